This design comes from an exercise in tuning for small area, a short achievable clock period and few clock cycles per item on the open sky130 flow, not from production work.
RTL that was checked went through simulation tests only; none was proved equivalent to the original.
The runs stand in the order in which they began. Some may have run side by side, so a run need not build on the results above it, and the first need not be the original design.
Not every run is shown, and edits may drop behaviour that the tests do not exercise.
For runs 3 to 5, 7 and 8, only the layout was checked, not whether the RTL still works.

[flow/design.v]
module sm3_round (
    input  wire [5:0]   j,        
    input  wire [255:0] st_in,    
    input  wire [31:0]  w,        
    input  wire [31:0]  wp,       
    output wire [255:0] st_out
);
    wire [31:0] a = st_in[255:224];
    wire [31:0] b = st_in[223:192];
    wire [31:0] c = st_in[191:160];
    wire [31:0] d = st_in[159:128];
    wire [31:0] e = st_in[127:96];
    wire [31:0] f = st_in[95:64];
    wire [31:0] g = st_in[63:32];
    wire [31:0] h = st_in[31:0];
    wire [31:0] t    = (j < 6'd16) ? 32'h79CC4519 : 32'h7A879D8A;
    wire [63:0] t2   = {t, t} << j[4:0];
    wire [31:0] tj   = t2[63:32];
    wire [31:0] a12  = {a[19:0], a[31:20]};
    wire [31:0] sum1 = a12 + e + tj;
    wire [31:0] ss1  = {sum1[24:0], sum1[31:25]};
    wire [31:0] ss2  = ss1 ^ a12;
    wire [31:0] ff   = (j < 6'd16) ? (a ^ b ^ c) : ((a & b) | (a & c) | (b & c));
    wire [31:0] gg   = (j < 6'd16) ? (e ^ f ^ g) : ((e & f) | (~e & g));
    wire [31:0] tt1  = ff + d + ss2 + wp;
    wire [31:0] tt2  = gg + h + ss1 + w;
    wire [31:0] p0   = tt2 ^ {tt2[22:0], tt2[31:23]} ^ {tt2[14:0], tt2[31:15]};
    assign st_out = {tt1, a, {b[22:0], b[31:23]}, c,
                     p0,  e, {f[12:0], f[31:13]}, g};
endmodule
module sm3_wexp (
    input  wire [511:0] win,      
    output wire [31:0]  w_next
);
    wire [31:0] w0  = win[511:480];
    wire [31:0] w3  = win[415:384];
    wire [31:0] w7  = win[287:256];
    wire [31:0] w10 = win[191:160];
    wire [31:0] w13 = win[95:64];
    wire [31:0] x   = w0 ^ w7 ^ {w13[16:0], w13[31:17]};
    wire [31:0] p1  = x ^ {x[16:0], x[31:17]} ^ {x[8:0], x[31:9]};
    assign w_next = p1 ^ {w3[24:0], w3[31:25]} ^ w10;
endmodule
module xr_extend (
    input  wire         clk,
    input  wire         rst,       
    input  wire         start,
    input  wire [255:0] xr_in,     
    input  wire [255:0] d_in,      
    output wire         ready,
    output reg          done,
    output reg  [255:0] xr_out     
);
    localparam [255:0] IV  = 256'h7380166F_4914B2B9_172442D7_DA8A0600_A96F30BC_163138AA_E38DEE4D_B0FB0E4E;
    localparam [511:0] PAD = {32'h80000000, 448'd0, 32'h00000200};
    reg         busy;
    reg         blk;       
    reg [5:0]   j;         
    reg [255:0] st;        
    reg [255:0] v;         
    reg [511:0] win;       
    wire [31:0]  w_next;
    wire [255:0] st_next;
    sm3_wexp u_wexp (
        .win    (win),
        .w_next (w_next)
    );
    sm3_round u_round (
        .j      (j),
        .st_in  (st),
        .w      (win[511:480]),
        .wp     (win[511:480] ^ win[383:352]),
        .st_out (st_next)
    );
    wire [255:0] v_next = v ^ st_next;
    assign ready = !busy;
    always @(posedge clk) begin
        if (rst) begin
            busy <= 1'b0;
            done <= 1'b0;
        end else begin
            done <= 1'b0;
            if (!busy) begin
                if (start) begin
                    busy <= 1'b1;
                    blk  <= 1'b0;
                    j    <= 6'd0;
                    st   <= IV;
                    v    <= IV;
                    win  <= {xr_in, d_in};
                end
            end else begin
                j   <= j + 6'd1;
                win <= {win[479:0], w_next};
                st  <= st_next;
                if (j == 6'd63) begin
                    if (!blk) begin
                        blk <= 1'b1;
                        st  <= v_next;
                        v   <= v_next;
                        win <= PAD;
                    end else begin
                        busy   <= 1'b0;
                        done   <= 1'b1;
                        xr_out <= v_next;
                    end
                end
            end
        end
    end
endmodule
[flow/run.sh]
#!/bin/bash
# synth_recipe.tcl (not shown) runs the flow's synth.tcl, then flattens the netlist and writes it again
# the make line also repeats each setting of config.mk as NAME=value (left out here)
make -C /OpenROAD-flow-scripts/flow DESIGN_CONFIG=/design/flow/config.mk WORK_HOME=/design/flow/orfs CLKGATE_MAP_FILE= SYNTH_SCRIPT=/design/flow/synth_recipe.tcl finish
[flow/config.mk]
export PLATFORM = sky130hd
export DESIGN_NAME = xr_extend
export DESIGN_NICKNAME = xr_extend
export VERILOG_FILES = /design/flow/design.v
export SDC_FILE = /design/flow/constraint.sdc
export NUM_CORES = 4
export LEC_CHECK = 0
export CAP_MARGIN = 20
export CORE_MARGIN = 2
export CORE_UTILIZATION = 40
export PLACE_DENSITY = 0.6
export SLEW_MARGIN = 20
[flow/constraint.sdc]
create_clock -name core_clock -period 9.0 [get_ports {clk}]
set_input_delay 1.8000 -clock core_clock [delete_from_list [all_inputs] [get_ports {clk}]]
set_output_delay 1.8000 -clock core_clock [all_outputs]
set_load 0.01 [all_outputs]
==> summary.md, run 1 <==
| Metric | Value |
|---|---|
| Drt wl/cell | 30.1 um |
| CTS Buf Count | 148 |
| Die height | 424 um |
| Post-Route Skew | 33.2 ps |
| Core ar. | 176000 sq um |
| Post-synth cell types | 114 |
| Final Setup Violations | 0 |
| CP Data Arrival Time | 9180 ps |
| Post-synthesis sequential area ratio | 0.549 |
| Worst slew margin | 0.169 |
| Post-Syn Area per Cell | 12.0 sq um |
| Share of the synthesized area in the top cell type | 0.548 |
| Max Cap Viol | 0 |
| Clk pin slew, worst setup/hold paths | 60 ps |
| Largest cells by area after synthesis | edfxtp_1 55%, o2bb2ai_1 6.3%, fa_1 5.3%, xor2_1 5.3%, nand2_1 4.5% |
| Worst EP required | 9630 ps |
| DRT Pass-1 Iters | 6 |
| Cts hold-fix bufs | 0 |
| Worst Hold Class | reg -> reg |
| Initial Utilization | 0.401 |
| Vias in the first global route | 48600 |
| Synth warn | 1 |
| Pin count of the biggest net entering global routing | 212 |
| Critical path type | reg -> reg |
| Grt ovf | 0 |
| Tightest Pin Transition | 1250 ps |
| Most numerous cell in the Yosys netlist | edfxtp_1 |
| Run status | complete, no violations |
| Final min period | 8550 ps |
| Die X | 424 um |
| Fin nets | 7493 |
| Via count | 50700 |
| Final Cycle Share | 0.950 |
| Area delta synth->final | 22.9% |
| Register bit count reported by yosys | 1289 |
| Post-layout worst setup margin | 452 ps |
| Port buffer count | 772 |
| Crit Path Max Fanout | 4 |
| Clock Path Buffers | 3 |
| Worst skew pair latency | 810 ps |
| Post-route ant nets | 0 |
| Pre-CTS setup slack | 265 ps |
| H-tree depth | 4 |
| Row count | 154 |
| Asr flop ratio synth | 0 |
| # IOs | 773 |
| Die footprint | 180000 sq um |
| Vias/cell | 5.53 |
| Crit end category | flip-flop |
| First-pass GRT wire length | 377 mm |
| Hold Vio Cnt, Final | 0 |
| Crit path top cell by count | fa_1 |
| Top FF cell, synth | edfxtp_1 |
| Root Buffer Master | clkbuf_16 |
| Drc violations | 0 |
| Most frequent cells after synthesis | 1287 x edfxtp_1, 849 x nand2_1, 511 x o2bb2ai_1 |
| Max-slew violations | 0 |
| DP Wirelength | 212 mm |
| F_max | 117 MHz |
| Hold_ws | 572 ps |
| Highest-delay cell along the critical path | fa_1 |
| Share of cells above drive strength 1 | 0.0997 |
| Syn nets | 6687 |
| Post-synth EDFFs | 1287 |
| WL final | 276 mm |
| CTS tree | built |
| Post-Syn Instances | 5885 |
| Iteration-0 DRC Markers | 5573 |
| GRT Total Usage | 0.300 |
| Gp weighted congestion | 0.967 |
| Top cell type by total area after synthesis | edfxtp_1 |
| Num Clock Sinks | 1289 |
| Hold Path Cell Cnt | 2 |
| Initial antenna violation count | 24 |
| Max incr delay on CP | 490 ps |
| Worst Reg-to-Reg Cells | 38 |
| Crit path launch type | flip-flop |
| Area of the mapped netlist | 70500 sq um |
[per-stage QoR]
stage                     instances  area (sq um)   util   TNS, ps
after floorplan                5885         70500      -  -3997080
after global placement         8879         81900  0.466         0
after detailed placement       8879         81900  0.466         0
after CTS                      9139         86500  0.492         0
after global routing           9145         86600  0.493     -40.1
final                          9158         86600  0.493         0
[worst paths after layout]
kind | slack (ps) | endpoint | start
max | 450 | st[245]$_SDFFCE_PN0P_ | j[4]$_SDFFCE_PN0P_
min | 570 | win[140]$_DFFE_PP_ | win[108]$_DFFE_PP_
max reg2reg | 450 | st[245]$_SDFFCE_PN0P_ | j[4]$_SDFFCE_PN0P_
min reg2reg | 570 | win[140]$_DFFE_PP_ | win[108]$_DFFE_PP_
[layer usage]
| layer | routed length (um) | vias to the layer above | track usage |
|---|---|---|---|
| met4 | 12600 | 20 | 0.123 |
| met2 | 134000 | 2074 | 0.500 |
| met3 | 16800 | 391 | 0.0410 |
| met1 | 112000 | 25600 | 0.395 |
| met5 | 130 | - | 0 |
| li1 | - | 22600 | - |
[flip-flops by register name, indices dropped and copies added (netlist names)]
name	count
blk	1
busy	1
done	1
j	6
st	256
v	256
win	512
xr_out	256
[timing repair]
action	in CTS	in global routing
setup buffers	0	2
gates resized for setup	0	25
setup endpoints to repair	0	61
[layout make-up]
class                   instances  area, sq um
clock buffers                 175         3850
well taps                    2340         2930
multi-input cells            4006        29700
repair buffers               1024         9860
clock inverters                85          756
fillers                     15900        89100
flip-flops and latches       1289        38700
diodes                         17         42.5
inverters                     222          847
[cells by family (layout without fill, tap and decap cells)]
logic type                 Yosys count  after routing  share of synthesized area
and+or+nand+nor                   1640           1640                      0.105
muxes                               75             75                     0.0115
adders and majority gates          287            287                     0.0709
xor gates and xnor gates           809            809                      0.108
DFF                               1289           1289                      0.549
other                                0             17                          0
buffers and inverters              590           1506                     0.0326
AOI/OAI and AO/OA                 1195           1195                      0.123
[cells in the final DEF, fill, tap and decap left out, types with 61 or more instances in the layout]
master,n
a21oi_1,236
and2_1,144
and3_1,98
buf_4,233
clkbuf_16,150
clkdlybuf4s50_1,772
edfxtp_1,1287
fa_1,188
ha_1,98
inv_1,217
nand2_1,848
nand3_1,61
nor2_1,252
o21ai_0,226
o2bb2ai_1,510
or2_2,105
xnor2_1,339
xor2_1,427
[critical path, delay by kind of cell, from the launching register on]
family,cells,cell delay (ps)
fa+ha+maj,8,2740
buf+inv,6,620
flops,1,440
xor+xnor,3,570
simple gates,4,630
mux,3,710
compound gates,14,2650
Testbench counts, summed over its fixed seeds: cycles 24,768, items 192.
Power of run 1 is left out: the tool's default activity adds up to more than one toggle a clock period on the data nets, which glitch-free logic cannot reach.
==> run 2: changes to the inputs <==
==> flow/design.v (replaced) <==
module sm3_round (
    input  wire         hi,       
    input  wire [31:0]  tj,       
    input  wire [255:0] st_in,    
    input  wire [31:0]  w,        
    input  wire [31:0]  wp,       
    output wire [255:0] st_out
);
    wire [31:0] a = st_in[255:224];
    wire [31:0] b = st_in[223:192];
    wire [31:0] c = st_in[191:160];
    wire [31:0] d = st_in[159:128];
    wire [31:0] e = st_in[127:96];
    wire [31:0] f = st_in[95:64];
    wire [31:0] g = st_in[63:32];
    wire [31:0] h = st_in[31:0];
    wire [31:0] a12  = {a[19:0], a[31:20]};
    wire [31:0] s0s  = a12 ^ e ^ tj;
    wire [31:0] s0c  = {(a12[30:0] & e[30:0]) | (a12[30:0] & tj[30:0]) | (e[30:0] & tj[30:0]), 1'b0};
    wire [31:0] sum1 = s0s + s0c;
    wire [31:0] ss1  = {sum1[24:0], sum1[31:25]};
    wire [31:0] ss2  = ss1 ^ a12;
    wire [31:0] ff   = hi ? ((a & b) | (a & c) | (b & c)) : (a ^ b ^ c);
    wire [31:0] gg   = hi ? ((e & f) | (~e & g)) : (e ^ f ^ g);
    wire [31:0] p1s  = ff ^ d ^ wp;
    wire [31:0] p1c  = {(ff[30:0] & d[30:0]) | (ff[30:0] & wp[30:0]) | (d[30:0] & wp[30:0]), 1'b0};
    wire [31:0] q1s  = p1s ^ p1c ^ ss2;
    wire [31:0] q1c  = {(p1s[30:0] & p1c[30:0]) | (p1s[30:0] & ss2[30:0]) | (p1c[30:0] & ss2[30:0]), 1'b0};
    wire [31:0] tt1  = q1s + q1c;
    wire [31:0] p2s  = gg ^ h ^ w;
    wire [31:0] p2c  = {(gg[30:0] & h[30:0]) | (gg[30:0] & w[30:0]) | (h[30:0] & w[30:0]), 1'b0};
    wire [31:0] q2s  = p2s ^ p2c ^ ss1;
    wire [31:0] q2c  = {(p2s[30:0] & p2c[30:0]) | (p2s[30:0] & ss1[30:0]) | (p2c[30:0] & ss1[30:0]), 1'b0};
    wire [31:0] tt2  = q2s + q2c;
    wire [31:0] p0   = tt2 ^ {tt2[22:0], tt2[31:23]} ^ {tt2[14:0], tt2[31:15]};
    assign st_out = {tt1, a, {b[22:0], b[31:23]}, c,
                     p0,  e, {f[12:0], f[31:13]}, g};
endmodule
module sm3_wexp (
    input  wire [511:0] win,      
    output wire [31:0]  w_next
);
    wire [31:0] w0  = win[511:480];
    wire [31:0] w3  = win[415:384];
    wire [31:0] w7  = win[287:256];
    wire [31:0] w10 = win[191:160];
    wire [31:0] w13 = win[95:64];
    wire [31:0] x   = w0 ^ w7 ^ {w13[16:0], w13[31:17]};
    wire [31:0] p1  = x ^ {x[16:0], x[31:17]} ^ {x[8:0], x[31:9]};
    assign w_next = p1 ^ {w3[24:0], w3[31:25]} ^ w10;
endmodule
module xr_extend (
    input  wire         clk,
    input  wire         rst,       
    input  wire         start,
    input  wire [255:0] xr_in,     
    input  wire [255:0] d_in,      
    output wire         ready,
    output reg          done,
    output wire [255:0] xr_out     
);
    localparam [255:0] IV  = 256'h7380166F_4914B2B9_172442D7_DA8A0600_A96F30BC_163138AA_E38DEE4D_B0FB0E4E;
    reg         busy;
    reg         blk;       
    reg [5:0]   j;         
    reg [255:0] st;        
    reg [511:0] win;       
    reg [63:0] pw;
    always @(*) begin
        case (j)
            6'd0: pw = 64'h80000000_80000000;
            6'd1: pw = 64'h00000000_00000000;
            6'd2: pw = 64'h00000000_00000000;
            6'd3: pw = 64'h00000000_00000000;
            6'd4: pw = 64'h00000000_00000000;
            6'd5: pw = 64'h00000000_00000000;
            6'd6: pw = 64'h00000000_00000000;
            6'd7: pw = 64'h00000000_00000000;
            6'd8: pw = 64'h00000000_00000000;
            6'd9: pw = 64'h00000000_00000000;
            6'd10: pw = 64'h00000000_00000000;
            6'd11: pw = 64'h00000000_00000200;
            6'd12: pw = 64'h00000000_80404000;
            6'd13: pw = 64'h00000000_00000000;
            6'd14: pw = 64'h00000000_01008080;
            6'd15: pw = 64'h00000200_10005200;
            6'd16: pw = 64'h80404000_80404000;
            6'd17: pw = 64'h00000000_002002A0;
            6'd18: pw = 64'h01008080_AD54DC84;
            6'd19: pw = 64'h10005000_10005000;
            6'd20: pw = 64'h00000000_09582A39;
            6'd21: pw = 64'h002002A0_A02032A0;
            6'd22: pw = 64'hAC545C04_AC545C04;
            6'd23: pw = 64'h00000000_00200280;
            6'd24: pw = 64'h09582A39_AD09723D;
            6'd25: pw = 64'hA0003000_80203040;
            6'd26: pw = 64'h00000000_51609838;
            6'd27: pw = 64'h00200280_30205581;
            6'd28: pw = 64'hA4515804_04517804;
            6'd29: pw = 64'h20200040_20A200EA;
            6'd30: pw = 64'h51609838_3BB5BDE8;
            6'd31: pw = 64'h30005701_3A0E5517;
            6'd32: pw = 64'hA0002000_10F50042;
            6'd33: pw = 64'h008200AA_FAF2731A;
            6'd34: pw = 64'h6AD525D0_4AD525D0;
            6'd35: pw = 64'h0A0E0216_0A8C02BE;
            6'd36: pw = 64'hB0F52042_CAA105D2;
            6'd37: pw = 64'hFA7073B0_D8D273F4;
            6'd38: pw = 64'h20000000_F5D6EBD2;
            6'd39: pw = 64'h008200A8_828257D9;
            6'd40: pw = 64'h7A542590_F07407D0;
            6'd41: pw = 64'h22A20044_968A26EE;
            6'd42: pw = 64'hD5D6EBD2_3F2EA58B;
            6'd43: pw = 64'h82005771_CA98BD88;
            6'd44: pw = 64'h8A202240_08270A7D;
            6'd45: pw = 64'hB42826AA_5A4F5350;
            6'd46: pw = 64'hEAF84E59_4918AEF9;
            6'd47: pw = 64'h4898EAF9_C0B0A273;
            6'd48: pw = 64'h8207283D_A1B37260;
            6'd49: pw = 64'hEE6775FA_8CED573E;
            6'd50: pw = 64'hA3E0E0A0_2E8DE6B5;
            6'd51: pw = 64'h8828488A_B01842F4;
            6'd52: pw = 64'h23B45A5D_CAD63AB8;
            6'd53: pw = 64'h628A22C4_49EAE2E4;
            6'd54: pw = 64'h8D6D0615_DD43D324;
            6'd55: pw = 64'h38300A7E_A6B786C7;
            6'd56: pw = 64'hE96260E5_C8EE581D;
            6'd57: pw = 64'h2B60C020_F7CEFC97;
            6'd58: pw = 64'h502ED531_7A10DB3B;
            6'd59: pw = 64'h9E878CB9_776748D8;
            6'd60: pw = 64'h218C38F8_ADB200C9;
            6'd61: pw = 64'hDCAE3CB7_98049E9F;
            6'd62: pw = 64'h2A3E0E0A_F65EAD81;
            6'd63: pw = 64'hE9E0C461_B863C496;
            default: pw = 64'h0;
        endcase
    end
    reg         hi;        
    reg [31:0]  tj;        
    wire [31:0]  w_next;
    wire [255:0] st_next;
    wire [31:0]  w  = blk ? pw[63:32] : win[511:480];
    wire [31:0]  wp = blk ? pw[31:0]  : (win[511:480] ^ win[383:352]);
    sm3_wexp u_wexp (
        .win    (win),
        .w_next (w_next)
    );
    sm3_round u_round (
        .hi     (hi),
        .tj     (tj),
        .st_in  (st),
        .w      (w),
        .wp     (wp),
        .st_out (st_next)
    );
    wire accept = start & ~busy;
    wire last   = busy & (j == 6'd63);
    wire trans  = last & ~blk;
    wire fin    = last & blk;
    wire catch  = (j[5:2] == 4'd0);
    assign ready = ~busy;
    wire [31:0] u0 = win[511:480], u1 = win[479:448], u2 = win[447:416], u3 = win[415:384];
    wire [31:0] l0 = win[255:224], l1 = win[223:192], l2 = win[191:160], l3 = win[159:128];
    wire [255:0] v = {u3[8:0], u3[31:9], u2[8:0], u2[31:9], u1, u0,
                      l3[18:0], l3[31:19], l2[18:0], l2[31:19], l1, l0};
    assign xr_out = st ^ v;
    always @(posedge clk) begin
        if (accept)     st <= IV;
        else if (trans) st <= st_next ^ IV;
        else            st <= st_next;
        if (accept) begin
            win <= {xr_in, d_in};
        end else if (!blk) begin
            win <= {win[479:0], w_next};
        end else begin
            win[511:288] <= win[479:256];
            win[287:256] <= catch ? st[159:128] : win[511:480];
            win[255:32]  <= win[223:0];
            win[31:0]    <= catch ? st[31:0] : win[255:224];
        end
    end
    always @(posedge clk) begin
        if (rst) begin
            busy <= 1'b0;
            done <= 1'b0;
        end else begin
            done <= fin;
            if (accept) begin
                busy <= 1'b1;
                blk  <= 1'b0;
                j    <= 6'd0;
                hi   <= 1'b0;
                tj   <= 32'h79CC4519;
            end else if (busy) begin
                j  <= j + 6'd1;
                if (j == 6'd15) hi <= 1'b1;
                if (last)       hi <= 1'b0;
                if (last)            tj <= 32'h79CC4519;
                else if (j == 6'd15) tj <= 32'h9D8A7A87;      
                else                 tj <= {tj[30:0], tj[31]};
                if (trans) blk  <= 1'b1;
                if (fin)   busy <= 1'b0;
            end
        end
    end
endmodule
--- a/flow/config.mk
+++ b/flow/config.mk
@@ -5,8 +5,10 @@
 export SDC_FILE = /design/flow/constraint.sdc
 export NUM_CORES = 4
 export LEC_CHECK = 0
+export ABC_CLOCK_PERIOD_IN_PS = 4000
 export CAP_MARGIN = 20
 export CORE_MARGIN = 2
 export CORE_UTILIZATION = 40
 export PLACE_DENSITY = 0.6
+export SETUP_SLACK_MARGIN = 4.0
 export SLEW_MARGIN = 20
==> run 2 against run 1 <==
Against the previous run:
- global-route usage is 14 points higher
- clock skew is 7.5 ps higher
- non-clock buffer count down 100
- critical path depth shrank 15
- register-to-register slack better by 2600 ps
- largest cell class is now multi-input combinational cells
- highest routed layer unchanged
==> summary.md, run 2 <==
| Metric | Value |
|---|---|
| Area of the mapped netlist | 48500 sq um (-31%) |
| Top cell type by total area after synthesis | dfxtp_1 |
| Register bit count reported by yosys | 874 (-32%) |
| Fillers | 11500 (-28%) |
| GRT Total Usage | 0.445 (+0.145) |
| Most flop-heavy register | win |
| R2r startpoint | st[110]$_SDFF_PP0_ |
| Core ar. | 120000 sq um (-32%) |
| Critical path type | reg -> reg |
| Share of cells above drive strength 1 | 0.0946 (-0.00511) |
| Post-synthesis sequential area ratio | 0.369 (-0.179) |
| Row count | 127 (-18%) |
| Post-route ant nets | 0 (unchanged) |
| Area of the multi-input gates | 29900 sq um (+0.86%) |
| Syn nets | 6575 (-1.7%) |
| Post-synth EDFFs | 40 (-97%) |
| H-tree depth | 3 (-1) |
| Post-Syn Instances | 5766 (-2.0%) |
| Most frequent cells after synthesis | 1704 x nand2_1, 834 x dfxtp_1, 413 x xnor2_1 |
| Num Clock Sinks | 874 (-32%) |
| Most common cell after layout, fill and taps aside | nand2_1 |
| First-pass GRT wire length | 377 mm (about the same) |
| Vias in the first global route | 43600 (-10%) |
| Initial antenna violation count | 31 (+29%) |
| RSZ-0062 raised after global routing | yes |
| Post-Syn Area per Cell | 8.40 sq um (-30%) |
| Top FF cell, synth | dfxtp_1 |
| DRT Pass-1 Iters | 6 (unchanged) |
| Most numerous cell in the Yosys netlist | nand2_1 |
| F_max | 167 MHz (+43%) |
| Post-layout worst setup margin | 3030 ps (+2570 ps) |
| CTS Buf Count | 97 (-34%) |
| Iteration-0 DRC Markers | 5717 (+2.6%) |
| XOR/XNOR Fraction of Synth Area | 0.148 (+0.0403) |
| Worst EP required | 9580 ps (-50 ps) |
| Post-synth cell types | 99 (-13%) |
| Max reg flops | 512 (unchanged) |
| Layout Cells excl Fill | 8155 (-11%) |
| CP Data Arrival Time | 6550 ps (-2630 ps) |
| DP Wirelength | 235 mm (+11%) |
| Die height | 352 um (-17%) |
| Clock Path Buffers | 3 (unchanged) |
| Crit path launch type | flip-flop |
| Hold Path End | win[355]$_DFF_P_ |
| Pre-CTS setup slack | 1850 ps (+1580 ps) |
| Largest cells by area after synthesis | dfxtp_1 34%, nand2_1 13%, fa_1 7.8%, xnor2_1 7.5%, xor2_1 7.0% |
| Initial Utilization | 0.403 (+0.00214) |
| Asr flop ratio synth | 0 (unchanged) |
| # IOs | 773 (unchanged) |
| Grt ovf | 0 (unchanged) |
| Hold Path Cell Cnt | 2 (unchanged) |
| Flop2flop setup slack | 3030 ps (+2570 ps) |
| Max Cap Viol | 0 (unchanged) |
| Most frequent cells in the layout | 1701 x nand2_1, 794 x dfxtp_1, 772 x clkdlybuf4s50_1 |
| Compound-gate portion of the synthesized area | 0.106 (-0.0172) |
| Register area | 18000 sq um (-53%) |
| Hold_sp | win[323]$_DFF_P_ |
| Drc violations | 0 (unchanged) |
| Post-Route Skew | 40.7 ps (+7.47 ps) |
| Fin nets | 7264 (-3.1%) |
| Die X | 352 um (-17%) |
| Crit Path Max Fanout | 5 (+1) |
| Inst Count DP | 7899 (-11%) |
| Share of the synthesized area in the top cell type | 0.345 (-0.204) |
| Worst skew pair latency | 730 ps (-80 ps) |
| Die footprint | 124000 sq um (-31%) |
| Setup TNS Final | 0 ps (unchanged) |
| Hold_ws | 424 ps (-149 ps) |
| Area delta synth->final | 30.3% |
| Port buffer count | 772 (unchanged) |
| Worst Reg-to-Reg Cells | 23 (-39%) |
| WL final | 288 mm (+4.4%) |
| Clk pin slew, worst setup/hold paths | 60 ps (about the same) |
| Drt wl/cell | 35.3 um (+17%) |
| Worst slew margin | 0.118 (-0.0511) |
| Final Cycle Share | 0.664 (-0.286) |
| Vias/cell | 5.66 (+2.3%) |
| Root Buffer Master | clkbuf_16 |
| Via count | 46200 (-8.9%) |
| Reg2reg end | st[248]$_SDFF_PP1_ |
| Tightest Pin Transition | 1310 ps (+67.2 ps) |
| Pin count of the biggest net entering global routing | 169 (-20%) |
| Hold Vio Cnt, Final | 0 (unchanged) |
| Final Setup Violations | 0 (unchanged) |
| CTS tree | built |
| Largest family of logic cells by synthesized area | simple AND/OR/NAND/NOR gates |
| Mux cell area share after synthesis | 0.0346 (+0.0231) |
| Adder-cell share of the synthesized area | 0.105 (+0.0341) |
| Max-slew violations | 0 (unchanged) |
| Post-synthesis simple-gate area fraction | 0.193 (+0.0876) |
| Crit end category | flip-flop |
| Gp weighted congestion | 1.06 (+9.5%) |
| Synth warn | 1 (unchanged) |
| Run status | complete, no violations |
| Final min period | 5970 ps (-2570 ps) |
| Worst Hold Class | reg -> reg |
## run 2: area by class of cell
type | instances | area share
Antenna cell | 9 | 0.000357
Clock buffer | 144 | 0.0457
Clock inverter | 34 | 0.00650
Inverter | 218 | 0.0134
Multi-Input combinational cell | 4340 | 0.474
Sequential cell | 874 | 0.285
Tap cell | 1612 | 0.0319
Timing Repair Buffer | 924 | 0.143
## run 2: repair_timing
action,4_1_cts,5_1_grt
setup endpoints to repair,120,85
hold buffers,0,0
setup buffers,43,26
resized for setup,163,124
pin swaps,62,97
## run 2: worst max path at each step
stage                              from            endpoint  slack [ps]
finish               st[110]$_SDFF_PP0_  st[248]$_SDFF_PP1_        3030
global route         st[101]$_SDFF_PP1_  st[248]$_SDFF_PP1_        2860
CTS                 tj[1]$_SDFFCE_PP0P_  st[255]$_SDFF_PP0_        2950
detailed placement   st[251]$_SDFF_PP0_  st[255]$_SDFF_PP0_        1850
global placement     st[251]$_SDFF_PP0_  st[255]$_SDFF_PP0_        1920
floorplan            st[110]$_SDFF_PP0_  st[255]$_SDFF_PP0_        3780
## run 2: logic make-up after synthesis
logic type               after synthesis
AND/OR/NAND/NOR                     2278
buffers and inverters                552
XOR/XNOR                             808
multiplexers                         163
adder cells (fa/ha/maj)              294
flip-flops                           874
AO/OA/AOI/OAI                        797
## run 2: metrics by stage
stage,area [sq um],utilization
after floorplan,48700,-
after global placement,57800,0.481
after detailed placement,57900,0.482
after CTS,62300,0.518
after global routing,63100,0.526
final,63200,0.526
## run 2: routing by layer
layer / global-route usage / vias up / part of all wire
met3: 0.103 / 710 / 0.094
met4: 0.288 / 24 / 0.080
met2: 0.700 / 2772 / 0.45
met5: 0 / - / 0.00054
met1: 0.548 / 22700 / 0.38
li1: - / 20000 / -
## run 2: worst max-delay path, stage by stage (launching register included)
cell       delay (ps)
dfxtp_4           390
fa_1              590
ha_4              230
a21o_1            170
a21o_1            210
a2111oi_4         370
nor3_2            110
o21ai_4           250
a31oi_4           140
a221oi_2          350
xnor2_2           210
xor2_2            190
fa_1              500
ha_4              200
a21oi_1           250
a21oi_4           140
nor2_1            360
a2111oi_4         160
buf_4             170
nor3_2            250
o21ai_2           130
a31oi_1           220
xnor2_1           150
nand2_1            70
Testbench counts for the RTL of run 2, summed over its fixed seeds: cycles 24,768, items 192.
Power of run 2 is left out for the same reason.
==> run 3: changes to the inputs <==
==> flow/design.v (replaced) <==
module sm3_round (
    input  wire         hi,       
    input  wire [31:0]  tj,       
    input  wire [255:0] st_in,    
    input  wire [31:0]  dw,       
    input  wire [31:0]  hw,       
    output wire [255:0] st_out
);
    wire [31:0] a = st_in[255:224];
    wire [31:0] b = st_in[223:192];
    wire [31:0] c = st_in[191:160];
    wire [31:0] e = st_in[127:96];
    wire [31:0] f = st_in[95:64];
    wire [31:0] g = st_in[63:32];
    wire [31:0] a12  = {a[19:0], a[31:20]};
    wire [31:0] s0s  = a12 ^ e ^ tj;
    wire [31:0] s0c  = {(a12[30:0] & e[30:0]) | (a12[30:0] & tj[30:0]) | (e[30:0] & tj[30:0]), 1'b0};
    wire [31:0] sum1;
    sm3_add32 u_add1 (.a(s0s), .b(s0c), .s(sum1));
    wire [31:0] ss1  = {sum1[24:0], sum1[31:25]};
    wire [31:0] ss2  = ss1 ^ a12;
    wire [31:0] ff   = hi ? ((a & b) | (a & c) | (b & c)) : (a ^ b ^ c);
    wire [31:0] gg   = hi ? ((e & f) | (~e & g)) : (e ^ f ^ g);
    wire [31:0] k1, k2, tt1, tt2;
    sm3_add32 u_add2 (.a(ff), .b(dw), .s(k1));
    sm3_add32 u_add3 (.a(gg), .b(hw), .s(k2));
    sm3_add32 u_add4 (.a(k1), .b(ss2), .s(tt1));
    sm3_add32 u_add5 (.a(k2), .b(ss1), .s(tt2));
    wire [31:0] p0   = tt2 ^ {tt2[22:0], tt2[31:23]} ^ {tt2[14:0], tt2[31:15]};
    assign st_out = {tt1, a, {b[22:0], b[31:23]}, c,
                     p0,  e, {f[12:0], f[31:13]}, g};
endmodule
module sm3_wexp (
    input  wire [511:0] win,      
    output wire [31:0]  w_next
);
    wire [31:0] w0  = win[511:480];
    wire [31:0] w3  = win[415:384];
    wire [31:0] w7  = win[287:256];
    wire [31:0] w10 = win[191:160];
    wire [31:0] w13 = win[95:64];
    wire [31:0] x   = w0 ^ w7 ^ {w13[16:0], w13[31:17]};
    wire [31:0] p1  = x ^ {x[16:0], x[31:17]} ^ {x[8:0], x[31:9]};
    assign w_next = p1 ^ {w3[24:0], w3[31:25]} ^ w10;
endmodule
module sm3_add32 #(parameter KS = 1) (
    input  wire [31:0] a,
    input  wire [31:0] b,
    output wire [31:0] s
);
    wire [31:0] p0 = a ^ b;
    wire [31:0] g0 = a & b;
    wire [31:0] gl [0:5];
    wire [31:0] pl [0:5];
    assign gl[0] = g0;
    assign pl[0] = p0;
    genvar l, k;
    generate
        for (l = 0; l < 5; l = l + 1) begin : lvl
            for (k = 0; k < 32; k = k + 1) begin : bit_
                if (KS) begin : ks
                    if (k >= (1 << l)) begin : op
                        assign gl[l+1][k] = gl[l][k] | (pl[l][k] & gl[l][k - (1 << l)]);
                        assign pl[l+1][k] = pl[l][k] & pl[l][k - (1 << l)];
                    end else begin : pass
                        assign gl[l+1][k] = gl[l][k];
                        assign pl[l+1][k] = pl[l][k];
                    end
                end else begin : sk
                    if ((k >> l) & 1) begin : op
                        assign gl[l+1][k] = gl[l][k] | (pl[l][k] & gl[l][((k >> l) << l) - 1]);
                        assign pl[l+1][k] = pl[l][k] & pl[l][((k >> l) << l) - 1];
                    end else begin : pass
                        assign gl[l+1][k] = gl[l][k];
                        assign pl[l+1][k] = pl[l][k];
                    end
                end
            end
        end
    endgenerate
    assign s = p0 ^ {gl[5][30:0], 1'b0};
endmodule
module xr_extend (
    input  wire         clk,
    input  wire         rst,       
    input  wire         start,
    input  wire [255:0] xr_in,     
    input  wire [255:0] d_in,      
    output wire         ready,
    output reg          done,
    output wire [255:0] xr_out     
);
    localparam [255:0] IV  = 256'h7380166F_4914B2B9_172442D7_DA8A0600_A96F30BC_163138AA_E38DEE4D_B0FB0E4E;
    reg         busy;
    reg         blk;       
    reg [5:0]   j;         
    reg         hi;        
    reg [31:0]  tj;        
    reg [255:0] st;        
    reg [511:0] win;       
    reg [31:0]  dw;        
    reg [31:0]  hw;        
    wire accept = start & ~busy;
    wire last   = busy & (j == 6'd63);
    wire trans  = last & ~blk;
    wire fin    = last & blk;
    wire catch  = (j[5:2] == 4'd0);
    assign ready = ~busy;
    reg [63:0] pw;
    always @(*) begin
        case (j)
            6'd0: pw = 64'h00000000_00000000;
            6'd1: pw = 64'h00000000_00000000;
            6'd2: pw = 64'h00000000_00000000;
            6'd3: pw = 64'h00000000_00000000;
            6'd4: pw = 64'h00000000_00000000;
            6'd5: pw = 64'h00000000_00000000;
            6'd6: pw = 64'h00000000_00000000;
            6'd7: pw = 64'h00000000_00000000;
            6'd8: pw = 64'h00000000_00000000;
            6'd9: pw = 64'h00000000_00000000;
            6'd10: pw = 64'h00000000_00000200;
            6'd11: pw = 64'h00000000_80404000;
            6'd12: pw = 64'h00000000_00000000;
            6'd13: pw = 64'h00000000_01008080;
            6'd14: pw = 64'h00000200_10005200;
            6'd15: pw = 64'h80404000_80404000;
            6'd16: pw = 64'h00000000_002002A0;
            6'd17: pw = 64'h01008080_AD54DC84;
            6'd18: pw = 64'h10005000_10005000;
            6'd19: pw = 64'h00000000_09582A39;
            6'd20: pw = 64'h002002A0_A02032A0;
            6'd21: pw = 64'hAC545C04_AC545C04;
            6'd22: pw = 64'h00000000_00200280;
            6'd23: pw = 64'h09582A39_AD09723D;
            6'd24: pw = 64'hA0003000_80203040;
            6'd25: pw = 64'h00000000_51609838;
            6'd26: pw = 64'h00200280_30205581;
            6'd27: pw = 64'hA4515804_04517804;
            6'd28: pw = 64'h20200040_20A200EA;
            6'd29: pw = 64'h51609838_3BB5BDE8;
            6'd30: pw = 64'h30005701_3A0E5517;
            6'd31: pw = 64'hA0002000_10F50042;
            6'd32: pw = 64'h008200AA_FAF2731A;
            6'd33: pw = 64'h6AD525D0_4AD525D0;
            6'd34: pw = 64'h0A0E0216_0A8C02BE;
            6'd35: pw = 64'hB0F52042_CAA105D2;
            6'd36: pw = 64'hFA7073B0_D8D273F4;
            6'd37: pw = 64'h20000000_F5D6EBD2;
            6'd38: pw = 64'h008200A8_828257D9;
            6'd39: pw = 64'h7A542590_F07407D0;
            6'd40: pw = 64'h22A20044_968A26EE;
            6'd41: pw = 64'hD5D6EBD2_3F2EA58B;
            6'd42: pw = 64'h82005771_CA98BD88;
            6'd43: pw = 64'h8A202240_08270A7D;
            6'd44: pw = 64'hB42826AA_5A4F5350;
            6'd45: pw = 64'hEAF84E59_4918AEF9;
            6'd46: pw = 64'h4898EAF9_C0B0A273;
            6'd47: pw = 64'h8207283D_A1B37260;
            6'd48: pw = 64'hEE6775FA_8CED573E;
            6'd49: pw = 64'hA3E0E0A0_2E8DE6B5;
            6'd50: pw = 64'h8828488A_B01842F4;
            6'd51: pw = 64'h23B45A5D_CAD63AB8;
            6'd52: pw = 64'h628A22C4_49EAE2E4;
            6'd53: pw = 64'h8D6D0615_DD43D324;
            6'd54: pw = 64'h38300A7E_A6B786C7;
            6'd55: pw = 64'hE96260E5_C8EE581D;
            6'd56: pw = 64'h2B60C020_F7CEFC97;
            6'd57: pw = 64'h502ED531_7A10DB3B;
            6'd58: pw = 64'h9E878CB9_776748D8;
            6'd59: pw = 64'h218C38F8_ADB200C9;
            6'd60: pw = 64'hDCAE3CB7_98049E9F;
            6'd61: pw = 64'h2A3E0E0A_F65EAD81;
            6'd62: pw = 64'hE9E0C461_B863C496;
            6'd63: pw = 64'h80000000_80000000;
            default: pw = 64'h0;
        endcase
    end
    wire [31:0]  w_next;
    wire [255:0] st_next;
    sm3_wexp u_wexp (
        .win    (win),
        .w_next (w_next)
    );
    sm3_round u_round (
        .hi     (hi),
        .tj     (tj),
        .st_in  (st),
        .dw     (dw),
        .hw     (hw),
        .st_out (st_next)
    );
    reg  [255:0] st_d;
    reg  [31:0]  wn, wpn;
    always @(*) begin
        if (accept) begin
            st_d = IV;
            wn   = xr_in[255:224];
            wpn  = xr_in[255:224] ^ xr_in[127:96];
        end else if (blk | (j == 6'd63)) begin
            st_d = trans ? (st_next ^ IV) : st_next;
            wn   = pw[63:32];
            wpn  = pw[31:0];
        end else begin
            st_d = st_next;
            wn   = win[479:448];
            wpn  = win[479:448] ^ win[351:320];
        end
    end
    wire [31:0] u0 = win[511:480], u1 = win[479:448], u2 = win[447:416], u3 = win[415:384];
    wire [31:0] l0 = win[255:224], l1 = win[223:192], l2 = win[191:160], l3 = win[159:128];
    wire [255:0] v = {u3[8:0], u3[31:9], u2[8:0], u2[31:9], u1, u0,
                      l3[18:0], l3[31:19], l2[18:0], l2[31:19], l1, l0};
    assign xr_out = st ^ v;
    always @(posedge clk) begin
        st <= st_d;
        dw <= st_d[159:128] + wpn;
        hw <= st_d[31:0] + wn;
        if (accept) begin
            win <= {xr_in, d_in};
        end else if (!blk) begin
            win <= {win[479:0], w_next};
        end else begin
            win[511:288] <= win[479:256];
            win[287:256] <= catch ? st[159:128] : win[511:480];
            win[255:32]  <= win[223:0];
            win[31:0]    <= catch ? st[31:0] : win[255:224];
        end
    end
    always @(posedge clk) begin
        if (rst) begin
            busy <= 1'b0;
            done <= 1'b0;
        end else begin
            done <= fin;
            if (accept) begin
                busy <= 1'b1;
                blk  <= 1'b0;
                j    <= 6'd0;
                hi   <= 1'b0;
                tj   <= 32'h79CC4519;
            end else if (busy) begin
                j <= j + 6'd1;
                if (trans) blk  <= 1'b1;
                if (fin)   busy <= 1'b0;
                if (j == 6'd15) hi <= 1'b1;
                if (last)       hi <= 1'b0;
                if (last)            tj <= 32'h79CC4519;
                else if (j == 6'd15) tj <= 32'h9D8A7A87;      
                else                 tj <= {tj[30:0], tj[31]};
            end
        end
    end
endmodule
==> flow/config.mk (replaced) <==
export PLATFORM = sky130hd
export DESIGN_NAME = xr_extend
export DESIGN_NICKNAME = xr_extend
export VERILOG_FILES = /design/flow/design.v
export SDC_FILE = /design/flow/constraint.sdc
export NUM_CORES = 4
export LEC_CHECK = 0
export CAP_MARGIN = 20
export CORE_MARGIN = 2
export CORE_UTILIZATION = 40
export PLACE_DENSITY = 0.6
export SETUP_SLACK_MARGIN = 4.5
export SLEW_MARGIN = 20
==> run 3 against run 2 <==
Against the previous run:
- non-clock buffer count rose by 108
- final cell count rose by 12%
- cell area rose by 13%
- synthesized cell count rose by 12%
- flip-flop and latch count rose by 64
- global-route usage barely moved
- critical path type unchanged
- setup slack improved by 170 ps
- maximum frequency rose by 2.9%
- highest routed layer unchanged
==> summary.md, run 3 <==
| Metric | Value |
|---|---|
| Run status | complete, no violations |
| Core Util, Final | 0.544 (+0.0186) |
| Synth warn | 2 (+1) |
| Crit path launch type | flip-flop |
| Setup TNS Final | 0 ps (unchanged) |
| Crit Path Max Fanout | 5 (unchanged) |
| CP Data Arrival Time | 6460 ps (-90 ps) |
| Die X | 367 um (+4.1%) |
| Top cell type by total area after synthesis | dfxtp_1 |
| Post-synth EDFFs | 40 (unchanged) |
| Max-slew violations | 0 (unchanged) |
| H-tree depth | 3 (unchanged) |
| CTS Buf Count | 104 (+7.2%) |
| Highest-delay cell along the critical path | dfxtp_2 |
| Asr flop ratio synth | 0 (unchanged) |
| Post-Route Skew | 45.8 ps (+5.16 ps) |
| Register bit count reported by yosys | 938 (+7.3%) |
| Final min period | 5810 ps (-167 ps) |
| Initial antenna violation count | 21 (-32%) |
| Worst EP required | 9650 ps (+70 ps) |
| F_max | 172 MHz (+2.9%) |
| Area delta synth->final | 35.6% |
| Max incr delay on CP | 540 ps (-50 ps) |
| Area of the mapped netlist | 52600 sq um (+8.5%) |
| Clock Path Buffers | 3 (unchanged) |
| Most frequent cells after synthesis | 1829 x nand2_1, 898 x dfxtp_1, 535 x xnor2_1 |
| CTS tree | built |
| Post-Syn Instances | 6471 (+12%) |
| Post-synth cell types | 82 (-17%) |
| Critical path type | reg -> reg |
| DP Wirelength | 248 mm (+5.7%) |
| Crit end category | flip-flop |
| Die footprint | 134000 sq um (+8.4%) |
| Gp weighted congestion | 1.09 (+2.8%) |
| Pin count of the biggest net entering global routing | 169 (unchanged) |
| Iteration-0 DRC Markers | 7759 (+36%) |
| Worst skew pair latency | 760 ps (+30 ps) |
| CP top delay family | compound AO/OA/AOI/OAI gates |
| Most frequent cells in the layout | 1815 x nand2_1, 846 x dfxtp_1, 769 x clkdlybuf4s50_1 |
| Port buffer count | 772 (unchanged) |
| Share of cells above drive strength 1 | 0.137 (+0.0420) |
| Grt ovf | 0 (unchanged) |
| Drt wl/cell | 35.1 um (-0.68%) |
| Final Cycle Share | 0.645 (-0.0186) |
| Fin nets | 8113 (+12%) |
| Post-Syn Area per Cell | 8.12 sq um (-3.3%) |
| Fillers | 12300 (+7.1%) |
| GRT Total Usage | 0.445 (about the same) |
| DRT Pass-1 Iters | 6 (unchanged) |
| RSZ-0062 raised after global routing | yes |
| Worst Hold Class | reg -> reg |
| Post-synthesis sequential area ratio | 0.365 (-0.00454) |
| Final Setup Violations | 0 (unchanged) |
| First-pass GRT wire length | 412 mm (+9.2%) |
| Flop2flop setup slack | 3190 ps (+170 ps) |
| Post-route ant nets | 0 (unchanged) |
| Tightest Pin Transition | 1240 ps (-73.6 ps) |
| Share of the synthesized area in the top cell type | 0.342 (-0.00260) |
| # IOs | 773 (unchanged) |
| Initial Utilization | 0.401 (-0.00195) |
| Vias/cell | 5.91 (+4.3%) |
| Most flop-heavy register | win |
| Most numerous cell in the Yosys netlist | nand2_1 |
| Drc violations | 0 (unchanged) |
| Max Cap Viol | 0 (unchanged) |
| Core ar. | 131000 sq um (+9.0%) |
| Row count | 133 (+4.7%) |
| Root Buffer Master | clkbuf_16 |
| Vias in the first global route | 49000 (+13%) |
| WL final | 321 mm (+11%) |
| Syn nets | 7286 (+11%) |
| Worst slew margin | 0.168 (+0.0494) |
| Max reg flops | 512 (unchanged) |
| Critical path buffers and inverters | 2 (+1) |
| Clk pin slew, worst setup/hold paths | 60 ps (about the same) |
| Hold Vio Cnt, Final | 0 (unchanged) |
| Largest cells by area after synthesis | dfxtp_1 34%, nand2_1 13%, xnor2_1 8.9%, xor2_1 6.4%, ha_1 5.4% |
| Top FF cell, synth | dfxtp_1 |
| Die height | 367 um (+4.1%) |
| Via count | 54100 (+17%) |
| Num Clock Sinks | 938 (+7.3%) |
| Most common cell after layout, fill and taps aside | nand2_1 |
| Cts hold-fix bufs | 0 (unchanged) |
run 3: cell types whose count changed after synthesis, sizes merged, moves of 92 or more:
cell and change:
o21ai +188, nor2b +152, inv -144, ha +123, nand2 +123, xnor2 +120, fa -117, and2 -101
nor2 +92
run 3: path summary, 6_finish.rpt:
path	from	end	cells past startpoint
worst max-delay path	st[246]$_SDFF_PP0_	st[255]$_SDFF_PP0_	25
worst min-delay path	win[40]$_DFF_P_	win[72]$_DFF_P_	2
worst max register to register	st[246]$_SDFF_PP0_	st[255]$_SDFF_PP0_	25
worst min register to register	win[40]$_DFF_P_	win[72]$_DFF_P_	2
run 3: final cells by class:
class                   count  area (sq um)  area share
repair buffers           1032         10700       0.150
well taps                1755          2200      0.0308
diodes                     11          27.5    0.000386
clock buffers             137          2950      0.0414
inverters                  73           322     0.00451
flip-flops and latches    938         19300       0.270
clock inverters            58           718      0.0101
repair inverters            3          38.8    0.000544
multi-input cells        5146         35100       0.492
run 3: metal layers:
metal	share of wire	global-route usage
met4	0.085	0.313
met1	0.39	0.580
met3	0.12	0.118
met5	0.00035	0
met2	0.41	0.635
run 3: stage by stage:
stage	cells	setup WS, ps	hold slack [ps]	instance area, sq um
final	9153	3190	416	71300
after global routing	9147	3090	431	71300
after CTS	9033	3290	412	68200
after detailed placement	8758	2240	403	62400
after global placement	8758	2270	404	62400
after floorplan	6471	3850	399	53000
run 3: what timing repair did:
action / CTS / global route
pin swaps: 109 / 188
resized for setup: 300 / 422
setup buffers: 73 / 87
endpoints found under the setup margin: 197 / 180
gates cloned: 7 / 22
run 3: worst min-delay path: cells and delay by family, from the launching register on:
family           cells  cell delay, ps
and+or+nand+nor      2              90
DFF                  1             310
run 3: cell families (layout without fill, tap and decap cells):
family | after synthesis | after routing | synth area share
DFF | 938 | 938 | 0.365
buffers and inverters | 388 | 1303 | 0.0278
muxes | 135 | 135 | 0.0272
other | 0 | 11 | 0
adders and majority gates | 300 | 300 | 0.0815
AOI/OAI and AO/OA | 1196 | 1196 | 0.141
xor gates and xnor gates | 922 | 922 | 0.154
and+or+nand+nor | 2592 | 2593 | 0.203
Power of run 3 is left out for the same reason.
==> run 4: changes to the inputs <==
--- a/flow/config.mk
+++ b/flow/config.mk
@@ -9,5 +9,4 @@
 export CORE_MARGIN = 2
 export CORE_UTILIZATION = 40
 export PLACE_DENSITY = 0.6
-export SETUP_SLACK_MARGIN = 4.5
 export SLEW_MARGIN = 20
==> run 4 against run 3 <==
Against the previous run:
- still clean on timing, DRC and antenna
- cell area down 7.8%
- wire length down 5.6%
- maximum frequency down 20%
- worst hold slack worse by 17 ps
- setup slack worse by 1400 ps
- non-clock buffer count down 185
- register-to-register slack worse by 1400 ps
- synthesized cell count unchanged
- first-iteration DRC count down 1.7%
- utilization down 4.2 points
- sequential share of layout area up 2.1 points
- global-route usage down 1.1 points
- critical path type unchanged
- critical endpoint unchanged
- highest routed layer unchanged
==> summary.md, run 4 <==
| Metric | Value |
|---|---|
| CTS tree | built |
| Core ar. | 131000 sq um (unchanged) |
| Setup bufs post-CTS | 0 (-100%) |
| Most flop-heavy register | win |
| Post-synth cell types | 82 (unchanged) |
| DRT Pass-1 Iters | 9 (+3) |
| Gr busiest metal | met2 |
| Worst slew margin | 0.216 (+0.0483) |
| Post-Syn Area per Cell | 8.12 sq um (unchanged) |
| RSZ-0062 raised after global routing | no |
| Post-Syn Instances | 6471 (unchanged) |
| Grt ovf | 0 (unchanged) |
| Hold Vio Cnt, Final | 0 (unchanged) |
| Vias/cell | 5.80 (-1.9%) |
| # IOs | 773 (unchanged) |
| Met3 usage | 0.0987 (-0.0196) |
| Initial antenna violation count | 27 (+29%) |
| Highest-delay cell along the critical path | dfxtp_1 |
| Max reg flops | 512 (unchanged) |
| Clock Path Buffers | 3 (unchanged) |
| Share of the synthesized area in the top cell type | 0.342 (unchanged) |
| Post-synthesis sequential area ratio | 0.365 (unchanged) |
| GRT Total Usage | 0.434 (-0.0109) |
| Fin nets | 7924 (-2.3%) |
| Most common cell after layout, fill and taps aside | nand2_1 |
| M1 GR Usage | 0.570 (-0.0100) |
| Clk pin slew, worst setup/hold paths | 60 ps (about the same) |
| Worst skew pair latency | 780 ps (+20 ps) |
| Cts hold-fix bufs | 0 (unchanged) |
| Final Cycle Share | 0.806 (+0.161) |
| Final min period | 7250 ps (+1450 ps) |
| Top cell type by total area after synthesis | dfxtp_1 |
| Most frequent cells in the layout | 1829 x nand2_1, 898 x dfxtp_1, 772 x clkdlybuf4s50_1 |
| Drc violations | 0 (unchanged) |
| Worst EP required | 9660 ps (about the same) |
| Tightest Pin Transition | 1170 ps (-67.9 ps) |
| Post-synth EDFFs | 40 (unchanged) |
| Die X | 367 um (unchanged) |
| Most numerous cell in the Yosys netlist | nand2_1 |
| H-tree depth | 3 (unchanged) |
| Via count | 52000 (-3.9%) |
| Root Buffer Master | clkbuf_16 |
| Crit path launch type | flip-flop |
| Max incr delay on CP | 740 ps (+200 ps) |
| Num Clock Sinks | 938 (unchanged) |
| Fillers | 12800 (+4.1%) |
| Pin count of the biggest net entering global routing | 211 (+25%) |
| Max-slew violations | 0 (unchanged) |
| Crit Path Max Fanout | 7 (+2) |
| WL final | 303 mm (-5.6%) |
| Post-CTS Resized | 0 (-100%) |
| Top FF cell, synth | dfxtp_1 |
| Most frequent cells after synthesis | 1829 x nand2_1, 898 x dfxtp_1, 535 x xnor2_1 |
| Gp weighted congestion | 1.08 (-0.57%) |
| First-pass GRT wire length | 402 mm (-2.3%) |
| Asr flop ratio synth | 0 (unchanged) |
| CTS Buf Count | 104 (unchanged) |
| Largest cells by area after synthesis | dfxtp_1 34%, nand2_1 13%, xnor2_1 8.9%, xor2_1 6.4%, ha_1 5.4% |
| CP Cell Sequence | fa_1, ha_1, or4_1, a21o_1, and3_4, a41o_4, a31oi_2, o31ai_1, a21oi_1, o21ai_1, a21o_1, xnor2_1, ha_1, o21ai_0, a211oi_1, a221oi_1, o31ai_1, o211ai_1, a21boi_1, o21ai_0, xnor2_1, xnor3_1, nor2_1 |
| Flop2flop setup slack | 1750 ps (-1450 ps) |
| Setup TNS Final | 0 ps (unchanged) |
| Run status | complete, no violations |
| Crit end category | flip-flop |
| Share of cells above drive strength 1 | 0.0485 (-0.0881) |
| DP Wirelength | 249 mm (+0.41%) |
| Met2 Use GR | 0.637 (+0.00149) |
| Area of the mapped netlist | 52600 sq um (unchanged) |
| Initial Utilization | 0.401 (unchanged) |
| Worst Hold Class | reg -> reg |
| Port buffer count | 772 (unchanged) |
| Row count | 133 (unchanged) |
| Post-route ant nets | 0 (unchanged) |
| Critical path type | reg -> reg |
| Final Setup Violations | 0 (unchanged) |
| Vias in the first global route | 48100 (-1.9%) |
| Max Cap Viol | 0 (unchanged) |
| Register bit count reported by yosys | 938 (unchanged) |
| Drt wl/cell | 33.8 um (-3.5%) |
| Die height | 367 um (unchanged) |
| F_max | 138 MHz (-20%) |
| Die footprint | 134000 sq um (unchanged) |
| Area delta synth->final | 25.1% |
| Syn nets | 7286 (unchanged) |
| Synth warn | 2 (unchanged) |
| CP Data Arrival Time | 7910 ps (+1450 ps) |
| Post-Route Skew | 74.6 ps (+28.7 ps) |
| Iteration-0 DRC Markers | 7625 (-1.7%) |
run 4: cell counts after synthesis:
Identical to the previous run, type by type.
run 4: per-layer routing:
layer | vias to the layer above | share of wire
met3 | 669 | 0.10
met2 | 3282 | 0.42
li1 | 22900 | -
met4 | 24 | 0.078
met5 | - | 0.00054
met1 | 25100 | 0.40
run 4: worst paths after layout:
kind                                           end  cells past startpoint                from
worst max-delay path            st[255]$_SDFF_PP0_                     23  st[102]$_SDFF_PP0_
worst min-delay path              win[409]$_DFF_P_                      2    win[377]$_DFF_P_
worst max register to register  st[255]$_SDFF_PP0_                     23  st[102]$_SDFF_PP0_
worst min register to register    win[409]$_DFF_P_                      2    win[377]$_DFF_P_
run 4: per-stage QoR:
step / cells / area (sq um) / setup slack (ps) / hold slack, ps / utilization
final: 8962 / 65800 / 1750 / 399 / 0.502
after global placement: 8758 / 62000 / 2140 / 402 / 0.474
after global routing: 8953 / 65700 / 1520 / 419 / 0.502
after detailed placement: 8758 / 62000 / 2070 / 403 / 0.474
after floorplan: 6471 / 52600 / 3290 / 399 / -
after CTS: 8947 / 65700 / 2040 / 382 / 0.502
run 4: worst max-delay path: cells and delay by family, from the launching register on:
family / cells / cell delay, ps
DFF: 1 / 740
xor gates and xnor gates: 3 / 840
AOI/OAI and AO/OA: 14 / 3590
and+or+nand+nor: 3 / 810
adders and majority gates: 3 / 1160
run 4: cells by family after synthesis:
family          after synthesis  synth area share
fa+ha+maj                   300            0.0815
compound gates             1196             0.141
buf+inv                     388            0.0278
flops                       938             0.365
simple gates               2592             0.203
xor+xnor                    922             0.154
mux                         135            0.0272
run 4: area by class of cell:
cell class | count | area (sq um) | share of cell area
repair buffers | 847 | 8370 | 0.127
flip-flops and latches | 938 | 19200 | 0.292
well taps | 1755 | 2200 | 0.0334
clock buffers | 147 | 3050 | 0.0463
clock inverters | 42 | 659 | 0.0100
inverters | 73 | 283 | 0.00430
diodes | 15 | 37.5 | 0.000571
multi-input cells | 5145 | 32000 | 0.487
Power of run 4 is left out for the same reason.
==> run 5: changes to the inputs <==
--- a/flow/design.v
+++ b/flow/design.v
@@ -106,76 +106,71 @@
     wire fin    = last & blk;
     wire catch  = (j[5:2] == 4'd0);
     assign ready = ~busy;
-    reg [63:0] pw;
-    always @(*) begin
-        case (j)
-            6'd0: pw = 64'h00000000_00000000;
-            6'd1: pw = 64'h00000000_00000000;
-            6'd2: pw = 64'h00000000_00000000;
-            6'd3: pw = 64'h00000000_00000000;
-            6'd4: pw = 64'h00000000_00000000;
-            6'd5: pw = 64'h00000000_00000000;
-            6'd6: pw = 64'h00000000_00000000;
-            6'd7: pw = 64'h00000000_00000000;
-            6'd8: pw = 64'h00000000_00000000;
-            6'd9: pw = 64'h00000000_00000000;
-            6'd10: pw = 64'h00000000_00000200;
-            6'd11: pw = 64'h00000000_80404000;
-            6'd12: pw = 64'h00000000_00000000;
-            6'd13: pw = 64'h00000000_01008080;
-            6'd14: pw = 64'h00000200_10005200;
-            6'd15: pw = 64'h80404000_80404000;
-            6'd16: pw = 64'h00000000_002002A0;
-            6'd17: pw = 64'h01008080_AD54DC84;
-            6'd18: pw = 64'h10005000_10005000;
-            6'd19: pw = 64'h00000000_09582A39;
-            6'd20: pw = 64'h002002A0_A02032A0;
-            6'd21: pw = 64'hAC545C04_AC545C04;
-            6'd22: pw = 64'h00000000_00200280;
-            6'd23: pw = 64'h09582A39_AD09723D;
-            6'd24: pw = 64'hA0003000_80203040;
-            6'd25: pw = 64'h00000000_51609838;
-            6'd26: pw = 64'h00200280_30205581;
-            6'd27: pw = 64'hA4515804_04517804;
-            6'd28: pw = 64'h20200040_20A200EA;
-            6'd29: pw = 64'h51609838_3BB5BDE8;
-            6'd30: pw = 64'h30005701_3A0E5517;
-            6'd31: pw = 64'hA0002000_10F50042;
-            6'd32: pw = 64'h008200AA_FAF2731A;
-            6'd33: pw = 64'h6AD525D0_4AD525D0;
-            6'd34: pw = 64'h0A0E0216_0A8C02BE;
-            6'd35: pw = 64'hB0F52042_CAA105D2;
-            6'd36: pw = 64'hFA7073B0_D8D273F4;
-            6'd37: pw = 64'h20000000_F5D6EBD2;
-            6'd38: pw = 64'h008200A8_828257D9;
-            6'd39: pw = 64'h7A542590_F07407D0;
-            6'd40: pw = 64'h22A20044_968A26EE;
-            6'd41: pw = 64'hD5D6EBD2_3F2EA58B;
-            6'd42: pw = 64'h82005771_CA98BD88;
-            6'd43: pw = 64'h8A202240_08270A7D;
-            6'd44: pw = 64'hB42826AA_5A4F5350;
-            6'd45: pw = 64'hEAF84E59_4918AEF9;
-            6'd46: pw = 64'h4898EAF9_C0B0A273;
-            6'd47: pw = 64'h8207283D_A1B37260;
-            6'd48: pw = 64'hEE6775FA_8CED573E;
-            6'd49: pw = 64'hA3E0E0A0_2E8DE6B5;
-            6'd50: pw = 64'h8828488A_B01842F4;
-            6'd51: pw = 64'h23B45A5D_CAD63AB8;
-            6'd52: pw = 64'h628A22C4_49EAE2E4;
-            6'd53: pw = 64'h8D6D0615_DD43D324;
-            6'd54: pw = 64'h38300A7E_A6B786C7;
-            6'd55: pw = 64'hE96260E5_C8EE581D;
-            6'd56: pw = 64'h2B60C020_F7CEFC97;
-            6'd57: pw = 64'h502ED531_7A10DB3B;
-            6'd58: pw = 64'h9E878CB9_776748D8;
-            6'd59: pw = 64'h218C38F8_ADB200C9;
-            6'd60: pw = 64'hDCAE3CB7_98049E9F;
-            6'd61: pw = 64'h2A3E0E0A_F65EAD81;
-            6'd62: pw = 64'hE9E0C461_B863C496;
-            6'd63: pw = 64'h80000000_80000000;
-            default: pw = 64'h0;
-        endcase
-    end
+    localparam [63:0] PW63 = 64'hD4A7BE1889208000;
+    localparam [63:0] PW62 = 64'h5291629220000000;
+    localparam [63:0] PW61 = 64'h69DB31BAD9200000;
+    localparam [63:0] PW60 = 64'h1640129860040000;
+    localparam [63:0] PW59 = 64'h75E5689600A00000;
+    localparam [63:0] PW58 = 64'h1421120008200000;
+    localparam [63:0] PW57 = 64'h251BAD9600000000;
+    localparam [63:0] PW56 = 64'h49AA020020820000;
+    localparam [63:0] PW55 = 64'h5C1A634B00000000;
+    localparam [63:0] PW54 = 64'h41A3229A28A08000;
+    localparam [63:0] PW53 = 64'h73EF391834100000;
+    localparam [63:0] PW52 = 64'h2048629A08A00000;
+    localparam [63:0] PW51 = 64'h3A34700400800000;
+    localparam [63:0] PW50 = 64'h3E29828E00200000;
+    localparam [63:0] PW49 = 64'h3691834500000000;
+    localparam [63:0] PW48 = 64'h0421800A08000000;
+    localparam [63:0] PW47 = 64'h4702420020020000;
+    localparam [63:0] PW46 = 64'h438F661048248000;
+    localparam [63:0] PW45 = 64'h1893DA9A81800000;
+    localparam [63:0] PW44 = 64'h1A09041069240000;
+    localparam [63:0] PW43 = 64'h3C4CE20028A00000;
+    localparam [63:0] PW42 = 64'h7621348240200000;
+    localparam [63:0] PW41 = 64'h20787E1444904000;
+    localparam [63:0] PW40 = 64'h0201069240000000;
+    localparam [63:0] PW39 = 64'h1C9752D304120000;
+    localparam [63:0] PW38 = 64'h48D96F0A10000000;
+    localparam [63:0] PW37 = 64'h5FC3D45120900000;
+    localparam [63:0] PW36 = 64'h1E69E69620800000;
+    localparam [63:0] PW35 = 64'h2C4DF04120800000;
+    localparam [63:0] PW34 = 64'h10F8810408200000;
+    localparam [63:0] PW33 = 64'h3045120D00000000;
+    localparam [63:0] PW32 = 64'h56A8E40040800000;
+    localparam [63:0] PW31 = 64'hF9EDC5F901B28800;
+    localparam [63:0] PW30 = 64'h27B874BB02000000;
+    localparam [63:0] PW29 = 64'h6F4682A174B20000;
+    localparam [63:0] PW28 = 64'h772413B1E6044000;
+    localparam [63:0] PW27 = 64'h5ABB3E1F60AA0000;
+    localparam [63:0] PW26 = 64'h2D63032008A20000;
+    localparam [63:0] PW25 = 64'h274A174F60000000;
+    localparam [63:0] PW24 = 64'h0D30A220228A2000;
+    localparam [63:0] PW23 = 64'h09DBC57FB0000000;
+    localparam [63:0] PW22 = 64'h65B910B38A2A8800;
+    localparam [63:0] PW21 = 64'h4CD1CA89B7510000;
+    localparam [63:0] PW20 = 64'h2A4CE4B3A82A0000;
+    localparam [63:0] PW19 = 64'h2197370440880000;
+    localparam [63:0] PW18 = 64'h35CB1AA6E0220000;
+    localparam [63:0] PW17 = 64'h6DF89B7150000000;
+    localparam [63:0] PW16 = 64'h4463980AA8800000;
+    localparam [63:0] PW15 = 64'h7372662022022000;
+    localparam [63:0] PW14 = 64'h47B790714CA6C800;
+    localparam [63:0] PW13 = 64'h211AE73329980000;
+    localparam [63:0] PW12 = 64'h13A994516FB64000;
+    localparam [63:0] PW11 = 64'h37882C202A2A0000;
+    localparam [63:0] PW10 = 64'h714327CA64220000;
+    localparam [63:0] PW9 = 64'h127FF9F500D94400;
+    localparam [63:0] PW8 = 64'h222116FB64000000;
+    localparam [63:0] PW7 = 64'h7D5E27FE34532000;
+    localparam [63:0] PW6 = 64'h0C54F9FAB1000000;
+    localparam [63:0] PW5 = 64'h023FE91432990000;
+    localparam [63:0] PW4 = 64'h578F78FF42880000;
+    localparam [63:0] PW3 = 64'h1E892F4532880000;
+    localparam [63:0] PW2 = 64'h51F7091448A20000;
+    localparam [63:0] PW1 = 64'h5341432DD0000000;
+    localparam [63:0] PW0 = 64'h3BC26A4044880000;
+    wire [63:0] pw = {PW63[j], PW62[j], PW61[j], PW60[j], PW59[j], PW58[j], PW57[j], PW56[j], PW55[j], PW54[j], PW53[j], PW52[j], PW51[j], PW50[j], PW49[j], PW48[j], PW47[j], PW46[j], PW45[j], PW44[j], PW43[j], PW42[j], PW41[j], PW40[j], PW39[j], PW38[j], PW37[j], PW36[j], PW35[j], PW34[j], PW33[j], PW32[j], PW31[j], PW30[j], PW29[j], PW28[j], PW27[j], PW26[j], PW25[j], PW24[j], PW23[j], PW22[j], PW21[j], PW20[j], PW19[j], PW18[j], PW17[j], PW16[j], PW15[j], PW14[j], PW13[j], PW12[j], PW11[j], PW10[j], PW9[j], PW8[j], PW7[j], PW6[j], PW5[j], PW4[j], PW3[j], PW2[j], PW1[j], PW0[j]};
     wire [31:0]  w_next;
     wire [255:0] st_next;
     sm3_wexp u_wexp (
==> flow/flow/run.sh (new file) <==
#!/bin/bash
# The standard layout (standard.sh, standard synthesis unchanged), with
# two changes: ports are buffered with the smallest buffer (buf_1) instead of
# the default pick, and clock tree synthesis inserts no dummy loads.
set -euo pipefail
export BUFFER_PORTS_ARGS="-buffer_cell sky130_fd_sc_hd__buf_1"
export CTS_ARGS="-sink_clustering_enable -repair_clock_nets -dont_use_dummy_load"
bash standard.sh finish > standard.log 2>&1
==> flow/standard.sh (new file) <==
#!/bin/bash
# synth_recipe.tcl (not shown) runs the flow's synth.tcl, then flattens the netlist and writes it again
# the make line also repeats each setting of config.mk as NAME=value (left out here)
make -C /OpenROAD-flow-scripts/flow DESIGN_CONFIG=/design/flow/config.mk WORK_HOME=/design/flow/orfs CLKGATE_MAP_FILE= SYNTH_SCRIPT=/design/flow/synth_recipe.tcl "${@:-finish}"
--- a/flow/config.mk
+++ b/flow/config.mk
@@ -9,4 +9,5 @@
 export CORE_MARGIN = 2
 export CORE_UTILIZATION = 40
 export PLACE_DENSITY = 0.6
+export SETUP_SLACK_MARGIN = 4.0
 export SLEW_MARGIN = 20
removed: flow/run.sh
==> run 5 against run 4 <==
Against the previous run:
- sequential share of layout area is 0.40 points lower
- final cell count is 1.5% lower
- setup slack better by 1200 ps
- highest routed layer unchanged
==> summary.md, run 5 <==
| Metric | Value |
|---|---|
| Synth warn | 2 (unchanged) |
| First-pass GRT wire length | 404 mm (+0.35%) |
| Share of cells above drive strength 1 | 0.123 (+0.0748) |
| Core ar. | 126000 sq um (-4.0%) |
| Largest cells by area after synthesis | dfxtp_1 33%, nand2_1 13%, xnor2_1 8.6%, xor2_1 7.1%, ha_1 5.9% |
| Crit end category | flip-flop |
| RSZ-0062 raised after global routing | yes |
| Most frequent cells after synthesis | 1797 x nand2_1, 834 x dfxtp_1, 501 x xnor2_1 |
| Die height | 360 um (-1.7%) |
| Syn nets | 7122 (-2.3%) |
| Critical path type | reg -> reg |
| Most flop-heavy register | win |
| XOR/XNOR Fraction of Synth Area | 0.159 (+0.00466) |
| Post-synth cell types | 92 (+12%) |
| Most frequent cells in the layout | 1764 x nand2_1, 790 x dfxtp_1, 772 x buf_1 |
| Post-synthesis sequential area ratio | 0.352 (-0.0124) |
| Compound-gate portion of the synthesized area | 0.147 (+0.00515) |
| Hold_ws | 391 ps (-8.12 ps) |
| Asr flop ratio synth | 0 (unchanged) |
| Post-route ant nets | 0 (unchanged) |
| # IOs | 773 (unchanged) |
| Hold Vio Cnt, Final | 0 (unchanged) |
| Drt wl/cell | 35.0 um (+3.5%) |
| DRT Pass-1 Iters | 8 (-1) |
| Max-slew violations | 0 (unchanged) |
| Tightest Pin Transition | 1150 ps (-20.8 ps) |
| Reg2reg end | st[248]$_SDFF_PP1_ |
| Post-Route Skew | 89.9 ps (+15.4 ps) |
| Clock Path Buffers | 3 (unchanged) |
| Clk pin slew, worst setup/hold paths | 60 ps (about the same) |
| Root Buffer Master | clkbuf_16 |
| Max Cap Viol | 0 (unchanged) |
| Row count | 130 (-2.3%) |
| Adder-cell share of the synthesized area | 0.0865 (+0.00494) |
| WL final | 309 mm (+2.0%) |
| Final Cycle Share | 0.677 (-0.129) |
| Worst slew margin | 0.225 (+0.00865) |
| Num Clock Sinks | 874 (-6.8%) |
| DP Wirelength | 245 mm (-1.7%) |
| Share of the synthesized area in the top cell type | 0.329 (-0.0132) |
| Fin nets | 7996 (+0.91%) |
| DP Area | 55800 sq um (-10%) |
| Worst skew pair latency | 760 ps (-20 ps) |
| Gp weighted congestion | 1.07 (-1.5%) |
| Crit Path Max Fanout | 5 (-2) |
| Port buffer count | 772 (unchanged) |
| Drc violations | 0 (unchanged) |
| Most numerous cell in the Yosys netlist | nand2_1 |
| CTS tree | built |
| Post-Syn Instances | 6298 (-2.7%) |
| Iteration-0 DRC Markers | 6886 (-9.7%) |
| Run status | complete, no violations |
| Post-synthesis simple-gate area fraction | 0.204 (+0.00100) |
| Largest family of logic cells by synthesized area | simple AND/OR/NAND/NOR gates |
| Via count | 51900 (-0.12%) |
| Area of the mapped netlist | 50800 sq um (-3.4%) |
| CTS Buf Count | 99 (-4.8%) |
| F_max | 164 MHz (+19%) |
| Setup TNS Final | 0 ps (unchanged) |
| Initial antenna violation count | 23 (-15%) |
| Most common cell after layout, fill and taps aside | nand2_1 |
| Final min period | 6090 ps (-1160 ps) |
| Pin count of the biggest net entering global routing | 188 (-11%) |
| Worst Hold Class | reg -> reg |
| Final Setup Violations | 0 (unchanged) |
| Post-synth EDFFs | 40 (unchanged) |
| GRT Total Usage | 0.453 (+0.0188) |
| Design Area, Final | 62500 sq um (-4.9%) |
| Worst EP required | 9590 ps (-70 ps) |
| CP startpoint | tj[9]$_SDFFCE_PP0P_ |
| Die X | 360 um (-1.7%) |
| Top FF cell, synth | dfxtp_1 |
| H-tree depth | 3 (unchanged) |
| Post-Syn Area per Cell | 8.06 sq um (-0.74%) |
| Max reg flops | 512 (unchanged) |
| Crit path to | st[248]$_SDFF_PP1_ |
| Initial Utilization | 0.404 (+0.00249) |
| Crit path launch type | flip-flop |
| Vias/cell | 5.88 (+1.4%) |
| Grt ovf | 0 (unchanged) |
| CP Data Arrival Time | 6680 ps (-1230 ps) |
| Vias in the first global route | 48600 (+1.1%) |
| Area delta synth->final | 23.1% |
| Top cell type by total area after synthesis | dfxtp_1 |
| Mux cell area share after synthesis | 0.0223 (-0.00493) |
| Flop2flop setup slack | 2910 ps (+1160 ps) |
| R2r startpoint | tj[9]$_SDFFCE_PP0P_ |
| Die footprint | 130000 sq um (-3.4%) |
| Worst Reg-to-Reg Cells | 25 (+8.7%) |
| Register bit count reported by yosys | 874 (-6.8%) |
| Core Util, Final | 0.497 (-0.00481) |
[run 5: cell count changes in the layout (fill, tap and decap cells not counted), moves of 33 or more]
| cell | before | now |
|---|---|---|
| xnor2_2 | 1 | 34 |
| buf_1 | 0 | 772 |
| nor2_1 | 345 | 311 |
| buf_4 | 69 | 207 |
| o21ai_0 | 361 | 284 |
| nand2_1 | 1829 | 1764 |
| buf_6 | 0 | 49 |
| clkdlybuf4s50_1 | 772 | 0 |
| a21oi_2 | 0 | 42 |
| xnor2_1 | 535 | 463 |
| dfxtp_1 | 898 | 790 |
[run 5: how the worst min path moves through the flow]
stage                     start  slack [ps]          endpoint  cells after the start
2_1_floorplan   win[96]$_DFF_P_         400  win[128]$_DFF_P_                      2
3_3_place_gp    win[10]$_DFF_P_         400   win[42]$_DFF_P_                      2
3_5_place_dp     win[7]$_DFF_P_         400   win[39]$_DFF_P_                      2
4_1_cts        win[303]$_DFF_P_         380  win[335]$_DFF_P_                      2
5_1_grt         win[51]$_DFF_P_         420   win[83]$_DFF_P_                      2
6_report       win[303]$_DFF_P_         390  win[335]$_DFF_P_                      2
[run 5: final cells by class]
cell class                      count  area, sq um
Fill cell                       12500        63200
Multi-Input combinational cell   5032        33700
Tap cell                         1650         2060
Inverter                          100          418
Timing Repair Buffer             1065         5860
Clock buffer                       99         2480
Sequential cell                   874        18000
Antenna cell                       10         25.0
[run 5: logic make-up (layout without fill, tap and decap cells)]
family | count (synthesis) | after routing
buffers and inverters | 392 | 1264
flip-flops | 874 | 874
adder cells (fa/ha/maj) | 309 | 309
XOR/XNOR | 916 | 916
multiplexers | 104 | 104
AND/OR/NAND/NOR | 2519 | 2519
AO/OA/AOI/OAI | 1184 | 1184
other | 0 | 10
[run 5: worst max-delay path, stage by stage, from the launching register on]
cell       delay [ps]
edfxtp_1          490
fa_1              520
ha_1              370
a21oi_1           220
o21bai_1          110
a221oi_2          360
o2111ai_2         200
a31oi_2           290
o21ai_2           130
a21oi_2           170
nor2_1             50
nor2_1            110
xnor2_1           200
xor2_1            300
ha_1              310
o21ai_2           110
a21boi_4           90
o21ai_2           170
a21oi_2            80
o211ai_1          360
a211oi_2          150
buf_4             170
o21ba_4           210
o211ai_1          290
a21oi_1           100
or3_1             380
[run 5: timing repair]
action	CTS	global route
cloned	7	5
hold buffers	0	0
setup buffers	130	56
setup endpoints to repair	101	74
resized for setup	361	191
pin swaps	131	180
[run 5: metal layers]
metal	part of all wire	up-vias	GRT usage
li1	-	22600	-
met1	0.38	24900	0.564
met2	0.41	3487	0.664
met3	0.11	871	0.129
met4	0.092	18	0.338
met5	0.00037	-	0
[run 5: stage by stage]
step / instances / setup slack (ps)
floorplan: 6298 / 3450
global placement: 8522 / 2450
CTS: 8759 / 3130
finish: 8830 / 2910
detailed placement: 8523 / 2460
global route: 8820 / 2700
Power of run 5 is left out for the same reason.
==> run 6: changes to the inputs <==
==> flow/design.v: back to that of run 2 <==
==> run 6 against run 5 <==
Against the previous run:
- critical path depth shrank 1
- non-clock buffer count shrank 122
- flip-flop and latch count is the same
- sequential share of layout area grew 2.6 points
- maximum frequency grew 2.6%
- global-route usage shrank 2.6 points
- wire length shrank 11%
- largest cell class unchanged
- highest routed layer unchanged
==> summary.md, run 6 <==
| Metric | Value |
|---|---|
| Run status | complete, no violations |
| CP startpoint | st[110]$_SDFF_PP0_ |
| Initial antenna violation count | 9 (-61%) |
| Initial Utilization | 0.403 (-0.000544) |
| Worst EP required | 9540 ps (-50 ps) |
| DP Wirelength | 225 mm (-8.3%) |
| Setup TNS Final | 0 ps (unchanged) |
| Grt ovf | 0 (unchanged) |
| Max incr delay on CP | 500 ps (-20 ps) |
| Share of cells above drive strength 1 | 0.0888 (-0.0345) |
| CTS Buf Count | 98 (-1.0%) |
| Inst Count DP | 7897 (-7.3%) |
| Max-slew violations | 0 (unchanged) |
| Post-layout worst setup margin | 3060 ps (+156 ps) |
| Fin nets | 7285 (-8.9%) |
| Num Clock Sinks | 874 (unchanged) |
| Layout Cells excl Fill | 8093 (-8.3%) |
| Critical path buffers and inverters | 3 (+2) |
| Clock Path Buffers | 3 (unchanged) |
| Via count | 45900 (-12%) |
| GRT Total Usage | 0.427 (-0.0257) |
| Pin count of the biggest net entering global routing | 189 (+0.53%) |
| Crit Path Max Fanout | 5 (unchanged) |
| Most frequent cells after synthesis | 1704 x nand2_1, 834 x dfxtp_1, 413 x xnor2_1 |
| Register bit count reported by yosys | 874 (unchanged) |
| Hold Path End | win[83]$_DFF_P_ |
| Reg2reg end | st[101]$_SDFF_PP1_ |
| Asr flop ratio synth | 0 (unchanged) |
| Core ar. | 120000 sq um (-4.5%) |
| # IOs | 773 (unchanged) |
| Worst skew pair latency | 720 ps (-40 ps) |
| Top FF cell, synth | dfxtp_1 |
| Worst Reg-to-Reg Cells | 24 (-4.0%) |
| Area delta synth->final | 18.7% |
| WL final | 276 mm (-11%) |
| Synth warn | 1 (-1) |
| Most frequent cells in the layout | 1701 x nand2_1, 789 x dfxtp_1, 772 x buf_1 |
| Worst Hold Class | reg -> reg |
| Row count | 127 (-2.3%) |
| Share of the synthesized area in the top cell type | 0.345 (+0.0158) |
| Die height | 352 um (-2.3%) |
| Iteration-0 DRC Markers | 5816 (-16%) |
| Pre-CTS setup slack | 2610 ps (+150 ps) |
| Tightest Pin Transition | 1140 ps (-11.0 ps) |
| Post-Syn Area per Cell | 8.40 sq um (+4.2%) |
| Hold Vio Cnt, Final | 0 (unchanged) |
| Final min period | 5940 ps (-156 ps) |
| Post-Route Skew | 64.6 ps (-25.3 ps) |
| Highest-delay cell along the critical path | fa_1 |
| CTS tree | built |
| Top cell type by total area after synthesis | dfxtp_1 |
| F_max | 168 MHz (+2.6%) |
| RSZ-0062 raised after global routing | yes |
| Gp weighted congestion | 1.08 (+0.94%) |
| Drc violations | 0 (unchanged) |
| Largest cells by area after synthesis | dfxtp_1 34%, nand2_1 13%, fa_1 7.8%, xnor2_1 7.5%, xor2_1 7.0% |
| Final Cycle Share | 0.660 (-0.0173) |
| CP Data Arrival Time | 6480 ps (-200 ps) |
| Clk pin slew, worst setup/hold paths | 60 ps (about the same) |
| Syn nets | 6575 (-7.7%) |
| Area of the mapped netlist | 48500 sq um (-4.6%) |
| Post-Syn Instances | 5766 (-8.4%) |
| Most numerous cell in the Yosys netlist | nand2_1 |
| Most flop-heavy register | win |
| Post-route ant nets | 0 (unchanged) |
| Flop2flop setup slack | 3060 ps (+160 ps) |
| R2r startpoint | st[110]$_SDFF_PP0_ |
| Crit path launch type | flip-flop |
| Post-synthesis sequential area ratio | 0.369 (+0.0169) |
| Worst slew margin | 0.232 (+0.00738) |
| Max reg flops | 512 (unchanged) |
| Vias in the first global route | 43400 (-11%) |
| CP top delay family | compound AO/OA/AOI/OAI gates |
| Vias/cell | 5.67 (-3.5%) |
| Post-synth EDFFs | 40 (unchanged) |
| H-tree depth | 3 (unchanged) |
| First-pass GRT wire length | 363 mm (-10%) |
| Final Setup Violations | 0 (unchanged) |
| Hold_sp | win[51]$_DFF_P_ |
| CP Cell Sequence | fa_1, ha_4, a21o_1, a21o_1, a2111oi_4, nor3_2, o21ai_4, buf_6, a21oi_4, a21boi_2, xnor2_2, buf_4, fa_2, ha_4, a211oi_4, o21a_2, o31ai_4, a41o_4, buf_4, a31oi_4, xnor3_1, xor2_1, xnor2_2, nand2_1 |
| Crit end category | flip-flop |
| Drt wl/cell | 34.1 um (-2.6%) |
| Most common cell after layout, fill and taps aside | nand2_1 |
| Hold Path Cell Cnt | 2 (unchanged) |
| Post-synth cell types | 99 (+7.6%) |
| Die footprint | 124000 sq um (-4.5%) |
| DRT Pass-1 Iters | 6 (-2) |
| Port buffer count | 772 (unchanged) |
| Die X | 352 um (-2.3%) |
| Critical path type | reg -> reg |
| Max Cap Viol | 0 (unchanged) |
| Root Buffer Master | clkbuf_16 |
## run 6: cell types whose count changed in the layout (fill, tap and decap cells not counted), moves of 104 or more
cell | previous run | this run
nor2b_1 | 149 | 7
o21ai_0 | 284 | 176
and2_1 | 14 | 118
ha_1 | 198 | 80
inv_1 | 85 | 211
fa_1 | 64 | 183
## run 6: cells by family after synthesis
family / after synthesis / synth area share
simple gates: 2278 / 0.193
flops: 874 / 0.369
xor+xnor: 808 / 0.148
compound gates: 797 / 0.106
buf+inv: 552 / 0.0440
fa+ha+maj: 294 / 0.105
mux: 163 / 0.0346
## run 6: area by class of cell
cell class	instances	area, sq um
Tap cell	1612	2020
Multi-Input combinational cell	4341	29900
Fill cell	12000	62600
Inverter	218	836
Clock buffer	98	2450
Timing Repair Buffer	943	4290
Antenna cell	7	17.5
Sequential cell	874	18000
## run 6: metrics by stage
stage          hold WS [ps]   util  cell area (sq um)
6_report                387  0.479              57500
5_1_grt                 417  0.479              57500
4_1_cts                 383  0.470              56500
3_5_place_dp            405  0.441              53000
3_3_place_gp            404  0.441              53000
2_1_floorplan           399      -              48700
## run 6: metal layers
layer,global-route usage,share of wire,up-vias
li1,-,-,20000
met1,0.530,0.38,22500
met2,0.653,0.43,2775
met3,0.0910,0.098,658
met4,0.318,0.089,12
met5,0.00808,0.00072,-
## run 6: worst max-delay path by stage
stage / endpoint / slack (ps) / depth (start not counted)
floorplan: st[255]$_SDFF_PP0_ / 3780 / 22
global placement: st[255]$_SDFF_PP0_ / 2620 / 21
detailed placement: st[255]$_SDFF_PP0_ / 2610 / 21
CTS: st[255]$_SDFF_PP0_ / 3110 / 24
global route: st[110]$_SDFF_PP0_ / 2930 / 25
finish: st[101]$_SDFF_PP1_ / 3060 / 24
## run 6: worst reg2reg max path, stage by stage, from the launching register on
cell       delay (ps)
dfxtp_4           470
fa_1              500
ha_4              270
a21o_1            180
a21o_1            190
a2111oi_4         330
nor3_2            120
o21ai_4           240
buf_6             140
a21oi_4            60
a21boi_2          210
xnor2_2           170
buf_4             180
fa_2              480
ha_4              310
a211oi_4           60
o21a_2            250
o31ai_4           310
a41o_4            320
buf_4             140
a31oi_4           100
xnor3_1           330
xor2_1            240
xnor2_2           130
nand2_1            70
## run 6: repair_timing
item / in CTS / in global routing
setup endpoints to repair: 100 / 215
pin swaps: 92 / 87
gates resized for setup: 151 / 129
setup buffers: 40 / 50
gates cloned: 0 / 1
hold buffers: 0 / 0
Testbench counts for the RTL of run 6, summed over its fixed seeds: cycles 24,768, items 192.
Power of run 6 is left out for the same reason.
==> run 7: changes to the inputs <==
--- a/flow/design.v
+++ b/flow/design.v
@@ -17,21 +17,28 @@
     wire [31:0] a12  = {a[19:0], a[31:20]};
     wire [31:0] s0s  = a12 ^ e ^ tj;
     wire [31:0] s0c  = {(a12[30:0] & e[30:0]) | (a12[30:0] & tj[30:0]) | (e[30:0] & tj[30:0]), 1'b0};
-    wire [31:0] sum1 = s0s + s0c;
-    wire [31:0] ss1  = {sum1[24:0], sum1[31:25]};
+    wire [31:0] x;
+    sm3_add32 u_add1 (.a(s0s), .b(s0c), .s(x));
+    wire [31:0] ss1  = {x[24:0], x[31:25]};
     wire [31:0] ss2  = ss1 ^ a12;
     wire [31:0] ff   = hi ? ((a & b) | (a & c) | (b & c)) : (a ^ b ^ c);
     wire [31:0] gg   = hi ? ((e & f) | (~e & g)) : (e ^ f ^ g);
-    wire [31:0] p1s  = ff ^ d ^ wp;
-    wire [31:0] p1c  = {(ff[30:0] & d[30:0]) | (ff[30:0] & wp[30:0]) | (d[30:0] & wp[30:0]), 1'b0};
-    wire [31:0] q1s  = p1s ^ p1c ^ ss2;
-    wire [31:0] q1c  = {(p1s[30:0] & p1c[30:0]) | (p1s[30:0] & ss2[30:0]) | (p1c[30:0] & ss2[30:0]), 1'b0};
-    wire [31:0] tt1  = q1s + q1c;
-    wire [31:0] p2s  = gg ^ h ^ w;
-    wire [31:0] p2c  = {(gg[30:0] & h[30:0]) | (gg[30:0] & w[30:0]) | (h[30:0] & w[30:0]), 1'b0};
-    wire [31:0] q2s  = p2s ^ p2c ^ ss1;
-    wire [31:0] q2c  = {(p2s[30:0] & p2c[30:0]) | (p2s[30:0] & ss1[30:0]) | (p2c[30:0] & ss1[30:0]), 1'b0};
-    wire [31:0] tt2  = q2s + q2c;
+    wire [31:0] k1   = ff + d + wp;
+    wire [31:0] tt1;
+    sm3_add32 u_add2 (.a(k1), .b(ss2), .s(tt1));
+    wire [31:0] s1   = {s0s[24:0], 7'd0};
+    wire [31:0] c1   = {s0c[24:0], 7'd0};
+    wire [31:0] m0s  = gg ^ h ^ w;
+    wire [31:0] m0c  = {(gg[30:0] & h[30:0]) | (gg[30:0] & w[30:0]) | (h[30:0] & w[30:0]), 1'b0};
+    wire [31:0] m1s  = m0s ^ m0c ^ s1;
+    wire [31:0] m1c  = {(m0s[30:0] & m0c[30:0]) | (m0s[30:0] & s1[30:0]) | (m0c[30:0] & s1[30:0]), 1'b0};
+    wire [31:0] u    = m1s ^ m1c ^ c1;
+    wire [31:0] v    = {(m1s[30:0] & m1c[30:0]) | (m1s[30:0] & c1[30:0]) | (m1c[30:0] & c1[30:0]), 1'b0};
+    wire [31:0] v0, v1;
+    sm3_add32 u_add3 (.a(u), .b(v), .s(v0));
+    assign v1 = u + v + 32'd128;
+    wire [7:0]  lo   = {1'b0, v0[6:0]} + {1'b0, x[31:25]};
+    wire [31:0] tt2  = {lo[7] ? v1[31:7] : v0[31:7], lo[6:0]};
     wire [31:0] p0   = tt2 ^ {tt2[22:0], tt2[31:23]} ^ {tt2[14:0], tt2[31:15]};
     assign st_out = {tt1, a, {b[22:0], b[31:23]}, c,
                      p0,  e, {f[12:0], f[31:13]}, g};
@@ -48,6 +55,43 @@
     wire [31:0] x   = w0 ^ w7 ^ {w13[16:0], w13[31:17]};
     wire [31:0] p1  = x ^ {x[16:0], x[31:17]} ^ {x[8:0], x[31:9]};
     assign w_next = p1 ^ {w3[24:0], w3[31:25]} ^ w10;
+endmodule
+module sm3_add32 #(parameter KS = 1) (
+    input  wire [31:0] a,
+    input  wire [31:0] b,
+    output wire [31:0] s
+);
+    wire [31:0] p0 = a ^ b;
+    wire [31:0] g0 = a & b;
+    wire [31:0] gl [0:5];
+    wire [31:0] pl [0:5];
+    assign gl[0] = g0;
+    assign pl[0] = p0;
+    genvar l, k;
+    generate
+        for (l = 0; l < 5; l = l + 1) begin : lvl
+            for (k = 0; k < 32; k = k + 1) begin : bit_
+                if (KS) begin : ks
+                    if (k >= (1 << l)) begin : op
+                        assign gl[l+1][k] = gl[l][k] | (pl[l][k] & gl[l][k - (1 << l)]);
+                        assign pl[l+1][k] = pl[l][k] & pl[l][k - (1 << l)];
+                    end else begin : pass
+                        assign gl[l+1][k] = gl[l][k];
+                        assign pl[l+1][k] = pl[l][k];
+                    end
+                end else begin : sk
+                    if ((k >> l) & 1) begin : op
+                        assign gl[l+1][k] = gl[l][k] | (pl[l][k] & gl[l][((k >> l) << l) - 1]);
+                        assign pl[l+1][k] = pl[l][k] & pl[l][((k >> l) << l) - 1];
+                    end else begin : pass
+                        assign gl[l+1][k] = gl[l][k];
+                        assign pl[l+1][k] = pl[l][k];
+                    end
+                end
+            end
+        end
+    endgenerate
+    assign s = p0 ^ {gl[5][30:0], 1'b0};
 endmodule
 module xr_extend (
     input  wire         clk,
==> run 7 against run 6 <==
Against the previous run:
- die area up 5.2%
- global-route usage down 0.37 points
- wire length up 4.6%
==> summary.md, run 7 <==
| Metric | Value |
|---|---|
| Final Cycle Share | 0.673 (+0.0131) |
| CTS Buf Count | 97 (-1.0%) |
| Worst slew margin | 0.157 (-0.0750) |
| Cts hold-fix bufs | 0 (unchanged) |
| H-tree depth | 3 (unchanged) |
| Run status | complete, no violations |
| Wire length on met2 | 121 mm (+0.96%) |
| Layout Cells excl Fill | 8644 (+6.8%) |
| Most frequent cells in the layout | 1749 x nand2_1, 794 x dfxtp_1, 772 x buf_1 |
| Crit end category | flip-flop |
| Design Area, Final | 61900 sq um (+7.5%) |
| Top cell type by total area after synthesis | dfxtp_1 |
| Post-route ant nets | 0 (unchanged) |
| Post-Route Skew | 83.4 ps (+18.8 ps) |
| WL final | 289 mm (+4.6%) |
| Setup TNS Final | 0 ps (unchanged) |
| Iteration-0 DRC Markers | 6594 (+13%) |
| Most numerous cell in the Yosys netlist | nand2_1 |
| Most flop-heavy register | win |
| Post-synth cell types | 87 (-12%) |
| Max-slew violations | 0 (unchanged) |
| Final min period | 6060 ps (+118 ps) |
| Max Cap Viol | 0 (unchanged) |
| Max reg flops | 512 (unchanged) |
| Worst EP required | 9500 ps (-40 ps) |
| Worst skew pair latency | 750 ps (+30 ps) |
| Post-layout worst setup margin | 2940 ps (-118 ps) |
| Core ar. | 127000 sq um (+5.7%) |
| Register bit count reported by yosys | 874 (unchanged) |
| Via count | 49900 (+8.9%) |
| Post-synthesis sequential area ratio | 0.351 (-0.0184) |
| Die height | 361 um (+2.6%) |
| Post-synth EDFFs | 40 (unchanged) |
| CTS tree | built |
| Pre-CTS setup slack | 2320 ps (-299 ps) |
| Fin nets | 7864 (+7.9%) |
| Wl on met1 | 106 mm (+2.5%) |
| Area of the mapped netlist | 51000 sq um (+5.2%) |
| Largest family of logic cells by synthesized area | simple AND/OR/NAND/NOR gates |
| Crit path launch type | flip-flop |
| Area delta synth->final | 21.3% |
| Clk pin slew, worst setup/hold paths | 60 ps (about the same) |
| GRT Total Usage | 0.424 (-0.00366) |
| Gp weighted congestion | 1.09 (+1.1%) |
| Port buffer count | 772 (unchanged) |
| Post-synthesis simple-gate area fraction | 0.192 (-0.000508) |
| Post-Syn Instances | 6177 (+7.1%) |
| Vias/cell | 5.78 (+1.9%) |
| Grt ovf | 0 (unchanged) |
| Die footprint | 130000 sq um (+5.2%) |
| Adder-cell share of the synthesized area | 0.121 (+0.0164) |
| Share of cells above drive strength 1 | 0.119 (+0.0300) |
| Share of the synthesized area in the top cell type | 0.327 (-0.0172) |
| CP Data Arrival Time | 6560 ps (+80 ps) |
| Asr flop ratio synth | 0 (unchanged) |
| Mux cell area share after synthesis | 0.0301 (-0.00455) |
| Final Setup Violations | 0 (unchanged) |
| Top FF cell, synth | dfxtp_1 |
| Hold Vio Cnt, Final | 0 (unchanged) |
| Root Buffer Master | clkbuf_16 |
| XOR/XNOR Fraction of Synth Area | 0.146 (-0.00213) |
| Row count | 131 (+3.1%) |
| Met3 Wirelength | 36.1 mm (+33%) |
| Compound-gate portion of the synthesized area | 0.116 (+0.00960) |
| Initial Utilization | 0.402 (-0.00188) |
| Crit Path Max Fanout | 9 (+4) |
| Max layer used | met5 |
| Critical path type | reg -> reg |
| DP Area | 55800 sq um (+5.3%) |
| Drt wl/cell | 33.4 um (-2.0%) |
| Drc violations | 0 (unchanged) |
| Syn nets | 7068 (+7.5%) |
| F_max | 165 MHz (-1.9%) |
| RSZ-0062 raised after global routing | yes |
| Initial antenna violation count | 21 (+12) |
| Num Clock Sinks | 874 (unchanged) |
| Clock Path Buffers | 3 (unchanged) |
| Synth warn | 2 (+1) |
| DP Wirelength | 229 mm (+2.0%) |
| Die X | 361 um (+2.6%) |
| Vias in the first global route | 46200 (+6.5%) |
| # IOs | 773 (unchanged) |
| Most common cell after layout, fill and taps aside | nand2_1 |
| Post-Syn Area per Cell | 8.26 sq um (-1.8%) |
| Worst Hold Class | reg -> reg |
| Most frequent cells after synthesis | 1756 x nand2_1, 834 x dfxtp_1, 475 x xnor2_1 |
| Tightest Pin Transition | 1260 ps (+120 ps) |
| Pin count of the biggest net entering global routing | 186 (-1.6%) |
| Largest cells by area after synthesis | dfxtp_1 33%, nand2_1 13%, xnor2_1 8.2%, fa_1 7.7%, xor2_1 6.4% |
| First-pass GRT wire length | 379 mm (+4.4%) |
| Inst Count DP | 8368 (+6.0%) |
| DRT Pass-1 Iters | 8 (+2) |
run 7: cell types whose count changed after synthesis, sizes merged, moves of 38 or more:
cell | before | now
nor2b | 8 | 143
and2 | 122 | 17
ha | 106 | 179
xnor2 | 416 | 476
o21ai | 197 | 256
mux2i | 127 | 72
nand2 | 1706 | 1757
inv | 216 | 256
a31oi | 23 | 61
run 7: area by class of cell:
type                            instances  area, sq um
Fill cell                           12500        65200
Clock buffer                           97         2430
Inverter                              258          993
Timing Repair Buffer                 1023         5320
Sequential cell                       874        18000
Antenna cell                           11         27.5
Multi-Input combinational cell       4719        33100
Tap cell                             1662         2080
run 7: critical path, stage by stage (launching register included):
cell      delay, ps
edfxtp_1        410
buf_6           150
buf_12          140
nor3_2          120
a21oi_1          70
a31oi_2         360
fa_1            500
inv_1            90
fa_1            430
inv_2            80
fa_2            480
ha_4            200
fa_2            590
and4_4          270
nand3_4          90
nor4_4          220
o21ai_2         120
a31o_4          280
a221oi_4        300
mux2i_1         250
a21oi_2          90
xnor2_2         270
xnor2_1         160
nand2_1         140
run 7: timing repair:
| action | 4_1_cts | 5_1_grt |
|---|---|---|
| resized for setup | 255 | 186 |
| endpoints found under the setup margin | 71 | 92 |
| gates cloned | 12 | 4 |
| pin swaps | 156 | 141 |
| setup buffers | 103 | 49 |
run 7: path summary, 6_finish.rpt:
check,startpoint,endpoint,slack (ps),cells after the start
setup reg to reg,hi$_SDFFCE_PP0P_,st[112]$_SDFF_PP1_,2940,23
setup / recovery,hi$_SDFFCE_PP0P_,st[112]$_SDFF_PP1_,2940,23
hold reg to reg,win[61]$_DFF_P_,win[93]$_DFF_P_,420,2
hold / removal,win[61]$_DFF_P_,win[93]$_DFF_P_,420,2
run 7: kinds of logic (layout without fill, tap and decap cells):
| kind of cell | Yosys count | count (layout) |
|---|---|---|
| flip-flops | 874 | 874 |
| other | 0 | 11 |
| AO/OA/AOI/OAI | 952 | 953 |
| AND/OR/NAND/NOR | 2394 | 2396 |
| XOR/XNOR | 850 | 850 |
| multiplexers | 143 | 143 |
| buffers and inverters | 587 | 1378 |
| adder cells (fa/ha/maj) | 377 | 377 |
run 7: through the flow:
step,util,hold WS [ps]
global route,0.487,429
CTS,0.476,411
detailed placement,0.440,405
floorplan,-,399
global placement,0.440,403
finish,0.487,416
run 7: routing by layer:
metal,up-vias,global-route usage
met5,-,0
met4,18,0.295
met3,821,0.155
met2,3297,0.624
met1,24200,0.512
li1,21600,-
Power of run 7 is left out for the same reason.
==> run 8: changes to the inputs <==
==> flow/design.v (replaced) <==
module sm3_round (
    input  wire         hi,       
    input  wire [31:0]  tj,       
    input  wire [255:0] st_in,    
    input  wire [31:0]  w,        
    input  wire [31:0]  wp,       
    output wire [255:0] st_out
);
    wire [31:0] a = st_in[255:224];
    wire [31:0] b = st_in[223:192];
    wire [31:0] c = st_in[191:160];
    wire [31:0] d = st_in[159:128];
    wire [31:0] e = st_in[127:96];
    wire [31:0] f = st_in[95:64];
    wire [31:0] g = st_in[63:32];
    wire [31:0] h = st_in[31:0];
    wire [31:0] a12  = {a[19:0], a[31:20]};
    wire [31:0] s0s  = a12 ^ e ^ tj;
    wire [31:0] s0c  = {(a12[30:0] & e[30:0]) | (a12[30:0] & tj[30:0]) | (e[30:0] & tj[30:0]), 1'b0};
    wire [31:0] sum1 = s0s + s0c;
    wire [31:0] ss1  = {sum1[24:0], sum1[31:25]};
    wire [31:0] ss2  = ss1 ^ a12;
    wire [31:0] ff   = hi ? ((a & b) | (a & c) | (b & c)) : (a ^ b ^ c);
    wire [31:0] gg   = hi ? ((e & f) | (~e & g)) : (e ^ f ^ g);
    wire [31:0] p1s  = ff ^ d ^ wp;
    wire [31:0] p1c  = {(ff[30:0] & d[30:0]) | (ff[30:0] & wp[30:0]) | (d[30:0] & wp[30:0]), 1'b0};
    wire [31:0] q1s  = p1s ^ p1c ^ ss2;
    wire [31:0] q1c  = {(p1s[30:0] & p1c[30:0]) | (p1s[30:0] & ss2[30:0]) | (p1c[30:0] & ss2[30:0]), 1'b0};
    wire [31:0] tt1  = q1s + q1c;
    wire [31:0] p2s  = gg ^ h ^ w;
    wire [31:0] p2c  = {(gg[30:0] & h[30:0]) | (gg[30:0] & w[30:0]) | (h[30:0] & w[30:0]), 1'b0};
    wire [31:0] q2s  = p2s ^ p2c ^ ss1;
    wire [31:0] q2c  = {(p2s[30:0] & p2c[30:0]) | (p2s[30:0] & ss1[30:0]) | (p2c[30:0] & ss1[30:0]), 1'b0};
    wire [31:0] tt2  = q2s + q2c;
    wire [31:0] p0   = tt2 ^ {tt2[22:0], tt2[31:23]} ^ {tt2[14:0], tt2[31:15]};
    assign st_out = {tt1, a, {b[22:0], b[31:23]}, c,
                     p0,  e, {f[12:0], f[31:13]}, g};
endmodule
module sm3_wexp (
    input  wire [511:0] win,      
    output wire [31:0]  w_next
);
    wire [31:0] w0  = win[511:480];
    wire [31:0] w3  = win[415:384];
    wire [31:0] w7  = win[287:256];
    wire [31:0] w10 = win[191:160];
    wire [31:0] w13 = win[95:64];
    wire [31:0] x   = w0 ^ w7 ^ {w13[16:0], w13[31:17]};
    wire [31:0] p1  = x ^ {x[16:0], x[31:17]} ^ {x[8:0], x[31:9]};
    assign w_next = p1 ^ {w3[24:0], w3[31:25]} ^ w10;
endmodule
module xr_extend (
    input  wire         clk,
    input  wire         rst,       
    input  wire         start,
    input  wire [255:0] xr_in,     
    input  wire [255:0] d_in,      
    output wire         ready,
    output reg          done,
    output wire [255:0] xr_out     
);
    localparam [255:0] IV  = 256'h7380166F_4914B2B9_172442D7_DA8A0600_A96F30BC_163138AA_E38DEE4D_B0FB0E4E;
    reg         busy;
    reg         blk;       
    reg [5:0]   j;         
    reg [255:0] st;        
    reg [511:0] win;       
    reg         hi;        
    reg [31:0]  tj;        
    localparam [63:0] PW63 = 64'hA94F7C3112410001;
    localparam [63:0] PW62 = 64'hA522C52440000000;
    localparam [63:0] PW61 = 64'hD3B66375B2400000;
    localparam [63:0] PW60 = 64'h2C802530C0080000;
    localparam [63:0] PW59 = 64'hEBCAD12C01400000;
    localparam [63:0] PW58 = 64'h2842240010400000;
    localparam [63:0] PW57 = 64'h4A375B2C00000000;
    localparam [63:0] PW56 = 64'h9354040041040000;
    localparam [63:0] PW55 = 64'hB834C69600000000;
    localparam [63:0] PW54 = 64'h8346453451410000;
    localparam [63:0] PW53 = 64'hE7DE723068200000;
    localparam [63:0] PW52 = 64'h4090C53411400000;
    localparam [63:0] PW51 = 64'h7468E00801000000;
    localparam [63:0] PW50 = 64'h7C53051C00400000;
    localparam [63:0] PW49 = 64'h6D23068A00000000;
    localparam [63:0] PW48 = 64'h0843001410000000;
    localparam [63:0] PW47 = 64'h8E04840040040000;
    localparam [63:0] PW46 = 64'h871ECC2090490000;
    localparam [63:0] PW45 = 64'h3127B53503000000;
    localparam [63:0] PW44 = 64'h34120820D2480000;
    localparam [63:0] PW43 = 64'h7899C40051400000;
    localparam [63:0] PW42 = 64'hEC42690480400000;
    localparam [63:0] PW41 = 64'h40F0FC2889208000;
    localparam [63:0] PW40 = 64'h04020D2480000000;
    localparam [63:0] PW39 = 64'h392EA5A608240000;
    localparam [63:0] PW38 = 64'h91B2DE1420000000;
    localparam [63:0] PW37 = 64'hBF87A8A241200000;
    localparam [63:0] PW36 = 64'h3CD3CD2C41000000;
    localparam [63:0] PW35 = 64'h589BE08241000000;
    localparam [63:0] PW34 = 64'h21F1020810400000;
    localparam [63:0] PW33 = 64'h608A241A00000000;
    localparam [63:0] PW32 = 64'hAD51C80081000000;
    localparam [63:0] PW31 = 64'hF3DB8BF203651001;
    localparam [63:0] PW30 = 64'h4F70E97604000000;
    localparam [63:0] PW29 = 64'hDE8D0542E9640000;
    localparam [63:0] PW28 = 64'hEE482763CC088000;
    localparam [63:0] PW27 = 64'hB5767C3EC1540000;
    localparam [63:0] PW26 = 64'h5AC6064011440000;
    localparam [63:0] PW25 = 64'h4E942E9EC0000000;
    localparam [63:0] PW24 = 64'h1A61444045144000;
    localparam [63:0] PW23 = 64'h13B78AFF60000000;
    localparam [63:0] PW22 = 64'hCB72216714551000;
    localparam [63:0] PW21 = 64'h99A395136EA20000;
    localparam [63:0] PW20 = 64'h5499C96750540000;
    localparam [63:0] PW19 = 64'h432E6E0881100000;
    localparam [63:0] PW18 = 64'h6B96354DC0440000;
    localparam [63:0] PW17 = 64'hDBF136E2A0000000;
    localparam [63:0] PW16 = 64'h88C7301551000000;
    localparam [63:0] PW15 = 64'hE6E4CC4044044000;
    localparam [63:0] PW14 = 64'h8F6F20E2994D9000;
    localparam [63:0] PW13 = 64'h4235CE6653300000;
    localparam [63:0] PW12 = 64'h275328A2DF6C8000;
    localparam [63:0] PW11 = 64'h6F10584054540000;
    localparam [63:0] PW10 = 64'hE2864F94C8440000;
    localparam [63:0] PW9 = 64'h24FFF3EA01B28800;
    localparam [63:0] PW8 = 64'h44422DF6C8000000;
    localparam [63:0] PW7 = 64'hFABC4FFC68A64000;
    localparam [63:0] PW6 = 64'h18A9F3F562000000;
    localparam [63:0] PW5 = 64'h047FD22865320000;
    localparam [63:0] PW4 = 64'hAF1EF1FE85100000;
    localparam [63:0] PW3 = 64'h3D125E8A65100000;
    localparam [63:0] PW2 = 64'hA3EE122891440000;
    localparam [63:0] PW1 = 64'hA682865BA0000000;
    localparam [63:0] PW0 = 64'h7784D48089100000;
    wire [63:0] pw = {PW63[j], PW62[j], PW61[j], PW60[j], PW59[j], PW58[j], PW57[j], PW56[j], PW55[j], PW54[j], PW53[j], PW52[j], PW51[j], PW50[j], PW49[j], PW48[j], PW47[j], PW46[j], PW45[j], PW44[j], PW43[j], PW42[j], PW41[j], PW40[j], PW39[j], PW38[j], PW37[j], PW36[j], PW35[j], PW34[j], PW33[j], PW32[j], PW31[j], PW30[j], PW29[j], PW28[j], PW27[j], PW26[j], PW25[j], PW24[j], PW23[j], PW22[j], PW21[j], PW20[j], PW19[j], PW18[j], PW17[j], PW16[j], PW15[j], PW14[j], PW13[j], PW12[j], PW11[j], PW10[j], PW9[j], PW8[j], PW7[j], PW6[j], PW5[j], PW4[j], PW3[j], PW2[j], PW1[j], PW0[j]};
    wire [31:0]  w_next;
    wire [255:0] st_next;
    wire [31:0]  w  = blk ? pw[63:32] : win[511:480];
    wire [31:0]  wp = blk ? pw[31:0]  : (win[511:480] ^ win[383:352]);
    sm3_wexp u_wexp (
        .win    (win),
        .w_next (w_next)
    );
    sm3_round u_round (
        .hi     (hi),
        .tj     (tj),
        .st_in  (st),
        .w      (w),
        .wp     (wp),
        .st_out (st_next)
    );
    wire accept = start & ~busy;
    wire last   = busy & (j == 6'd63);
    wire trans  = last & ~blk;
    wire fin    = last & blk;
    wire catch  = (j[5:2] == 4'd0);
    wire fold   = (j[5:2] == 4'd15) & (j[1:0] != 2'd0);    
    assign ready = ~busy;
    wire [31:0] u0 = win[511:480], u1 = win[479:448], u2 = win[447:416], u3 = win[415:384];
    wire [31:0] l0 = win[255:224], l1 = win[223:192], l2 = win[191:160], l3 = win[159:128];
    assign xr_out = {u3 ^ st[255:224], u2, u1[22:0], u1[31:23], u0[22:0], u0[31:23],
                     l3 ^ st[127:96],  l2, l1[12:0], l1[31:13], l0[12:0], l0[31:13]};
    always @(posedge clk) begin
        if (accept)     st <= IV;
        else if (trans) st <= st_next ^ IV;
        else            st <= st_next;
        if (accept) begin
            win <= {xr_in, d_in};
        end else if (!blk) begin
            win <= {win[479:0], w_next};
        end else begin
            win[511:448] <= win[479:416];
            win[447:416] <= win[415:384] ^ (fold ? st[255:224] : 32'd0);
            win[415:288] <= win[383:256];
            win[287:256] <= catch ? {st[136:128], st[159:137]} : win[511:480];
            win[255:192] <= win[223:160];
            win[191:160] <= win[159:128] ^ (fold ? st[127:96] : 32'd0);
            win[159:32]  <= win[127:0];
            win[31:0]    <= catch ? {st[18:0], st[31:19]} : win[255:224];
        end
    end
    always @(posedge clk) begin
        if (rst) begin
            busy <= 1'b0;
            done <= 1'b0;
        end else begin
            done <= fin;
            if (accept) begin
                busy <= 1'b1;
                blk  <= 1'b0;
            end else begin
                if (trans) blk  <= 1'b1;
                if (fin)   busy <= 1'b0;
            end
        end
    end
    always @(posedge clk) begin
        if (accept | last) begin
            j  <= accept ? 6'd0 : j + 6'd1;
            hi <= 1'b0;
            tj <= 32'h79CC4519;
        end else begin
            j  <= j + 6'd1;
            if (j == 6'd15) begin
                hi <= 1'b1;
                tj <= 32'h9D8A7A87;      
            end else begin
                tj <= {tj[30:0], tj[31]};
            end
        end
    end
endmodule
==> flow/flow/run.sh (replaced) <==
#!/bin/bash
# The standard layout (standard.sh) with three changes:
#  - synthesis maps the logic with the ABC script in flow/abc_speed.script
#    (classic delay-driven `map` on a choice network) instead of ORFS's; the
#    rest of synthesis, and so every register, is the standard one;
#  - ports are buffered with the smallest buffer (buf_1);
#  - clock tree synthesis inserts no dummy loads.
set -euo pipefail
here=$PWD
rm -rf "$here/scripts"
cp -r "$FLOW_HOME/scripts" "$here/scripts"
cp "$here/flow/abc_speed.script" "$here/scripts/abc_speed.script"
SCRIPTS_DIR="$here/scripts" bash standard.sh synth > synth.log 2>&1
export BUFFER_PORTS_ARGS="-buffer_cell sky130_fd_sc_hd__buf_1"
export CTS_ARGS="-sink_clustering_enable -repair_clock_nets -dont_use_dummy_load"
bash standard.sh finish > standard.log 2>&1
==> flow/flow/abc_speed.script (new file) <==
strash
dch -f
map -D 1000
topo
buffer -p
upsize
dnsize
==> run 8 against run 7 <==
Against the previous run:
- critical path depth shrank 5
- via count increased by 0.34%
- worst hold slack got worse by 26 ps
- still clean on timing, DRC and antenna
- final cell count about the same
- area after synthesis fell by 8.2%
- wire length up 1.5%
- sequential share of layout area is 1.7 points lower
==> summary.md, run 8 <==
| Metric | Value |
|---|---|
| Adder-cell share of the synthesized area | 0.109 (-0.0125) |
| Asr flop ratio synth | 0 (unchanged) |
| Syn nets | 7124 (+0.79%) |
| First-pass GRT wire length | 383 mm (+0.95%) |
| DRT Pass-1 Iters | 7 (-1) |
| Run status | complete, no violations |
| Initial Utilization | 0.403 (+0.00152) |
| Vias/cell | 5.79 (+0.26%) |
| Port buffer count | 772 (unchanged) |
| Clock Path Buffers | 3 (unchanged) |
| Die footprint | 120000 sq um (-8.1%) |
| Hold Vio Cnt, Final | 0 (unchanged) |
| CTS tree | built |
| Post-route ant nets | 0 (unchanged) |
| Worst skew pair latency | 700 ps (-50 ps) |
| Clk pin slew, worst setup/hold paths | 60 ps (about the same) |
| # IOs | 773 (unchanged) |
| Tightest Pin Transition | 1300 ps (+41.8 ps) |
| Max-slew violations | 0 (unchanged) |
| Worst Hold Class | reg -> reg |
| Share of the synthesized area in the top cell type | 0.346 (+0.0185) |
| Die height | 346 um (-4.1%) |
| Row count | 125 (-4.6%) |
| Post-synth cell types | 67 (-23%) |
| Post-Route Skew | 66.1 ps (-17.3 ps) |
| Most flop-heavy register | win |
| Fin nets | 7925 (+0.78%) |
| Drc violations | 0 (unchanged) |
| Met3 Wirelength | 35.3 mm (-2.3%) |
| F_max | 188 MHz (+14%) |
| Most frequent cells after synthesis | 1803 x nand2_1, 809 x dfxtp_1, 519 x inv_1 |
| Compound-gate portion of the synthesized area | 0.128 (+0.0124) |
| Grt ovf | 0 (unchanged) |
| XOR/XNOR Fraction of Synth Area | 0.0916 (-0.0547) |
| Inst Count DP | 8258 (-1.3%) |
| Final Setup Violations | 0 (unchanged) |
| Iteration-0 DRC Markers | 7236 (+9.7%) |
| Final min period | 5330 ps (-725 ps) |
| Crit end category | flip-flop |
| Post-synthesis sequential area ratio | 0.346 (-0.00446) |
| Largest family of logic cells by synthesized area | simple AND/OR/NAND/NOR gates |
| Max reg flops | 512 (unchanged) |
| Gp weighted congestion | 1.11 (+2.1%) |
| Critical path type | reg -> reg |
| CP Data Arrival Time | 5840 ps (-720 ps) |
| Area of the mapped netlist | 46800 sq um (-8.2%) |
| Synth warn | 1 (-1) |
| Top FF cell, synth | dfxtp_1 |
| CTS Buf Count | 90 (-7.2%) |
| Initial antenna violation count | 21 (unchanged) |
| Wire length on met2 | 119 mm (-1.7%) |
| Pre-CTS setup slack | 2110 ps (-203 ps) |
| Max Cap Viol | 0 (unchanged) |
| Most frequent cells in the layout | 1679 x nand2_1, 772 x buf_1, 751 x dfxtp_1 |
| Worst EP required | 9510 ps (about the same) |
| Max layer used | met5 |
| Drt wl/cell | 33.9 um (+1.4%) |
| Final Cycle Share | 0.592 (-0.0806) |
| Vias in the first global route | 45200 (-2.1%) |
| Post-synth EDFFs | 1 (-98%) |
| Most numerous cell in the Yosys netlist | nand2_1 |
| GRT Total Usage | 0.467 (+0.0436) |
| Top cell type by total area after synthesis | dfxtp_1 |
| Register bit count reported by yosys | 810 (-7.3%) |
| Post-Syn Area per Cell | 7.42 sq um (-10%) |
| RSZ-0062 raised after global routing | yes |
| Core ar. | 116000 sq um (-8.5%) |
| Via count | 50100 (+0.34%) |
| WL final | 293 mm (+1.5%) |
| Cts hold-fix bufs | 0 (unchanged) |
| Num Clock Sinks | 810 (-7.3%) |
| Crit path launch type | flip-flop |
| Layout Cells excl Fill | 8651 (+0.081%) |
| Post-Syn Instances | 6314 (+2.2%) |
| Pin count of the biggest net entering global routing | 144 (-23%) |
| Die X | 346 um (-4.1%) |
| DP Wirelength | 232 mm (+1.3%) |
| Largest cells by area after synthesis | dfxtp_1 35%, nand2_1 14%, fa_1 8.0%, xor2_1 5.5%, o21ai_0 4.4% |
| Worst slew margin | 0.129 (-0.0282) |
| Root Buffer Master | clkbuf_16 |
| H-tree depth | 3 (unchanged) |
| Setup TNS Final | 0 ps (unchanged) |
| Post-layout worst setup margin | 3670 ps (+725 ps) |
| Wl on met1 | 113 mm (+6.1%) |
| Share of cells above drive strength 1 | 0.182 (+0.0633) |
| Most common cell after layout, fill and taps aside | nand2_1 |
| Crit Path Max Fanout | 32 (+23) |
| Area delta synth->final | 28.2% |
| Post-synthesis simple-gate area fraction | 0.224 (+0.0313) |
| Mux cell area share after synthesis | 0.00620 (-0.0239) |
run 8: changes by cell type in the layout (fill, tap and decap cells not counted), sizes merged, moves of 146 or more:
cell,delta
o21ai,+189
inv,+255
nand3,+164
nor2,+214
buf,+146
xnor2,-290
run 8: final timing paths:
kind	startpoint	to	slack (ps)	cells after the start
max	j[5]$_DFF_P_	st[108]$_SDFF_PP1_	3670	18
max reg2reg	j[5]$_DFF_P_	st[108]$_SDFF_PP1_	3670	18
min	win[296]$_DFF_P_	win[328]$_DFF_P_	390	2
min reg2reg	win[296]$_DFF_P_	win[328]$_DFF_P_	390	2
run 8: what timing repair did:
item / CTS / global route
setup buffers: 158 / 128
endpoints found under the setup margin: 62 / 55
resized for setup: 898 / 401
gates cloned: 3 / 0
pin swaps: 197 / 174
run 8: area by class of cell:
type | instances | area [sq um]
fillers | 11600 | 56200
multi-input cells | 4521 | 31000
flip-flops and latches | 810 | 16400
repair buffers | 1163 | 6340
clock buffers | 90 | 2250
inverters | 529 | 2090
well taps | 1524 | 1910
diodes | 14 | 35.0
run 8: routing by layer:
metal | vias to the layer above | global-route usage
met2 | 3363 | 0.661
met1 | 24400 | 0.606
met5 | - | 0
met4 | 6 | 0.328
met3 | 721 | 0.139
li1 | 21600 | -
run 8: cell families after synthesis:
kind of cell    Yosys count
flops                   810
compound gates         1078
buf+inv                 984
xor+xnor                485
simple gates           2633
mux                      29
fa+ha+maj               295
run 8: worst max-delay path: stages, from the launching register on:
cell and delay, ps:
dfxtp_2 620, buf_6 430, nand2_1 320, inv_1 350
nand3_1 210, o22ai_2 300, fa_1 510, fa_1 520
ha_4 360, nand2_1 120, nor3_4 280, nand2_2 170
a211oi_4 350, nor2_2 80, nand2_2 140, buf_6 110
nand3b_1 90, nand3_1 100, nand3_1 70
run 8: stage by stage:
stage	utilization	hold slack (ps)	area [sq um]
finish	0.517	390	60000
global placement	0.431	400	50100
global route	0.516	393	60000
floorplan	-	396	46800
CTS	0.493	383	57200
detailed placement	0.431	402	50100
Power of run 8 is left out for the same reason.
==> run 9: changes to the inputs <==
==> flow/design.v: back to that of run 2 <==
==> run 9 against run 8 <==
Against the previous run:
- still clean on timing, DRC and antenna
- setup slack better by 250 ps
- area after synthesis grew 3.7%
- first-iteration DRC count shrank 3.4%
- synthesized cell count increased by 0.14%
- sequential share of layout area is 3.1 points higher
- critical path type unchanged
==> summary.md, run 9 <==
| Metric | Value |
|---|---|
| Run status | complete, no violations |
| Flop2flop setup slack | 3920 ps (+250 ps) |
| Share of the synthesized area in the top cell type | 0.344 (-0.00207) |
| Max Cap Viol | 0 (unchanged) |
| CP top delay family | adder cells |
| CTS tree | built |
| Num Clock Sinks | 874 (+7.9%) |
| Most frequent cells in the layout | 1771 x nand2_1, 779 x dfxtp_1, 772 x buf_1 |
| Register bit count reported by yosys | 874 (+7.9%) |
| Gp weighted congestion | 1.10 (-1.2%) |
| Row count | 127 (+1.6%) |
| Share of cells above drive strength 1 | 0.105 (-0.0766) |
| Post-synth cell types | 69 (+3.0%) |
| Pin count of the biggest net entering global routing | 179 (+24%) |
| Post-route ant nets | 0 (unchanged) |
| Worst EP required | 9560 ps (+50 ps) |
| Clock Path Buffers | 3 (unchanged) |
| Crit path top cell by count | nand2_1 |
| CP Cell Sequence | bufinv_16, buf_4, nand2_1, o21ai_0, fa_1, inv_1, fa_1, ha_1, a21oi_2, o21ai_1, a21oi_1, o221ai_2, nand2_1, nand3_1, nand2_1, nand2_1, nand3_1, nand3_1 |
| Synth warn | 1 (unchanged) |
| DRT Pass-1 Iters | 6 (-1) |
| First-pass GRT wire length | 384 mm (+0.30%) |
| Top cell type by total area after synthesis | dfxtp_1 |
| Inst Count DP | 8499 (+2.9%) |
| Critical path buffers and inverters | 3 (unchanged) |
| Most flop-heavy register | win |
| Crit path to | st[99]$_SDFF_PP1_ |
| # IOs | 773 (unchanged) |
| WL final | 290 mm (-1.1%) |
| Max incr delay on CP | 520 ps (-100 ps) |
| Initial Utilization | 0.404 (+0.00130) |
| Port buffer count | 772 (unchanged) |
| Largest cells by area after synthesis | dfxtp_1 34%, nand2_1 14%, fa_1 7.7%, xor2_1 7.4%, o21ai_0 5.2% |
| Die X | 352 um (+1.8%) |
| Core ar. | 120000 sq um (+3.4%) |
| Hold Vio Cnt, Final | 0 (unchanged) |
| Top FF cell, synth | dfxtp_1 |
| Final Cycle Share | 0.564 (-0.0279) |
| Post-synthesis sequential area ratio | 0.368 (+0.0220) |
| Most common cell after layout, fill and taps aside | nand2_1 |
| Drt wl/cell | 33.3 um (-1.8%) |
| Layout Cells excl Fill | 8706 (+0.64%) |
| Final min period | 5080 ps (-251 ps) |
| Vias in the first global route | 46600 (+3.0%) |
| CP startpoint | blk$_SDFFCE_PP0P_ |
| Post-Syn Area per Cell | 7.68 sq um (+3.6%) |
| CTS Buf Count | 96 (+6.7%) |
| Most numerous cell in the Yosys netlist | nand2_1 |
| CP Data Arrival Time | 5630 ps (-210 ps) |
| Max-slew violations | 0 (unchanged) |
| RSZ-0062 raised after global routing | yes |
| Worst Reg-to-Reg Cells | 18 (unchanged) |
| Post-synth EDFFs | 40 (+39) |
| Via count | 50500 (+0.71%) |
| Highest-delay cell along the critical path | fa_1 |
| Vias/cell | 5.80 (about the same) |
| Fin nets | 7892 (-0.42%) |
| Die height | 352 um (+1.8%) |
| R2r startpoint | blk$_SDFFCE_PP0P_ |
| Setup TNS Final | 0 ps (unchanged) |
| Post-Route Skew | 88.8 ps (+22.7 ps) |
| Area of the mapped netlist | 48600 sq um (+3.7%) |
| Hold_ws | 381 ps (-8.95 ps) |
| Cts hold-fix bufs | 0 (unchanged) |
| Post-Syn Instances | 6323 (+0.14%) |
| Critical path depth | 18 (unchanged) |
| Crit end category | flip-flop |
| Root Buffer Master | clkbuf_16 |
| Most frequent cells after synthesis | 1828 x nand2_1, 834 x dfxtp_1, 510 x inv_1 |
| Reg2reg end | st[99]$_SDFF_PP1_ |
| Asr flop ratio synth | 0 (unchanged) |
| Die footprint | 124000 sq um (+3.7%) |
| Area delta synth->final | 22.2% |
| Crit path launch type | flip-flop |
| Tightest Pin Transition | 1140 ps (-159 ps) |
| Drc violations | 0 (unchanged) |
| Worst skew pair latency | 730 ps (+30 ps) |
| Worst slew margin | 0.230 (+0.101) |
| Clk pin slew, worst setup/hold paths | 60 ps (about the same) |
| Max reg flops | 512 (unchanged) |
| Crit Path Max Fanout | 52 (+63%) |
| Syn nets | 7132 (+0.11%) |
| GRT Total Usage | 0.447 (-0.0206) |
| F_max | 197 MHz (+4.9%) |
| H-tree depth | 3 (unchanged) |
| Grt ovf | 0 (unchanged) |
| Iteration-0 DRC Markers | 6993 (-3.4%) |
| Final Setup Violations | 0 (unchanged) |
| Critical path type | reg -> reg |
| Initial antenna violation count | 18 (-14%) |
| DP Wirelength | 235 mm (+1.4%) |
| Worst Hold Class | reg -> reg |
## run 9: what timing repair did
item                       in CTS  in global routing
gates cloned                    0                  0
gates resized for setup       465                266
setup endpoints to repair      69                 63
pin swaps                      70                 90
setup buffers                  42                 56
## run 9: worst min path at each step
stage,start,end,cells past startpoint
4_1_cts,win[43]$_DFF_P_,win[75]$_DFF_P_,2
2_1_floorplan,win[96]$_DFF_P_,win[128]$_DFF_P_,2
3_5_place_dp,win[44]$_DFF_P_,win[76]$_DFF_P_,2
5_1_grt,win[43]$_DFF_P_,win[75]$_DFF_P_,2
6_report,win[43]$_DFF_P_,win[75]$_DFF_P_,2
3_3_place_gp,win[46]$_DFF_P_,win[78]$_DFF_P_,2
## run 9: cell families after synthesis
kind of cell,Yosys count,synth area share
muxes,58,0.0120
adders and majority gates,294,0.105
xor gates and xnor gates,557,0.107
buffers and inverters,794,0.0625
DFF,874,0.368
AOI/OAI and AO/OA,1193,0.135
and+or+nand+nor,2553,0.210
## run 9: final cells by class
type | count | area, sq um
inverter | 519 | 1990
tap | 1612 | 2020
antenna | 13 | 32.5
multi-input combinational | 4655 | 30500
timing repair buffer | 937 | 4320
clock buffer | 96 | 2400
sequential | 874 | 18100
fill | 12100 | 60800
## run 9: through the flow
step | setup WS, ps | utilization | instance area [sq um]
2_1_floorplan | 4090 | - | 48600
3_3_place_gp | 2420 | 0.441 | 53000
3_5_place_dp | 2450 | 0.441 | 53000
4_1_cts | 3950 | 0.479 | 57600
5_1_grt | 3810 | 0.494 | 59300
6_report | 3920 | 0.494 | 59300
## run 9: metal layers
layer / track usage / share of wire / vias up
met2: 0.668 / 0.42 / 3393
met4: 0.293 / 0.080 / 26
met1: 0.571 / 0.38 / 24400
li1: - / - / 21900
met5: 0 / 0.00059 / -
met3: 0.111 / 0.11 / 744
## run 9: tightest hold or removal path: stages, from the launching register on
cell	delay, ps
dfxtp_1	300
nand2_1	50
nand2_1	50
Testbench counts for the RTL of run 9, summed over its fixed seeds: cycles 24,768, items 192.
Power of run 9 is left out for the same reason.
==> run 10: changes to the inputs <==
==> flow/design.v (replaced) <==
module sm3_round (
    input  wire         hi,       
    input  wire [31:0]  tj,       
    input  wire [255:0] st_in,    
    input  wire [31:0]  w,        
    input  wire [31:0]  wp,       
    output wire [255:0] st_out
);
    wire [31:0] a = st_in[255:224];
    wire [31:0] b = st_in[223:192];
    wire [31:0] c = st_in[191:160];
    wire [31:0] d = st_in[159:128];
    wire [31:0] e = st_in[127:96];
    wire [31:0] f = st_in[95:64];
    wire [31:0] g = st_in[63:32];
    wire [31:0] h = st_in[31:0];
    wire [31:0] a12  = {a[19:0], a[31:20]};
    wire [31:0] s0s  = a12 ^ e ^ tj;
    wire [31:0] s0c  = {(a12[30:0] & e[30:0]) | (a12[30:0] & tj[30:0]) | (e[30:0] & tj[30:0]), 1'b0};
    wire [31:0] sum1 = s0s + s0c;
    wire [31:0] ss1  = {sum1[24:0], sum1[31:25]};
    wire [31:0] ss2  = ss1 ^ a12;
    wire [31:0] ff   = hi ? ((a & b) | (a & c) | (b & c)) : (a ^ b ^ c);
    wire [31:0] gg   = hi ? ((e & f) | (~e & g)) : (e ^ f ^ g);
    wire [31:0] p1s  = ff ^ d ^ wp;
    wire [31:0] p1c  = {(ff[30:0] & d[30:0]) | (ff[30:0] & wp[30:0]) | (d[30:0] & wp[30:0]), 1'b0};
    wire [31:0] q1s  = p1s ^ p1c ^ ss2;
    wire [31:0] q1c  = {(p1s[30:0] & p1c[30:0]) | (p1s[30:0] & ss2[30:0]) | (p1c[30:0] & ss2[30:0]), 1'b0};
    wire [31:0] tt1  = q1s + q1c;
    wire [31:0] p2s  = gg ^ h ^ w;
    wire [31:0] p2c  = {(gg[30:0] & h[30:0]) | (gg[30:0] & w[30:0]) | (h[30:0] & w[30:0]), 1'b0};
    wire [31:0] q2s  = p2s ^ p2c ^ ss1;
    wire [31:0] q2c  = {(p2s[30:0] & p2c[30:0]) | (p2s[30:0] & ss1[30:0]) | (p2c[30:0] & ss1[30:0]), 1'b0};
    wire [31:0] tt2  = q2s + q2c;
    wire [31:0] p0   = tt2 ^ {tt2[22:0], tt2[31:23]} ^ {tt2[14:0], tt2[31:15]};
    assign st_out = {tt1, a, {b[22:0], b[31:23]}, c,
                     p0,  e, {f[12:0], f[31:13]}, g};
endmodule
module sm3_wexp (
    input  wire [511:0] win,      
    output wire [31:0]  w_next
);
    wire [31:0] w0  = win[511:480];
    wire [31:0] w3  = win[415:384];
    wire [31:0] w7  = win[287:256];
    wire [31:0] w10 = win[191:160];
    wire [31:0] w13 = win[95:64];
    wire [31:0] x   = w0 ^ w7 ^ {w13[16:0], w13[31:17]};
    wire [31:0] p1  = x ^ {x[16:0], x[31:17]} ^ {x[8:0], x[31:9]};
    assign w_next = p1 ^ {w3[24:0], w3[31:25]} ^ w10;
endmodule
module xr_extend (
    input  wire         clk,
    input  wire         rst,       
    input  wire         start,
    input  wire [255:0] xr_in,     
    input  wire [255:0] d_in,      
    output wire         ready,
    output reg          done,
    output wire [255:0] xr_out     
);
    localparam [255:0] IV  = 256'h7380166F_4914B2B9_172442D7_DA8A0600_A96F30BC_163138AA_E38DEE4D_B0FB0E4E;
    localparam [31:0]  T0  = 32'h79CC4519;
    localparam [31:0]  T16 = 32'h9D8A7A87;    
    reg [6:0]   c;         
    reg         va;        
    reg         vb;        
    reg [255:0] sa;        
    reg [511:0] win;       
    reg [255:0] sb;        
    reg [255:0] ring;      
    reg         ha, hb;    
    reg [31:0]  ta, tb;    
    wire c64 = (c == 7'd64);
    wire c63 = (c == 7'd63);
    assign ready = c64;
    localparam [127:0] PW63 = 128'h000000000000000154A7BE1889208000;
    localparam [127:0] PW62 = 128'h00000000000000005291629220000000;
    localparam [127:0] PW61 = 128'h000000000000000069DB31BAD9200000;
    localparam [127:0] PW60 = 128'h00000000000000001640129860040000;
    localparam [127:0] PW59 = 128'h000000000000000075E5689600A00000;
    localparam [127:0] PW58 = 128'h00000000000000001421120008200000;
    localparam [127:0] PW57 = 128'h0000000000000000251BAD9600000000;
    localparam [127:0] PW56 = 128'h000000000000000049AA020020820000;
    localparam [127:0] PW55 = 128'h00000000000000005C1A634B00000000;
    localparam [127:0] PW54 = 128'h000000000000000041A3229A28A08000;
    localparam [127:0] PW53 = 128'h000000000000000073EF391834100000;
    localparam [127:0] PW52 = 128'h00000000000000002048629A08A00000;
    localparam [127:0] PW51 = 128'h00000000000000003A34700400800000;
    localparam [127:0] PW50 = 128'h00000000000000003E29828E00200000;
    localparam [127:0] PW49 = 128'h00000000000000003691834500000000;
    localparam [127:0] PW48 = 128'h00000000000000000421800A08000000;
    localparam [127:0] PW47 = 128'h00000000000000004702420020020000;
    localparam [127:0] PW46 = 128'h0000000000000000438F661048248000;
    localparam [127:0] PW45 = 128'h00000000000000001893DA9A81800000;
    localparam [127:0] PW44 = 128'h00000000000000001A09041069240000;
    localparam [127:0] PW43 = 128'h00000000000000003C4CE20028A00000;
    localparam [127:0] PW42 = 128'h00000000000000007621348240200000;
    localparam [127:0] PW41 = 128'h000000000000000020787E1444904000;
    localparam [127:0] PW40 = 128'h00000000000000000201069240000000;
    localparam [127:0] PW39 = 128'h00000000000000001C9752D304120000;
    localparam [127:0] PW38 = 128'h000000000000000048D96F0A10000000;
    localparam [127:0] PW37 = 128'h00000000000000005FC3D45120900000;
    localparam [127:0] PW36 = 128'h00000000000000001E69E69620800000;
    localparam [127:0] PW35 = 128'h00000000000000002C4DF04120800000;
    localparam [127:0] PW34 = 128'h000000000000000010F8810408200000;
    localparam [127:0] PW33 = 128'h00000000000000003045120D00000000;
    localparam [127:0] PW32 = 128'h000000000000000056A8E40040800000;
    localparam [127:0] PW31 = 128'h000000000000000179EDC5F901B28800;
    localparam [127:0] PW30 = 128'h000000000000000027B874BB02000000;
    localparam [127:0] PW29 = 128'h00000000000000006F4682A174B20000;
    localparam [127:0] PW28 = 128'h0000000000000000772413B1E6044000;
    localparam [127:0] PW27 = 128'h00000000000000005ABB3E1F60AA0000;
    localparam [127:0] PW26 = 128'h00000000000000002D63032008A20000;
    localparam [127:0] PW25 = 128'h0000000000000000274A174F60000000;
    localparam [127:0] PW24 = 128'h00000000000000000D30A220228A2000;
    localparam [127:0] PW23 = 128'h000000000000000009DBC57FB0000000;
    localparam [127:0] PW22 = 128'h000000000000000065B910B38A2A8800;
    localparam [127:0] PW21 = 128'h00000000000000004CD1CA89B7510000;
    localparam [127:0] PW20 = 128'h00000000000000002A4CE4B3A82A0000;
    localparam [127:0] PW19 = 128'h00000000000000002197370440880000;
    localparam [127:0] PW18 = 128'h000000000000000035CB1AA6E0220000;
    localparam [127:0] PW17 = 128'h00000000000000006DF89B7150000000;
    localparam [127:0] PW16 = 128'h00000000000000004463980AA8800000;
    localparam [127:0] PW15 = 128'h00000000000000007372662022022000;
    localparam [127:0] PW14 = 128'h000000000000000047B790714CA6C800;
    localparam [127:0] PW13 = 128'h0000000000000000211AE73329980000;
    localparam [127:0] PW12 = 128'h000000000000000013A994516FB64000;
    localparam [127:0] PW11 = 128'h000000000000000037882C202A2A0000;
    localparam [127:0] PW10 = 128'h0000000000000000714327CA64220000;
    localparam [127:0] PW9 = 128'h0000000000000000127FF9F500D94400;
    localparam [127:0] PW8 = 128'h0000000000000000222116FB64000000;
    localparam [127:0] PW7 = 128'h00000000000000007D5E27FE34532000;
    localparam [127:0] PW6 = 128'h00000000000000000C54F9FAB1000000;
    localparam [127:0] PW5 = 128'h0000000000000000023FE91432990000;
    localparam [127:0] PW4 = 128'h0000000000000000578F78FF42880000;
    localparam [127:0] PW3 = 128'h00000000000000001E892F4532880000;
    localparam [127:0] PW2 = 128'h000000000000000051F7091448A20000;
    localparam [127:0] PW1 = 128'h00000000000000005341432DD0000000;
    localparam [127:0] PW0 = 128'h00000000000000003BC26A4044880000;
    wire [63:0] pw = {PW63[c], PW62[c], PW61[c], PW60[c], PW59[c], PW58[c], PW57[c], PW56[c], PW55[c], PW54[c], PW53[c], PW52[c], PW51[c], PW50[c], PW49[c], PW48[c], PW47[c], PW46[c], PW45[c], PW44[c], PW43[c], PW42[c], PW41[c], PW40[c], PW39[c], PW38[c], PW37[c], PW36[c], PW35[c], PW34[c], PW33[c], PW32[c], PW31[c], PW30[c], PW29[c], PW28[c], PW27[c], PW26[c], PW25[c], PW24[c], PW23[c], PW22[c], PW21[c], PW20[c], PW19[c], PW18[c], PW17[c], PW16[c], PW15[c], PW14[c], PW13[c], PW12[c], PW11[c], PW10[c], PW9[c], PW8[c], PW7[c], PW6[c], PW5[c], PW4[c], PW3[c], PW2[c], PW1[c], PW0[c]};
    wire [31:0]  w_next;
    wire [255:0] sa_next;
    sm3_wexp u_wexp (
        .win    (win),
        .w_next (w_next)
    );
    sm3_round u_round_a (
        .hi     (ha),
        .tj     (ta),
        .st_in  (sa),
        .w      (win[511:480]),
        .wp     (win[511:480] ^ win[383:352]),
        .st_out (sa_next)
    );
    wire [255:0] sb_next;
    sm3_round u_round_b (
        .hi     (hb),
        .tj     (tb),
        .st_in  (sb),
        .w      (pw[63:32]),
        .wp     (pw[31:0]),
        .st_out (sb_next)
    );
    wire catch = c64 | (c < 7'd3);
    wire fold  = (c == 7'd60) | (c == 7'd61) | (c == 7'd62);
    wire [31:0] r0 = ring[255:224], r1 = ring[223:192], r2 = ring[191:160], r3 = ring[159:128];
    wire [31:0] l0 = ring[127:96],  l1 = ring[95:64],   l2 = ring[63:32],   l3 = ring[31:0];
    assign xr_out = {r3 ^ sb[255:224], r2, r1[22:0], r1[31:23], r0[22:0], r0[31:23],
                     l3 ^ sb[127:96],  l2, l1[12:0], l1[31:13], l0[12:0], l0[31:13]};
    always @(posedge clk) begin
        sa  <= c64 ? IV : sa_next;
        win <= c64 ? {xr_in, d_in} : {win[479:0], w_next};
        sb  <= c63 ? (sa_next ^ IV) : sb_next;
        ring[255:192] <= ring[223:160];
        ring[191:160] <= ring[159:128] ^ (fold ? sb[255:224] : 32'd0);
        ring[159:128] <= catch ? {sb[136:128], sb[159:137]} : ring[255:224];
        ring[127:64]  <= ring[95:32];
        ring[63:32]   <= ring[31:0] ^ (fold ? sb[127:96] : 32'd0);
        ring[31:0]    <= catch ? {sb[18:0], sb[31:19]} : ring[127:96];
        ta <= c64 ? T0 : (c == 7'd15) ? T16 : {ta[30:0], ta[31]};
        ha <= c64 ? 1'b0 : (c == 7'd15) ? 1'b1 : ha;
        tb <= c63 ? T0 : (c == 7'd14) ? T16 : {tb[30:0], tb[31]};
        hb <= c63 ? 1'b0 : (c == 7'd14) ? 1'b1 : hb;
    end
    always @(posedge clk) begin
        if (rst) begin
            c    <= 7'd64;
            va   <= 1'b0;
            vb   <= 1'b0;
            done <= 1'b0;
        end else begin
            c    <= c64 ? 7'd0 : c + 7'd1;
            if (c64) va <= start;
            if (c63) vb <= va;
            done <= vb & (c == 7'd62);
        end
    end
endmodule
==> run 10 against run 9 <==
Against the previous run:
- still clean on timing, DRC and antenna
- die area increased by 46%
- utilization rose by 3.2 points
- maximum frequency decreased by 6.9%
- setup slack got worse by 380 ps
- clock skew grew 34 ps
- synthesized cell count is 40% higher
- wire length increased by 31%
- global-route usage down 4.5 points
- via count grew 36%
- area after synthesis up 47%
- worst hold slack got worse by 54 ps
- critical path type unchanged
- critical endpoint is now sb[104]$_DFF_P_
- largest cell class unchanged
- highest routed layer unchanged
==> summary.md, run 10 <==
| Metric | Value |
|---|---|
| Grt ovf | 0 (unchanged) |
| Post-synthesis sequential area ratio | 0.381 (+0.0125) |
| Top FF cell, synth | dfxtp_1 |
| Final Setup Violations | 0 (unchanged) |
| Area of the mapped netlist | 71200 sq um (+47%) |
| Register area | 27400 sq um (+52%) |
| Most common cell after layout, fill and taps aside | nand2_1 |
| Crit path launch type | flip-flop |
| Max-slew violations | 0 (unchanged) |
| Max incr delay on CP | 530 ps (about the same) |
| Run status | complete, no violations |
| Post-Syn Area per Cell | 8.05 sq um (+4.7%) |
| Top cell type by total area after synthesis | dfxtp_1 |
| Worst slew margin | 0.248 (+0.0182) |
| RSZ-0062 raised after global routing | yes |
| Most frequent cells after synthesis | 2289 x nand2_1, 1356 x dfxtp_1, 942 x inv_1 |
| Vias/cell | 5.56 (-4.2%) |
| Post-route ant nets | 0 (unchanged) |
| Initial antenna violation count | 37 (+19) |
| Max reg flops | 512 (unchanged) |
| Post-synth EDFFs | 0 (-100%) |
| M1 GR Usage | 0.491 (-0.0797) |
| Post-Route Skew | 123 ps (+34.1 ps) |
| Share of cells above drive strength 1 | 0.221 (+0.116) |
| Worst EP required | 9660 ps (+100 ps) |
| Clk pin slew, worst setup/hold paths | 60 ps (about the same) |
| Critical path type | reg -> reg |
| CP top delay family | adder cells |
| Hold_ws | 328 ps (-53.7 ps) |
| Worst skew pair latency | 840 ps (+110 ps) |
| Pin count of the biggest net entering global routing | 219 (+22%) |
| Met2 Use GR | 0.622 (-0.0460) |
| First-pass GRT wire length | 506 mm (+32%) |
| Highest-delay cell along the critical path | fa_2 |
| Met3 usage | 0.0853 (-0.0259) |
| Row count | 154 (+21%) |
| Die height | 426 um (+21%) |
| Tightest Pin Transition | 1120 ps (-23.3 ps) |
| Via count | 68500 (+36%) |
| Gp weighted congestion | 1.07 (-2.3%) |
| Core ar. | 176000 sq um (+47%) |
| Register bit count reported by yosys | 1356 (+55%) |
| Crit end category | flip-flop |
| Drt wl/cell | 30.7 um (-7.7%) |
| Gr busiest metal | met2 |
| GRT Total Usage | 0.402 (-0.0447) |
| Final Cycle Share | 0.606 (+0.0419) |
| Most flop-heavy register | win |
| Initial Utilization | 0.404 (-0.000650) |
| Largest cells by area after synthesis | dfxtp_1 38%, nand2_1 12%, fa_1 11%, inv_1 5.0%, a21oi_1 3.9% |
| Post-synth cell types | 83 (+20%) |
| CTS Buf Count | 150 (+56%) |
| DP Wirelength | 307 mm (+31%) |
| Core Util, Final | 0.526 (+0.0325) |
| Setup TNS Final | 0 ps (unchanged) |
| Max Cap Viol | 0 (unchanged) |
| Most frequent cells in the layout | 2052 x nand2_1, 1254 x dfxtp_1, 878 x inv_1 |
| Crit Path Max Fanout | 5 (-90%) |
| # IOs | 773 (unchanged) |
| Crit path top cell by count | nand3_1 |
| Asr flop ratio synth | 0 (unchanged) |
| Synth warn | 1 (unchanged) |
| Area delta synth->final | 30.4% |
| Post-Syn Instances | 8855 (+40%) |
| Iteration-0 DRC Markers | 7192 (+2.8%) |
| CTS tree | built |
| Critical path buffers and inverters | 6 (+3) |
| Share of the synthesized area in the top cell type | 0.381 (+0.0373) |
| H-tree depth | 4 (+1) |
| WL final | 379 mm (+31%) |
| Hold Vio Cnt, Final | 0 (unchanged) |
| Vias in the first global route | 65300 (+40%) |
| Drc violations | 0 (unchanged) |
| F_max | 183 MHz (-6.9%) |
| Final min period | 5460 ps (+377 ps) |
| Clock Path Buffers | 3 (unchanged) |
| Worst Hold Class | reg -> reg |
| Die footprint | 182000 sq um (+46%) |
| Die X | 426 um (+21%) |
| Port buffer count | 772 (unchanged) |
| Area of the multi-input gates | 47700 sq um (+57%) |
| Fin nets | 11100 (+40%) |
| Num Clock Sinks | 1356 (+55%) |
| Most numerous cell in the Yosys netlist | nand2_1 |
| Root Buffer Master | clkbuf_16 |
| Syn nets | 9953 (+40%) |
| DRT Pass-1 Iters | 6 (unchanged) |
| CP Data Arrival Time | 6120 ps (+490 ps) |
| Fillers | 16900 (+40%) |
## run 10: area by class of cell
cell class	instances	share of cell area
tap	2340	0.0315
antenna	16	0.000431
clock buffer	150	0.0404
sequential	1356	0.295
timing repair buffer	1262	0.0790
multi-input combinational	6250	0.514
inverter	955	0.0396
## run 10: per-stage QoR
stage	instances	cell area, sq um	setup WS (ps)
after floorplan	8855	71200	4040
after global placement	11800	76700	1740
after detailed placement	11800	76700	1970
after CTS	12200	88800	3660
after global routing	12300	92900	3360
final	12300	92900	3540
## run 10: worst paths after layout
kind,startpoint,endpoint,slack [ps],depth (start not counted)
setup reg to reg,sb[245]$_DFF_P_,sb[104]$_DFF_P_,3540,27
hold / removal,ring[78]$_DFF_P_,ring[110]$_DFF_P_,330,0
hold reg to reg,ring[78]$_DFF_P_,ring[110]$_DFF_P_,330,0
setup / recovery,sb[245]$_DFF_P_,sb[104]$_DFF_P_,3540,27
## run 10: metal layers
layer	vias up	routed length [um]
li1	30600	-
met1	33300	144000
met2	3632	166000
met3	1033	32000
met4	12	35600
met5	-	83
## run 10: cell families (layout without fill, tap and decap cells)
logic type               count (synthesis)  in the layout  share of synthesized area
AO/OA/AOI/OAI                         1431           1431                      0.113
buffers and inverters                 1249           2367                     0.0686
XOR/XNOR                               475            475                     0.0638
adder cells (fa/ha/maj)                583            583                      0.142
AND/OR/NAND/NOR                       3600           3600                      0.207
other                                    0             16                          0
flip-flops                            1356           1356                      0.381
multiplexers                           161            161                     0.0243
## run 10: timing repair
item | in CTS | in global routing
setup endpoints to repair | 123 | 115
pin swaps | 294 | 395
setup buffers | 243 | 136
gates resized for setup | 1393 | 687
hold buffers | 0 | 0
## run 10: worst register-to-register path: stages, from the launching register on
cell	delay, ps
dfxtp_2	320
buf_8	140
fa_1	500
ha_2	190
inv_2	40
fa_2	370
o21ai_4	200
a21oi_2	90
o21ai_2	210
nand4_1	110
o211ai_1	130
nand3_1	110
nand4_1	120
buf_4	160
xor2_4	250
fa_2	530
ha_4	350
buf_12	120
nand2_8	50
o21ai_4	240
buf_6	140
buf_6	80
nand3b_1	140
nand2_4	110
xor3_1	410
nand3_1	70
nand3_1	70
nand2_1	60
Testbench counts for the RTL of run 10, summed over its fixed seeds: cycles 12,992, items 192.
Power of run 10 is left out for the same reason.
==> run 11: changes to the inputs <==
==> flow/flow/run.sh (replaced) <==
#!/bin/bash
# The standard layout (standard.sh) with three changes:
#  - synthesis maps the logic with the ABC script in flow/abc_speed.script
#    (classic delay-driven `map` on a choice network) instead of ORFS's; the
#    rest of synthesis, and so every register, is the standard one;
#  - ports are buffered with the smallest buffer (buf_1);
#  - clock tree synthesis inserts no dummy loads and builds the tree from
#    clkbuf_4 / clkbuf_8 cells.
set -euo pipefail
here=$PWD
rm -rf "$here/scripts"
cp -r "$FLOW_HOME/scripts" "$here/scripts"
cp "$here/flow/abc_speed.script" "$here/scripts/abc_speed.script"
SCRIPTS_DIR="$here/scripts" bash standard.sh synth > synth.log 2>&1
export BUFFER_PORTS_ARGS="-buffer_cell sky130_fd_sc_hd__buf_1"
export CTS_ARGS="-sink_clustering_enable -repair_clock_nets -dont_use_dummy_load -buf_list {sky130_fd_sc_hd__clkbuf_4 sky130_fd_sc_hd__clkbuf_8}"
bash standard.sh finish > standard.log 2>&1
==> run 11 against run 10 <==
Against the previous run:
- sequential share of layout area rose by 0.32 points
- first-iteration DRC count shrank 2.8%
- worst hold slack worse by 16 ps
- wire length rose by 0.28%
- largest cell class unchanged
- still clean on timing, DRC and antenna
- critical path type unchanged
==> summary.md, run 11 <==
| Metric | Value |
|---|---|
| Run status | complete, no violations |
| Register area | 27400 sq um (about the same) |
| First-pass GRT wire length | 508 mm (+0.35%) |
| Max incr delay on CP | 550 ps (+20 ps) |
| Area of the mapped netlist | 71200 sq um (unchanged) |
| Pin count of the biggest net entering global routing | 219 (unchanged) |
| Die X | 426 um (unchanged) |
| Most frequent cells in the layout | 2067 x nand2_1, 1254 x dfxtp_1, 884 x inv_1 |
| Gp weighted congestion | 1.07 (unchanged) |
| Most numerous cell in the Yosys netlist | nand2_1 |
| CP Data Arrival Time | 6280 ps (+160 ps) |
| Hold Vio Cnt, Final | 0 (unchanged) |
| Via count | 68800 (+0.45%) |
| Hold Path Cell Cnt | 0 (unchanged) |
| Share of cells above drive strength 1 | 0.222 (+0.000437) |
| Max reg flops | 512 (unchanged) |
| Top FF cell, synth | dfxtp_1 |
| Initial antenna violation count | 28 (-24%) |
| Layout Cells excl Fill | 12400 (+0.57%) |
| Most flop-heavy register | win |
| DRT Pass-1 Iters | 6 (unchanged) |
| Fillers | 17100 (+1.1%) |
| Post-synthesis sequential area ratio | 0.381 (unchanged) |
| Fin nets | 11100 (+0.60%) |
| Drt wl/cell | 30.6 um (-0.29%) |
| Inst Count DP | 11800 (unchanged) |
| Final Setup Violations | 0 (unchanged) |
| Core ar. | 176000 sq um (unchanged) |
| Post-synth cell types | 83 (unchanged) |
| Crit end category | flip-flop |
| Top cell type by total area after synthesis | dfxtp_1 |
| Crit path to | sb[125]$_DFF_P_ |
| CP startpoint | sa[251]$_SDFF_PP0_ |
| GRT Total Usage | 0.403 (+0.00135) |
| Worst EP required | 9830 ps (+170 ps) |
| Max Cap Viol | 0 (unchanged) |
| Synth warn | 1 (unchanged) |
| Critical path type | reg -> reg |
| Crit Path Max Fanout | 5 (unchanged) |
| Num Clock Sinks | 1356 (unchanged) |
| Post-Syn Area per Cell | 8.05 sq um (unchanged) |
| Asr flop ratio synth | 0 (unchanged) |
| Post-synth EDFFs | 0 (unchanged) |
| Die height | 426 um (unchanged) |
| Area delta synth->final | 29.0% |
| CTS Buf Count | 229 (+53%) |
| WL final | 380 mm (+0.28%) |
| Worst slew margin | 0.282 (+0.0338) |
| Met3 Wirelength | 31.8 mm (-0.59%) |
| Setup TNS Final | 0 ps (unchanged) |
| CTS tree | built |
| Pre-CTS setup slack | 1970 ps (unchanged) |
| Syn nets | 9953 (unchanged) |
| # IOs | 773 (unchanged) |
| Grt ovf | 0 (unchanged) |
| Worst skew pair latency | 1020 ps (+180 ps) |
| Row count | 154 (unchanged) |
| Post-Syn Instances | 8855 (unchanged) |
| Wl on met1 | 145 mm (+0.53%) |
| Iteration-0 DRC Markers | 6994 (-2.8%) |
| Reg2reg end | sb[125]$_DFF_P_ |
| Post-Route Skew | 158 ps (+35.4 ps) |
| Core Util, Final | 0.521 (-0.00559) |
| Most common cell after layout, fill and taps aside | nand2_1 |
| R2r startpoint | sa[251]$_SDFF_PP0_ |
| Initial Utilization | 0.404 (unchanged) |
| Drc violations | 0 (unchanged) |
| Max-slew violations | 0 (unchanged) |
| Die footprint | 182000 sq um (unchanged) |
| Register bit count reported by yosys | 1356 (unchanged) |
| Post-layout worst setup margin | 3550 ps (+3.03 ps) |
| Tightest Pin Transition | 1080 ps (-42.6 ps) |
| Flop2flop setup slack | 3550 ps (about the same) |
| Worst Hold Class | reg -> reg |
| DP Wirelength | 307 mm (unchanged) |
| H-tree depth | 4 (unchanged) |
| Worst Reg-to-Reg Cells | 27 (unchanged) |
| Clock Path Buffers | 3 (unchanged) |
| Highest-delay cell along the critical path | fa_1 |
| Clk pin slew, worst setup/hold paths | 60 ps (about the same) |
| Wire length on met2 | 167 mm (+0.39%) |
| Vias/cell | 5.55 (-0.12%) |
| Post-route ant nets | 0 (unchanged) |
| Final Cycle Share | 0.606 (about the same) |
| Most frequent cells after synthesis | 2289 x nand2_1, 1356 x dfxtp_1, 942 x inv_1 |
| Area of the multi-input gates | 47500 sq um (-0.47%) |
| Vias in the first global route | 66000 (+1.0%) |
| Final min period | 5450 ps (-3.03 ps) |
| Largest cells by area after synthesis | dfxtp_1 38%, nand2_1 12%, fa_1 11%, inv_1 5.0%, a21oi_1 3.9% |
| F_max | 183 MHz (about the same) |
| RSZ-0062 raised after global routing | yes |
| Root Buffer Master | clkbuf_8 |
| Crit path launch type | flip-flop |
| Share of the synthesized area in the top cell type | 0.381 (unchanged) |
| Max layer used | met5 |
| Port buffer count | 772 (unchanged) |
[run 11: repair_timing]
action | 4_1_cts | 5_1_grt
setup buffers | 252 | 114
endpoints found under the setup margin | 123 | 114
hold buffers | 0 | 0
resized for setup | 1443 | 592
pin swaps | 325 | 289
[run 11: logic make-up (layout without fill, tap and decap cells)]
family	after synthesis	count (layout)	share of synthesized area
AO/OA/AOI/OAI	1431	1431	0.113
buffers and inverters	1249	2433	0.0686
other	0	20	0
flip-flops	1356	1356	0.381
multiplexers	161	161	0.0243
adder cells (fa/ha/maj)	583	583	0.142
XOR/XNOR	475	475	0.0638
AND/OR/NAND/NOR	3600	3600	0.207
[run 11: how the worst min path moves through the flow]
stage                                   end               from  slack [ps]
after floorplan           ring[100]$_DFF_P_   ring[68]$_DFF_P_         380
after global placement    ring[123]$_DFF_P_   ring[91]$_DFF_P_         330
after detailed placement  ring[221]$_DFF_P_  ring[189]$_DFF_P_         330
after CTS                 ring[242]$_DFF_P_  ring[210]$_DFF_P_         310
after global routing      ring[107]$_DFF_P_   ring[75]$_DFF_P_         320
final                      ring[67]$_DFF_P_   ring[35]$_DFF_P_         310
[run 11: cell type report]
type,count,area share
inverter,955,0.0402
sequential,1356,0.298
timing repair buffer,1249,0.0778
tap,2340,0.0319
antenna,20,0.000544
multi-input combinational,6250,0.517
clock buffer,229,0.0343
[run 11: worst max-delay path, delay by kind of cell, from the launching register on]
kind                     cells  cell delay [ps]
adder cells (fa/ha/maj)      5             1950
AND/OR/NAND/NOR             14             1670
AO/OA/AOI/OAI                4              850
buffers and inverters        4              440
flip-flops                   1              310
[run 11: layer usage]
layer,vias to the layer above,track usage
met5,-,0
met4,8,0.310
met3,1021,0.0823
met2,3868,0.622
met1,33300,0.494
li1,30700,-
[run 11: metrics by stage]
stage,cell area (sq um),hold slack (ps)
2_1_floorplan,71200,382
3_3_place_gp,76700,332
3_5_place_dp,76700,334
4_1_cts,88200,314
5_1_grt,91900,318
6_report,91900,312
Power of run 11 is left out for the same reason.
==> run 12: changes to the inputs <==
--- a/flow/config.mk
+++ b/flow/config.mk
@@ -9,5 +9,5 @@
 export CORE_MARGIN = 2
 export CORE_UTILIZATION = 40
 export PLACE_DENSITY = 0.6
-export SETUP_SLACK_MARGIN = 4.0
+export SETUP_SLACK_MARGIN = 5.0
 export SLEW_MARGIN = 20
==> run 12 against run 11 <==
Against the previous run:
- still clean on timing, DRC and antenna
- synthesized cell count unchanged
- sequential share of layout area grew 0.51 points
- critical path depth shrank 4
- clock skew grew 28 ps
- largest cell class unchanged
==> summary.md, run 12 <==
| Metric | Value |
|---|---|
| Num Clock Sinks | 1356 (unchanged) |
| Share of cells above drive strength 1 | 0.205 (-0.0171) |
| Area delta synth->final | 26.9% |
| Crit Path Max Fanout | 6 (+1) |
| DRT Pass-1 Iters | 8 (+2) |
| Die height | 426 um (unchanged) |
| Flop2flop setup slack | 3460 ps (-80 ps) |
| Crit path launch type | flip-flop |
| Area of the mapped netlist | 71200 sq um (unchanged) |
| Hold Path End | ring[241]$_DFF_P_ |
| Post-synth EDFFs | 0 (unchanged) |
| Worst EP required | 9810 ps (-20 ps) |
| WL final | 382 mm (+0.70%) |
| Worst Reg-to-Reg Cells | 23 (-15%) |
| Worst slew margin | 0.200 (-0.0822) |
| Post-Syn Instances | 8855 (unchanged) |
| Hold Vio Cnt, Final | 0 (unchanged) |
| Most frequent cells after synthesis | 2289 x nand2_1, 1356 x dfxtp_1, 942 x inv_1 |
| R2r startpoint | sb[245]$_DFF_P_ |
| Die footprint | 182000 sq um (unchanged) |
| Asr flop ratio synth | 0 (unchanged) |
| Port buffer count | 772 (unchanged) |
| Initial antenna violation count | 37 (+32%) |
| First-pass GRT wire length | 515 mm (+1.4%) |
| Hold Path Cell Cnt | 0 (unchanged) |
| DP Wirelength | 312 mm (+1.8%) |
| Post-synthesis sequential area ratio | 0.381 (unchanged) |
| RSZ-0062 raised after global routing | yes |
| Drt wl/cell | 31.0 um (+1.3%) |
| Most numerous cell in the Yosys netlist | nand2_1 |
| Via count | 68400 (-0.65%) |
| Top FF cell, synth | dfxtp_1 |
| H-tree depth | 4 (unchanged) |
| Worst skew pair latency | 1070 ps (+50 ps) |
| GRT Total Usage | 0.410 (+0.00640) |
| Max Cap Viol | 0 (unchanged) |
| Worst Hold Class | reg -> reg |
| Max-slew violations | 0 (unchanged) |
| Synth warn | 1 (unchanged) |
| Core ar. | 176000 sq um (unchanged) |
| Max reg flops | 512 (unchanged) |
| Final Setup Violations | 0 (unchanged) |
| Post-synth cell types | 83 (unchanged) |
| Top cell type by total area after synthesis | dfxtp_1 |
| Final min period | 5540 ps (+83.2 ps) |
| Clock Path Buffers | 3 (unchanged) |
| Register bit count reported by yosys | 1356 (unchanged) |
| Hold_sp | ring[209]$_DFF_P_ |
| Row count | 154 (unchanged) |
| Largest cells by area after synthesis | dfxtp_1 38%, nand2_1 12%, fa_1 11%, inv_1 5.0%, a21oi_1 3.9% |
| Critical path type | reg -> reg |
| Hold_ws | 292 ps (-20.2 ps) |
| # IOs | 773 (unchanged) |
| CTS Buf Count | 228 (-0.44%) |
| Vias in the first global route | 66400 (+0.61%) |
| Most common cell after layout, fill and taps aside | nand2_1 |
| CTS tree | built |
| Root Buffer Master | clkbuf_8 |
| Drc violations | 0 (unchanged) |
| Most frequent cells in the layout | 2095 x nand2_1, 1239 x dfxtp_1, 892 x inv_1 |
| Initial Utilization | 0.404 (unchanged) |
| Crit end category | flip-flop |
| CP Data Arrival Time | 6340 ps (+60 ps) |
| F_max | 181 MHz (-1.5%) |
| Cts hold-fix bufs | 0 (unchanged) |
| Post-Syn Area per Cell | 8.05 sq um (unchanged) |
| Post-route ant nets | 0 (unchanged) |
| Die X | 426 um (unchanged) |
| Fin nets | 11100 (-0.70%) |
| Post-Route Skew | 186 ps (+27.7 ps) |
| Gp weighted congestion | 1.08 (+0.99%) |
| Share of the synthesized area in the top cell type | 0.381 (unchanged) |
| Setup TNS Final | 0 ps (unchanged) |
| Vias/cell | 5.55 (about the same) |
| Run status | complete, no violations |
| Iteration-0 DRC Markers | 6849 (-2.1%) |
| Syn nets | 9953 (unchanged) |
| Reg2reg end | sb[105]$_DFF_P_ |
| Grt ovf | 0 (unchanged) |
| Tightest Pin Transition | 1190 ps (+111 ps) |
| Core Util, Final | 0.512 (-0.00858) |
| Most flop-heavy register | win |
| Final Cycle Share | 0.615 (+0.00925) |
| Clk pin slew, worst setup/hold paths | 60 ps (about the same) |
| Pin count of the biggest net entering global routing | 182 (-17%) |
run 12: critical path, cell delays in order, from the launching register on:
cell      delay (ps)
dfxtp_4          400
fa_1             530
ha_2             190
inv_2             40
fa_2             360
o21ai_4          190
a21oi_2           90
o21ai_2          130
buf_6            130
nand4_1           80
o211ai_1         140
nand3_1          120
nand4_1          220
xor2_4           340
fa_1             510
ha_4             350
nand4_1          140
inv_1            190
nand4_1          270
o211ai_4         250
a21oi_2          110
nand2_1          150
nand4_1          110
a31o_2           250
run 12: timing repair:
| action | CTS | global route |
|---|---|---|
| setup buffers | 210 | 101 |
| resized for setup | 1094 | 357 |
| pin swaps | 239 | 217 |
| setup endpoints to repair | 425 | 135 |
| gates cloned | 4 | 0 |
run 12: metrics by stage:
stage	instances	area (sq um)	worst slack, ps
after global placement	11800	77900	2150
after CTS	12200	87900	3460
final	12300	90400	3460
after floorplan	8855	72700	4450
after global routing	12300	90400	3320
after detailed placement	11800	77900	2260
run 12: cells by family (layout without fill, tap and decap cells):
family,Yosys count,in the layout,synth area share
DFF,1356,1356,0.381
buffers and inverters,1249,2354,0.0686
xor gates and xnor gates,475,475,0.0638
AOI/OAI and AO/OA,1431,1431,0.113
muxes,161,161,0.0243
other,0,21,0
and+or+nand+nor,3600,3601,0.207
adders and majority gates,583,583,0.142
run 12: cell type report:
class                      instances  area (sq um)
antenna                           21          52.6
clock buffer                     228          3140
fill                           17200         86100
inverter                         955          3680
multi-input combinational       6251         46700
sequential                      1356         27400
tap                             2340          2930
timing repair buffer            1169          6470
timing repair inverter             2          17.5
run 12: worst max path at each step:
stage / from / to / slack [ps]
after floorplan: sb[245]$_DFF_P_ / sb[116]$_DFF_P_ / 4450
after global placement: c[3]$_SDFF_PP0_ / sb[245]$_DFF_P_ / 2150
after detailed placement: c[3]$_SDFF_PP0_ / sb[245]$_DFF_P_ / 2260
after CTS: sb[245]$_DFF_P_ / sb[115]$_DFF_P_ / 3460
after global routing: sb[245]$_DFF_P_ / sb[99]$_DFF_P_ / 3320
final: sb[245]$_DFF_P_ / sb[105]$_DFF_P_ / 3460
run 12: metal layers:
layer  vias to the layer above  wire length, um  GRT usage
met4                        22            35200      0.307
met2                      3621           170000      0.641
met5                         -              150          0
li1                      30500                -          -
met1                     33200           147000      0.501
met3                       966            29900     0.0782
Power of run 12 is left out for the same reason.
==> run 13: changes to the inputs <==
--- a/flow/config.mk
+++ b/flow/config.mk
@@ -9,5 +9,5 @@
 export CORE_MARGIN = 2
 export CORE_UTILIZATION = 40
 export PLACE_DENSITY = 0.6
-export SETUP_SLACK_MARGIN = 5.0
+export SETUP_SLACK_MARGIN = 3.0
 export SLEW_MARGIN = 20
==> run 13 against run 12 <==
Against the previous run:
- worst hold slack improved by 25 ps
- cell area fell by 9.2%
- area after synthesis did not move
- still clean
==> summary.md, run 13 <==
| Metric | Value |
|---|---|
| Run status | complete, no violations |
| Top cell type by total area after synthesis | dfxtp_1 |
| Gp weighted congestion | 1.07 (-0.98%) |
| H-tree depth | 4 (unchanged) |
| RSZ-0062 raised after global routing | yes |
| Max-slew violations | 0 (unchanged) |
| First-pass GRT wire length | 496 mm (-3.7%) |
| Highest-delay cell along the critical path | o211ai_1 |
| Share of cells above drive strength 1 | 0.102 (-0.102) |
| DP Wirelength | 307 mm (-1.7%) |
| Vias in the first global route | 63900 (-3.7%) |
| Max Cap Viol | 0 (unchanged) |
| Critical path buffers and inverters | 7 (+4) |
| Met2 Use GR | 0.615 (-0.0258) |
| Crit path launch type | flip-flop |
| Post-synth cell types | 83 (unchanged) |
| Pin count of the biggest net entering global routing | 219 (+20%) |
| Worst skew pair latency | 1010 ps (-60 ps) |
| Vias/cell | 5.49 (-0.98%) |
| WL final | 369 mm (-3.6%) |
| Core ar. | 176000 sq um (unchanged) |
| Post-synth EDFFs | 0 (unchanged) |
| Flop2flop setup slack | 3040 ps (-420 ps) |
| Register bit count reported by yosys | 1356 (unchanged) |
| CP Data Arrival Time | 6830 ps (+490 ps) |
| Die height | 426 um (unchanged) |
| Die footprint | 182000 sq um (unchanged) |
| Reg2reg end | sb[127]$_DFF_P_ |
| Worst slew margin | 0.259 (+0.0597) |
| Largest cells by area after synthesis | dfxtp_1 38%, nand2_1 12%, fa_1 11%, inv_1 5.0%, a21oi_1 3.9% |
| # IOs | 773 (unchanged) |
| Asr flop ratio synth | 0 (unchanged) |
| CTS Buf Count | 229 (+0.44%) |
| Drt wl/cell | 30.6 um (-1.5%) |
| Via count | 66300 (-3.1%) |
| Fin nets | 10800 (-2.3%) |
| CP top delay family | adder cells |
| Post-route ant nets | 0 (unchanged) |
| Final Setup Violations | 0 (unchanged) |
| Syn nets | 9953 (unchanged) |
| Max reg flops | 512 (unchanged) |
| CTS tree | built |
| Hold Path End | ring[242]$_DFF_P_ |
| Hold Path Cell Cnt | 0 (unchanged) |
| Area delta synth->final | 15.2% |
| Clock Path Buffers | 3 (unchanged) |
| Post-Syn Area per Cell | 8.05 sq um (unchanged) |
| Core Util, Final | 0.465 (-0.0472) |
| Critical path type | reg -> reg |
| Worst Reg-to-Reg Cells | 24 (+4.3%) |
| F_max | 168 MHz (-7.1%) |
| Most frequent cells in the layout | 2264 x nand2_1, 1290 x dfxtp_1, 934 x inv_1 |
| Port buffer count | 772 (unchanged) |
| Post-Route Skew | 157 ps (-29.3 ps) |
| Fillers | 18000 (+4.8%) |
| Final min period | 5960 ps (+420 ps) |
| Hold Vio Cnt, Final | 0 (unchanged) |
| Share of the synthesized area in the top cell type | 0.381 (unchanged) |
| DRT Pass-1 Iters | 6 (-2) |
| R2r startpoint | c[1]$_SDFF_PP0_ |
| Crit path top cell by count | nand2_1 |
| Most frequent cells after synthesis | 2289 x nand2_1, 1356 x dfxtp_1, 942 x inv_1 |
| Iteration-0 DRC Markers | 6917 (+0.99%) |
| Most common cell after layout, fill and taps aside | nand2_1 |
| Most numerous cell in the Yosys netlist | nand2_1 |
| Post-Syn Instances | 8855 (unchanged) |
| Worst EP required | 9870 ps (+60 ps) |
| Hold_sp | ring[210]$_DFF_P_ |
| Clk pin slew, worst setup/hold paths | 60 ps (about the same) |
| Grt ovf | 0 (unchanged) |
| Num Clock Sinks | 1356 (unchanged) |
| Die X | 426 um (unchanged) |
| Tightest Pin Transition | 1100 ps (-86.5 ps) |
| Design Area, Final | 82100 sq um (-9.2%) |
| Worst Hold Class | reg -> reg |
| Row count | 154 (unchanged) |
| GRT Total Usage | 0.395 (-0.0150) |
| Post-synthesis sequential area ratio | 0.381 (unchanged) |
| CP Cell Sequence | buf_4, clkinvlp_4, buf_4, buf_4, ha_1, inv_1, nand2_1, o211ai_1, a31oi_1, fa_1, inv_1, fa_1, inv_1, ha_2, nand2_1, nor4_2, nand3_2, o211ai_4, nand2_1, nand3_1, and2_1, nand3_1, nand3_1, nand2_1 |
| Most flop-heavy register | win |
| Top FF cell, synth | dfxtp_1 |
| Gr busiest metal | met2 |
| M1 GR Usage | 0.490 (-0.0108) |
| Crit end category | flip-flop |
| Max incr delay on CP | 670 ps (+140 ps) |
| Hold_ws | 317 ps (+24.7 ps) |
| Setup TNS Final | 0 ps (unchanged) |
| DP Area | 76700 sq um (-1.6%) |
| Met3 usage | 0.0754 (-0.00282) |
| Final Cycle Share | 0.662 (+0.0467) |
| Crit Path Max Fanout | 15 (+9) |
| Initial antenna violation count | 30 (-19%) |
| Area of the mapped netlist | 71200 sq um (unchanged) |
| Synth warn | 1 (unchanged) |
| Drc violations | 0 (unchanged) |
| Initial Utilization | 0.404 (unchanged) |
| Root Buffer Master | clkbuf_8 |
run 13: final cells by class:
class	instances	area [sq um]	area share
Antenna cell	14	35.0	0.000427
Tap cell	2340	2930	0.0357
Clock buffer	229	3150	0.0384
Timing Repair Buffer	916	4070	0.0495
Sequential cell	1356	27200	0.332
Inverter	955	3630	0.0442
Multi-Input combinational cell	6250	41000	0.500
run 13: timing repair:
action,in CTS,in global routing
setup endpoints to repair,85,93
resized for setup,201,252
cloned,0,0
pin swaps,13,27
setup buffers,10,23
hold buffers,0,0
run 13: stage by stage:
stage,instances,worst slack (ps)
final,12100,3040
after global routing,12000,2960
after CTS,12000,2920
after detailed placement,11800,1970
after global placement,11800,1740
after floorplan,8855,4040
run 13: metal layers:
metal,vias to the layer above,part of all wire,wire (um)
li1,30000,-,-
met1,32000,0.39,145000
met2,3337,0.44,162000
met3,908,0.077,28400
met4,16,0.087,32200
met5,-,0.00045,166
run 13: how the worst max path moves through the flow:
stage | start | end | cells past startpoint
detailed placement | c[4]$_SDFF_PP0_ | sb[100]$_DFF_P_ | 20
floorplan | c[0]$_SDFF_PP0_ | sb[116]$_DFF_P_ | 21
global placement | c[4]$_SDFF_PP0_ | sb[100]$_DFF_P_ | 20
finish | c[1]$_SDFF_PP0_ | sb[127]$_DFF_P_ | 24
CTS | sb[245]$_DFF_P_ | sb[122]$_DFF_P_ | 26
global route | sb[245]$_DFF_P_ | sb[251]$_DFF_P_ | 29
run 13: kinds of logic after synthesis:
kind of cell / share of synthesized area
AOI/OAI and AO/OA: 0.113
and+or+nand+nor: 0.207
DFF: 0.381
xor gates and xnor gates: 0.0638
muxes: 0.0243
buffers and inverters: 0.0686
adders and majority gates: 0.142
run 13: worst reg2reg max path, delay by kind of cell, from the launching register on:
kind / cells / cell delay, ps
adder cells (fa/ha/maj): 4 / 1770
buffers and inverters: 7 / 1020
AO/OA/AOI/OAI: 3 / 1170
AND/OR/NAND/NOR: 10 / 1690
flip-flops: 1 / 310
Power of run 13 is left out for the same reason.
==> run 14: changes to the inputs <==
--- a/flow/config.mk
+++ b/flow/config.mk
@@ -9,5 +9,6 @@
 export CORE_MARGIN = 2
 export CORE_UTILIZATION = 40
 export PLACE_DENSITY = 0.6
-export SETUP_SLACK_MARGIN = 3.0
+export SETUP_SLACK_MARGIN = 4.0
 export SLEW_MARGIN = 20
+export TNS_END_PERCENT = 0
==> run 14 against run 13 <==
Against the previous run:
- critical path depth fell by 3
- non-clock buffer count increased by 76
- flip-flop and latch count unchanged
- utilization rose by 1.6 points
- sequential share of layout area shrank 0.98 points
- critical path type unchanged
- critical endpoint is now sb[116]$_DFF_P_
==> summary.md, run 14 <==
| Metric | Value |
|---|---|
| Register bit count reported by yosys | 1356 (unchanged) |
| CP Cell Sequence | buf_4, nor2_4, inv_1, nand3_1, o21a_1, a21oi_1, a21oi_1, fa_1, inv_1, fa_1, inv_1, ha_2, nand2_2, o21ai_1, a21oi_4, o211ai_4, buf_12, or2_4, buf_4, a21oi_1, o31a_1 |
| Highest-delay cell along the critical path | fa_1 |
| Met3 usage | 0.0769 (+0.00146) |
| Largest cells by area after synthesis | dfxtp_1 38%, nand2_1 12%, fa_1 11%, inv_1 5.0%, a21oi_1 3.9% |
| CP top delay family | compound AO/OA/AOI/OAI gates |
| Asr flop ratio synth | 0 (unchanged) |
| Grt ovf | 0 (unchanged) |
| Post-synth EDFFs | 0 (unchanged) |
| Met2 Use GR | 0.619 (+0.00409) |
| RSZ-0062 raised after global routing | yes |
| Layout Cells excl Fill | 12100 (+0.64%) |
| Area of the mapped netlist | 71200 sq um (unchanged) |
| Crit Path Max Fanout | 30 (+15) |
| H-tree depth | 4 (unchanged) |
| Vias in the first global route | 64800 (+1.4%) |
| Fillers | 17700 (-1.4%) |
| Flop2flop setup slack | 3450 ps (+400 ps) |
| Iteration-0 DRC Markers | 6979 (+0.90%) |
| Hold_sp | ring[35]$_DFF_P_ |
| R2r startpoint | c[2]$_SDFF_PP0_ |
| Worst Hold Class | reg -> reg |
| Final Setup Violations | 0 (unchanged) |
| First-pass GRT wire length | 501 mm (+0.99%) |
| Top FF cell, synth | dfxtp_1 |
| Gr busiest metal | met2 |
| Tightest Pin Transition | 1080 ps (-17.7 ps) |
| Crit end category | flip-flop |
| Most frequent cells in the layout | 2231 x nand2_1, 1268 x dfxtp_1, 923 x inv_1 |
| Max-slew violations | 0 (unchanged) |
| Die X | 426 um (unchanged) |
| Top cell type by total area after synthesis | dfxtp_1 |
| Most flop-heavy register | win |
| Share of cells above drive strength 1 | 0.138 (+0.0360) |
| Worst skew pair latency | 1020 ps (about the same) |
| Most common cell after layout, fill and taps aside | nand2_1 |
| Area delta synth->final | 19.1% |
| Via count | 66900 (+1.0%) |
| Most frequent cells after synthesis | 2289 x nand2_1, 1356 x dfxtp_1, 942 x inv_1 |
| Most numerous cell in the Yosys netlist | nand2_1 |
| F_max | 180 MHz (+7.3%) |
| Reg2reg end | sb[116]$_DFF_P_ |
| Max Cap Viol | 0 (unchanged) |
| DRT Pass-1 Iters | 7 (+1) |
| Num Clock Sinks | 1356 (unchanged) |
| Fin nets | 10900 (+0.70%) |
| Row count | 154 (unchanged) |
| Crit path launch type | flip-flop |
| DP Wirelength | 307 mm (unchanged) |
| Max incr delay on CP | 520 ps (-150 ps) |
| GRT Total Usage | 0.398 (+0.00365) |
| Setup TNS Final | 0 ps (unchanged) |
| Critical path type | reg -> reg |
| Inst Count DP | 11800 (unchanged) |
| Initial antenna violation count | 25 (-17%) |
| CTS Buf Count | 229 (unchanged) |
| Post-Syn Area per Cell | 8.05 sq um (unchanged) |
| Port buffer count | 772 (unchanged) |
| Post-route ant nets | 0 (unchanged) |
| Hold Path End | ring[67]$_DFF_P_ |
| CP Data Arrival Time | 6310 ps (-520 ps) |
| Syn nets | 9953 (unchanged) |
| Clock Path Buffers | 3 (unchanged) |
| Vias/cell | 5.51 (+0.38%) |
| Post-synth cell types | 83 (unchanged) |
| Hold Vio Cnt, Final | 0 (unchanged) |
| Gp weighted congestion | 1.07 (unchanged) |
| Clk pin slew, worst setup/hold paths | 60 ps (about the same) |
| Final Cycle Share | 0.617 (-0.0448) |
| Run status | complete, no violations |
| Hold Path Cell Cnt | 0 (unchanged) |
| Core ar. | 176000 sq um (unchanged) |
| Final min period | 5550 ps (-403 ps) |
| Drt wl/cell | 30.6 um (+0.13%) |
| M1 GR Usage | 0.492 (+0.00227) |
| Initial Utilization | 0.404 (unchanged) |
| Die height | 426 um (unchanged) |
| Post-Syn Instances | 8855 (unchanged) |
| Worst Reg-to-Reg Cells | 21 (-13%) |
| Share of the synthesized area in the top cell type | 0.381 (unchanged) |
| WL final | 371 mm (+0.77%) |
| Die footprint | 182000 sq um (unchanged) |
| Drc violations | 0 (unchanged) |
| Synth warn | 1 (unchanged) |
| Hold_ws | 315 ps (-1.96 ps) |
| # IOs | 773 (unchanged) |
| Pin count of the biggest net entering global routing | 219 (unchanged) |
| Post-synthesis sequential area ratio | 0.381 (unchanged) |
| Post-Route Skew | 160 ps (+3.35 ps) |
| Max reg flops | 512 (unchanged) |
| CTS tree | built |
| Worst slew margin | 0.272 (+0.0129) |
| Worst EP required | 9760 ps (-110 ps) |
| Root Buffer Master | clkbuf_8 |
| Critical path buffers and inverters | 6 (-1) |
==> run 14: cell counts after synthesis <==
No cell type changed its count.
==> run 14: how the worst max path moves through the flow <==
stage	start	endpoint	cells past startpoint	slack, ps
finish	c[2]$_SDFF_PP0_	sb[116]$_DFF_P_	21	3450
global route	sb[103]$_DFF_P_	sb[111]$_DFF_P_	25	3310
CTS	sb[245]$_DFF_P_	sb[115]$_DFF_P_	26	3630
detailed placement	c[4]$_SDFF_PP0_	sb[100]$_DFF_P_	20	1970
global placement	c[4]$_SDFF_PP0_	sb[100]$_DFF_P_	20	1740
floorplan	c[0]$_SDFF_PP0_	sb[116]$_DFF_P_	21	4040
==> run 14: what timing repair did <==
item | 4_1_cts | 5_1_grt
pin swaps | 127 | 32
setup buffers | 101 | 8
hold buffers | 0 | 0
endpoints found under the setup margin | 123 | 122
resized for setup | 857 | 81
==> run 14: logic make-up after synthesis <==
family	Yosys count	synth area share
adder cells (fa/ha/maj)	583	0.142
flip-flops	1356	0.381
buffers and inverters	1249	0.0686
AND/OR/NAND/NOR	3600	0.207
multiplexers	161	0.0243
AO/OA/AOI/OAI	1431	0.113
XOR/XNOR	475	0.0638
==> run 14: final cells by class <==
type                            instances  area [sq um]  area share
Clock buffer                          229          3150      0.0371
Multi-Input combinational cell       6250         43000       0.507
Tap cell                             2340          2930      0.0345
Sequential cell                      1356         27300       0.322
Inverter                              955          3650      0.0430
Timing Repair Buffer                  992          4750      0.0559
Antenna cell                           15          37.5    0.000442
==> run 14: worst register-to-register path: cells and delay by family (launching register included) <==
family | cells | cell delay (ps)
buffers and inverters | 6 | 1160
and+or+nand+nor | 4 | 770
AOI/OAI and AO/OA | 8 | 1600
DFF | 1 | 350
adders and majority gates | 3 | 1530
==> run 14: routing by layer <==
layer	wire [um]	part of all wire
met5	69	0.00019
met4	33000	0.089
met3	29800	0.080
met2	164000	0.44
met1	145000	0.39
==> run 14: per-stage QoR <==
| stage | area [sq um] | utilization | setup slack (ps) |
|---|---|---|---|
| 3_5_place_dp | 76700 | 0.435 | 1970 |
| 4_1_cts | 84400 | 0.478 | 3630 |
| 6_report | 84900 | 0.481 | 3450 |
| 5_1_grt | 84800 | 0.481 | 3310 |
| 3_3_place_gp | 76700 | 0.435 | 1740 |
| 2_1_floorplan | 71200 | - | 4040 |
Power of run 14 is left out for the same reason.
==> run 15: changes to the inputs <==
--- a/flow/config.mk
+++ b/flow/config.mk
@@ -9,6 +9,5 @@
 export CORE_MARGIN = 2
 export CORE_UTILIZATION = 40
 export PLACE_DENSITY = 0.6
-export SETUP_SLACK_MARGIN = 4.0
+export SETUP_SLACK_MARGIN = 2.0
 export SLEW_MARGIN = 20
-export TNS_END_PERCENT = 0
==> run 15 against run 14 <==
Against the previous run:
- still clean
- global-route usage shrank 0.46 points
- sequential share of layout area up 1.8 points
- worst hold slack about the same
- largest cell class unchanged
==> summary.md, run 15 <==
| Metric | Value |
|---|---|
| Critical path buffers and inverters | 0 (-6) |
| Tightest Pin Transition | 1270 ps (+191 ps) |
| Core ar. | 176000 sq um (unchanged) |
| Most common cell after layout, fill and taps aside | nand2_1 |
| First-pass GRT wire length | 495 mm (-1.2%) |
| CP top delay family | compound AO/OA/AOI/OAI gates |
| Vias/cell | 5.49 (-0.39%) |
| Final Cycle Share | 0.770 (+0.153) |
| Post-route ant nets | 0 (unchanged) |
| Share of the synthesized area in the top cell type | 0.381 (unchanged) |
| Hold Vio Cnt, Final | 0 (unchanged) |
| F_max | 144 MHz (-20%) |
| Vias in the first global route | 63600 (-1.8%) |
| Max Cap Viol | 0 (unchanged) |
| DRT Pass-1 Iters | 7 (unchanged) |
| Row count | 154 (unchanged) |
| CP Data Arrival Time | 7760 ps (+1450 ps) |
| R2r startpoint | sa[100]$_SDFF_PP1_ |
| Worst slew margin | 0.150 (-0.122) |
| GRT Total Usage | 0.394 (-0.00457) |
| Iteration-0 DRC Markers | 7295 (+4.5%) |
| Clk pin slew, worst setup/hold paths | 60 ps (about the same) |
| Run status | complete, no violations |
| Drc violations | 0 (unchanged) |
| CP Cell Sequence | fa_1, ha_1, a21oi_1, o21ai_0, a211oi_1, nand2_1, a31oi_1, xor2_1, fa_1, ha_1, a21oi_1, o21ai_0, nand2_1, o2111ai_1, o21ai_0, nand2_1, o21ai_0, nand3_1, nand2_1 |
| Post-Route Skew | 164 ps (+3.92 ps) |
| Fillers | 18200 (+2.5%) |
| Reg2reg end | sb[110]$_DFF_P_ |
| Share of cells above drive strength 1 | 0.0612 (-0.0770) |
| Crit end category | flip-flop |
| Syn nets | 9953 (unchanged) |
| Final Setup Violations | 0 (unchanged) |
| Max reg flops | 512 (unchanged) |
| Register bit count reported by yosys | 1356 (unchanged) |
| Inst Count DP | 11800 (unchanged) |
| Drt wl/cell | 30.5 um (-0.17%) |
| Hold_sp | ring[210]$_DFF_P_ |
| Worst skew pair latency | 1020 ps (about the same) |
| Die X | 426 um (unchanged) |
| Max-slew violations | 0 (unchanged) |
| Worst Hold Class | reg -> reg |
| CTS tree | built |
| CTS Buf Count | 229 (unchanged) |
| RSZ-0062 raised after global routing | yes |
| Worst Reg-to-Reg Cells | 19 (-9.5%) |
| Core Util, Final | 0.453 (-0.0280) |
| Area delta synth->final | 12.2% |
| Pin count of the biggest net entering global routing | 219 (unchanged) |
| Asr flop ratio synth | 0 (unchanged) |
| Fin nets | 10800 (-1.0%) |
| Critical path type | reg -> reg |
| Die height | 426 um (unchanged) |
| Flop2flop setup slack | 2070 ps (-1380 ps) |
| Top FF cell, synth | dfxtp_1 |
| Root Buffer Master | clkbuf_8 |
| Hold Path Cell Cnt | 0 (unchanged) |
| Setup TNS Final | 0 ps (unchanged) |
| Max incr delay on CP | 720 ps (+200 ps) |
| Highest-delay cell along the critical path | dfxtp_1 |
| Hold Path End | ring[242]$_DFF_P_ |
| Initial Utilization | 0.404 (unchanged) |
| Post-Syn Instances | 8855 (unchanged) |
| Initial antenna violation count | 36 (+44%) |
| Post-synthesis sequential area ratio | 0.381 (unchanged) |
| Synth warn | 1 (unchanged) |
| Crit path launch type | flip-flop |
| Grt ovf | 0 (unchanged) |
| Via count | 66100 (-1.3%) |
| Post-synth cell types | 83 (unchanged) |
| Top cell type by total area after synthesis | dfxtp_1 |
| Cts hold-fix bufs | 0 (unchanged) |
| Die footprint | 182000 sq um (unchanged) |
| Most flop-heavy register | win |
| Most frequent cells in the layout | 2289 x nand2_1, 1350 x dfxtp_1, 942 x inv_1 |
| WL final | 367 mm (-1.1%) |
| Post-synth EDFFs | 0 (unchanged) |
| Most frequent cells after synthesis | 2289 x nand2_1, 1356 x dfxtp_1, 942 x inv_1 |
| Port buffer count | 772 (unchanged) |
| Post-Syn Area per Cell | 8.05 sq um (unchanged) |
| Layout Cells excl Fill | 12000 (-0.90%) |
| Area of the mapped netlist | 71200 sq um (unchanged) |
| Num Clock Sinks | 1356 (unchanged) |
| DP Wirelength | 307 mm (unchanged) |
| Clock Path Buffers | 3 (unchanged) |
| CP startpoint | sa[100]$_SDFF_PP1_ |
| Most numerous cell in the Yosys netlist | nand2_1 |
| Crit Path Max Fanout | 6 (-80%) |
| # IOs | 773 (unchanged) |
| H-tree depth | 4 (unchanged) |
| Final min period | 6930 ps (+1380 ps) |
| Gp weighted congestion | 1.07 (unchanged) |
| Largest cells by area after synthesis | dfxtp_1 38%, nand2_1 12%, fa_1 11%, inv_1 5.0%, a21oi_1 3.9% |
| Worst EP required | 9830 ps (+70 ps) |
[run 15: cell counts after synthesis]
No cell type changed its count.
[run 15: cell type report]
| class | instances | area, sq um | area share |
|---|---|---|---|
| Sequential cell | 1356 | 27200 | 0.340 |
| Antenna cell | 15 | 37.5 | 0.000470 |
| Tap cell | 2340 | 2930 | 0.0366 |
| Timing Repair Buffer | 883 | 3790 | 0.0475 |
| Inverter | 955 | 3590 | 0.0450 |
| Multi-Input combinational cell | 6250 | 39300 | 0.491 |
| Clock buffer | 229 | 3150 | 0.0394 |
[run 15: metrics by stage]
stage | worst slack [ps] | instance area (sq um) | hold WS (ps)
6_report | 2070 | 79900 | 315
3_3_place_gp | 1740 | 76700 | 332
2_1_floorplan | 4040 | 71200 | 382
4_1_cts | 2250 | 79900 | 314
3_5_place_dp | 1970 | 76700 | 334
5_1_grt | 1980 | 79900 | 319
[run 15: cell families (layout without fill, tap and decap cells)]
| group | after synthesis | in the layout | synth area share |
|---|---|---|---|
| buffers and inverters | 1249 | 2067 | 0.0686 |
| other | 0 | 15 | 0 |
| XOR/XNOR | 475 | 475 | 0.0638 |
| flip-flops | 1356 | 1356 | 0.381 |
| multiplexers | 161 | 161 | 0.0243 |
| adder cells (fa/ha/maj) | 583 | 583 | 0.142 |
| AO/OA/AOI/OAI | 1431 | 1431 | 0.113 |
| AND/OR/NAND/NOR | 3600 | 3600 | 0.207 |
[run 15: worst max path at each step]
stage / endpoint / cells past startpoint
global placement: sb[100]$_DFF_P_ / 20
detailed placement: sb[100]$_DFF_P_ / 20
floorplan: sb[116]$_DFF_P_ / 21
global route: sb[99]$_DFF_P_ / 23
CTS: sb[122]$_DFF_P_ / 20
finish: sb[110]$_DFF_P_ / 19
[run 15: repair_timing]
action	CTS	global route
endpoints found under the setup margin	3	7
pin swaps	0	0
resized for setup	1	3
setup buffers	0	0
[run 15: metal layers]
| metal | part of all wire | vias up | global-route usage |
|---|---|---|---|
| li1 | - | 29900 | - |
| met1 | 0.39 | 31700 | 0.489 |
| met2 | 0.44 | 3514 | 0.613 |
| met3 | 0.082 | 902 | 0.0738 |
| met4 | 0.086 | 12 | 0.283 |
| met5 | 0.00023 | - | 0 |
Power of run 15 is left out for the same reason.
==> run 16: changes to the inputs <==
==> flow/flow/run.sh (replaced) <==
#!/bin/bash
# The standard layout (standard.sh) with three changes:
#  - synthesis maps the logic with the ABC script in flow/abc_speed.script
#    (classic delay-driven `map` on a choice network) instead of ORFS's; the
#    rest of synthesis, and so every register, is the standard one;
#  - ports are buffered with the smallest buffer (buf_1);
#  - clock tree synthesis inserts no dummy loads and builds the tree from
#    clkbuf_8 cells, clustering up to 12 sinks per leaf buffer.
set -euo pipefail
here=$PWD
rm -rf "$here/scripts"
cp -r "$FLOW_HOME/scripts" "$here/scripts"
cp "$here/flow/abc_speed.script" "$here/scripts/abc_speed.script"
SCRIPTS_DIR="$here/scripts" bash standard.sh synth > synth.log 2>&1
export BUFFER_PORTS_ARGS="-buffer_cell sky130_fd_sc_hd__buf_1"
export CTS_ARGS="-sink_clustering_enable -repair_clock_nets -dont_use_dummy_load -buf_list {sky130_fd_sc_hd__clkbuf_8} -sink_clustering_size 12 -sink_clustering_max_diameter 60"
bash standard.sh finish > standard.log 2>&1
--- a/flow/config.mk
+++ b/flow/config.mk
@@ -7,7 +7,8 @@
 export LEC_CHECK = 0
 export CAP_MARGIN = 20
 export CORE_MARGIN = 2
-export CORE_UTILIZATION = 40
-export PLACE_DENSITY = 0.6
-export SETUP_SLACK_MARGIN = 2.0
+export CORE_UTILIZATION = 55
+export PLACE_DENSITY = 0.7
+export SETUP_SLACK_MARGIN = 4.0
 export SLEW_MARGIN = 20
+export TNS_END_PERCENT = 0
==> run 16 against run 15 <==
Against the previous run:
- critical path depth rose by 3
- first-iteration DRC count up 32%
- register-to-register slack improved by 1400 ps
- highest routed layer unchanged
- global-route usage up 11 points
- utilization increased by 19 points
- sequential share of layout area is 0.79 points lower
- non-clock buffer count rose by 85
- clock skew up 15 ps
- still clean on timing, DRC and antenna
- synthesized cell count is the same
==> summary.md, run 16 <==
| Metric | Value |
|---|---|
| Run status | complete, no violations |
| Share of cells above drive strength 1 | 0.123 (+0.0618) |
| Gr busiest metal | met2 |
| F_max | 180 MHz (+25%) |
| Final Setup Violations | 0 (unchanged) |
| Area delta synth->final | 15.9% |
| Syn nets | 9953 (unchanged) |
| Crit end category | flip-flop |
| Max reg flops | 512 (unchanged) |
| Die X | 364 um (-15%) |
| Vias/cell | 6.08 (+11%) |
| First-pass GRT wire length | 470 mm (-5.0%) |
| # IOs | 773 (unchanged) |
| Synth warn | 1 (unchanged) |
| Core ar. | 129000 sq um (-27%) |
| Worst skew pair latency | 1000 ps (-20 ps) |
| Max Cap Viol | 0 (unchanged) |
| Drc violations | 0 (unchanged) |
| Area of the mapped netlist | 71200 sq um (unchanged) |
| GRT Total Usage | 0.503 (+0.109) |
| Pin count of the biggest net entering global routing | 235 (+7.3%) |
| Num Clock Sinks | 1356 (unchanged) |
| Drt wl/cell | 29.8 um (-2.3%) |
| Worst EP required | 9850 ps (+20 ps) |
| CP Data Arrival Time | 6410 ps (-1350 ps) |
| Worst Hold Class | reg -> reg |
| Post-synth EDFFs | 0 (unchanged) |
| Met3 usage | 0.166 (+0.0926) |
| Most frequent cells in the layout | 2220 x nand2_1, 1257 x dfxtp_1, 930 x inv_1 |
| Post-synthesis sequential area ratio | 0.381 (unchanged) |
| Post-Syn Area per Cell | 8.05 sq um (unchanged) |
| Post-Syn Instances | 8855 (unchanged) |
| Clk pin slew, worst setup/hold paths | 80 ps (+20 ps) |
| Share of the synthesized area in the top cell type | 0.381 (unchanged) |
| Grt ovf | 0 (unchanged) |
| Clock Path Buffers | 3 (unchanged) |
| Final Cycle Share | 0.618 (-0.152) |
| Setup TNS Final | 0 ps (unchanged) |
| Most frequent cells after synthesis | 2289 x nand2_1, 1356 x dfxtp_1, 942 x inv_1 |
| Register bit count reported by yosys | 1356 (unchanged) |
| Most flop-heavy register | win |
| DRT Pass-1 Iters | 12 (+5) |
| Max-slew violations | 0 (unchanged) |
| Core Util, Final | 0.640 (+0.187) |
| Largest cells by area after synthesis | dfxtp_1 38%, nand2_1 12%, fa_1 11%, inv_1 5.0%, a21oi_1 3.9% |
| Hold Vio Cnt, Final | 0 (unchanged) |
| Top cell type by total area after synthesis | dfxtp_1 |
| Asr flop ratio synth | 0 (unchanged) |
| Fin nets | 10800 (+0.074%) |
| RSZ-0062 raised after global routing | yes |
| Post-Route Skew | 179 ps (+15.1 ps) |
| Iteration-0 DRC Markers | 9606 (+32%) |
| Crit path launch type | flip-flop |
| Cts hold-fix bufs | 0 (unchanged) |
| Via count | 69600 (+5.4%) |
| Die footprint | 132000 sq um (-27%) |
| CTS tree | built |
| M1 GR Usage | 0.579 (+0.0894) |
| WL final | 342 mm (-7.0%) |
| CTS Buf Count | 150 (-34%) |
| Gp weighted congestion | 1.13 (+5.2%) |
| Top FF cell, synth | dfxtp_1 |
| Critical path type | reg -> reg |
| Met2 Use GR | 0.734 (+0.122) |
| Post-route ant nets | 0 (unchanged) |
| Most numerous cell in the Yosys netlist | nand2_1 |
| Vias in the first global route | 66500 (+4.4%) |
| Crit Path Max Fanout | 6 (unchanged) |
| Worst slew margin | 0.260 (+0.110) |
| Initial Utilization | 0.552 (+0.149) |
| H-tree depth | 4 (unchanged) |
| DP Wirelength | 274 mm (-11%) |
| Die height | 364 um (-15%) |
| Initial antenna violation count | 36 (unchanged) |
| Port buffer count | 772 (unchanged) |
| Post-synth cell types | 83 (unchanged) |
| Root Buffer Master | clkbuf_8 |
| Final min period | 5560 ps (-1370 ps) |
| Tightest Pin Transition | 1100 ps (-176 ps) |
| Row count | 132 (-14%) |
| Most common cell after layout, fill and taps aside | nand2_1 |
[run 16: through the flow]
stage | hold WS (ps) | cells | setup WS (ps) | area, sq um
6_report | 310 | 11400 | 3440 | 82600
5_1_grt | 305 | 11400 | 3260 | 82500
4_1_cts | 314 | 11400 | 3680 | 81800
3_5_place_dp | 333 | 11200 | 2400 | 75700
3_3_place_gp | 330 | 11200 | 2190 | 75700
2_1_floorplan | 382 | 8855 | 4040 | 71200
[run 16: cell families (layout without fill, tap and decap cells)]
logic type | Yosys count | in the layout | synth area share
AND/OR/NAND/NOR | 3600 | 3601 | 0.207
AO/OA/AOI/OAI | 1431 | 1431 | 0.113
flip-flops | 1356 | 1356 | 0.381
buffers and inverters | 1249 | 2074 | 0.0686
adder cells (fa/ha/maj) | 583 | 583 | 0.142
XOR/XNOR | 475 | 475 | 0.0638
multiplexers | 161 | 161 | 0.0243
other | 0 | 21 | 0
[run 16: area by class of cell]
| cell class | count | area (sq um) |
|---|---|---|
| Tap cell | 1742 | 2180 |
| Timing Repair Buffer | 968 | 4590 |
| Inverter | 955 | 3640 |
| Timing Repair inverter | 1 | 8.76 |
| Fill cell | 10700 | 46400 |
| Sequential cell | 1356 | 27400 |
| Multi-Input combinational cell | 6251 | 42600 |
| Antenna cell | 21 | 52.6 |
| Clock buffer | 150 | 2060 |
[run 16: worst paths after layout]
| kind | start | to | slack (ps) | cells past startpoint |
|---|---|---|---|---|
| max | sb[249]$_DFF_P_ | sb[112]$_DFF_P_ | 3440 | 22 |
| min | ring[215]$_DFF_P_ | ring[247]$_DFF_P_ | 310 | 0 |
| max reg2reg | sb[249]$_DFF_P_ | sb[112]$_DFF_P_ | 3440 | 22 |
| min reg2reg | ring[215]$_DFF_P_ | ring[247]$_DFF_P_ | 310 | 0 |
[run 16: what timing repair did]
action | CTS | global route
gates cloned | 2 | 0
gates resized for setup | 767 | 117
setup buffers | 94 | 24
hold endpoints to repair | 0 | 0
endpoints found under the setup margin | 227 | 121
pin swaps | 123 | 54
[run 16: critical path, cell delays in order, from the launching register on]
cell and delay (ps):
dfxtp_1 360, buf_12 180, fa_1 480, ha_4 340, nand4_1 130, a21oi_2 230, nor2_4 90, nor2_2 140
nor2_4 80, o21ai_4 270, a21oi_1 210, xnor2_2 470, fa_1 510, ha_2 420, nand2_1 100, nor3_1 270
inv_1 110, o31ai_2 380, a31o_2 190, nand3_1 130, nand3b_1 150, nand3_1 80, nand2_1 80
[run 16: metal layers]
layer  wire length [um]  part of all wire  vias up
met5                179           0.00052        -
met4              41400              0.12       28
met3              43300              0.13     1664
met2             140000              0.41     5353
met1             117000              0.34    32600
li1                   -                 -    29900
Power of run 16 is left out for the same reason.
==> run 17: changes to the inputs <==
--- a/flow/config.mk
+++ b/flow/config.mk
@@ -7,8 +7,8 @@
 export LEC_CHECK = 0
 export CAP_MARGIN = 20
 export CORE_MARGIN = 2
-export CORE_UTILIZATION = 55
-export PLACE_DENSITY = 0.7
-export SETUP_SLACK_MARGIN = 4.0
+export CORE_UTILIZATION = 40
+export PLACE_DENSITY = 0.6
+export SETUP_SLACK_MARGIN = 4.5
 export SLEW_MARGIN = 20
 export TNS_END_PERCENT = 0
==> run 17 against run 16 <==
Against the previous run:
- count of clock-buffer cells in the layout shrank 1
- maximum frequency shrank 1.8%
- final cell count grew 4.9%
- cell area grew 0.66%
- global-route usage shrank 11 points
- area after synthesis is the same
- critical path depth shrank 3
- synthesized cell count is the same
==> summary.md, run 17 <==
| Metric | Value |
|---|---|
| Run status | complete, no violations |
| Post-Route Skew | 157 ps (-22.2 ps) |
| Vias/cell | 5.60 (-8.0%) |
| Post-Syn Instances | 8855 (unchanged) |
| Final Setup Violations | 0 (unchanged) |
| Final Cycle Share | 0.629 (+0.0111) |
| Post-synth EDFFs | 0 (unchanged) |
| Area delta synth->final | 16.7% |
| RSZ-0062 raised after global routing | yes |
| Clk pin slew, worst setup/hold paths | 70 ps (about the same) |
| Top cell type by total area after synthesis | dfxtp_1 |
| CP Data Arrival Time | 6400 ps (about the same) |
| Grt ovf | 0 (unchanged) |
| Asr flop ratio synth | 0 (unchanged) |
| Root Buffer Master | clkbuf_8 |
| Compound-gate portion of the synthesized area | 0.113 (unchanged) |
| Area of the mapped netlist | 71200 sq um (unchanged) |
| XOR/XNOR Fraction of Synth Area | 0.0638 (unchanged) |
| Worst Reg-to-Reg Cells | 19 (-14%) |
| CTS Buf Count | 149 (-0.67%) |
| Share of the synthesized area in the top cell type | 0.381 (unchanged) |
| Vias in the first global route | 64200 (-3.4%) |
| Final min period | 5660 ps (+100 ps) |
| Hold Path Cell Cnt | 0 (unchanged) |
| DP Wirelength | 306 mm (+12%) |
| Post-route ant nets | 0 (unchanged) |
| Initial Utilization | 0.404 (-0.149) |
| Worst EP required | 9730 ps (-120 ps) |
| Post-Syn Area per Cell | 8.05 sq um (unchanged) |
| Most frequent cells after synthesis | 2289 x nand2_1, 1356 x dfxtp_1, 942 x inv_1 |
| Synth warn | 1 (unchanged) |
| Iteration-0 DRC Markers | 7861 (-18%) |
| Most frequent cells in the layout | 2229 x nand2_1, 1252 x dfxtp_1, 928 x inv_1 |
| Largest family of logic cells by synthesized area | simple AND/OR/NAND/NOR gates |
| Die X | 426 um (+17%) |
| Worst skew pair latency | 990 ps (about the same) |
| Most flop-heavy register | win |
| Initial antenna violation count | 38 (+5.6%) |
| Hold Path End | ring[79]$_DFF_P_ |
| Via count | 67200 (-3.4%) |
| Cts hold-fix bufs | 0 (unchanged) |
| Mux cell area share after synthesis | 0.0243 (unchanged) |
| Die footprint | 182000 sq um (+37%) |
| WL final | 370 mm (+8.2%) |
| # IOs | 773 (unchanged) |
| Crit Path Max Fanout | 39 (+33) |
| First-pass GRT wire length | 500 mm (+6.3%) |
| Share of cells above drive strength 1 | 0.122 (-0.000952) |
| Row count | 154 (+17%) |
| Clock Path Buffers | 3 (unchanged) |
| Max Cap Viol | 0 (unchanged) |
| Max-slew violations | 0 (unchanged) |
| Post-synthesis sequential area ratio | 0.381 (unchanged) |
| GRT Total Usage | 0.397 (-0.106) |
| DRT Pass-1 Iters | 8 (-4) |
| Top FF cell, synth | dfxtp_1 |
| Post-synthesis simple-gate area fraction | 0.207 (unchanged) |
| CTS tree | built |
| Die height | 426 um (+17%) |
| R2r startpoint | c[3]$_SDFF_PP0_ |
| Largest cells by area after synthesis | dfxtp_1 38%, nand2_1 12%, fa_1 11%, inv_1 5.0%, a21oi_1 3.9% |
| Most numerous cell in the Yosys netlist | nand2_1 |
| Register bit count reported by yosys | 1356 (unchanged) |
| Num Clock Sinks | 1356 (unchanged) |
| Post-synth cell types | 83 (unchanged) |
| Tightest Pin Transition | 1270 ps (+172 ps) |
| Worst slew margin | 0.144 (-0.116) |
| Worst Hold Class | reg -> reg |
| Port buffer count | 772 (unchanged) |
| Reg2reg end | sb[255]$_DFF_P_ |
| Core ar. | 176000 sq um (+37%) |
| Adder-cell share of the synthesized area | 0.142 (unchanged) |
| Crit path launch type | flip-flop |
| Fin nets | 10800 (-0.29%) |
| H-tree depth | 4 (unchanged) |
| Critical path type | reg -> reg |
| Syn nets | 9953 (unchanged) |
| Crit end category | flip-flop |
| Drc violations | 0 (unchanged) |
| Max reg flops | 512 (unchanged) |
| Setup TNS Final | 0 ps (unchanged) |
| Drt wl/cell | 30.8 um (+3.1%) |
| Flop2flop setup slack | 3340 ps (-100 ps) |
| Most common cell after layout, fill and taps aside | nand2_1 |
| Hold_sp | ring[47]$_DFF_P_ |
| F_max | 177 MHz (-1.8%) |
| Gp weighted congestion | 1.06 (-5.8%) |
| Pin count of the biggest net entering global routing | 213 (-9.4%) |
| Hold Vio Cnt, Final | 0 (unchanged) |
==> run 17: worst max-delay path by stage <==
stage	cells past startpoint	slack, ps	from	endpoint
2_1_floorplan	21	4450	sb[245]$_DFF_P_	sb[116]$_DFF_P_
3_3_place_gp	20	2280	sb[105]$_DFF_P_	sb[247]$_DFF_P_
3_5_place_dp	21	2330	sb[224]$_DFF_P_	sb[115]$_DFF_P_
6_report	19	3340	c[3]$_SDFF_PP0_	sb[255]$_DFF_P_
4_1_cts	25	3550	sb[245]$_DFF_P_	sb[102]$_DFF_P_
5_1_grt	25	3260	sb[97]$_DFF_P_	sb[127]$_DFF_P_
==> run 17: stage by stage <==
| step | hold WS [ps] | util | setup WS [ps] | instance area (sq um) | instances |
|---|---|---|---|---|---|
| 2_1_floorplan | 382 | - | 4450 | 71600 | 8855 |
| 3_3_place_gp | 333 | 0.435 | 2280 | 76800 | 11800 |
| 3_5_place_dp | 334 | 0.435 | 2330 | 76800 | 11800 |
| 4_1_cts | 322 | 0.467 | 3550 | 82400 | 12000 |
| 5_1_grt | 322 | 0.471 | 3260 | 83100 | 12000 |
| 6_report | 326 | 0.471 | 3340 | 83100 | 12000 |
==> run 17: layout make-up <==
| type | instances | area, sq um |
|---|---|---|
| Antenna cell | 19 | 47.5 |
| Clock buffer | 149 | 2050 |
| Fill cell | 17800 | 93400 |
| Inverter | 955 | 3640 |
| Multi-Input combinational cell | 6251 | 42600 |
| Sequential cell | 1356 | 27400 |
| Tap cell | 2340 | 2930 |
| Timing Repair Buffer | 939 | 4420 |
==> run 17: logic make-up (layout without fill, tap and decap cells) <==
group / after synthesis / in the layout
compound gates: 1431 / 1431
xor+xnor: 475 / 475
fa+ha+maj: 583 / 583
buf+inv: 1249 / 2043
flops: 1356 / 1356
mux: 161 / 161
other cells: 0 / 19
simple gates: 3600 / 3601
==> run 17: worst max-delay path, stage by stage (launching register included) <==
cell and delay (ps):
dfxtp_1 320, inv_2 270, buf_12 320, nor2_2 130, inv_1 350, o21ai_0 220, a21oi_1 660, a311o_1 490
fa_1 480, inv_1 80, fa_1 420, ha_1 370, nand2_1 120, nor3_1 270, nand2_1 110, o2111ai_1 320
a31o_2 250, nand3_1 100, nand3_1 90, nand2_1 60
==> run 17: routing by layer <==
metal | up-vias | global-route usage | share of wire
met1 | 32600 | 0.504 | 0.39
met5 | - | 0 | 0.00045
li1 | 29900 | - | -
met2 | 3821 | 0.612 | 0.44
met4 | 26 | 0.282 | 0.086
met3 | 912 | 0.0677 | 0.084
==> run 17: what timing repair did <==
item / 4_1_cts / 5_1_grt
pin swaps: 99 / 47
setup buffers: 66 / 19
resized for setup: 681 / 122
cloned: 1 / 0
setup endpoints to repair: 140 / 125
Power of run 17 is left out for the same reason.
==> run 18: changes to the inputs <==
--- a/flow/config.mk
+++ b/flow/config.mk
@@ -9,6 +9,6 @@
 export CORE_MARGIN = 2
 export CORE_UTILIZATION = 40
 export PLACE_DENSITY = 0.6
-export SETUP_SLACK_MARGIN = 4.5
+export SETUP_SLACK_MARGIN = 4.0
 export SLEW_MARGIN = 20
 export TNS_END_PERCENT = 0
==> run 18 against run 17 <==
Against the previous run:
- global-route usage rose by 0.25 points
- first-iteration DRC count is 6.0% lower
- critical path depth increased by 1
- wire length grew 0.78%
- critical path type unchanged
- still clean on timing, DRC and antenna
- maximum frequency rose by 3.8%
- synthesized cell count is the same
- cell area grew 3.2%
- non-clock buffer count grew 130
==> summary.md, run 18 <==
| Metric | Value |
|---|---|
| Post-route ant nets | 0 (unchanged) |
| WL final | 372 mm (+0.78%) |
| Row count | 154 (unchanged) |
| H-tree depth | 4 (unchanged) |
| Final Setup Violations | 0 (unchanged) |
| Post-synth cell types | 83 (unchanged) |
| Die footprint | 182000 sq um (unchanged) |
| Via count | 67000 (-0.37%) |
| F_max | 183 MHz (+3.8%) |
| CTS Buf Count | 154 (+3.4%) |
| Most frequent cells in the layout | 2196 x nand2_1, 1258 x dfxtp_1, 911 x inv_1 |
| Clock Path Buffers | 3 (unchanged) |
| Worst Hold Class | reg -> reg |
| Worst skew pair latency | 980 ps (about the same) |
| Port buffer count | 772 (unchanged) |
| Area delta synth->final | 20.4% |
| Post-synth EDFFs | 0 (unchanged) |
| Max reg flops | 512 (unchanged) |
| Initial Utilization | 0.404 (unchanged) |
| GRT Total Usage | 0.400 (+0.00248) |
| Die height | 426 um (unchanged) |
| Post-synthesis sequential area ratio | 0.381 (unchanged) |
| Worst slew margin | 0.236 (+0.0920) |
| Top cell type by total area after synthesis | dfxtp_1 |
| # IOs | 773 (unchanged) |
| First-pass GRT wire length | 502 mm (+0.39%) |
| Most flop-heavy register | win |
| Run status | complete, no violations |
| Setup TNS Final | 0 ps (unchanged) |
| Max Cap Viol | 0 (unchanged) |
| Worst EP required | 9810 ps (+80 ps) |
| Vias in the first global route | 64600 (+0.58%) |
| Root Buffer Master | clkbuf_8 |
| Top FF cell, synth | dfxtp_1 |
| Crit end category | flip-flop |
| Clk pin slew, worst setup/hold paths | 80 ps (about the same) |
| CP Data Arrival Time | 6270 ps (-130 ps) |
| Register bit count reported by yosys | 1356 (unchanged) |
| Syn nets | 9953 (unchanged) |
| DP Wirelength | 307 mm (+0.18%) |
| Largest cells by area after synthesis | dfxtp_1 38%, nand2_1 12%, fa_1 11%, inv_1 5.0%, a21oi_1 3.9% |
| Die X | 426 um (unchanged) |
| Most numerous cell in the Yosys netlist | nand2_1 |
| Final min period | 5460 ps (-205 ps) |
| Vias/cell | 5.52 (-1.5%) |
| Crit path launch type | flip-flop |
| Tightest Pin Transition | 1140 ps (-133 ps) |
| Crit Path Max Fanout | 7 (-82%) |
| Drc violations | 0 (unchanged) |
| Final Cycle Share | 0.606 (-0.0228) |
| Pin count of the biggest net entering global routing | 219 (+2.8%) |
| Hold Vio Cnt, Final | 0 (unchanged) |
| Area of the mapped netlist | 71200 sq um (unchanged) |
| Post-Syn Instances | 8855 (unchanged) |
| DP Area | 76700 sq um (about the same) |
| Fin nets | 10900 (+1.2%) |
| Most frequent cells after synthesis | 2289 x nand2_1, 1356 x dfxtp_1, 942 x inv_1 |
| CTS tree | built |
| Most common cell after layout, fill and taps aside | nand2_1 |
| Num Clock Sinks | 1356 (unchanged) |
| RSZ-0062 raised after global routing | yes |
| Max-slew violations | 0 (unchanged) |
| Post-Syn Area per Cell | 8.05 sq um (unchanged) |
| Synth warn | 1 (unchanged) |
| Post-Route Skew | 135 ps (-21.6 ps) |
| Core ar. | 176000 sq um (unchanged) |
| Initial antenna violation count | 39 (+2.6%) |
| Share of the synthesized area in the top cell type | 0.381 (unchanged) |
| Iteration-0 DRC Markers | 7392 (-6.0%) |
| Asr flop ratio synth | 0 (unchanged) |
| Core Util, Final | 0.486 (+0.0150) |
| Design Area, Final | 85800 sq um (+3.2%) |
| Share of cells above drive strength 1 | 0.155 (+0.0328) |
| Gp weighted congestion | 1.07 (+0.85%) |
| DRT Pass-1 Iters | 6 (-2) |
| Grt ovf | 0 (unchanged) |
| Drt wl/cell | 30.7 um (-0.34%) |
| Critical path type | reg -> reg |
==> run 18: worst paths after layout <==
check,slack [ps],endpoint,cells after the start,startpoint
max reg2reg,3540,sb[110]$_DFF_P_,20,sa[251]$_SDFF_PP0_
min,310,ring[116]$_DFF_P_,0,ring[84]$_DFF_P_
max,3540,sb[110]$_DFF_P_,20,sa[251]$_SDFF_PP0_
min reg2reg,310,ring[116]$_DFF_P_,0,ring[84]$_DFF_P_
==> run 18: per-layer routing <==
metal,global-route usage,up-vias,wire (um)
met2,0.620,3443,164000
met5,0,-,74
met1,0.495,32400,145000
li1,-,30200,-
met3,0.0766,947,30200
met4,0.292,12,33200
==> run 18: cell families after synthesis <==
kind of cell / share of synthesized area
xor+xnor: 0.0638
flops: 0.381
fa+ha+maj: 0.142
simple gates: 0.207
compound gates: 0.113
mux: 0.0243
buf+inv: 0.0686
==> run 18: area by class of cell <==
type | instances | area (sq um)
well taps | 2340 | 2930
clock buffers | 154 | 2120
repair buffers | 1069 | 5500
inverters | 955 | 3670
diodes | 19 | 47.5
flip-flops and latches | 1356 | 27400
multi-input cells | 6250 | 44100
fillers | 17700 | 90700
==> run 18: through the flow <==
stage	setup slack [ps]	hold WS [ps]	instances
final	3540	305	12100
after global routing	3460	316	12100
after CTS	3760	318	12100
after detailed placement	1970	334	11800
after global placement	1740	332	11800
after floorplan	4040	382	8855
==> run 18: worst max-delay path, stage by stage (launching register included) <==
cell,delay (ps)
dfxtp_1,310
buf_6,130
fa_1,550
ha_4,230
a21oi_4,170
o21ai_2,80
a21o_1,210
buf_4,160
buf_4,130
xnor2_2,430
fa_1,530
inv_1,80
ha_1,340
nand2_1,190
o21ai_1,160
a21oi_2,350
o2111ai_4,200
nand3b_1,370
a211o_1,440
nand3_4,130
nand2_1,70
==> run 18: timing repair <==
action / 4_1_cts / 5_1_grt
pin swaps: 216 / 62
hold buffers: 0 / 0
gates resized for setup: 1110 / 119
setup endpoints to repair: 123 / 118
setup buffers: 172 / 14
Power of run 18 is left out for the same reason.
==> run 19: changes to the inputs <==
==> flow/flow/run.sh (replaced) <==
#!/bin/bash
# The standard layout (standard.sh) with three changes:
#  - synthesis maps the logic with the ABC script in flow/abc_speed.script
#    (classic delay-driven `map` on a choice network) instead of ORFS's; the
#    rest of synthesis, and so every register, is the standard one;
#  - ports are buffered with the smallest buffer (buf_1);
#  - clock tree synthesis inserts no dummy loads and builds the tree from
#    clkbuf_8 cells, clustering up to 16 sinks per leaf buffer.
set -euo pipefail
here=$PWD
rm -rf "$here/scripts"
cp -r "$FLOW_HOME/scripts" "$here/scripts"
cp "$here/flow/abc_speed.script" "$here/scripts/abc_speed.script"
SCRIPTS_DIR="$here/scripts" bash standard.sh synth > synth.log 2>&1
export BUFFER_PORTS_ARGS="-buffer_cell sky130_fd_sc_hd__buf_1"
export CTS_ARGS="-sink_clustering_enable -repair_clock_nets -dont_use_dummy_load -buf_list {sky130_fd_sc_hd__clkbuf_8} -sink_clustering_size 16 -sink_clustering_max_diameter 60"
bash standard.sh finish > standard.log 2>&1
==> run 19 against run 18 <==
Against the previous run:
- still clean on timing, DRC and antenna
- flip-flop and latch count unchanged
- final cell count shrank 0.73%
- area after synthesis did not move
- register-to-register slack worse by 90 ps
- utilization shrank 0.91 points
- cell area down 1.9%
- setup slack got worse by 87 ps
- via count fell by 1.0%
- critical path depth did not move
- largest cell class unchanged
- highest routed layer unchanged
==> summary.md, run 19 <==
| Metric | Value |
|---|---|
| Run status | complete, no violations |
| Final min period | 5540 ps (+87.3 ps) |
| Crit Path Max Fanout | 13 (+6) |
| Root Buffer Master | clkbuf_8 |
| Synth warn | 1 (unchanged) |
| CP top delay family | adder cells |
| H-tree depth | 4 (unchanged) |
| Final Setup Violations | 0 (unchanged) |
| Fillers | 17800 (+1.0%) |
| Initial Utilization | 0.404 (unchanged) |
| Post-synth cell types | 83 (unchanged) |
| Critical path depth | 20 (unchanged) |
| Post-Route Skew | 140 ps (+5.20 ps) |
| Worst skew pair latency | 990 ps (about the same) |
| Most frequent cells after synthesis | 2289 x nand2_1, 1356 x dfxtp_1, 942 x inv_1 |
| Gp weighted congestion | 1.07 (unchanged) |
| Grt ovf | 0 (unchanged) |
| Port buffer count | 772 (unchanged) |
| Most flop-heavy register | win |
| Pin count of the biggest net entering global routing | 219 (unchanged) |
| Num Clock Sinks | 1356 (unchanged) |
| Post-synthesis sequential area ratio | 0.381 (unchanged) |
| Area of the multi-input gates | 43400 sq um (-1.5%) |
| Highest-delay cell along the critical path | fa_1 |
| Row count | 154 (unchanged) |
| Crit path launch type | flip-flop |
| CTS Buf Count | 134 (-13%) |
| Crit end category | flip-flop |
| WL final | 370 mm (-0.63%) |
| Clk pin slew, worst setup/hold paths | 90 ps (about the same) |
| Via count | 66300 (-1.0%) |
| Clock Path Buffers | 3 (unchanged) |
| CP Cell Sequence | buf_4, ha_2, nand2_4, nand2_2, inv_1, o21ai_0, o2111ai_1, fa_1, inv_1, fa_1, ha_1, nand2_1, o21ai_0, inv_1, nor2_1, nor2_1, o311ai_1, xor2_1, nand2_1, o31ai_1 |
| Max Cap Viol | 0 (unchanged) |
| Post-route ant nets | 0 (unchanged) |
| Share of the synthesized area in the top cell type | 0.381 (unchanged) |
| Worst slew margin | 0.239 (+0.00291) |
| Area of the mapped netlist | 71200 sq um (unchanged) |
| CP Data Arrival Time | 6340 ps (+70 ps) |
| Core ar. | 176000 sq um (unchanged) |
| Hold Path Cell Cnt | 0 (unchanged) |
| Max-slew violations | 0 (unchanged) |
| Die X | 426 um (unchanged) |
| # IOs | 773 (unchanged) |
| Worst Hold Class | reg -> reg |
| Post-synth EDFFs | 0 (unchanged) |
| Asr flop ratio synth | 0 (unchanged) |
| DRT Pass-1 Iters | 8 (+2) |
| Post-Syn Instances | 8855 (unchanged) |
| Tightest Pin Transition | 1130 ps (-4.34 ps) |
| Share of cells above drive strength 1 | 0.138 (-0.0168) |
| Fin nets | 10800 (-0.82%) |
| F_max | 180 MHz (-1.6%) |
| CTS tree | built |
| Worst EP required | 9790 ps (-20 ps) |
| Vias/cell | 5.50 (-0.31%) |
| Die footprint | 182000 sq um (unchanged) |
| GRT Total Usage | 0.397 (-0.00286) |
| Register bit count reported by yosys | 1356 (unchanged) |
| Cts hold-fix bufs | 0 (unchanged) |
| Vias in the first global route | 64000 (-0.94%) |
| Worst Reg-to-Reg Cells | 20 (unchanged) |
| Most common cell after layout, fill and taps aside | nand2_1 |
| Register area | 27400 sq um (about the same) |
| Hold Vio Cnt, Final | 0 (unchanged) |
| Most frequent cells in the layout | 2214 x nand2_1, 1256 x dfxtp_1, 920 x inv_1 |
| Final Cycle Share | 0.616 (+0.00969) |
| RSZ-0062 raised after global routing | yes |
| DP Wirelength | 307 mm (unchanged) |
| Initial antenna violation count | 30 (-23%) |
| Post-Syn Area per Cell | 8.05 sq um (unchanged) |
| Most numerous cell in the Yosys netlist | nand2_1 |
| Iteration-0 DRC Markers | 6989 (-5.5%) |
| Die height | 426 um (unchanged) |
| Largest cells by area after synthesis | dfxtp_1 38%, nand2_1 12%, fa_1 11%, inv_1 5.0%, a21oi_1 3.9% |
| Drt wl/cell | 30.7 um (+0.10%) |
| Syn nets | 9953 (unchanged) |
| Crit path top cell by count | inv_1 |
| Area delta synth->final | 18.1% |
| Critical path buffers and inverters | 4 (unchanged) |
| Critical path type | reg -> reg |
| Drc violations | 0 (unchanged) |
| Max reg flops | 512 (unchanged) |
| Top cell type by total area after synthesis | dfxtp_1 |
| Setup TNS Final | 0 ps (unchanged) |
| Max incr delay on CP | 590 ps (+40 ps) |
| First-pass GRT wire length | 498 mm (-0.81%) |
| Top FF cell, synth | dfxtp_1 |
-- run 19: cell count changes in the layout (fill, tap and decap cells not counted), moves of 14 or more --
cell / before / now
nand2_1: 2196 / 2214
o21ai_1: 64 / 50
clkbuf_8: 154 / 135
nand3_1: 297 / 313
o21ai_0: 470 / 485
nand2_2: 84 / 68
buf_4: 253 / 198
-- run 19: worst register-to-register path: stages, from the launching register on --
cell and delay [ps]:
dfxtp_1 330, buf_4 270, ha_2 330, nand2_4 150, nand2_2 280, inv_1 140, o21ai_0 490, o2111ai_1 370
fa_1 590, inv_1 50, fa_1 450, ha_1 420, nand2_1 140, o21ai_0 360, inv_1 150, nor2_1 150
nor2_1 70, o311ai_1 130, xor2_1 350, nand2_1 110, o31ai_1 140
-- run 19: cells by family (layout without fill, tap and decap cells) --
logic type | Yosys count | count (layout) | synth area share
flops | 1356 | 1356 | 0.381
xor+xnor | 475 | 475 | 0.0638
compound gates | 1431 | 1431 | 0.113
mux | 161 | 161 | 0.0243
fa+ha+maj | 583 | 583 | 0.142
other cells | 0 | 19 | 0
buf+inv | 1249 | 2089 | 0.0686
simple gates | 3600 | 3600 | 0.207
-- run 19: area by class of cell --
class,count,area share
Inverter,955,0.0434
Tap cell,2340,0.0348
Multi-Input combinational cell,6250,0.516
Sequential cell,1356,0.326
Antenna cell,19,0.000565
Timing Repair Buffer,1000,0.0576
Clock buffer,134,0.0219
-- run 19: worst paths after layout --
kind	start	end	slack, ps
max	c[0]$_SDFF_PP0_	sb[244]$_DFF_P_	3460
min	ring[180]$_DFF_P_	ring[212]$_DFF_P_	300
max reg2reg	c[0]$_SDFF_PP0_	sb[244]$_DFF_P_	3460
min reg2reg	ring[180]$_DFF_P_	ring[212]$_DFF_P_	300
-- run 19: metrics by stage --
step / hold WS [ps] / std cells / area (sq um) / utilization / setup WS [ps]
finish: 299 / 12100 / 84100 / 0.477 / 3460
global route: 296 / 12000 / 84100 / 0.477 / 3420
global placement: 332 / 11800 / 76700 / 0.435 / 1740
floorplan: 382 / 8855 / 71200 / - / 4040
CTS: 295 / 12000 / 83000 / 0.470 / 3660
detailed placement: 334 / 11800 / 76700 / 0.435 / 1970
-- run 19: timing repair --
item / CTS / global route
setup buffers: 91 / 26
resized for setup: 864 / 194
pin swaps: 127 / 79
endpoints found under the setup margin: 123 / 121
-- run 19: per-layer routing --
metal / GRT usage / share of wire / vias to the layer above
li1: - / - / 30000
met2: 0.612 / 0.44 / 3411
met5: 0 / 0.00021 / -
met3: 0.0751 / 0.079 / 916
met1: 0.492 / 0.39 / 32000
met4: 0.297 / 0.091 / 12
Power of run 19 is left out for the same reason.
==> run 20: changes to the inputs <==
==> flow/flow/run.sh (replaced) <==
#!/bin/bash
# The standard layout (standard.sh) with three changes:
#  - synthesis maps the logic with the ABC script in flow/abc_speed.script
#    (classic delay-driven `map` on a choice network) instead of ORFS's; the
#    rest of synthesis, and so every register, is the standard one;
#  - ports are buffered with the smallest buffer (buf_1);
#  - clock tree synthesis inserts no dummy loads and builds the tree from
#    clkbuf_8 cells, clustering up to 12 sinks per leaf buffer.
set -euo pipefail
here=$PWD
rm -rf "$here/scripts"
cp -r "$FLOW_HOME/scripts" "$here/scripts"
cp "$here/flow/abc_speed.script" "$here/scripts/abc_speed.script"
SCRIPTS_DIR="$here/scripts" bash standard.sh synth > synth.log 2>&1
export BUFFER_PORTS_ARGS="-buffer_cell sky130_fd_sc_hd__buf_1"
export CTS_ARGS="-sink_clustering_enable -repair_clock_nets -dont_use_dummy_load -buf_list {sky130_fd_sc_hd__clkbuf_8} -sink_clustering_size 12 -sink_clustering_max_diameter 60"
bash standard.sh finish > standard.log 2>&1
--- a/flow/config.mk
+++ b/flow/config.mk
@@ -9,6 +9,6 @@
 export CORE_MARGIN = 2
 export CORE_UTILIZATION = 40
 export PLACE_DENSITY = 0.6
-export SETUP_SLACK_MARGIN = 4.0
+export SETUP_SLACK_MARGIN = 3.5
 export SLEW_MARGIN = 20
 export TNS_END_PERCENT = 0
==> run 20 against run 19 <==
Against the previous run:
- highest routed layer unchanged
- flip-flop and latch count unchanged
- clock skew decreased by 8.8 ps
- count of clock-buffer cells in the layout up 20
- maximum frequency is 0.59% higher
- worst hold slack improved by 12 ps
- final cell count grew 0.37%
- critical endpoint is now sb[249]$_DFF_P_
- largest cell class unchanged
==> summary.md, run 20 <==
| Metric | Value |
|---|---|
| Flop2flop setup slack | 3490 ps (+30 ps) |
| Crit path launch type | flip-flop |
| Die X | 426 um (unchanged) |
| Asr flop ratio synth | 0 (unchanged) |
| Post-Route Skew | 132 ps (-8.83 ps) |
| DP Wirelength | 307 mm (unchanged) |
| XOR/XNOR Fraction of Synth Area | 0.0638 (unchanged) |
| Hold_sp | ring[84]$_DFF_P_ |
| # IOs | 773 (unchanged) |
| Initial antenna violation count | 33 (+10%) |
| Reg2reg end | sb[249]$_DFF_P_ |
| Crit end category | flip-flop |
| Most numerous cell in the Yosys netlist | nand2_1 |
| Num Clock Sinks | 1356 (unchanged) |
| WL final | 371 mm (+0.19%) |
| Most common cell after layout, fill and taps aside | nand2_1 |
| Vias in the first global route | 63400 (-0.83%) |
| Final min period | 5510 ps (-32.7 ps) |
| Most flop-heavy register | win |
| R2r startpoint | sa[244]$_SDFF_PP0_ |
| Worst EP required | 9800 ps (about the same) |
| DRT Pass-1 Iters | 7 (-1) |
| Most frequent cells in the layout | 2206 x nand2_1, 1262 x dfxtp_1, 916 x inv_1 |
| Syn nets | 9953 (unchanged) |
| Area delta synth->final | 19.0% |
| Iteration-0 DRC Markers | 6895 (-1.3%) |
| Adder-cell share of the synthesized area | 0.142 (unchanged) |
| Core ar. | 176000 sq um (unchanged) |
| F_max | 181 MHz (+0.59%) |
| H-tree depth | 4 (unchanged) |
| Most frequent cells after synthesis | 2289 x nand2_1, 1356 x dfxtp_1, 942 x inv_1 |
| Pin count of the biggest net entering global routing | 219 (unchanged) |
| Post-synth cell types | 83 (unchanged) |
| Root Buffer Master | clkbuf_8 |
| Worst skew pair latency | 970 ps (-20 ps) |
| Post-synthesis simple-gate area fraction | 0.207 (unchanged) |
| Drc violations | 0 (unchanged) |
| Crit Path Max Fanout | 4 (-9) |
| Synth warn | 1 (unchanged) |
| Initial Utilization | 0.404 (unchanged) |
| Max layer used | met5 |
| Highest-delay cell along the critical path | xnor2_1 |
| CP startpoint | sa[244]$_SDFF_PP0_ |
| Max-slew violations | 0 (unchanged) |
| Via count | 66800 (+0.73%) |
| Share of cells above drive strength 1 | 0.144 (+0.00611) |
| Hold Path End | ring[116]$_DFF_P_ |
| Run status | complete, no violations |
| Drt wl/cell | 30.6 um (-0.18%) |
| Max reg flops | 512 (unchanged) |
| Clk pin slew, worst setup/hold paths | 80 ps (about the same) |
| Post-Syn Area per Cell | 8.05 sq um (unchanged) |
| Post-Syn Instances | 8855 (unchanged) |
| Register bit count reported by yosys | 1356 (unchanged) |
| CP Cell Sequence | clkinvlp_4, fa_2, inv_1, ha_2, fa_2, nand3_1, nand2_2, a21boi_4, xnor2_1, xor2_2, fa_1, ha_1, a21oi_1, o21ai_0, a21oi_1, o211ai_1, a21o_1, or2_2, nand3_1, o21ai_1 |
| Worst Hold Class | reg -> reg |
| Grt ovf | 0 (unchanged) |
| Wl on met1 | 145 mm (-0.19%) |
| RSZ-0062 raised after global routing | yes |
| Hold Vio Cnt, Final | 0 (unchanged) |
| Hold Path Cell Cnt | 0 (unchanged) |
| Largest cells by area after synthesis | dfxtp_1 38%, nand2_1 12%, fa_1 11%, inv_1 5.0%, a21oi_1 3.9% |
| Tightest Pin Transition | 1120 ps (-17.2 ps) |
| Area of the mapped netlist | 71200 sq um (unchanged) |
| Mux cell area share after synthesis | 0.0243 (unchanged) |
| Compound-gate portion of the synthesized area | 0.113 (unchanged) |
| Row count | 154 (unchanged) |
| Top FF cell, synth | dfxtp_1 |
| Die height | 426 um (unchanged) |
| Top cell type by total area after synthesis | dfxtp_1 |
| Setup TNS Final | 0 ps (unchanged) |
| Cts hold-fix bufs | 0 (unchanged) |
| Share of the synthesized area in the top cell type | 0.381 (unchanged) |
| Final Cycle Share | 0.612 (-0.00363) |
| Post-synthesis sequential area ratio | 0.381 (unchanged) |
| Die footprint | 182000 sq um (unchanged) |
| CP Data Arrival Time | 6310 ps (-30 ps) |
| Post-synth EDFFs | 0 (unchanged) |
| First-pass GRT wire length | 496 mm (-0.50%) |
| GRT Total Usage | 0.395 (-0.00213) |
| Clock Path Buffers | 3 (unchanged) |
| Hold_ws | 312 ps (+12.5 ps) |
| Post-route ant nets | 0 (unchanged) |
| Fin nets | 10800 (+0.44%) |
| Port buffer count | 772 (unchanged) |
| Worst Reg-to-Reg Cells | 20 (unchanged) |
| Gp weighted congestion | 1.07 (unchanged) |
| CTS Buf Count | 154 (+15%) |
| Wire length on met2 | 164 mm (+0.99%) |
| Final Setup Violations | 0 (unchanged) |
| Max incr delay on CP | 620 ps (+30 ps) |
| Critical path type | reg -> reg |
| Worst slew margin | 0.256 (+0.0169) |
| Max Cap Viol | 0 (unchanged) |
| CTS tree | built |
| Vias/cell | 5.52 (+0.36%) |
| Largest family of logic cells by synthesized area | simple AND/OR/NAND/NOR gates |
| Met3 Wirelength | 29.6 mm (+1.2%) |
[run 20: cell counts after synthesis]
Identical to the previous run, type by type.
[run 20: cell families after synthesis]
group,count (synthesis)
fa+ha+maj,583
simple gates,3600
xor+xnor,475
flops,1356
mux,161
compound gates,1431
buf+inv,1249
[run 20: worst max path at each step]
stage                           end  slack, ps
floorplan           sb[116]$_DFF_P_       4040
global placement    sb[100]$_DFF_P_       1740
detailed placement  sb[100]$_DFF_P_       1970
CTS                 sb[116]$_DFF_P_       3420
global route        sb[127]$_DFF_P_       3410
finish              sb[249]$_DFF_P_       3490
[run 20: timing repair]
action / CTS / global route
gates resized for setup: 551 / 548
setup buffers: 48 / 94
pin swaps: 65 / 136
gates cloned: 0 / 2
setup endpoints to repair: 115 / 111
[run 20: critical path, delay by kind of cell, from the launching register on]
family | cells | cell delay (ps)
xor+xnor | 2 | 1060
simple gates | 4 | 680
flops | 1 | 370
fa+ha+maj | 5 | 1660
compound gates | 7 | 1300
buf+inv | 2 | 290
[run 20: cell type report]
class	count	area (sq um)
antenna	16	40.0
inverter	955	3650
multi-input combinational	6250	43600
timing repair buffer	1027	5100
fill	17800	91700
tap	2340	2930
sequential	1356	27400
clock buffer	154	2120
[run 20: stage by stage]
| step | cells | util | instance area (sq um) | worst slack, ps |
|---|---|---|---|---|
| after floorplan | 8855 | - | 71200 | 4040 |
| after detailed placement | 11800 | 0.435 | 76700 | 1970 |
| after global placement | 11800 | 0.435 | 76700 | 1740 |
| after global routing | 12100 | 0.480 | 84700 | 3410 |
| final | 12100 | 0.480 | 84800 | 3490 |
| after CTS | 12000 | 0.462 | 81600 | 3420 |
[run 20: metal layers]
layer | vias to the layer above | GRT usage
li1 | 30100 | -
met1 | 32400 | 0.493
met2 | 3433 | 0.612
met3 | 912 | 0.0708
met4 | 12 | 0.286
met5 | - | 0
Power of run 20 is left out for the same reason.

-- port drivers added, routing unchanged --
No port has a modelled driver above. Below, the same layouts with a new extraction and two added sets of constraints.
Step 1 (the two cells are an assumption about what drives the block):
set clk [get_ports {clk}]
set_driving_cell -lib_cell sky130_fd_sc_hd__clkbuf_16 $clk
set_driving_cell -lib_cell sky130_fd_sc_hd__buf_2 [delete_from_list [all_inputs] $clk]
Step 2, shift: input delay + t, output delay - t, t = (earliest + latest rising clock arrival at the registers) / 2. This alone moves slack from input paths to output paths.
Slacks: ideal / step 1 / step 2; pairs: ideal / step 1.
| run | t, ns | setup slack, ns | worst register clock-pin slew, ns | worst slew at a driven data input, ns | pins driven straight from the clock port |
|---|---|---|---|---|---|
| run 1 | 0.887 | 0.452 / 0.452 / 0.452 | 0.07 / 0.07 | 0.17 | 1 |
| run 2 | 0.789 | 3.026 / 3.026 / 3.026 | 0.07 / 0.07 | 0.13 | 1 |
| run 3 | 0.820 | 3.193 / 3.193 / 3.193 | 0.08 / 0.08 | 0.16 | 1 |
| run 4 | 0.820 | 1.747 / 1.747 / 1.747 | 0.07 / 0.07 | 0.11 | 1 |
| run 5 | 0.789 | 2.906 / 2.906 / 2.906 | 0.06 / 0.06 | 0.14 | 1 |
| run 6 | 0.790 | 3.062 / 3.062 / 3.062 | 0.07 / 0.07 | 0.13 | 1 |
| run 7 | 0.803 | 2.945 / 2.945 / 2.945 | 0.06 / 0.06 | 0.18 | 1 |
| run 8 | 0.752 | 3.670 / 3.670 / 3.670 | 0.07 / 0.07 | 0.19 | 1 |
| run 9 | 0.762 | 3.921 / 3.921 / 3.431 | 0.06 / 0.06 | 0.13 | 1 |
| run 10 | 0.879 | 3.544 / 3.544 / 3.544 | 0.06 / 0.06 | 0.13 | 1 |
| run 11 | 1.042 | 3.547 / 3.547 / 3.547 | 0.07 / 0.07 | 0.13 | 1 |
| run 12 | 1.075 | 3.464 / 3.464 / 3.464 | 0.07 / 0.07 | 0.10 | 1 |
| run 13 | 1.038 | 3.044 / 3.044 / 3.044 | 0.07 / 0.07 | 0.13 | 1 |
| run 14 | 1.038 | 3.447 / 3.447 / 3.447 | 0.07 / 0.07 | 0.13 | 1 |
| run 15 | 1.038 | 2.071 / 2.071 / 2.071 | 0.06 / 0.06 | 0.13 | 1 |
| run 16 | 0.996 | 3.438 / 3.438 / 3.438 | 0.09 / 0.09 | 0.10 | 1 |
| run 17 | 1.013 | 3.338 / 3.338 / 3.338 | 0.10 / 0.10 | 0.13 | 1 |
| run 18 | 1.016 | 3.543 / 3.543 / 3.543 | 0.09 / 0.09 | 0.13 | 1 |
| run 19 | 1.015 | 3.456 / 3.456 / 3.456 | 0.11 / 0.11 | 0.13 | 1 |
| run 20 | 0.987 | 3.489 / 3.489 / 3.489 | 0.09 / 0.09 | 0.13 | 1 |
After both steps setup and hold are still met in every run listed. For run 9, which loses most, drivers alone change the setup slack by 0.000 ns; drivers and shift together by -0.490 ns.
